Context: an optimization exercise on an open-source flow, tuned for small area, a short achievable clock period and few clock cycles. The choices shown serve that exercise and are no tape-out recipe. The RTL was checked by simulation tests, not by an equivalence proof against the original design. Runs are listed by start time; runs that overlapped did not see each other's results, and the first one shown may already differ from the original design. Not every run is shown, and edits may drop behaviour that the tests do not exercise.

[config.mk]
export PLATFORM = sky130hd
export DESIGN_NAME = arc_detector
export DESIGN_NICKNAME = arc_detector
export VERILOG_FILES = /design/flow/design.v
export SDC_FILE = /design/flow/constraint.sdc
export NUM_CORES = 4
export LEC_CHECK = 0
export CAP_MARGIN = 20
export CORE_MARGIN = 2
export CORE_UTILIZATION = 55
export SLEW_MARGIN = 20
[constraint.sdc]
create_clock -name core_clock -period 14.0 [get_ports {clk}]
set_input_delay 2.8000 -clock core_clock [delete_from_list [all_inputs] [get_ports {clk}]]
set_output_delay 2.8000 -clock core_clock [all_outputs]
set_load 0.01 [all_outputs]
[design.v]
module arc_detector (
    input  wire        clk,
    input  wire        rst,         
    input  wire [14:0] depth,       
    input  wire [14:0] alpha,       
    input  wire [14:0] floor_q,     
    input  wire [5:0]  confirm,     
    input  wire [15:0] holdoff,     
    input  wire [7:0]  limit,       
    input  wire [15:0] learn,       
    input  wire        latch_in,    
    input  wire        s_valid,
    input  wire [15:0] s_data,      
    input  wire        s_clr,       
    output wire        s_ready,
    output reg         r_valid,
    output reg         r_evt,       
    output reg         r_inh,       
    output reg         r_latch,     
    output reg  [31:0] r_arcs       
);
    localparam [10:0] POLL_LAST = 11'd1999;    
    reg               xv;
    reg  signed [15:0] x;
    reg               clr;
    reg               sat;           
    reg        [14:0] alpha_r;
    reg        [14:0] e_r;           
    wire              stall;
    assign s_ready = ~stall;
    always @(posedge clk) begin
        if (rst)
            xv <= 1'b0;
        else if (!stall)
            xv <= s_valid;
        if (!stall) begin
            x   <= s_data;
            clr <= s_clr;
        end
        sat     <= stall & ~rst;
        alpha_r <= alpha;
        e_r     <= 15'd0 - depth;
    end
    reg signed [30:0] b;
    reg        [15:0] c;
    reg               m_hold, m_learn;
    reg        [10:0] poll;
    wire signed [15:0] bq = b[30:15];
    wire [14:0] bq_u = b[29:15];
    wire above_floor = ~b[30] & (b[29:15] >= floor_q);
    wire [16:0] diff = {x[15], x} - {bq[15], bq};
    wire        ovf  = diff[16] ^ diff[15];
    assign stall = xv & ovf & ~sat;
    wire [15:0] s = sat ? {~b[30], {15{b[30]}}} : diff[15:0];
    wire ba_one0 = alpha_r[0] ^ 1'b0;
    wire ba_two0 = (alpha_r[1] & ~alpha_r[0] & ~1'b0) | (~alpha_r[1] & alpha_r[0] & 1'b0);
    wire ba_neg0 = alpha_r[1];
    wire ba_one1 = alpha_r[2] ^ alpha_r[1];
    wire ba_two1 = (alpha_r[3] & ~alpha_r[2] & ~alpha_r[1]) | (~alpha_r[3] & alpha_r[2] & alpha_r[1]);
    wire ba_neg1 = alpha_r[3];
    wire ba_one2 = alpha_r[4] ^ alpha_r[3];
    wire ba_two2 = (alpha_r[5] & ~alpha_r[4] & ~alpha_r[3]) | (~alpha_r[5] & alpha_r[4] & alpha_r[3]);
    wire ba_neg2 = alpha_r[5];
    wire ba_one3 = alpha_r[6] ^ alpha_r[5];
    wire ba_two3 = (alpha_r[7] & ~alpha_r[6] & ~alpha_r[5]) | (~alpha_r[7] & alpha_r[6] & alpha_r[5]);
    wire ba_neg3 = alpha_r[7];
    wire ba_one4 = alpha_r[8] ^ alpha_r[7];
    wire ba_two4 = (alpha_r[9] & ~alpha_r[8] & ~alpha_r[7]) | (~alpha_r[9] & alpha_r[8] & alpha_r[7]);
    wire ba_neg4 = alpha_r[9];
    wire ba_one5 = alpha_r[10] ^ alpha_r[9];
    wire ba_two5 = (alpha_r[11] & ~alpha_r[10] & ~alpha_r[9]) | (~alpha_r[11] & alpha_r[10] & alpha_r[9]);
    wire ba_neg5 = alpha_r[11];
    wire ba_one6 = alpha_r[12] ^ alpha_r[11];
    wire ba_two6 = (alpha_r[13] & ~alpha_r[12] & ~alpha_r[11]) | (~alpha_r[13] & alpha_r[12] & alpha_r[11]);
    wire ba_neg6 = alpha_r[13];
    wire ba_one7 = alpha_r[14] ^ alpha_r[13];
    wire ba_two7 = (1'b0 & ~alpha_r[14] & ~alpha_r[13]) | (~1'b0 & alpha_r[14] & alpha_r[13]);
    wire ba_neg7 = 1'b0;
    wire ba_p0_0 = ((ba_one0 & s[0]) | (ba_two0 & 1'b0)) ^ ba_neg0;
    wire ba_p0_1 = ((ba_one0 & s[1]) | (ba_two0 & s[0])) ^ ba_neg0;
    wire ba_p0_2 = ((ba_one0 & s[2]) | (ba_two0 & s[1])) ^ ba_neg0;
    wire ba_p0_3 = ((ba_one0 & s[3]) | (ba_two0 & s[2])) ^ ba_neg0;
    wire ba_p0_4 = ((ba_one0 & s[4]) | (ba_two0 & s[3])) ^ ba_neg0;
    wire ba_p0_5 = ((ba_one0 & s[5]) | (ba_two0 & s[4])) ^ ba_neg0;
    wire ba_p0_6 = ((ba_one0 & s[6]) | (ba_two0 & s[5])) ^ ba_neg0;
    wire ba_p0_7 = ((ba_one0 & s[7]) | (ba_two0 & s[6])) ^ ba_neg0;
    wire ba_p0_8 = ((ba_one0 & s[8]) | (ba_two0 & s[7])) ^ ba_neg0;
    wire ba_p0_9 = ((ba_one0 & s[9]) | (ba_two0 & s[8])) ^ ba_neg0;
    wire ba_p0_10 = ((ba_one0 & s[10]) | (ba_two0 & s[9])) ^ ba_neg0;
    wire ba_p0_11 = ((ba_one0 & s[11]) | (ba_two0 & s[10])) ^ ba_neg0;
    wire ba_p0_12 = ((ba_one0 & s[12]) | (ba_two0 & s[11])) ^ ba_neg0;
    wire ba_p0_13 = ((ba_one0 & s[13]) | (ba_two0 & s[12])) ^ ba_neg0;
    wire ba_p0_14 = ((ba_one0 & s[14]) | (ba_two0 & s[13])) ^ ba_neg0;
    wire ba_p0_15 = ((ba_one0 & s[15]) | (ba_two0 & s[14])) ^ ba_neg0;
    wire ba_p0_16 = ((ba_one0 & s[15]) | (ba_two0 & s[15])) ^ ba_neg0;
    wire ba_p1_0 = ((ba_one1 & s[0]) | (ba_two1 & 1'b0)) ^ ba_neg1;
    wire ba_p1_1 = ((ba_one1 & s[1]) | (ba_two1 & s[0])) ^ ba_neg1;
    wire ba_p1_2 = ((ba_one1 & s[2]) | (ba_two1 & s[1])) ^ ba_neg1;
    wire ba_p1_3 = ((ba_one1 & s[3]) | (ba_two1 & s[2])) ^ ba_neg1;
    wire ba_p1_4 = ((ba_one1 & s[4]) | (ba_two1 & s[3])) ^ ba_neg1;
    wire ba_p1_5 = ((ba_one1 & s[5]) | (ba_two1 & s[4])) ^ ba_neg1;
    wire ba_p1_6 = ((ba_one1 & s[6]) | (ba_two1 & s[5])) ^ ba_neg1;
    wire ba_p1_7 = ((ba_one1 & s[7]) | (ba_two1 & s[6])) ^ ba_neg1;
    wire ba_p1_8 = ((ba_one1 & s[8]) | (ba_two1 & s[7])) ^ ba_neg1;
    wire ba_p1_9 = ((ba_one1 & s[9]) | (ba_two1 & s[8])) ^ ba_neg1;
    wire ba_p1_10 = ((ba_one1 & s[10]) | (ba_two1 & s[9])) ^ ba_neg1;
    wire ba_p1_11 = ((ba_one1 & s[11]) | (ba_two1 & s[10])) ^ ba_neg1;
    wire ba_p1_12 = ((ba_one1 & s[12]) | (ba_two1 & s[11])) ^ ba_neg1;
    wire ba_p1_13 = ((ba_one1 & s[13]) | (ba_two1 & s[12])) ^ ba_neg1;
    wire ba_p1_14 = ((ba_one1 & s[14]) | (ba_two1 & s[13])) ^ ba_neg1;
    wire ba_p1_15 = ((ba_one1 & s[15]) | (ba_two1 & s[14])) ^ ba_neg1;
    wire ba_p1_16 = ((ba_one1 & s[15]) | (ba_two1 & s[15])) ^ ba_neg1;
    wire ba_p2_0 = ((ba_one2 & s[0]) | (ba_two2 & 1'b0)) ^ ba_neg2;
    wire ba_p2_1 = ((ba_one2 & s[1]) | (ba_two2 & s[0])) ^ ba_neg2;
    wire ba_p2_2 = ((ba_one2 & s[2]) | (ba_two2 & s[1])) ^ ba_neg2;
    wire ba_p2_3 = ((ba_one2 & s[3]) | (ba_two2 & s[2])) ^ ba_neg2;
    wire ba_p2_4 = ((ba_one2 & s[4]) | (ba_two2 & s[3])) ^ ba_neg2;
    wire ba_p2_5 = ((ba_one2 & s[5]) | (ba_two2 & s[4])) ^ ba_neg2;
    wire ba_p2_6 = ((ba_one2 & s[6]) | (ba_two2 & s[5])) ^ ba_neg2;
    wire ba_p2_7 = ((ba_one2 & s[7]) | (ba_two2 & s[6])) ^ ba_neg2;
    wire ba_p2_8 = ((ba_one2 & s[8]) | (ba_two2 & s[7])) ^ ba_neg2;
    wire ba_p2_9 = ((ba_one2 & s[9]) | (ba_two2 & s[8])) ^ ba_neg2;
    wire ba_p2_10 = ((ba_one2 & s[10]) | (ba_two2 & s[9])) ^ ba_neg2;
    wire ba_p2_11 = ((ba_one2 & s[11]) | (ba_two2 & s[10])) ^ ba_neg2;
    wire ba_p2_12 = ((ba_one2 & s[12]) | (ba_two2 & s[11])) ^ ba_neg2;
    wire ba_p2_13 = ((ba_one2 & s[13]) | (ba_two2 & s[12])) ^ ba_neg2;
    wire ba_p2_14 = ((ba_one2 & s[14]) | (ba_two2 & s[13])) ^ ba_neg2;
    wire ba_p2_15 = ((ba_one2 & s[15]) | (ba_two2 & s[14])) ^ ba_neg2;
    wire ba_p2_16 = ((ba_one2 & s[15]) | (ba_two2 & s[15])) ^ ba_neg2;
    wire ba_p3_0 = ((ba_one3 & s[0]) | (ba_two3 & 1'b0)) ^ ba_neg3;
    wire ba_p3_1 = ((ba_one3 & s[1]) | (ba_two3 & s[0])) ^ ba_neg3;
    wire ba_p3_2 = ((ba_one3 & s[2]) | (ba_two3 & s[1])) ^ ba_neg3;
    wire ba_p3_3 = ((ba_one3 & s[3]) | (ba_two3 & s[2])) ^ ba_neg3;
    wire ba_p3_4 = ((ba_one3 & s[4]) | (ba_two3 & s[3])) ^ ba_neg3;
    wire ba_p3_5 = ((ba_one3 & s[5]) | (ba_two3 & s[4])) ^ ba_neg3;
    wire ba_p3_6 = ((ba_one3 & s[6]) | (ba_two3 & s[5])) ^ ba_neg3;
    wire ba_p3_7 = ((ba_one3 & s[7]) | (ba_two3 & s[6])) ^ ba_neg3;
    wire ba_p3_8 = ((ba_one3 & s[8]) | (ba_two3 & s[7])) ^ ba_neg3;
    wire ba_p3_9 = ((ba_one3 & s[9]) | (ba_two3 & s[8])) ^ ba_neg3;
    wire ba_p3_10 = ((ba_one3 & s[10]) | (ba_two3 & s[9])) ^ ba_neg3;
    wire ba_p3_11 = ((ba_one3 & s[11]) | (ba_two3 & s[10])) ^ ba_neg3;
    wire ba_p3_12 = ((ba_one3 & s[12]) | (ba_two3 & s[11])) ^ ba_neg3;
    wire ba_p3_13 = ((ba_one3 & s[13]) | (ba_two3 & s[12])) ^ ba_neg3;
    wire ba_p3_14 = ((ba_one3 & s[14]) | (ba_two3 & s[13])) ^ ba_neg3;
    wire ba_p3_15 = ((ba_one3 & s[15]) | (ba_two3 & s[14])) ^ ba_neg3;
    wire ba_p3_16 = ((ba_one3 & s[15]) | (ba_two3 & s[15])) ^ ba_neg3;
    wire ba_p4_0 = ((ba_one4 & s[0]) | (ba_two4 & 1'b0)) ^ ba_neg4;
    wire ba_p4_1 = ((ba_one4 & s[1]) | (ba_two4 & s[0])) ^ ba_neg4;
    wire ba_p4_2 = ((ba_one4 & s[2]) | (ba_two4 & s[1])) ^ ba_neg4;
    wire ba_p4_3 = ((ba_one4 & s[3]) | (ba_two4 & s[2])) ^ ba_neg4;
    wire ba_p4_4 = ((ba_one4 & s[4]) | (ba_two4 & s[3])) ^ ba_neg4;
    wire ba_p4_5 = ((ba_one4 & s[5]) | (ba_two4 & s[4])) ^ ba_neg4;
    wire ba_p4_6 = ((ba_one4 & s[6]) | (ba_two4 & s[5])) ^ ba_neg4;
    wire ba_p4_7 = ((ba_one4 & s[7]) | (ba_two4 & s[6])) ^ ba_neg4;
    wire ba_p4_8 = ((ba_one4 & s[8]) | (ba_two4 & s[7])) ^ ba_neg4;
    wire ba_p4_9 = ((ba_one4 & s[9]) | (ba_two4 & s[8])) ^ ba_neg4;
    wire ba_p4_10 = ((ba_one4 & s[10]) | (ba_two4 & s[9])) ^ ba_neg4;
    wire ba_p4_11 = ((ba_one4 & s[11]) | (ba_two4 & s[10])) ^ ba_neg4;
    wire ba_p4_12 = ((ba_one4 & s[12]) | (ba_two4 & s[11])) ^ ba_neg4;
    wire ba_p4_13 = ((ba_one4 & s[13]) | (ba_two4 & s[12])) ^ ba_neg4;
    wire ba_p4_14 = ((ba_one4 & s[14]) | (ba_two4 & s[13])) ^ ba_neg4;
    wire ba_p4_15 = ((ba_one4 & s[15]) | (ba_two4 & s[14])) ^ ba_neg4;
    wire ba_p4_16 = ((ba_one4 & s[15]) | (ba_two4 & s[15])) ^ ba_neg4;
    wire ba_p5_0 = ((ba_one5 & s[0]) | (ba_two5 & 1'b0)) ^ ba_neg5;
    wire ba_p5_1 = ((ba_one5 & s[1]) | (ba_two5 & s[0])) ^ ba_neg5;
    wire ba_p5_2 = ((ba_one5 & s[2]) | (ba_two5 & s[1])) ^ ba_neg5;
    wire ba_p5_3 = ((ba_one5 & s[3]) | (ba_two5 & s[2])) ^ ba_neg5;
    wire ba_p5_4 = ((ba_one5 & s[4]) | (ba_two5 & s[3])) ^ ba_neg5;
    wire ba_p5_5 = ((ba_one5 & s[5]) | (ba_two5 & s[4])) ^ ba_neg5;
    wire ba_p5_6 = ((ba_one5 & s[6]) | (ba_two5 & s[5])) ^ ba_neg5;
    wire ba_p5_7 = ((ba_one5 & s[7]) | (ba_two5 & s[6])) ^ ba_neg5;
    wire ba_p5_8 = ((ba_one5 & s[8]) | (ba_two5 & s[7])) ^ ba_neg5;
    wire ba_p5_9 = ((ba_one5 & s[9]) | (ba_two5 & s[8])) ^ ba_neg5;
    wire ba_p5_10 = ((ba_one5 & s[10]) | (ba_two5 & s[9])) ^ ba_neg5;
    wire ba_p5_11 = ((ba_one5 & s[11]) | (ba_two5 & s[10])) ^ ba_neg5;
    wire ba_p5_12 = ((ba_one5 & s[12]) | (ba_two5 & s[11])) ^ ba_neg5;
    wire ba_p5_13 = ((ba_one5 & s[13]) | (ba_two5 & s[12])) ^ ba_neg5;
    wire ba_p5_14 = ((ba_one5 & s[14]) | (ba_two5 & s[13])) ^ ba_neg5;
    wire ba_p5_15 = ((ba_one5 & s[15]) | (ba_two5 & s[14])) ^ ba_neg5;
    wire ba_p5_16 = ((ba_one5 & s[15]) | (ba_two5 & s[15])) ^ ba_neg5;
    wire ba_p6_0 = ((ba_one6 & s[0]) | (ba_two6 & 1'b0)) ^ ba_neg6;
    wire ba_p6_1 = ((ba_one6 & s[1]) | (ba_two6 & s[0])) ^ ba_neg6;
    wire ba_p6_2 = ((ba_one6 & s[2]) | (ba_two6 & s[1])) ^ ba_neg6;
    wire ba_p6_3 = ((ba_one6 & s[3]) | (ba_two6 & s[2])) ^ ba_neg6;
    wire ba_p6_4 = ((ba_one6 & s[4]) | (ba_two6 & s[3])) ^ ba_neg6;
    wire ba_p6_5 = ((ba_one6 & s[5]) | (ba_two6 & s[4])) ^ ba_neg6;
    wire ba_p6_6 = ((ba_one6 & s[6]) | (ba_two6 & s[5])) ^ ba_neg6;
    wire ba_p6_7 = ((ba_one6 & s[7]) | (ba_two6 & s[6])) ^ ba_neg6;
    wire ba_p6_8 = ((ba_one6 & s[8]) | (ba_two6 & s[7])) ^ ba_neg6;
    wire ba_p6_9 = ((ba_one6 & s[9]) | (ba_two6 & s[8])) ^ ba_neg6;
    wire ba_p6_10 = ((ba_one6 & s[10]) | (ba_two6 & s[9])) ^ ba_neg6;
    wire ba_p6_11 = ((ba_one6 & s[11]) | (ba_two6 & s[10])) ^ ba_neg6;
    wire ba_p6_12 = ((ba_one6 & s[12]) | (ba_two6 & s[11])) ^ ba_neg6;
    wire ba_p6_13 = ((ba_one6 & s[13]) | (ba_two6 & s[12])) ^ ba_neg6;
    wire ba_p6_14 = ((ba_one6 & s[14]) | (ba_two6 & s[13])) ^ ba_neg6;
    wire ba_p6_15 = ((ba_one6 & s[15]) | (ba_two6 & s[14])) ^ ba_neg6;
    wire ba_p6_16 = ((ba_one6 & s[15]) | (ba_two6 & s[15])) ^ ba_neg6;
    wire ba_p7_0 = ((ba_one7 & s[0]) | (ba_two7 & 1'b0)) ^ ba_neg7;
    wire ba_p7_1 = ((ba_one7 & s[1]) | (ba_two7 & s[0])) ^ ba_neg7;
    wire ba_p7_2 = ((ba_one7 & s[2]) | (ba_two7 & s[1])) ^ ba_neg7;
    wire ba_p7_3 = ((ba_one7 & s[3]) | (ba_two7 & s[2])) ^ ba_neg7;
    wire ba_p7_4 = ((ba_one7 & s[4]) | (ba_two7 & s[3])) ^ ba_neg7;
    wire ba_p7_5 = ((ba_one7 & s[5]) | (ba_two7 & s[4])) ^ ba_neg7;
    wire ba_p7_6 = ((ba_one7 & s[6]) | (ba_two7 & s[5])) ^ ba_neg7;
    wire ba_p7_7 = ((ba_one7 & s[7]) | (ba_two7 & s[6])) ^ ba_neg7;
    wire ba_p7_8 = ((ba_one7 & s[8]) | (ba_two7 & s[7])) ^ ba_neg7;
    wire ba_p7_9 = ((ba_one7 & s[9]) | (ba_two7 & s[8])) ^ ba_neg7;
    wire ba_p7_10 = ((ba_one7 & s[10]) | (ba_two7 & s[9])) ^ ba_neg7;
    wire ba_p7_11 = ((ba_one7 & s[11]) | (ba_two7 & s[10])) ^ ba_neg7;
    wire ba_p7_12 = ((ba_one7 & s[12]) | (ba_two7 & s[11])) ^ ba_neg7;
    wire ba_p7_13 = ((ba_one7 & s[13]) | (ba_two7 & s[12])) ^ ba_neg7;
    wire ba_p7_14 = ((ba_one7 & s[14]) | (ba_two7 & s[13])) ^ ba_neg7;
    wire ba_p7_15 = ((ba_one7 & s[15]) | (ba_two7 & s[14])) ^ ba_neg7;
    wire ba_p7_16 = ((ba_one7 & s[15]) | (ba_two7 & s[15])) ^ ba_neg7;
    wire ta_1;
    assign ta_1 = b[8] ^ ba_neg4;
    wire ta_2;
    assign ta_2 = b[8] & ba_neg4;
    wire ta_3;
    assign ta_3 = b[9] ^ ba_p0_9;
    wire ta_4;
    assign ta_4 = b[9] & ba_p0_9;
    wire ta_5;
    assign ta_5 = b[10] ^ ba_neg5 ^ ba_p0_10;
    wire ta_6;
    assign ta_6 = (b[10] & ba_neg5) | (b[10] & ba_p0_10) | (ba_neg5 & ba_p0_10);
    wire ta_7;
    assign ta_7 = ba_p1_8 ^ ba_p2_6;
    wire ta_8;
    assign ta_8 = ba_p1_8 & ba_p2_6;
    wire ta_9;
    assign ta_9 = b[11] ^ ba_p0_11 ^ ba_p1_9;
    wire ta_10;
    assign ta_10 = (b[11] & ba_p0_11) | (b[11] & ba_p1_9) | (ba_p0_11 & ba_p1_9);
    wire ta_11;
    assign ta_11 = ba_p2_7 ^ ba_p3_5;
    wire ta_12;
    assign ta_12 = ba_p2_7 & ba_p3_5;
    wire ta_13;
    assign ta_13 = b[12] ^ ba_neg6 ^ ba_p0_12;
    wire ta_14;
    assign ta_14 = (b[12] & ba_neg6) | (b[12] & ba_p0_12) | (ba_neg6 & ba_p0_12);
    wire ta_15;
    assign ta_15 = ba_p1_10 ^ ba_p2_8 ^ ba_p3_6;
    wire ta_16;
    assign ta_16 = (ba_p1_10 & ba_p2_8) | (ba_p1_10 & ba_p3_6) | (ba_p2_8 & ba_p3_6);
    wire ta_17;
    assign ta_17 = ba_p4_4 ^ ba_p5_2;
    wire ta_18;
    assign ta_18 = ba_p4_4 & ba_p5_2;
    wire ta_19;
    assign ta_19 = b[13] ^ ba_p0_13 ^ ba_p1_11;
    wire ta_20;
    assign ta_20 = (b[13] & ba_p0_13) | (b[13] & ba_p1_11) | (ba_p0_13 & ba_p1_11);
    wire ta_21;
    assign ta_21 = ba_p2_9 ^ ba_p3_7 ^ ba_p4_5;
    wire ta_22;
    assign ta_22 = (ba_p2_9 & ba_p3_7) | (ba_p2_9 & ba_p4_5) | (ba_p3_7 & ba_p4_5);
    wire ta_23;
    assign ta_23 = ba_p5_3 ^ ba_p6_1;
    wire ta_24;
    assign ta_24 = ba_p5_3 & ba_p6_1;
    wire ta_25;
    assign ta_25 = b[14] ^ ba_p0_14 ^ ba_p1_12;
    wire ta_26;
    assign ta_26 = (b[14] & ba_p0_14) | (b[14] & ba_p1_12) | (ba_p0_14 & ba_p1_12);
    wire ta_27;
    assign ta_27 = ba_p2_10 ^ ba_p3_8 ^ ba_p4_6;
    wire ta_28;
    assign ta_28 = (ba_p2_10 & ba_p3_8) | (ba_p2_10 & ba_p4_6) | (ba_p3_8 & ba_p4_6);
    wire ta_29;
    assign ta_29 = ba_p5_4 ^ ba_p6_2 ^ ba_p7_0;
    wire ta_30;
    assign ta_30 = (ba_p5_4 & ba_p6_2) | (ba_p5_4 & ba_p7_0) | (ba_p6_2 & ba_p7_0);
    wire ta_31;
    assign ta_31 = b[15] ^ ba_p0_15 ^ ba_p1_13;
    wire ta_32;
    assign ta_32 = (b[15] & ba_p0_15) | (b[15] & ba_p1_13) | (ba_p0_15 & ba_p1_13);
    wire ta_33;
    assign ta_33 = ba_p2_11 ^ ba_p3_9 ^ ba_p4_7;
    wire ta_34;
    assign ta_34 = (ba_p2_11 & ba_p3_9) | (ba_p2_11 & ba_p4_7) | (ba_p3_9 & ba_p4_7);
    wire ta_35;
    assign ta_35 = ba_p5_5 ^ ba_p6_3 ^ ba_p7_1;
    wire ta_36;
    assign ta_36 = (ba_p5_5 & ba_p6_3) | (ba_p5_5 & ba_p7_1) | (ba_p6_3 & ba_p7_1);
    wire ta_37;
    assign ta_37 = b[16] ^ ba_p0_16 ^ ba_p1_14;
    wire ta_38;
    assign ta_38 = (b[16] & ba_p0_16) | (b[16] & ba_p1_14) | (ba_p0_16 & ba_p1_14);
    wire ta_39;
    assign ta_39 = ba_p2_12 ^ ba_p3_10 ^ ba_p4_8;
    wire ta_40;
    assign ta_40 = (ba_p2_12 & ba_p3_10) | (ba_p2_12 & ba_p4_8) | (ba_p3_10 & ba_p4_8);
    wire ta_41;
    assign ta_41 = ba_p5_6 ^ ba_p6_4 ^ ba_p7_2;
    wire ta_42;
    assign ta_42 = (ba_p5_6 & ba_p6_4) | (ba_p5_6 & ba_p7_2) | (ba_p6_4 & ba_p7_2);
    wire ta_43;
    assign ta_43 = b[17] ^ ba_p0_16 ^ ba_p1_15;
    wire ta_44;
    assign ta_44 = (b[17] & ba_p0_16) | (b[17] & ba_p1_15) | (ba_p0_16 & ba_p1_15);
    wire ta_45;
    assign ta_45 = ba_p2_13 ^ ba_p3_11 ^ ba_p4_9;
    wire ta_46;
    assign ta_46 = (ba_p2_13 & ba_p3_11) | (ba_p2_13 & ba_p4_9) | (ba_p3_11 & ba_p4_9);
    wire ta_47;
    assign ta_47 = ba_p5_7 ^ ba_p6_5 ^ ba_p7_3;
    wire ta_48;
    assign ta_48 = (ba_p5_7 & ba_p6_5) | (ba_p5_7 & ba_p7_3) | (ba_p6_5 & ba_p7_3);
    wire ta_49;
    assign ta_49 = b[18] ^ ~ba_p0_16 ^ ~ba_p1_16;
    wire ta_50;
    assign ta_50 = (b[18] & ~ba_p0_16) | (b[18] & ~ba_p1_16) | (~ba_p0_16 & ~ba_p1_16);
    wire ta_51;
    assign ta_51 = ba_p2_14 ^ ba_p3_12 ^ ba_p4_10;
    wire ta_52;
    assign ta_52 = (ba_p2_14 & ba_p3_12) | (ba_p2_14 & ba_p4_10) | (ba_p3_12 & ba_p4_10);
    wire ta_53;
    assign ta_53 = ba_p5_8 ^ ba_p6_6 ^ ba_p7_4;
    wire ta_54;
    assign ta_54 = (ba_p5_8 & ba_p6_6) | (ba_p5_8 & ba_p7_4) | (ba_p6_6 & ba_p7_4);
    wire ta_55;
    assign ta_55 = 1'b1 ^ b[19] ^ ba_p2_15;
    wire ta_56;
    assign ta_56 = (1'b1 & b[19]) | (1'b1 & ba_p2_15) | (b[19] & ba_p2_15);
    wire ta_57;
    assign ta_57 = ba_p3_13 ^ ba_p4_11 ^ ba_p5_9;
    wire ta_58;
    assign ta_58 = (ba_p3_13 & ba_p4_11) | (ba_p3_13 & ba_p5_9) | (ba_p4_11 & ba_p5_9);
    wire ta_59;
    assign ta_59 = ba_p6_7 ^ ba_p7_5;
    wire ta_60;
    assign ta_60 = ba_p6_7 & ba_p7_5;
    wire ta_61;
    assign ta_61 = b[20] ^ ~ba_p2_16 ^ ba_p3_14;
    wire ta_62;
    assign ta_62 = (b[20] & ~ba_p2_16) | (b[20] & ba_p3_14) | (~ba_p2_16 & ba_p3_14);
    wire ta_63;
    assign ta_63 = ba_p4_12 ^ ba_p5_10 ^ ba_p6_8;
    wire ta_64;
    assign ta_64 = (ba_p4_12 & ba_p5_10) | (ba_p4_12 & ba_p6_8) | (ba_p5_10 & ba_p6_8);
    wire ta_65;
    assign ta_65 = 1'b1 ^ b[21] ^ ba_p3_15;
    wire ta_66;
    assign ta_66 = (1'b1 & b[21]) | (1'b1 & ba_p3_15) | (b[21] & ba_p3_15);
    wire ta_67;
    assign ta_67 = ba_p4_13 ^ ba_p5_11;
    wire ta_68;
    assign ta_68 = ba_p4_13 & ba_p5_11;
    wire ta_69;
    assign ta_69 = b[22] ^ ~ba_p3_16 ^ ba_p4_14;
    wire ta_70;
    assign ta_70 = (b[22] & ~ba_p3_16) | (b[22] & ba_p4_14) | (~ba_p3_16 & ba_p4_14);
    wire ta_71;
    assign ta_71 = 1'b1 ^ b[23];
    wire ta_72;
    assign ta_72 = 1'b1 & b[23];
    wire ta_73;
    assign ta_73 = b[4] ^ ba_neg2;
    wire ta_74;
    assign ta_74 = b[4] & ba_neg2;
    wire ta_75;
    assign ta_75 = b[5] ^ ba_p0_5;
    wire ta_76;
    assign ta_76 = b[5] & ba_p0_5;
    wire ta_77;
    assign ta_77 = b[6] ^ ba_neg3 ^ ba_p0_6;
    wire ta_78;
    assign ta_78 = (b[6] & ba_neg3) | (b[6] & ba_p0_6) | (ba_neg3 & ba_p0_6);
    wire ta_79;
    assign ta_79 = ba_p1_4 ^ ba_p2_2;
    wire ta_80;
    assign ta_80 = ba_p1_4 & ba_p2_2;
    wire ta_81;
    assign ta_81 = b[7] ^ ba_p0_7 ^ ba_p1_5;
    wire ta_82;
    assign ta_82 = (b[7] & ba_p0_7) | (b[7] & ba_p1_5) | (ba_p0_7 & ba_p1_5);
    wire ta_83;
    assign ta_83 = ba_p2_3 ^ ba_p3_1;
    wire ta_84;
    assign ta_84 = ba_p2_3 & ba_p3_1;
    wire ta_85;
    assign ta_85 = ta_1 ^ ba_p0_8 ^ ba_p1_6;
    wire ta_86;
    assign ta_86 = (ta_1 & ba_p0_8) | (ta_1 & ba_p1_6) | (ba_p0_8 & ba_p1_6);
    wire ta_87;
    assign ta_87 = ba_p2_4 ^ ba_p3_2 ^ ba_p4_0;
    wire ta_88;
    assign ta_88 = (ba_p2_4 & ba_p3_2) | (ba_p2_4 & ba_p4_0) | (ba_p3_2 & ba_p4_0);
    wire ta_89;
    assign ta_89 = ta_2 ^ ba_p1_7 ^ ba_p2_5;
    wire ta_90;
    assign ta_90 = (ta_2 & ba_p1_7) | (ta_2 & ba_p2_5) | (ba_p1_7 & ba_p2_5);
    wire ta_91;
    assign ta_91 = ba_p3_3 ^ ba_p4_1 ^ ta_3;
    wire ta_92;
    assign ta_92 = (ba_p3_3 & ba_p4_1) | (ba_p3_3 & ta_3) | (ba_p4_1 & ta_3);
    wire ta_93;
    assign ta_93 = ba_p3_4 ^ ba_p4_2 ^ ba_p5_0;
    wire ta_94;
    assign ta_94 = (ba_p3_4 & ba_p4_2) | (ba_p3_4 & ba_p5_0) | (ba_p4_2 & ba_p5_0);
    wire ta_95;
    assign ta_95 = ta_4 ^ ta_5 ^ ta_7;
    wire ta_96;
    assign ta_96 = (ta_4 & ta_5) | (ta_4 & ta_7) | (ta_5 & ta_7);
    wire ta_97;
    assign ta_97 = ba_p4_3 ^ ba_p5_1 ^ ta_6;
    wire ta_98;
    assign ta_98 = (ba_p4_3 & ba_p5_1) | (ba_p4_3 & ta_6) | (ba_p5_1 & ta_6);
    wire ta_99;
    assign ta_99 = ta_8 ^ ta_9 ^ ta_11;
    wire ta_100;
    assign ta_100 = (ta_8 & ta_9) | (ta_8 & ta_11) | (ta_9 & ta_11);
    wire ta_101;
    assign ta_101 = ba_p6_0 ^ ta_10 ^ ta_12;
    wire ta_102;
    assign ta_102 = (ba_p6_0 & ta_10) | (ba_p6_0 & ta_12) | (ta_10 & ta_12);
    wire ta_103;
    assign ta_103 = ta_13 ^ ta_15 ^ ta_17;
    wire ta_104;
    assign ta_104 = (ta_13 & ta_15) | (ta_13 & ta_17) | (ta_15 & ta_17);
    wire ta_105;
    assign ta_105 = ta_14 ^ ta_16 ^ ta_18;
    wire ta_106;
    assign ta_106 = (ta_14 & ta_16) | (ta_14 & ta_18) | (ta_16 & ta_18);
    wire ta_107;
    assign ta_107 = ta_19 ^ ta_21 ^ ta_23;
    wire ta_108;
    assign ta_108 = (ta_19 & ta_21) | (ta_19 & ta_23) | (ta_21 & ta_23);
    wire ta_109;
    assign ta_109 = ta_20 ^ ta_22 ^ ta_24;
    wire ta_110;
    assign ta_110 = (ta_20 & ta_22) | (ta_20 & ta_24) | (ta_22 & ta_24);
    wire ta_111;
    assign ta_111 = ta_25 ^ ta_27 ^ ta_29;
    wire ta_112;
    assign ta_112 = (ta_25 & ta_27) | (ta_25 & ta_29) | (ta_27 & ta_29);
    wire ta_113;
    assign ta_113 = ta_26 ^ ta_28 ^ ta_30;
    wire ta_114;
    assign ta_114 = (ta_26 & ta_28) | (ta_26 & ta_30) | (ta_28 & ta_30);
    wire ta_115;
    assign ta_115 = ta_31 ^ ta_33 ^ ta_35;
    wire ta_116;
    assign ta_116 = (ta_31 & ta_33) | (ta_31 & ta_35) | (ta_33 & ta_35);
    wire ta_117;
    assign ta_117 = ta_32 ^ ta_34 ^ ta_36;
    wire ta_118;
    assign ta_118 = (ta_32 & ta_34) | (ta_32 & ta_36) | (ta_34 & ta_36);
    wire ta_119;
    assign ta_119 = ta_37 ^ ta_39 ^ ta_41;
    wire ta_120;
    assign ta_120 = (ta_37 & ta_39) | (ta_37 & ta_41) | (ta_39 & ta_41);
    wire ta_121;
    assign ta_121 = ta_38 ^ ta_40 ^ ta_42;
    wire ta_122;
    assign ta_122 = (ta_38 & ta_40) | (ta_38 & ta_42) | (ta_40 & ta_42);
    wire ta_123;
    assign ta_123 = ta_43 ^ ta_45 ^ ta_47;
    wire ta_124;
    assign ta_124 = (ta_43 & ta_45) | (ta_43 & ta_47) | (ta_45 & ta_47);
    wire ta_125;
    assign ta_125 = ta_44 ^ ta_46 ^ ta_48;
    wire ta_126;
    assign ta_126 = (ta_44 & ta_46) | (ta_44 & ta_48) | (ta_46 & ta_48);
    wire ta_127;
    assign ta_127 = ta_49 ^ ta_51 ^ ta_53;
    wire ta_128;
    assign ta_128 = (ta_49 & ta_51) | (ta_49 & ta_53) | (ta_51 & ta_53);
    wire ta_129;
    assign ta_129 = ta_50 ^ ta_52 ^ ta_54;
    wire ta_130;
    assign ta_130 = (ta_50 & ta_52) | (ta_50 & ta_54) | (ta_52 & ta_54);
    wire ta_131;
    assign ta_131 = ta_55 ^ ta_57 ^ ta_59;
    wire ta_132;
    assign ta_132 = (ta_55 & ta_57) | (ta_55 & ta_59) | (ta_57 & ta_59);
    wire ta_133;
    assign ta_133 = ba_p7_6 ^ ta_56 ^ ta_58;
    wire ta_134;
    assign ta_134 = (ba_p7_6 & ta_56) | (ba_p7_6 & ta_58) | (ta_56 & ta_58);
    wire ta_135;
    assign ta_135 = ta_60 ^ ta_61 ^ ta_63;
    wire ta_136;
    assign ta_136 = (ta_60 & ta_61) | (ta_60 & ta_63) | (ta_61 & ta_63);
    wire ta_137;
    assign ta_137 = ba_p6_9 ^ ba_p7_7 ^ ta_62;
    wire ta_138;
    assign ta_138 = (ba_p6_9 & ba_p7_7) | (ba_p6_9 & ta_62) | (ba_p7_7 & ta_62);
    wire ta_139;
    assign ta_139 = ta_64 ^ ta_65 ^ ta_67;
    wire ta_140;
    assign ta_140 = (ta_64 & ta_65) | (ta_64 & ta_67) | (ta_65 & ta_67);
    wire ta_141;
    assign ta_141 = ba_p5_12 ^ ba_p6_10 ^ ba_p7_8;
    wire ta_142;
    assign ta_142 = (ba_p5_12 & ba_p6_10) | (ba_p5_12 & ba_p7_8) | (ba_p6_10 & ba_p7_8);
    wire ta_143;
    assign ta_143 = ta_66 ^ ta_68 ^ ta_69;
    wire ta_144;
    assign ta_144 = (ta_66 & ta_68) | (ta_66 & ta_69) | (ta_68 & ta_69);
    wire ta_145;
    assign ta_145 = ta_71 ^ ba_p4_15 ^ ba_p5_13;
    wire ta_146;
    assign ta_146 = (ta_71 & ba_p4_15) | (ta_71 & ba_p5_13) | (ba_p4_15 & ba_p5_13);
    wire ta_147;
    assign ta_147 = ba_p6_11 ^ ba_p7_9 ^ ta_70;
    wire ta_148;
    assign ta_148 = (ba_p6_11 & ba_p7_9) | (ba_p6_11 & ta_70) | (ba_p7_9 & ta_70);
    wire ta_149;
    assign ta_149 = b[24] ^ ta_72 ^ ~ba_p4_16;
    wire ta_150;
    assign ta_150 = (b[24] & ta_72) | (b[24] & ~ba_p4_16) | (ta_72 & ~ba_p4_16);
    wire ta_151;
    assign ta_151 = ba_p5_14 ^ ba_p6_12 ^ ba_p7_10;
    wire ta_152;
    assign ta_152 = (ba_p5_14 & ba_p6_12) | (ba_p5_14 & ba_p7_10) | (ba_p6_12 & ba_p7_10);
    wire ta_153;
    assign ta_153 = 1'b1 ^ b[25] ^ ba_p5_15;
    wire ta_154;
    assign ta_154 = (1'b1 & b[25]) | (1'b1 & ba_p5_15) | (b[25] & ba_p5_15);
    wire ta_155;
    assign ta_155 = ba_p6_13 ^ ba_p7_11;
    wire ta_156;
    assign ta_156 = ba_p6_13 & ba_p7_11;
    wire ta_157;
    assign ta_157 = b[26] ^ ~ba_p5_16 ^ ba_p6_14;
    wire ta_158;
    assign ta_158 = (b[26] & ~ba_p5_16) | (b[26] & ba_p6_14) | (~ba_p5_16 & ba_p6_14);
    wire ta_159;
    assign ta_159 = 1'b1 ^ b[27];
    wire ta_160;
    assign ta_160 = 1'b1 & b[27];
    wire ta_161;
    assign ta_161 = b[2] ^ ba_neg1;
    wire ta_162;
    assign ta_162 = b[2] & ba_neg1;
    wire ta_163;
    assign ta_163 = b[3] ^ ba_p0_3;
    wire ta_164;
    assign ta_164 = b[3] & ba_p0_3;
    wire ta_165;
    assign ta_165 = ta_73 ^ ba_p0_4 ^ ba_p1_2;
    wire ta_166;
    assign ta_166 = (ta_73 & ba_p0_4) | (ta_73 & ba_p1_2) | (ba_p0_4 & ba_p1_2);
    wire ta_167;
    assign ta_167 = ta_74 ^ ba_p1_3 ^ ba_p2_1;
    wire ta_168;
    assign ta_168 = (ta_74 & ba_p1_3) | (ta_74 & ba_p2_1) | (ba_p1_3 & ba_p2_1);
    wire ta_169;
    assign ta_169 = ba_p3_0 ^ ta_76 ^ ta_77;
    wire ta_170;
    assign ta_170 = (ba_p3_0 & ta_76) | (ba_p3_0 & ta_77) | (ta_76 & ta_77);
    wire ta_171;
    assign ta_171 = ta_78 ^ ta_80 ^ ta_81;
    wire ta_172;
    assign ta_172 = (ta_78 & ta_80) | (ta_78 & ta_81) | (ta_80 & ta_81);
    wire ta_173;
    assign ta_173 = ta_82 ^ ta_84 ^ ta_85;
    wire ta_174;
    assign ta_174 = (ta_82 & ta_84) | (ta_82 & ta_85) | (ta_84 & ta_85);
    wire ta_175;
    assign ta_175 = ta_86 ^ ta_88 ^ ta_89;
    wire ta_176;
    assign ta_176 = (ta_86 & ta_88) | (ta_86 & ta_89) | (ta_88 & ta_89);
    wire ta_177;
    assign ta_177 = ta_90 ^ ta_93 ^ ta_92;
    wire ta_178;
    assign ta_178 = (ta_90 & ta_93) | (ta_90 & ta_92) | (ta_93 & ta_92);
    wire ta_179;
    assign ta_179 = ta_94 ^ ta_97 ^ ta_96;
    wire ta_180;
    assign ta_180 = (ta_94 & ta_97) | (ta_94 & ta_96) | (ta_97 & ta_96);
    wire ta_181;
    assign ta_181 = ta_98 ^ ta_101 ^ ta_100;
    wire ta_182;
    assign ta_182 = (ta_98 & ta_101) | (ta_98 & ta_100) | (ta_101 & ta_100);
    wire ta_183;
    assign ta_183 = ta_102 ^ ta_105 ^ ta_104;
    wire ta_184;
    assign ta_184 = (ta_102 & ta_105) | (ta_102 & ta_104) | (ta_105 & ta_104);
    wire ta_185;
    assign ta_185 = ta_106 ^ ta_109 ^ ta_108;
    wire ta_186;
    assign ta_186 = (ta_106 & ta_109) | (ta_106 & ta_108) | (ta_109 & ta_108);
    wire ta_187;
    assign ta_187 = ta_110 ^ ta_113 ^ ta_112;
    wire ta_188;
    assign ta_188 = (ta_110 & ta_113) | (ta_110 & ta_112) | (ta_113 & ta_112);
    wire ta_189;
    assign ta_189 = ta_114 ^ ta_117 ^ ta_116;
    wire ta_190;
    assign ta_190 = (ta_114 & ta_117) | (ta_114 & ta_116) | (ta_117 & ta_116);
    wire ta_191;
    assign ta_191 = ta_118 ^ ta_121 ^ ta_120;
    wire ta_192;
    assign ta_192 = (ta_118 & ta_121) | (ta_118 & ta_120) | (ta_121 & ta_120);
    wire ta_193;
    assign ta_193 = ta_122 ^ ta_125 ^ ta_124;
    wire ta_194;
    assign ta_194 = (ta_122 & ta_125) | (ta_122 & ta_124) | (ta_125 & ta_124);
    wire ta_195;
    assign ta_195 = ta_126 ^ ta_129 ^ ta_128;
    wire ta_196;
    assign ta_196 = (ta_126 & ta_129) | (ta_126 & ta_128) | (ta_129 & ta_128);
    wire ta_197;
    assign ta_197 = ta_130 ^ ta_133 ^ ta_132;
    wire ta_198;
    assign ta_198 = (ta_130 & ta_133) | (ta_130 & ta_132) | (ta_133 & ta_132);
    wire ta_199;
    assign ta_199 = ta_134 ^ ta_137 ^ ta_136;
    wire ta_200;
    assign ta_200 = (ta_134 & ta_137) | (ta_134 & ta_136) | (ta_137 & ta_136);
    wire ta_201;
    assign ta_201 = ta_141 ^ ta_138 ^ ta_140;
    wire ta_202;
    assign ta_202 = (ta_141 & ta_138) | (ta_141 & ta_140) | (ta_138 & ta_140);
    wire ta_203;
    assign ta_203 = ta_142 ^ ta_145 ^ ta_147;
    wire ta_204;
    assign ta_204 = (ta_142 & ta_145) | (ta_142 & ta_147) | (ta_145 & ta_147);
    wire ta_205;
    assign ta_205 = ta_146 ^ ta_149 ^ ta_151;
    wire ta_206;
    assign ta_206 = (ta_146 & ta_149) | (ta_146 & ta_151) | (ta_149 & ta_151);
    wire ta_207;
    assign ta_207 = ta_150 ^ ta_152 ^ ta_153;
    wire ta_208;
    assign ta_208 = (ta_150 & ta_152) | (ta_150 & ta_153) | (ta_152 & ta_153);
    wire ta_209;
    assign ta_209 = ba_p7_12 ^ ta_154 ^ ta_156;
    wire ta_210;
    assign ta_210 = (ba_p7_12 & ta_154) | (ba_p7_12 & ta_156) | (ta_154 & ta_156);
    wire ta_211;
    assign ta_211 = ta_159 ^ ba_p6_15 ^ ba_p7_13;
    wire ta_212;
    assign ta_212 = (ta_159 & ba_p6_15) | (ta_159 & ba_p7_13) | (ba_p6_15 & ba_p7_13);
    wire ta_213;
    assign ta_213 = b[28] ^ ta_160 ^ ~ba_p6_16;
    wire ta_214;
    assign ta_214 = (b[28] & ta_160) | (b[28] & ~ba_p6_16) | (ta_160 & ~ba_p6_16);
    wire ta_215;
    assign ta_215 = 1'b1 ^ b[29];
    wire ta_216;
    assign ta_216 = 1'b1 & b[29];
    wire ta_217;
    assign ta_217 = b[0] ^ ba_neg0;
    wire ta_218;
    assign ta_218 = b[0] & ba_neg0;
    wire ta_219;
    assign ta_219 = b[1] ^ ba_p0_1;
    wire ta_220;
    assign ta_220 = b[1] & ba_p0_1;
    wire ta_221;
    assign ta_221 = ta_161 ^ ba_p0_2 ^ ba_p1_0;
    wire ta_222;
    assign ta_222 = (ta_161 & ba_p0_2) | (ta_161 & ba_p1_0) | (ba_p0_2 & ba_p1_0);
    wire ta_223;
    assign ta_223 = ta_162 ^ ba_p1_1 ^ ta_163;
    wire ta_224;
    assign ta_224 = (ta_162 & ba_p1_1) | (ta_162 & ta_163) | (ba_p1_1 & ta_163);
    wire ta_225;
    assign ta_225 = ba_p2_0 ^ ta_164 ^ ta_165;
    wire ta_226;
    assign ta_226 = (ba_p2_0 & ta_164) | (ba_p2_0 & ta_165) | (ta_164 & ta_165);
    wire ta_227;
    assign ta_227 = ta_166 ^ ta_167 ^ ta_75;
    wire ta_228;
    assign ta_228 = (ta_166 & ta_167) | (ta_166 & ta_75) | (ta_167 & ta_75);
    wire ta_229;
    assign ta_229 = ta_168 ^ ta_79 ^ ta_169;
    wire ta_230;
    assign ta_230 = (ta_168 & ta_79) | (ta_168 & ta_169) | (ta_79 & ta_169);
    wire ta_231;
    assign ta_231 = ta_83 ^ ta_170 ^ ta_171;
    wire ta_232;
    assign ta_232 = (ta_83 & ta_170) | (ta_83 & ta_171) | (ta_170 & ta_171);
    wire ta_233;
    assign ta_233 = ta_87 ^ ta_172 ^ ta_173;
    wire ta_234;
    assign ta_234 = (ta_87 & ta_172) | (ta_87 & ta_173) | (ta_172 & ta_173);
    wire ta_235;
    assign ta_235 = ta_174 ^ ta_175 ^ ta_91;
    wire ta_236;
    assign ta_236 = (ta_174 & ta_175) | (ta_174 & ta_91) | (ta_175 & ta_91);
    wire ta_237;
    assign ta_237 = ta_176 ^ ta_95 ^ ta_177;
    wire ta_238;
    assign ta_238 = (ta_176 & ta_95) | (ta_176 & ta_177) | (ta_95 & ta_177);
    wire ta_239;
    assign ta_239 = ta_99 ^ ta_178 ^ ta_179;
    wire ta_240;
    assign ta_240 = (ta_99 & ta_178) | (ta_99 & ta_179) | (ta_178 & ta_179);
    wire ta_241;
    assign ta_241 = ta_103 ^ ta_180 ^ ta_181;
    wire ta_242;
    assign ta_242 = (ta_103 & ta_180) | (ta_103 & ta_181) | (ta_180 & ta_181);
    wire ta_243;
    assign ta_243 = ta_107 ^ ta_182 ^ ta_183;
    wire ta_244;
    assign ta_244 = (ta_107 & ta_182) | (ta_107 & ta_183) | (ta_182 & ta_183);
    wire ta_245;
    assign ta_245 = ta_111 ^ ta_184 ^ ta_185;
    wire ta_246;
    assign ta_246 = (ta_111 & ta_184) | (ta_111 & ta_185) | (ta_184 & ta_185);
    wire ta_247;
    assign ta_247 = ta_115 ^ ta_186 ^ ta_187;
    wire ta_248;
    assign ta_248 = (ta_115 & ta_186) | (ta_115 & ta_187) | (ta_186 & ta_187);
    wire ta_249;
    assign ta_249 = ta_119 ^ ta_188 ^ ta_189;
    wire ta_250;
    assign ta_250 = (ta_119 & ta_188) | (ta_119 & ta_189) | (ta_188 & ta_189);
    wire ta_251;
    assign ta_251 = ta_123 ^ ta_190 ^ ta_191;
    wire ta_252;
    assign ta_252 = (ta_123 & ta_190) | (ta_123 & ta_191) | (ta_190 & ta_191);
    wire ta_253;
    assign ta_253 = ta_127 ^ ta_192 ^ ta_193;
    wire ta_254;
    assign ta_254 = (ta_127 & ta_192) | (ta_127 & ta_193) | (ta_192 & ta_193);
    wire ta_255;
    assign ta_255 = ta_131 ^ ta_194 ^ ta_195;
    wire ta_256;
    assign ta_256 = (ta_131 & ta_194) | (ta_131 & ta_195) | (ta_194 & ta_195);
    wire ta_257;
    assign ta_257 = ta_135 ^ ta_196 ^ ta_197;
    wire ta_258;
    assign ta_258 = (ta_135 & ta_196) | (ta_135 & ta_197) | (ta_196 & ta_197);
    wire ta_259;
    assign ta_259 = ta_139 ^ ta_198 ^ ta_199;
    wire ta_260;
    assign ta_260 = (ta_139 & ta_198) | (ta_139 & ta_199) | (ta_198 & ta_199);
    wire ta_261;
    assign ta_261 = ta_143 ^ ta_200 ^ ta_201;
    wire ta_262;
    assign ta_262 = (ta_143 & ta_200) | (ta_143 & ta_201) | (ta_200 & ta_201);
    wire ta_263;
    assign ta_263 = ta_144 ^ ta_202 ^ ta_203;
    wire ta_264;
    assign ta_264 = (ta_144 & ta_202) | (ta_144 & ta_203) | (ta_202 & ta_203);
    wire ta_265;
    assign ta_265 = ta_148 ^ ta_205 ^ ta_204;
    wire ta_266;
    assign ta_266 = (ta_148 & ta_205) | (ta_148 & ta_204) | (ta_205 & ta_204);
    wire ta_267;
    assign ta_267 = ta_155 ^ ta_206 ^ ta_207;
    wire ta_268;
    assign ta_268 = (ta_155 & ta_206) | (ta_155 & ta_207) | (ta_206 & ta_207);
    wire ta_269;
    assign ta_269 = ta_157 ^ ta_209 ^ ta_208;
    wire ta_270;
    assign ta_270 = (ta_157 & ta_209) | (ta_157 & ta_208) | (ta_209 & ta_208);
    wire ta_271;
    assign ta_271 = ta_158 ^ ta_211 ^ ta_210;
    wire ta_272;
    assign ta_272 = (ta_158 & ta_211) | (ta_158 & ta_210) | (ta_211 & ta_210);
    wire ta_273;
    assign ta_273 = ba_p7_14 ^ ta_212 ^ ta_213;
    wire ta_274;
    assign ta_274 = (ba_p7_14 & ta_212) | (ba_p7_14 & ta_213) | (ta_212 & ta_213);
    wire ta_275;
    assign ta_275 = ta_215 ^ ba_p7_15 ^ ta_214;
    wire ta_276;
    assign ta_276 = (ta_215 & ba_p7_15) | (ta_215 & ta_214) | (ba_p7_15 & ta_214);
    wire ta_277;
    assign ta_277 = b[30] ^ ta_216 ^ ~ba_p7_16;
    wire [30:0] ta_s = {ta_276, ta_274, ta_272, ta_270, ta_268, ta_266, ta_264, ta_262, ta_260, ta_258, ta_256, ta_254, ta_252, ta_250, ta_248, ta_246, ta_244, ta_242, ta_240, ta_238, ta_236, ta_234, ta_232, ta_230, ta_228, ta_226, ta_224, ta_222, ta_220, ta_218, ta_217};
    wire [30:0] ta_c = {ta_277, ta_275, ta_273, ta_271, ta_269, ta_267, ta_265, ta_263, ta_261, ta_259, ta_257, ta_255, ta_253, ta_251, ta_249, ta_247, ta_245, ta_243, ta_241, ta_239, ta_237, ta_235, ta_233, ta_231, ta_229, ta_227, ta_225, ta_223, ta_221, ta_219, ba_p0_0};
    wire [30:0] b_next = ta_s + ta_c;
    wire bd_one0 = e_r[0] ^ 1'b0;
    wire bd_two0 = (e_r[1] & ~e_r[0] & ~1'b0) | (~e_r[1] & e_r[0] & 1'b0);
    wire bd_neg0 = e_r[1];
    wire bd_one1 = e_r[2] ^ e_r[1];
    wire bd_two1 = (e_r[3] & ~e_r[2] & ~e_r[1]) | (~e_r[3] & e_r[2] & e_r[1]);
    wire bd_neg1 = e_r[3];
    wire bd_one2 = e_r[4] ^ e_r[3];
    wire bd_two2 = (e_r[5] & ~e_r[4] & ~e_r[3]) | (~e_r[5] & e_r[4] & e_r[3]);
    wire bd_neg2 = e_r[5];
    wire bd_one3 = e_r[6] ^ e_r[5];
    wire bd_two3 = (e_r[7] & ~e_r[6] & ~e_r[5]) | (~e_r[7] & e_r[6] & e_r[5]);
    wire bd_neg3 = e_r[7];
    wire bd_one4 = e_r[8] ^ e_r[7];
    wire bd_two4 = (e_r[9] & ~e_r[8] & ~e_r[7]) | (~e_r[9] & e_r[8] & e_r[7]);
    wire bd_neg4 = e_r[9];
    wire bd_one5 = e_r[10] ^ e_r[9];
    wire bd_two5 = (e_r[11] & ~e_r[10] & ~e_r[9]) | (~e_r[11] & e_r[10] & e_r[9]);
    wire bd_neg5 = e_r[11];
    wire bd_one6 = e_r[12] ^ e_r[11];
    wire bd_two6 = (e_r[13] & ~e_r[12] & ~e_r[11]) | (~e_r[13] & e_r[12] & e_r[11]);
    wire bd_neg6 = e_r[13];
    wire bd_one7 = e_r[14] ^ e_r[13];
    wire bd_two7 = (1'b0 & ~e_r[14] & ~e_r[13]) | (~1'b0 & e_r[14] & e_r[13]);
    wire bd_neg7 = 1'b0;
    wire bd_p0_0 = ((bd_one0 & bq_u[0]) | (bd_two0 & 1'b0)) ^ bd_neg0;
    wire bd_p0_1 = ((bd_one0 & bq_u[1]) | (bd_two0 & bq_u[0])) ^ bd_neg0;
    wire bd_p0_2 = ((bd_one0 & bq_u[2]) | (bd_two0 & bq_u[1])) ^ bd_neg0;
    wire bd_p0_3 = ((bd_one0 & bq_u[3]) | (bd_two0 & bq_u[2])) ^ bd_neg0;
    wire bd_p0_4 = ((bd_one0 & bq_u[4]) | (bd_two0 & bq_u[3])) ^ bd_neg0;
    wire bd_p0_5 = ((bd_one0 & bq_u[5]) | (bd_two0 & bq_u[4])) ^ bd_neg0;
    wire bd_p0_6 = ((bd_one0 & bq_u[6]) | (bd_two0 & bq_u[5])) ^ bd_neg0;
    wire bd_p0_7 = ((bd_one0 & bq_u[7]) | (bd_two0 & bq_u[6])) ^ bd_neg0;
    wire bd_p0_8 = ((bd_one0 & bq_u[8]) | (bd_two0 & bq_u[7])) ^ bd_neg0;
    wire bd_p0_9 = ((bd_one0 & bq_u[9]) | (bd_two0 & bq_u[8])) ^ bd_neg0;
    wire bd_p0_10 = ((bd_one0 & bq_u[10]) | (bd_two0 & bq_u[9])) ^ bd_neg0;
    wire bd_p0_11 = ((bd_one0 & bq_u[11]) | (bd_two0 & bq_u[10])) ^ bd_neg0;
    wire bd_p0_12 = ((bd_one0 & bq_u[12]) | (bd_two0 & bq_u[11])) ^ bd_neg0;
    wire bd_p0_13 = ((bd_one0 & bq_u[13]) | (bd_two0 & bq_u[12])) ^ bd_neg0;
    wire bd_p0_14 = ((bd_one0 & bq_u[14]) | (bd_two0 & bq_u[13])) ^ bd_neg0;
    wire bd_p0_15 = ((bd_one0 & 1'b0) | (bd_two0 & bq_u[14])) ^ bd_neg0;
    wire bd_p0_16 = ((bd_one0 & 1'b0) | (bd_two0 & 1'b0)) ^ bd_neg0;
    wire bd_p1_0 = ((bd_one1 & bq_u[0]) | (bd_two1 & 1'b0)) ^ bd_neg1;
    wire bd_p1_1 = ((bd_one1 & bq_u[1]) | (bd_two1 & bq_u[0])) ^ bd_neg1;
    wire bd_p1_2 = ((bd_one1 & bq_u[2]) | (bd_two1 & bq_u[1])) ^ bd_neg1;
    wire bd_p1_3 = ((bd_one1 & bq_u[3]) | (bd_two1 & bq_u[2])) ^ bd_neg1;
    wire bd_p1_4 = ((bd_one1 & bq_u[4]) | (bd_two1 & bq_u[3])) ^ bd_neg1;
    wire bd_p1_5 = ((bd_one1 & bq_u[5]) | (bd_two1 & bq_u[4])) ^ bd_neg1;
    wire bd_p1_6 = ((bd_one1 & bq_u[6]) | (bd_two1 & bq_u[5])) ^ bd_neg1;
    wire bd_p1_7 = ((bd_one1 & bq_u[7]) | (bd_two1 & bq_u[6])) ^ bd_neg1;
    wire bd_p1_8 = ((bd_one1 & bq_u[8]) | (bd_two1 & bq_u[7])) ^ bd_neg1;
    wire bd_p1_9 = ((bd_one1 & bq_u[9]) | (bd_two1 & bq_u[8])) ^ bd_neg1;
    wire bd_p1_10 = ((bd_one1 & bq_u[10]) | (bd_two1 & bq_u[9])) ^ bd_neg1;
    wire bd_p1_11 = ((bd_one1 & bq_u[11]) | (bd_two1 & bq_u[10])) ^ bd_neg1;
    wire bd_p1_12 = ((bd_one1 & bq_u[12]) | (bd_two1 & bq_u[11])) ^ bd_neg1;
    wire bd_p1_13 = ((bd_one1 & bq_u[13]) | (bd_two1 & bq_u[12])) ^ bd_neg1;
    wire bd_p1_14 = ((bd_one1 & bq_u[14]) | (bd_two1 & bq_u[13])) ^ bd_neg1;
    wire bd_p1_15 = ((bd_one1 & 1'b0) | (bd_two1 & bq_u[14])) ^ bd_neg1;
    wire bd_p1_16 = ((bd_one1 & 1'b0) | (bd_two1 & 1'b0)) ^ bd_neg1;
    wire bd_p2_0 = ((bd_one2 & bq_u[0]) | (bd_two2 & 1'b0)) ^ bd_neg2;
    wire bd_p2_1 = ((bd_one2 & bq_u[1]) | (bd_two2 & bq_u[0])) ^ bd_neg2;
    wire bd_p2_2 = ((bd_one2 & bq_u[2]) | (bd_two2 & bq_u[1])) ^ bd_neg2;
    wire bd_p2_3 = ((bd_one2 & bq_u[3]) | (bd_two2 & bq_u[2])) ^ bd_neg2;
    wire bd_p2_4 = ((bd_one2 & bq_u[4]) | (bd_two2 & bq_u[3])) ^ bd_neg2;
    wire bd_p2_5 = ((bd_one2 & bq_u[5]) | (bd_two2 & bq_u[4])) ^ bd_neg2;
    wire bd_p2_6 = ((bd_one2 & bq_u[6]) | (bd_two2 & bq_u[5])) ^ bd_neg2;
    wire bd_p2_7 = ((bd_one2 & bq_u[7]) | (bd_two2 & bq_u[6])) ^ bd_neg2;
    wire bd_p2_8 = ((bd_one2 & bq_u[8]) | (bd_two2 & bq_u[7])) ^ bd_neg2;
    wire bd_p2_9 = ((bd_one2 & bq_u[9]) | (bd_two2 & bq_u[8])) ^ bd_neg2;
    wire bd_p2_10 = ((bd_one2 & bq_u[10]) | (bd_two2 & bq_u[9])) ^ bd_neg2;
    wire bd_p2_11 = ((bd_one2 & bq_u[11]) | (bd_two2 & bq_u[10])) ^ bd_neg2;
    wire bd_p2_12 = ((bd_one2 & bq_u[12]) | (bd_two2 & bq_u[11])) ^ bd_neg2;
    wire bd_p2_13 = ((bd_one2 & bq_u[13]) | (bd_two2 & bq_u[12])) ^ bd_neg2;
    wire bd_p2_14 = ((bd_one2 & bq_u[14]) | (bd_two2 & bq_u[13])) ^ bd_neg2;
    wire bd_p2_15 = ((bd_one2 & 1'b0) | (bd_two2 & bq_u[14])) ^ bd_neg2;
    wire bd_p2_16 = ((bd_one2 & 1'b0) | (bd_two2 & 1'b0)) ^ bd_neg2;
    wire bd_p3_0 = ((bd_one3 & bq_u[0]) | (bd_two3 & 1'b0)) ^ bd_neg3;
    wire bd_p3_1 = ((bd_one3 & bq_u[1]) | (bd_two3 & bq_u[0])) ^ bd_neg3;
    wire bd_p3_2 = ((bd_one3 & bq_u[2]) | (bd_two3 & bq_u[1])) ^ bd_neg3;
    wire bd_p3_3 = ((bd_one3 & bq_u[3]) | (bd_two3 & bq_u[2])) ^ bd_neg3;
    wire bd_p3_4 = ((bd_one3 & bq_u[4]) | (bd_two3 & bq_u[3])) ^ bd_neg3;
    wire bd_p3_5 = ((bd_one3 & bq_u[5]) | (bd_two3 & bq_u[4])) ^ bd_neg3;
    wire bd_p3_6 = ((bd_one3 & bq_u[6]) | (bd_two3 & bq_u[5])) ^ bd_neg3;
    wire bd_p3_7 = ((bd_one3 & bq_u[7]) | (bd_two3 & bq_u[6])) ^ bd_neg3;
    wire bd_p3_8 = ((bd_one3 & bq_u[8]) | (bd_two3 & bq_u[7])) ^ bd_neg3;
    wire bd_p3_9 = ((bd_one3 & bq_u[9]) | (bd_two3 & bq_u[8])) ^ bd_neg3;
    wire bd_p3_10 = ((bd_one3 & bq_u[10]) | (bd_two3 & bq_u[9])) ^ bd_neg3;
    wire bd_p3_11 = ((bd_one3 & bq_u[11]) | (bd_two3 & bq_u[10])) ^ bd_neg3;
    wire bd_p3_12 = ((bd_one3 & bq_u[12]) | (bd_two3 & bq_u[11])) ^ bd_neg3;
    wire bd_p3_13 = ((bd_one3 & bq_u[13]) | (bd_two3 & bq_u[12])) ^ bd_neg3;
    wire bd_p3_14 = ((bd_one3 & bq_u[14]) | (bd_two3 & bq_u[13])) ^ bd_neg3;
    wire bd_p3_15 = ((bd_one3 & 1'b0) | (bd_two3 & bq_u[14])) ^ bd_neg3;
    wire bd_p3_16 = ((bd_one3 & 1'b0) | (bd_two3 & 1'b0)) ^ bd_neg3;
    wire bd_p4_0 = ((bd_one4 & bq_u[0]) | (bd_two4 & 1'b0)) ^ bd_neg4;
    wire bd_p4_1 = ((bd_one4 & bq_u[1]) | (bd_two4 & bq_u[0])) ^ bd_neg4;
    wire bd_p4_2 = ((bd_one4 & bq_u[2]) | (bd_two4 & bq_u[1])) ^ bd_neg4;
    wire bd_p4_3 = ((bd_one4 & bq_u[3]) | (bd_two4 & bq_u[2])) ^ bd_neg4;
    wire bd_p4_4 = ((bd_one4 & bq_u[4]) | (bd_two4 & bq_u[3])) ^ bd_neg4;
    wire bd_p4_5 = ((bd_one4 & bq_u[5]) | (bd_two4 & bq_u[4])) ^ bd_neg4;
    wire bd_p4_6 = ((bd_one4 & bq_u[6]) | (bd_two4 & bq_u[5])) ^ bd_neg4;
    wire bd_p4_7 = ((bd_one4 & bq_u[7]) | (bd_two4 & bq_u[6])) ^ bd_neg4;
    wire bd_p4_8 = ((bd_one4 & bq_u[8]) | (bd_two4 & bq_u[7])) ^ bd_neg4;
    wire bd_p4_9 = ((bd_one4 & bq_u[9]) | (bd_two4 & bq_u[8])) ^ bd_neg4;
    wire bd_p4_10 = ((bd_one4 & bq_u[10]) | (bd_two4 & bq_u[9])) ^ bd_neg4;
    wire bd_p4_11 = ((bd_one4 & bq_u[11]) | (bd_two4 & bq_u[10])) ^ bd_neg4;
    wire bd_p4_12 = ((bd_one4 & bq_u[12]) | (bd_two4 & bq_u[11])) ^ bd_neg4;
    wire bd_p4_13 = ((bd_one4 & bq_u[13]) | (bd_two4 & bq_u[12])) ^ bd_neg4;
    wire bd_p4_14 = ((bd_one4 & bq_u[14]) | (bd_two4 & bq_u[13])) ^ bd_neg4;
    wire bd_p4_15 = ((bd_one4 & 1'b0) | (bd_two4 & bq_u[14])) ^ bd_neg4;
    wire bd_p4_16 = ((bd_one4 & 1'b0) | (bd_two4 & 1'b0)) ^ bd_neg4;
    wire bd_p5_0 = ((bd_one5 & bq_u[0]) | (bd_two5 & 1'b0)) ^ bd_neg5;
    wire bd_p5_1 = ((bd_one5 & bq_u[1]) | (bd_two5 & bq_u[0])) ^ bd_neg5;
    wire bd_p5_2 = ((bd_one5 & bq_u[2]) | (bd_two5 & bq_u[1])) ^ bd_neg5;
    wire bd_p5_3 = ((bd_one5 & bq_u[3]) | (bd_two5 & bq_u[2])) ^ bd_neg5;
    wire bd_p5_4 = ((bd_one5 & bq_u[4]) | (bd_two5 & bq_u[3])) ^ bd_neg5;
    wire bd_p5_5 = ((bd_one5 & bq_u[5]) | (bd_two5 & bq_u[4])) ^ bd_neg5;
    wire bd_p5_6 = ((bd_one5 & bq_u[6]) | (bd_two5 & bq_u[5])) ^ bd_neg5;
    wire bd_p5_7 = ((bd_one5 & bq_u[7]) | (bd_two5 & bq_u[6])) ^ bd_neg5;
    wire bd_p5_8 = ((bd_one5 & bq_u[8]) | (bd_two5 & bq_u[7])) ^ bd_neg5;
    wire bd_p5_9 = ((bd_one5 & bq_u[9]) | (bd_two5 & bq_u[8])) ^ bd_neg5;
    wire bd_p5_10 = ((bd_one5 & bq_u[10]) | (bd_two5 & bq_u[9])) ^ bd_neg5;
    wire bd_p5_11 = ((bd_one5 & bq_u[11]) | (bd_two5 & bq_u[10])) ^ bd_neg5;
    wire bd_p5_12 = ((bd_one5 & bq_u[12]) | (bd_two5 & bq_u[11])) ^ bd_neg5;
    wire bd_p5_13 = ((bd_one5 & bq_u[13]) | (bd_two5 & bq_u[12])) ^ bd_neg5;
    wire bd_p5_14 = ((bd_one5 & bq_u[14]) | (bd_two5 & bq_u[13])) ^ bd_neg5;
    wire bd_p5_15 = ((bd_one5 & 1'b0) | (bd_two5 & bq_u[14])) ^ bd_neg5;
    wire bd_p5_16 = ((bd_one5 & 1'b0) | (bd_two5 & 1'b0)) ^ bd_neg5;
    wire bd_p6_0 = ((bd_one6 & bq_u[0]) | (bd_two6 & 1'b0)) ^ bd_neg6;
    wire bd_p6_1 = ((bd_one6 & bq_u[1]) | (bd_two6 & bq_u[0])) ^ bd_neg6;
    wire bd_p6_2 = ((bd_one6 & bq_u[2]) | (bd_two6 & bq_u[1])) ^ bd_neg6;
    wire bd_p6_3 = ((bd_one6 & bq_u[3]) | (bd_two6 & bq_u[2])) ^ bd_neg6;
    wire bd_p6_4 = ((bd_one6 & bq_u[4]) | (bd_two6 & bq_u[3])) ^ bd_neg6;
    wire bd_p6_5 = ((bd_one6 & bq_u[5]) | (bd_two6 & bq_u[4])) ^ bd_neg6;
    wire bd_p6_6 = ((bd_one6 & bq_u[6]) | (bd_two6 & bq_u[5])) ^ bd_neg6;
    wire bd_p6_7 = ((bd_one6 & bq_u[7]) | (bd_two6 & bq_u[6])) ^ bd_neg6;
    wire bd_p6_8 = ((bd_one6 & bq_u[8]) | (bd_two6 & bq_u[7])) ^ bd_neg6;
    wire bd_p6_9 = ((bd_one6 & bq_u[9]) | (bd_two6 & bq_u[8])) ^ bd_neg6;
    wire bd_p6_10 = ((bd_one6 & bq_u[10]) | (bd_two6 & bq_u[9])) ^ bd_neg6;
    wire bd_p6_11 = ((bd_one6 & bq_u[11]) | (bd_two6 & bq_u[10])) ^ bd_neg6;
    wire bd_p6_12 = ((bd_one6 & bq_u[12]) | (bd_two6 & bq_u[11])) ^ bd_neg6;
    wire bd_p6_13 = ((bd_one6 & bq_u[13]) | (bd_two6 & bq_u[12])) ^ bd_neg6;
    wire bd_p6_14 = ((bd_one6 & bq_u[14]) | (bd_two6 & bq_u[13])) ^ bd_neg6;
    wire bd_p6_15 = ((bd_one6 & 1'b0) | (bd_two6 & bq_u[14])) ^ bd_neg6;
    wire bd_p6_16 = ((bd_one6 & 1'b0) | (bd_two6 & 1'b0)) ^ bd_neg6;
    wire bd_p7_0 = ((bd_one7 & bq_u[0]) | (bd_two7 & 1'b0)) ^ bd_neg7;
    wire bd_p7_1 = ((bd_one7 & bq_u[1]) | (bd_two7 & bq_u[0])) ^ bd_neg7;
    wire bd_p7_2 = ((bd_one7 & bq_u[2]) | (bd_two7 & bq_u[1])) ^ bd_neg7;
    wire bd_p7_3 = ((bd_one7 & bq_u[3]) | (bd_two7 & bq_u[2])) ^ bd_neg7;
    wire bd_p7_4 = ((bd_one7 & bq_u[4]) | (bd_two7 & bq_u[3])) ^ bd_neg7;
    wire bd_p7_5 = ((bd_one7 & bq_u[5]) | (bd_two7 & bq_u[4])) ^ bd_neg7;
    wire bd_p7_6 = ((bd_one7 & bq_u[6]) | (bd_two7 & bq_u[5])) ^ bd_neg7;
    wire bd_p7_7 = ((bd_one7 & bq_u[7]) | (bd_two7 & bq_u[6])) ^ bd_neg7;
    wire bd_p7_8 = ((bd_one7 & bq_u[8]) | (bd_two7 & bq_u[7])) ^ bd_neg7;
    wire bd_p7_9 = ((bd_one7 & bq_u[9]) | (bd_two7 & bq_u[8])) ^ bd_neg7;
    wire bd_p7_10 = ((bd_one7 & bq_u[10]) | (bd_two7 & bq_u[9])) ^ bd_neg7;
    wire bd_p7_11 = ((bd_one7 & bq_u[11]) | (bd_two7 & bq_u[10])) ^ bd_neg7;
    wire bd_p7_12 = ((bd_one7 & bq_u[12]) | (bd_two7 & bq_u[11])) ^ bd_neg7;
    wire bd_p7_13 = ((bd_one7 & bq_u[13]) | (bd_two7 & bq_u[12])) ^ bd_neg7;
    wire bd_p7_14 = ((bd_one7 & bq_u[14]) | (bd_two7 & bq_u[13])) ^ bd_neg7;
    wire bd_p7_15 = ((bd_one7 & 1'b0) | (bd_two7 & bq_u[14])) ^ bd_neg7;
    wire bd_p7_16 = ((bd_one7 & 1'b0) | (bd_two7 & 1'b0)) ^ bd_neg7;
    wire td_1;
    assign td_1 = 1'b1 ^ bd_neg4;
    wire td_2;
    assign td_2 = 1'b1 & bd_neg4;
    wire td_3;
    assign td_3 = 1'b1 ^ bd_p0_9;
    wire td_4;
    assign td_4 = 1'b1 & bd_p0_9;
    wire td_5;
    assign td_5 = 1'b1 ^ bd_neg5 ^ bd_p0_10;
    wire td_6;
    assign td_6 = (1'b1 & bd_neg5) | (1'b1 & bd_p0_10) | (bd_neg5 & bd_p0_10);
    wire td_7;
    assign td_7 = bd_p1_8 ^ bd_p2_6;
    wire td_8;
    assign td_8 = bd_p1_8 & bd_p2_6;
    wire td_9;
    assign td_9 = 1'b1 ^ bd_p0_11 ^ bd_p1_9;
    wire td_10;
    assign td_10 = (1'b1 & bd_p0_11) | (1'b1 & bd_p1_9) | (bd_p0_11 & bd_p1_9);
    wire td_11;
    assign td_11 = bd_p2_7 ^ bd_p3_5;
    wire td_12;
    assign td_12 = bd_p2_7 & bd_p3_5;
    wire td_13;
    assign td_13 = 1'b1 ^ bd_neg6 ^ bd_p0_12;
    wire td_14;
    assign td_14 = (1'b1 & bd_neg6) | (1'b1 & bd_p0_12) | (bd_neg6 & bd_p0_12);
    wire td_15;
    assign td_15 = bd_p1_10 ^ bd_p2_8 ^ bd_p3_6;
    wire td_16;
    assign td_16 = (bd_p1_10 & bd_p2_8) | (bd_p1_10 & bd_p3_6) | (bd_p2_8 & bd_p3_6);
    wire td_17;
    assign td_17 = bd_p4_4 ^ bd_p5_2;
    wire td_18;
    assign td_18 = bd_p4_4 & bd_p5_2;
    wire td_19;
    assign td_19 = 1'b1 ^ bd_p0_13 ^ bd_p1_11;
    wire td_20;
    assign td_20 = (1'b1 & bd_p0_13) | (1'b1 & bd_p1_11) | (bd_p0_13 & bd_p1_11);
    wire td_21;
    assign td_21 = bd_p2_9 ^ bd_p3_7 ^ bd_p4_5;
    wire td_22;
    assign td_22 = (bd_p2_9 & bd_p3_7) | (bd_p2_9 & bd_p4_5) | (bd_p3_7 & bd_p4_5);
    wire td_23;
    assign td_23 = bd_p5_3 ^ bd_p6_1;
    wire td_24;
    assign td_24 = bd_p5_3 & bd_p6_1;
    wire td_25;
    assign td_25 = 1'b1 ^ bd_p0_14 ^ bd_p1_12;
    wire td_26;
    assign td_26 = (1'b1 & bd_p0_14) | (1'b1 & bd_p1_12) | (bd_p0_14 & bd_p1_12);
    wire td_27;
    assign td_27 = bd_p2_10 ^ bd_p3_8 ^ bd_p4_6;
    wire td_28;
    assign td_28 = (bd_p2_10 & bd_p3_8) | (bd_p2_10 & bd_p4_6) | (bd_p3_8 & bd_p4_6);
    wire td_29;
    assign td_29 = bd_p5_4 ^ bd_p6_2 ^ bd_p7_0;
    wire td_30;
    assign td_30 = (bd_p5_4 & bd_p6_2) | (bd_p5_4 & bd_p7_0) | (bd_p6_2 & bd_p7_0);
    wire td_31;
    assign td_31 = ~x[0] ^ bd_p0_15 ^ bd_p1_13;
    wire td_32;
    assign td_32 = (~x[0] & bd_p0_15) | (~x[0] & bd_p1_13) | (bd_p0_15 & bd_p1_13);
    wire td_33;
    assign td_33 = bd_p2_11 ^ bd_p3_9 ^ bd_p4_7;
    wire td_34;
    assign td_34 = (bd_p2_11 & bd_p3_9) | (bd_p2_11 & bd_p4_7) | (bd_p3_9 & bd_p4_7);
    wire td_35;
    assign td_35 = bd_p5_5 ^ bd_p6_3 ^ bd_p7_1;
    wire td_36;
    assign td_36 = (bd_p5_5 & bd_p6_3) | (bd_p5_5 & bd_p7_1) | (bd_p6_3 & bd_p7_1);
    wire td_37;
    assign td_37 = ~x[1] ^ bd_p0_16 ^ bd_p1_14;
    wire td_38;
    assign td_38 = (~x[1] & bd_p0_16) | (~x[1] & bd_p1_14) | (bd_p0_16 & bd_p1_14);
    wire td_39;
    assign td_39 = bd_p2_12 ^ bd_p3_10 ^ bd_p4_8;
    wire td_40;
    assign td_40 = (bd_p2_12 & bd_p3_10) | (bd_p2_12 & bd_p4_8) | (bd_p3_10 & bd_p4_8);
    wire td_41;
    assign td_41 = bd_p5_6 ^ bd_p6_4 ^ bd_p7_2;
    wire td_42;
    assign td_42 = (bd_p5_6 & bd_p6_4) | (bd_p5_6 & bd_p7_2) | (bd_p6_4 & bd_p7_2);
    wire td_43;
    assign td_43 = ~x[2] ^ bd_p0_16 ^ bd_p1_15;
    wire td_44;
    assign td_44 = (~x[2] & bd_p0_16) | (~x[2] & bd_p1_15) | (bd_p0_16 & bd_p1_15);
    wire td_45;
    assign td_45 = bd_p2_13 ^ bd_p3_11 ^ bd_p4_9;
    wire td_46;
    assign td_46 = (bd_p2_13 & bd_p3_11) | (bd_p2_13 & bd_p4_9) | (bd_p3_11 & bd_p4_9);
    wire td_47;
    assign td_47 = bd_p5_7 ^ bd_p6_5 ^ bd_p7_3;
    wire td_48;
    assign td_48 = (bd_p5_7 & bd_p6_5) | (bd_p5_7 & bd_p7_3) | (bd_p6_5 & bd_p7_3);
    wire td_49;
    assign td_49 = ~x[3] ^ ~bd_p0_16 ^ ~bd_p1_16;
    wire td_50;
    assign td_50 = (~x[3] & ~bd_p0_16) | (~x[3] & ~bd_p1_16) | (~bd_p0_16 & ~bd_p1_16);
    wire td_51;
    assign td_51 = bd_p2_14 ^ bd_p3_12 ^ bd_p4_10;
    wire td_52;
    assign td_52 = (bd_p2_14 & bd_p3_12) | (bd_p2_14 & bd_p4_10) | (bd_p3_12 & bd_p4_10);
    wire td_53;
    assign td_53 = bd_p5_8 ^ bd_p6_6 ^ bd_p7_4;
    wire td_54;
    assign td_54 = (bd_p5_8 & bd_p6_6) | (bd_p5_8 & bd_p7_4) | (bd_p6_6 & bd_p7_4);
    wire td_55;
    assign td_55 = 1'b1 ^ ~x[4] ^ bd_p2_15;
    wire td_56;
    assign td_56 = (1'b1 & ~x[4]) | (1'b1 & bd_p2_15) | (~x[4] & bd_p2_15);
    wire td_57;
    assign td_57 = bd_p3_13 ^ bd_p4_11 ^ bd_p5_9;
    wire td_58;
    assign td_58 = (bd_p3_13 & bd_p4_11) | (bd_p3_13 & bd_p5_9) | (bd_p4_11 & bd_p5_9);
    wire td_59;
    assign td_59 = bd_p6_7 ^ bd_p7_5;
    wire td_60;
    assign td_60 = bd_p6_7 & bd_p7_5;
    wire td_61;
    assign td_61 = ~x[5] ^ ~bd_p2_16 ^ bd_p3_14;
    wire td_62;
    assign td_62 = (~x[5] & ~bd_p2_16) | (~x[5] & bd_p3_14) | (~bd_p2_16 & bd_p3_14);
    wire td_63;
    assign td_63 = bd_p4_12 ^ bd_p5_10 ^ bd_p6_8;
    wire td_64;
    assign td_64 = (bd_p4_12 & bd_p5_10) | (bd_p4_12 & bd_p6_8) | (bd_p5_10 & bd_p6_8);
    wire td_65;
    assign td_65 = 1'b1 ^ ~x[6] ^ bd_p3_15;
    wire td_66;
    assign td_66 = (1'b1 & ~x[6]) | (1'b1 & bd_p3_15) | (~x[6] & bd_p3_15);
    wire td_67;
    assign td_67 = bd_p4_13 ^ bd_p5_11;
    wire td_68;
    assign td_68 = bd_p4_13 & bd_p5_11;
    wire td_69;
    assign td_69 = ~x[7] ^ ~bd_p3_16 ^ bd_p4_14;
    wire td_70;
    assign td_70 = (~x[7] & ~bd_p3_16) | (~x[7] & bd_p4_14) | (~bd_p3_16 & bd_p4_14);
    wire td_71;
    assign td_71 = 1'b1 ^ ~x[8];
    wire td_72;
    assign td_72 = 1'b1 & ~x[8];
    wire td_73;
    assign td_73 = 1'b1 ^ bd_neg2;
    wire td_74;
    assign td_74 = 1'b1 & bd_neg2;
    wire td_75;
    assign td_75 = 1'b1 ^ bd_p0_5;
    wire td_76;
    assign td_76 = 1'b1 & bd_p0_5;
    wire td_77;
    assign td_77 = 1'b1 ^ bd_neg3 ^ bd_p0_6;
    wire td_78;
    assign td_78 = (1'b1 & bd_neg3) | (1'b1 & bd_p0_6) | (bd_neg3 & bd_p0_6);
    wire td_79;
    assign td_79 = bd_p1_4 ^ bd_p2_2;
    wire td_80;
    assign td_80 = bd_p1_4 & bd_p2_2;
    wire td_81;
    assign td_81 = 1'b1 ^ bd_p0_7 ^ bd_p1_5;
    wire td_82;
    assign td_82 = (1'b1 & bd_p0_7) | (1'b1 & bd_p1_5) | (bd_p0_7 & bd_p1_5);
    wire td_83;
    assign td_83 = bd_p2_3 ^ bd_p3_1;
    wire td_84;
    assign td_84 = bd_p2_3 & bd_p3_1;
    wire td_85;
    assign td_85 = td_1 ^ bd_p0_8 ^ bd_p1_6;
    wire td_86;
    assign td_86 = (td_1 & bd_p0_8) | (td_1 & bd_p1_6) | (bd_p0_8 & bd_p1_6);
    wire td_87;
    assign td_87 = bd_p2_4 ^ bd_p3_2 ^ bd_p4_0;
    wire td_88;
    assign td_88 = (bd_p2_4 & bd_p3_2) | (bd_p2_4 & bd_p4_0) | (bd_p3_2 & bd_p4_0);
    wire td_89;
    assign td_89 = td_2 ^ bd_p1_7 ^ bd_p2_5;
    wire td_90;
    assign td_90 = (td_2 & bd_p1_7) | (td_2 & bd_p2_5) | (bd_p1_7 & bd_p2_5);
    wire td_91;
    assign td_91 = bd_p3_3 ^ bd_p4_1 ^ td_3;
    wire td_92;
    assign td_92 = (bd_p3_3 & bd_p4_1) | (bd_p3_3 & td_3) | (bd_p4_1 & td_3);
    wire td_93;
    assign td_93 = bd_p3_4 ^ bd_p4_2 ^ bd_p5_0;
    wire td_94;
    assign td_94 = (bd_p3_4 & bd_p4_2) | (bd_p3_4 & bd_p5_0) | (bd_p4_2 & bd_p5_0);
    wire td_95;
    assign td_95 = td_4 ^ td_5 ^ td_7;
    wire td_96;
    assign td_96 = (td_4 & td_5) | (td_4 & td_7) | (td_5 & td_7);
    wire td_97;
    assign td_97 = bd_p4_3 ^ bd_p5_1 ^ td_6;
    wire td_98;
    assign td_98 = (bd_p4_3 & bd_p5_1) | (bd_p4_3 & td_6) | (bd_p5_1 & td_6);
    wire td_99;
    assign td_99 = td_8 ^ td_9 ^ td_11;
    wire td_100;
    assign td_100 = (td_8 & td_9) | (td_8 & td_11) | (td_9 & td_11);
    wire td_101;
    assign td_101 = bd_p6_0 ^ td_10 ^ td_12;
    wire td_102;
    assign td_102 = (bd_p6_0 & td_10) | (bd_p6_0 & td_12) | (td_10 & td_12);
    wire td_103;
    assign td_103 = td_13 ^ td_15 ^ td_17;
    wire td_104;
    assign td_104 = (td_13 & td_15) | (td_13 & td_17) | (td_15 & td_17);
    wire td_105;
    assign td_105 = td_14 ^ td_16 ^ td_18;
    wire td_106;
    assign td_106 = (td_14 & td_16) | (td_14 & td_18) | (td_16 & td_18);
    wire td_107;
    assign td_107 = td_19 ^ td_21 ^ td_23;
    wire td_108;
    assign td_108 = (td_19 & td_21) | (td_19 & td_23) | (td_21 & td_23);
    wire td_109;
    assign td_109 = td_20 ^ td_22 ^ td_24;
    wire td_110;
    assign td_110 = (td_20 & td_22) | (td_20 & td_24) | (td_22 & td_24);
    wire td_111;
    assign td_111 = td_25 ^ td_27 ^ td_29;
    wire td_112;
    assign td_112 = (td_25 & td_27) | (td_25 & td_29) | (td_27 & td_29);
    wire td_113;
    assign td_113 = td_26 ^ td_28 ^ td_30;
    wire td_114;
    assign td_114 = (td_26 & td_28) | (td_26 & td_30) | (td_28 & td_30);
    wire td_115;
    assign td_115 = td_31 ^ td_33 ^ td_35;
    wire td_116;
    assign td_116 = (td_31 & td_33) | (td_31 & td_35) | (td_33 & td_35);
    wire td_117;
    assign td_117 = td_32 ^ td_34 ^ td_36;
    wire td_118;
    assign td_118 = (td_32 & td_34) | (td_32 & td_36) | (td_34 & td_36);
    wire td_119;
    assign td_119 = td_37 ^ td_39 ^ td_41;
    wire td_120;
    assign td_120 = (td_37 & td_39) | (td_37 & td_41) | (td_39 & td_41);
    wire td_121;
    assign td_121 = td_38 ^ td_40 ^ td_42;
    wire td_122;
    assign td_122 = (td_38 & td_40) | (td_38 & td_42) | (td_40 & td_42);
    wire td_123;
    assign td_123 = td_43 ^ td_45 ^ td_47;
    wire td_124;
    assign td_124 = (td_43 & td_45) | (td_43 & td_47) | (td_45 & td_47);
    wire td_125;
    assign td_125 = td_44 ^ td_46 ^ td_48;
    wire td_126;
    assign td_126 = (td_44 & td_46) | (td_44 & td_48) | (td_46 & td_48);
    wire td_127;
    assign td_127 = td_49 ^ td_51 ^ td_53;
    wire td_128;
    assign td_128 = (td_49 & td_51) | (td_49 & td_53) | (td_51 & td_53);
    wire td_129;
    assign td_129 = td_50 ^ td_52 ^ td_54;
    wire td_130;
    assign td_130 = (td_50 & td_52) | (td_50 & td_54) | (td_52 & td_54);
    wire td_131;
    assign td_131 = td_55 ^ td_57 ^ td_59;
    wire td_132;
    assign td_132 = (td_55 & td_57) | (td_55 & td_59) | (td_57 & td_59);
    wire td_133;
    assign td_133 = bd_p7_6 ^ td_56 ^ td_58;
    wire td_134;
    assign td_134 = (bd_p7_6 & td_56) | (bd_p7_6 & td_58) | (td_56 & td_58);
    wire td_135;
    assign td_135 = td_60 ^ td_61 ^ td_63;
    wire td_136;
    assign td_136 = (td_60 & td_61) | (td_60 & td_63) | (td_61 & td_63);
    wire td_137;
    assign td_137 = bd_p6_9 ^ bd_p7_7 ^ td_62;
    wire td_138;
    assign td_138 = (bd_p6_9 & bd_p7_7) | (bd_p6_9 & td_62) | (bd_p7_7 & td_62);
    wire td_139;
    assign td_139 = td_64 ^ td_65 ^ td_67;
    wire td_140;
    assign td_140 = (td_64 & td_65) | (td_64 & td_67) | (td_65 & td_67);
    wire td_141;
    assign td_141 = bd_p5_12 ^ bd_p6_10 ^ bd_p7_8;
    wire td_142;
    assign td_142 = (bd_p5_12 & bd_p6_10) | (bd_p5_12 & bd_p7_8) | (bd_p6_10 & bd_p7_8);
    wire td_143;
    assign td_143 = td_66 ^ td_68 ^ td_69;
    wire td_144;
    assign td_144 = (td_66 & td_68) | (td_66 & td_69) | (td_68 & td_69);
    wire td_145;
    assign td_145 = td_71 ^ bd_p4_15 ^ bd_p5_13;
    wire td_146;
    assign td_146 = (td_71 & bd_p4_15) | (td_71 & bd_p5_13) | (bd_p4_15 & bd_p5_13);
    wire td_147;
    assign td_147 = bd_p6_11 ^ bd_p7_9 ^ td_70;
    wire td_148;
    assign td_148 = (bd_p6_11 & bd_p7_9) | (bd_p6_11 & td_70) | (bd_p7_9 & td_70);
    wire td_149;
    assign td_149 = ~x[9] ^ td_72 ^ ~bd_p4_16;
    wire td_150;
    assign td_150 = (~x[9] & td_72) | (~x[9] & ~bd_p4_16) | (td_72 & ~bd_p4_16);
    wire td_151;
    assign td_151 = bd_p5_14 ^ bd_p6_12 ^ bd_p7_10;
    wire td_152;
    assign td_152 = (bd_p5_14 & bd_p6_12) | (bd_p5_14 & bd_p7_10) | (bd_p6_12 & bd_p7_10);
    wire td_153;
    assign td_153 = 1'b1 ^ ~x[10] ^ bd_p5_15;
    wire td_154;
    assign td_154 = (1'b1 & ~x[10]) | (1'b1 & bd_p5_15) | (~x[10] & bd_p5_15);
    wire td_155;
    assign td_155 = bd_p6_13 ^ bd_p7_11;
    wire td_156;
    assign td_156 = bd_p6_13 & bd_p7_11;
    wire td_157;
    assign td_157 = ~x[11] ^ ~bd_p5_16 ^ bd_p6_14;
    wire td_158;
    assign td_158 = (~x[11] & ~bd_p5_16) | (~x[11] & bd_p6_14) | (~bd_p5_16 & bd_p6_14);
    wire td_159;
    assign td_159 = 1'b1 ^ ~x[12];
    wire td_160;
    assign td_160 = 1'b1 & ~x[12];
    wire td_161;
    assign td_161 = 1'b1 ^ bd_neg1;
    wire td_162;
    assign td_162 = 1'b1 & bd_neg1;
    wire td_163;
    assign td_163 = 1'b1 ^ bd_p0_3;
    wire td_164;
    assign td_164 = 1'b1 & bd_p0_3;
    wire td_165;
    assign td_165 = td_73 ^ bd_p0_4 ^ bd_p1_2;
    wire td_166;
    assign td_166 = (td_73 & bd_p0_4) | (td_73 & bd_p1_2) | (bd_p0_4 & bd_p1_2);
    wire td_167;
    assign td_167 = td_74 ^ bd_p1_3 ^ bd_p2_1;
    wire td_168;
    assign td_168 = (td_74 & bd_p1_3) | (td_74 & bd_p2_1) | (bd_p1_3 & bd_p2_1);
    wire td_169;
    assign td_169 = bd_p3_0 ^ td_76 ^ td_77;
    wire td_170;
    assign td_170 = (bd_p3_0 & td_76) | (bd_p3_0 & td_77) | (td_76 & td_77);
    wire td_171;
    assign td_171 = td_78 ^ td_80 ^ td_81;
    wire td_172;
    assign td_172 = (td_78 & td_80) | (td_78 & td_81) | (td_80 & td_81);
    wire td_173;
    assign td_173 = td_82 ^ td_84 ^ td_85;
    wire td_174;
    assign td_174 = (td_82 & td_84) | (td_82 & td_85) | (td_84 & td_85);
    wire td_175;
    assign td_175 = td_86 ^ td_88 ^ td_89;
    wire td_176;
    assign td_176 = (td_86 & td_88) | (td_86 & td_89) | (td_88 & td_89);
    wire td_177;
    assign td_177 = td_90 ^ td_93 ^ td_92;
    wire td_178;
    assign td_178 = (td_90 & td_93) | (td_90 & td_92) | (td_93 & td_92);
    wire td_179;
    assign td_179 = td_94 ^ td_96 ^ td_97;
    wire td_180;
    assign td_180 = (td_94 & td_96) | (td_94 & td_97) | (td_96 & td_97);
    wire td_181;
    assign td_181 = td_98 ^ td_100 ^ td_101;
    wire td_182;
    assign td_182 = (td_98 & td_100) | (td_98 & td_101) | (td_100 & td_101);
    wire td_183;
    assign td_183 = td_102 ^ td_104 ^ td_105;
    wire td_184;
    assign td_184 = (td_102 & td_104) | (td_102 & td_105) | (td_104 & td_105);
    wire td_185;
    assign td_185 = td_106 ^ td_108 ^ td_109;
    wire td_186;
    assign td_186 = (td_106 & td_108) | (td_106 & td_109) | (td_108 & td_109);
    wire td_187;
    assign td_187 = td_110 ^ td_112 ^ td_113;
    wire td_188;
    assign td_188 = (td_110 & td_112) | (td_110 & td_113) | (td_112 & td_113);
    wire td_189;
    assign td_189 = td_114 ^ td_116 ^ td_117;
    wire td_190;
    assign td_190 = (td_114 & td_116) | (td_114 & td_117) | (td_116 & td_117);
    wire td_191;
    assign td_191 = td_118 ^ td_120 ^ td_121;
    wire td_192;
    assign td_192 = (td_118 & td_120) | (td_118 & td_121) | (td_120 & td_121);
    wire td_193;
    assign td_193 = td_122 ^ td_124 ^ td_125;
    wire td_194;
    assign td_194 = (td_122 & td_124) | (td_122 & td_125) | (td_124 & td_125);
    wire td_195;
    assign td_195 = td_126 ^ td_128 ^ td_129;
    wire td_196;
    assign td_196 = (td_126 & td_128) | (td_126 & td_129) | (td_128 & td_129);
    wire td_197;
    assign td_197 = td_130 ^ td_132 ^ td_133;
    wire td_198;
    assign td_198 = (td_130 & td_132) | (td_130 & td_133) | (td_132 & td_133);
    wire td_199;
    assign td_199 = td_134 ^ td_136 ^ td_137;
    wire td_200;
    assign td_200 = (td_134 & td_136) | (td_134 & td_137) | (td_136 & td_137);
    wire td_201;
    assign td_201 = td_141 ^ td_138 ^ td_140;
    wire td_202;
    assign td_202 = (td_141 & td_138) | (td_141 & td_140) | (td_138 & td_140);
    wire td_203;
    assign td_203 = td_142 ^ td_145 ^ td_144;
    wire td_204;
    assign td_204 = (td_142 & td_145) | (td_142 & td_144) | (td_145 & td_144);
    wire td_205;
    assign td_205 = td_146 ^ td_149 ^ td_151;
    wire td_206;
    assign td_206 = (td_146 & td_149) | (td_146 & td_151) | (td_149 & td_151);
    wire td_207;
    assign td_207 = td_150 ^ td_152 ^ td_153;
    wire td_208;
    assign td_208 = (td_150 & td_152) | (td_150 & td_153) | (td_152 & td_153);
    wire td_209;
    assign td_209 = bd_p7_12 ^ td_154 ^ td_156;
    wire td_210;
    assign td_210 = (bd_p7_12 & td_154) | (bd_p7_12 & td_156) | (td_154 & td_156);
    wire td_211;
    assign td_211 = td_159 ^ bd_p6_15 ^ bd_p7_13;
    wire td_212;
    assign td_212 = (td_159 & bd_p6_15) | (td_159 & bd_p7_13) | (bd_p6_15 & bd_p7_13);
    wire td_213;
    assign td_213 = ~x[13] ^ td_160 ^ ~bd_p6_16;
    wire td_214;
    assign td_214 = (~x[13] & td_160) | (~x[13] & ~bd_p6_16) | (td_160 & ~bd_p6_16);
    wire td_215;
    assign td_215 = 1'b1 ^ ~x[14];
    wire td_216;
    assign td_216 = 1'b1 & ~x[14];
    wire td_217;
    assign td_217 = 1'b1 ^ bd_neg0;
    wire td_218;
    assign td_218 = 1'b1 & bd_neg0;
    wire td_219;
    assign td_219 = 1'b1 ^ bd_p0_1;
    wire td_220;
    assign td_220 = 1'b1 & bd_p0_1;
    wire td_221;
    assign td_221 = td_161 ^ bd_p0_2 ^ bd_p1_0;
    wire td_222;
    assign td_222 = (td_161 & bd_p0_2) | (td_161 & bd_p1_0) | (bd_p0_2 & bd_p1_0);
    wire td_223;
    assign td_223 = td_162 ^ bd_p1_1 ^ td_163;
    wire td_224;
    assign td_224 = (td_162 & bd_p1_1) | (td_162 & td_163) | (bd_p1_1 & td_163);
    wire td_225;
    assign td_225 = bd_p2_0 ^ td_164 ^ td_165;
    wire td_226;
    assign td_226 = (bd_p2_0 & td_164) | (bd_p2_0 & td_165) | (td_164 & td_165);
    wire td_227;
    assign td_227 = td_166 ^ td_167 ^ td_75;
    wire td_228;
    assign td_228 = (td_166 & td_167) | (td_166 & td_75) | (td_167 & td_75);
    wire td_229;
    assign td_229 = td_168 ^ td_79 ^ td_169;
    wire td_230;
    assign td_230 = (td_168 & td_79) | (td_168 & td_169) | (td_79 & td_169);
    wire td_231;
    assign td_231 = td_83 ^ td_170 ^ td_171;
    wire td_232;
    assign td_232 = (td_83 & td_170) | (td_83 & td_171) | (td_170 & td_171);
    wire td_233;
    assign td_233 = td_87 ^ td_172 ^ td_173;
    wire td_234;
    assign td_234 = (td_87 & td_172) | (td_87 & td_173) | (td_172 & td_173);
    wire td_235;
    assign td_235 = td_174 ^ td_175 ^ td_91;
    wire td_236;
    assign td_236 = (td_174 & td_175) | (td_174 & td_91) | (td_175 & td_91);
    wire td_237;
    assign td_237 = td_176 ^ td_95 ^ td_177;
    wire td_238;
    assign td_238 = (td_176 & td_95) | (td_176 & td_177) | (td_95 & td_177);
    wire td_239;
    assign td_239 = td_99 ^ td_178 ^ td_179;
    wire td_240;
    assign td_240 = (td_99 & td_178) | (td_99 & td_179) | (td_178 & td_179);
    wire td_241;
    assign td_241 = td_103 ^ td_180 ^ td_181;
    wire td_242;
    assign td_242 = (td_103 & td_180) | (td_103 & td_181) | (td_180 & td_181);
    wire td_243;
    assign td_243 = td_107 ^ td_182 ^ td_183;
    wire td_244;
    assign td_244 = (td_107 & td_182) | (td_107 & td_183) | (td_182 & td_183);
    wire td_245;
    assign td_245 = td_111 ^ td_184 ^ td_185;
    wire td_246;
    assign td_246 = (td_111 & td_184) | (td_111 & td_185) | (td_184 & td_185);
    wire td_247;
    assign td_247 = td_115 ^ td_186 ^ td_187;
    wire td_248;
    assign td_248 = (td_115 & td_186) | (td_115 & td_187) | (td_186 & td_187);
    wire td_249;
    assign td_249 = td_119 ^ td_188 ^ td_189;
    wire td_250;
    assign td_250 = (td_119 & td_188) | (td_119 & td_189) | (td_188 & td_189);
    wire td_251;
    assign td_251 = td_123 ^ td_190 ^ td_191;
    wire td_252;
    assign td_252 = (td_123 & td_190) | (td_123 & td_191) | (td_190 & td_191);
    wire td_253;
    assign td_253 = td_127 ^ td_192 ^ td_193;
    wire td_254;
    assign td_254 = (td_127 & td_192) | (td_127 & td_193) | (td_192 & td_193);
    wire td_255;
    assign td_255 = td_131 ^ td_194 ^ td_195;
    wire td_256;
    assign td_256 = (td_131 & td_194) | (td_131 & td_195) | (td_194 & td_195);
    wire td_257;
    assign td_257 = td_135 ^ td_196 ^ td_197;
    wire td_258;
    assign td_258 = (td_135 & td_196) | (td_135 & td_197) | (td_196 & td_197);
    wire td_259;
    assign td_259 = td_139 ^ td_198 ^ td_199;
    wire td_260;
    assign td_260 = (td_139 & td_198) | (td_139 & td_199) | (td_198 & td_199);
    wire td_261;
    assign td_261 = td_143 ^ td_200 ^ td_201;
    wire td_262;
    assign td_262 = (td_143 & td_200) | (td_143 & td_201) | (td_200 & td_201);
    wire td_263;
    assign td_263 = td_147 ^ td_202 ^ td_203;
    wire td_264;
    assign td_264 = (td_147 & td_202) | (td_147 & td_203) | (td_202 & td_203);
    wire td_265;
    assign td_265 = td_148 ^ td_205 ^ td_204;
    wire td_266;
    assign td_266 = (td_148 & td_205) | (td_148 & td_204) | (td_205 & td_204);
    wire td_267;
    assign td_267 = td_155 ^ td_206 ^ td_207;
    wire td_268;
    assign td_268 = (td_155 & td_206) | (td_155 & td_207) | (td_206 & td_207);
    wire td_269;
    assign td_269 = td_157 ^ td_208 ^ td_209;
    wire td_270;
    assign td_270 = (td_157 & td_208) | (td_157 & td_209) | (td_208 & td_209);
    wire td_271;
    assign td_271 = td_158 ^ td_211 ^ td_210;
    wire td_272;
    assign td_272 = (td_158 & td_211) | (td_158 & td_210) | (td_211 & td_210);
    wire td_273;
    assign td_273 = bd_p7_14 ^ td_212 ^ td_213;
    wire td_274;
    assign td_274 = (bd_p7_14 & td_212) | (bd_p7_14 & td_213) | (td_212 & td_213);
    wire td_275;
    assign td_275 = td_215 ^ bd_p7_15 ^ td_214;
    wire td_276;
    assign td_276 = (td_215 & bd_p7_15) | (td_215 & td_214) | (bd_p7_15 & td_214);
    wire td_277;
    assign td_277 = 1'b1 ^ td_216 ^ ~bd_p7_16;
    wire [30:0] td_s = {td_276, td_274, td_272, td_270, td_268, td_266, td_264, td_262, td_260, td_258, td_256, td_254, td_252, td_250, td_248, td_246, td_244, td_242, td_240, td_238, td_236, td_234, td_232, td_230, td_228, td_226, td_224, td_222, td_220, td_218, td_217};
    wire [30:0] td_c = {td_277, td_275, td_273, td_271, td_269, td_267, td_265, td_263, td_261, td_259, td_257, td_255, td_253, td_251, td_249, td_247, td_245, td_243, td_241, td_239, td_237, td_235, td_233, td_231, td_229, td_227, td_225, td_223, td_221, td_219, bd_p0_0};
    wire [30:0] td_sum = td_s + td_c;
    wire below  = x[15] | ~td_sum[30];
    wire detect = above_floor & below;
    wire c_one = (c == 16'd1);
    wire [15:0] c_dec = c - 16'd1;
    wire arc = ~m_hold & ~m_learn & detect & c_one;
    wire upd = ~m_hold & (m_learn | ~detect);
    wire [31:0] arcs_inc = r_arcs + 32'd1;
    wire poll_end = (poll == POLL_LAST);
    reg        n_inh, n_latch, n_hold_mode, n_learn_mode;
    reg [31:0] n_arcs;
    reg [15:0] n_c;
    always @(*) begin
        n_inh        = r_inh;
        n_latch      = r_latch;
        n_arcs       = r_arcs;
        n_hold_mode  = m_hold;
        n_learn_mode = m_learn;
        n_c          = c_dec;
        if (m_hold) begin
            if (c_one) begin
                n_hold_mode = 1'b0;
                n_c = {10'd0, confirm};
                if (!r_latch) n_inh = 1'b0;
            end
        end else if (m_learn) begin
            if (c_one) begin
                n_learn_mode = 1'b0;
                n_c = {10'd0, confirm};
            end
        end else if (detect) begin
            if (c_one) begin
                n_inh  = 1'b1;
                n_arcs = arcs_inc;
                n_hold_mode = 1'b1;
                n_c = holdoff;
                if (arcs_inc >= {24'd0, limit})
                    n_latch = 1'b1;
            end
        end else begin
            n_c = {10'd0, confirm};
        end
        if (poll_end && clr && n_latch) begin
            n_latch = 1'b0;
            n_arcs  = 32'd0;
            if (!n_hold_mode)
                n_inh = 1'b0;
        end
    end
    always @(posedge clk) begin
        if (rst) begin
            b       <= 31'sd0;
            c       <= (learn != 16'd0) ? learn : {10'd0, confirm};
            m_hold  <= 1'b0;
            m_learn <= (learn != 16'd0);
            poll    <= 11'd0;
            r_valid <= 1'b0;
            r_inh   <= 1'b0;
            r_latch <= latch_in;
            r_arcs  <= 32'd0;
        end else begin
            r_valid <= xv & ~stall;
            if (xv & ~stall) begin
                if (upd) b <= b_next;
                c       <= n_c;
                m_hold  <= n_hold_mode;
                m_learn <= n_learn_mode;
                poll    <= poll_end ? 11'd0 : poll + 11'd1;
                r_inh   <= n_inh;
                r_latch <= n_latch;
                r_arcs  <= n_arcs;
            end
        end
        r_evt <= arc;
    end
endmodule
[flow/run.sh]
#!/bin/bash
# The standard layout, with timing repair asked to leave setup slack so that
# the design runs well below the fixed clock period.
set -euo pipefail
bash standard.sh SETUP_SLACK_MARGIN=7 finish > standard.log 2>&1
[standard.sh]
#!/bin/bash
# synth_recipe.tcl (not shown) runs the flow's synth.tcl, then flattens the netlist and writes it again
# the make line also repeats each setting of config.mk as NAME=value (left out here)
make -C /OpenROAD-flow-scripts/flow DESIGN_CONFIG=/design/flow/config.mk WORK_HOME=/design/flow/orfs CLKGATE_MAP_FILE= SYNTH_SCRIPT=/design/flow/synth_recipe.tcl "${@:-finish}"
==> impl_metrics.env, run 1 <==
export IMPL_status="timing/DRC/antenna clean"
export IMPL_holdBufCountCts=0
export IMPL_postSynthNetCount=3740
export IMPL_fmax_mhz=140
export IMPL_nets=3784
export IMPL_synth_edff_count=35
export IMPL_dp_hpwl_microns=63400
export IMPL_rows=77
export IMPL_cts_buffers=17
export IMPL_num_antenna_cells=0
export IMPL_cpMostUsedCell="nor2_1"
export IMPL_vias_per_cell=6.60
export IMPL_track_usage=0.383
export IMPL_die_w_microns=216
export IMPL_dr_pass1_iters=7
export IMPL_skew_ns=0.0185
export IMPL_finalCriticalPeriod_ns=7.14
export IMPL_fin_cells=3912
export IMPL_grt_pass1_vias=24000
export IMPL_async_reset_ff_frac=0
export IMPL_final_hold_viol_count=0
export IMPL_synth_cell_type_count=78
export IMPL_setup_ws_ns=6.86
export IMPL_grt_pass1_wl_microns=139000
export IMPL_tritoncts="built"
export IMPL_slowest_stage="fa_1"
export IMPL_worst_path_max_fanout=6
export IMPL_rsz0062_at_grt="yes"
export IMPL_wl_per_cell_microns=23.7
export IMPL_worstSetupPathType="register to register"
export IMPL_synthFlopType="dfxtp_1"
export IMPL_clk_latency_ns=0.49
export IMPL_crit_arrival_ns=7.50
export IMPL_area_growth_pct=17.7
export IMPL_cts_buffer_depth=2
export IMPL_met3_usage=0.0896
export IMPL_h_tree_depth=4
export IMPL_die_area_sq_um=46600
export IMPL_start_util=0.558
export IMPL_drc=0
export IMPL_grt_max_degree=90
export IMPL_hp_class="register to register"
export IMPL_syn_area_sq_um=24700
export IMPL_drive_gt1_frac=0.138
export IMPL_totalWireLength_microns=92800
export IMPL_hold_path_cell_count=2
export IMPL_rr_worst_depth=33
export IMPL_core_area_sq_um=44300
export IMPL_maxSlewViolCount=0
export IMPL_maxCapViolCount=0
export IMPL_worstSetupStartpointType="register"
export IMPL_ys_seq_area_frac=0.132
export IMPL_io_buffers=148
export IMPL_worst_slew_pin_slew_ns=1.17
export IMPL_ys_warn_count=1
export IMPL_finalSetupViolCount=0
export IMPL_max_slew_margin=0.219
export IMPL_dr_total_vias=25800
export IMPL_tns_ns=0
export IMPL_cts_num_sinks=145
export IMPL_end_kind="register"
export IMPL_clk_pin_slew_ns=0.08
export IMPL_cts_root_buf="clkbuf_16"
export IMPL_dp_slack_ns=5.50
export IMPL_syn_area_per_cell_sq_um=7.57
export IMPL_drtIter0Drc=3184
export IMPL_die_h_microns=216
export IMPL_placed_cells=3773
export IMPL_period_share=0.510
export IMPL_pin_count=149
export IMPL_stdcell_area_sq_um=29100
export IMPL_final_cell_mix="inv_1 (352), a21oi_1 (349), nor2_1 (264)"
export IMPL_drtAntennaViolNets=0
export IMPL_rrSetupSlack_ns=6.86
export IMPL_ys_ff_latch=145
export IMPL_antenna_found_initial=0
export IMPL_gp_congestion=0.995
export IMPL_globalRoute_busiestLayer="met2"
export IMPL_required_ns=14.36
export IMPL_final_common_cell="inv_1"
export IMPL_met1_usage=0.496
export IMPL_dpl_instance_area_sq_um=26400
export IMPL_slowest_delay_ns=0.60
export IMPL_grt_ovfl_total=0
export IMPL_gr_usage_met2=0.587
export IMPL_synthCells=3263
-- critical path: cells and delay by family (launching register included) --
kind / cells / cell delay [ns]
AOI/OAI and AO/OA: 11 / 2.21
xor gates and xnor gates: 2 / 0.35
adders and majority gates: 7 / 2.74
buffers and inverters: 7 / 0.67
DFF: 1 / 0.49
muxes: 1 / 0.12
and+or+nand+nor: 5 / 0.40
-- logic make-up after synthesis --
| logic type | synth area share |
|---|---|
| AO/OA/AOI/OAI | 0.300 |
| buffers and inverters | 0.110 |
| AND/OR/NAND/NOR | 0.131 |
| adder cells (fa/ha/maj) | 0.265 |
| flip-flops | 0.132 |
| XOR/XNOR | 0.0422 |
| multiplexers | 0.0200 |
-- flip-flops by register name, summed over array words and instances, names as in the netlist, 11 cells and up --
signal / flops
r_arcs: 32
b: 31
c: 16
x: 16
alpha_r: 15
e_r: 15
poll: 11
-- layer usage --
metal  part of all wire  vias up
li1                   -    11600
met1               0.39    12300
met2               0.44     1539
met3               0.11      345
met4              0.061        0
met5                  0        -
-- synth_stat cells, drive strengths merged, types with 10 or more instances --
cell type    n  area share
o21ai      145       0.029
a22oi       78       0.024
dfxtp      110       0.089
a221oi      85       0.030
or3         12      0.0030
a21o        40       0.012
o22ai      102       0.026
a22o        41       0.015
o211ai      12      0.0036
nor4        18      0.0063
clkbuf     258       0.039
nand2      194       0.029
edfxtp      35       0.043
a21oi      375       0.076
o221ai      10      0.0035
inv        393       0.060
xnor2       74       0.026
a211oi      82       0.025
o31ai       53       0.016
o311a       16      0.0065
maj3        31       0.013
o21a        30      0.0091
xor2        45       0.016
a31oi       22      0.0056
nand4       19      0.0051
and4        11      0.0040
and2        24      0.0061
nand3       45      0.0093
nor3        54       0.011
and3        15      0.0038
mux2i       47       0.019
buf         48      0.0099
nor2b       12      0.0030
ha         143       0.072
fa         222        0.18
nor2       273       0.041
-- worst paths after layout --
| check | startpoint | end |
|---|---|---|
| hold / removal | poll[1]$_SDFFE_PP0P_ | poll[1]$_SDFFE_PP0P_ |
| setup / recovery | x[0]$_DFFE_PN_ | b[28]$_SDFFE_PP0P_ |
| setup reg to reg | x[0]$_DFFE_PN_ | b[28]$_SDFFE_PP0P_ |
| hold reg to reg | poll[1]$_SDFFE_PP0P_ | poll[1]$_SDFFE_PP0P_ |
-- final cells by class --
| type | instances | area (sq um) |
|---|---|---|
| multi-input cells | 2412 | 19800 |
| fillers | 3845 | 15200 |
| flip-flops and latches | 145 | 3270 |
| repair buffers | 329 | 3140 |
| inverters | 401 | 1560 |
| well taps | 592 | 741 |
| clock buffers | 18 | 429 |
| clock inverters | 14 | 165 |
| repair inverters | 1 | 7.51 |
-- what timing repair did --
item | CTS | global route
resized for setup | 117 | 180
pin swaps | 27 | 108
cloned | 5 | 4
setup endpoints to repair | 84 | 79
setup buffers | 43 | 55
-- stage by stage --
stage                     hold WS [ns]   util
after floorplan                  0.449      -
after global placement           0.457  0.596
after detailed placement         0.471  0.596
after CTS                        0.489  0.629
after global routing             0.514  0.656
final                            0.486  0.656
Testbench counts, summed over its fixed seeds: cycles 192,016.
Power of run 1 is left out: the tool's default activity adds up to more than one toggle a clock period on the data nets, which glitch-free logic cannot reach.
==> run 2: changes to the inputs <==
==> flow/run.sh (replaced) <==
#!/bin/bash
# The standard layout, with timing repair asked to leave setup slack so that
# the design runs well below the fixed clock period.
set -euo pipefail
bash standard.sh SETUP_SLACK_MARGIN=8 finish > standard.log 2>&1
--- a/config.mk
+++ b/config.mk
@@ -7,5 +7,5 @@
 export LEC_CHECK = 0
 export CAP_MARGIN = 20
 export CORE_MARGIN = 2
-export CORE_UTILIZATION = 55
+export CORE_UTILIZATION = 40
 export SLEW_MARGIN = 20
==> impl_metrics.env, run 2 <==
export IMPL_status="timing/DRC/antenna clean"
export IMPL_syn_area_sq_um=24700
export IMPL_dp_hpwl_microns=63500
export IMPL_drc=0
export IMPL_grt_max_degree=90
export IMPL_dp_slack_ns=5.31
export IMPL_syn_area_per_cell_sq_um=7.57
export IMPL_async_reset_ff_frac=0
export IMPL_io_buffers=148
export IMPL_vias_per_cell=6.19
export IMPL_maxSlewViolCount=0
export IMPL_wl_per_cell_microns=22.9
export IMPL_synth_edff_count=35
export IMPL_synthTopCellsByArea="fa_1 (18%), dfxtp_1 (8.9%), a21oi_1 (7.6%), ha_1 (7.2%), inv_1 (5.9%)"
export IMPL_worstSetupPathType="register to register"
export IMPL_nets=3784
export IMPL_largest_register_ffs=32
export IMPL_synth_cell_type_count=78
export IMPL_crit_arrival_ns=7.47
export IMPL_max_slew_margin=0.270
export IMPL_fillers=5879
export IMPL_final_hold_viol_count=0
export IMPL_synth_top_cell_area_share=0.180
export IMPL_grt_ovfl_total=0
export IMPL_fin_util=0.485
export IMPL_rows=91
export IMPL_core_area_sq_um=61400
export IMPL_cts_num_sinks=145
export IMPL_period_share=0.507
export IMPL_postSynthNetCount=3740
export IMPL_totalWireLength_microns=94200
export IMPL_die_w_microns=253
export IMPL_synth_compound_area_frac=0.300
export IMPL_cts_root_buf="clkbuf_16"
export IMPL_fmax_mhz=141
export IMPL_final_cell_mix="inv_1 (355), a21oi_1 (343), nor2_1 (256)"
export IMPL_clk_pin_slew_ns=0.09
export IMPL_dr_pass1_iters=6
export IMPL_die_h_microns=253
export IMPL_synthFlopType="dfxtp_1"
export IMPL_slowest_delay_ns=0.54
export IMPL_track_usage=0.289
export IMPL_finalSetupViolCount=0
export IMPL_required_ns=14.38
export IMPL_yosysMostFrequentCell="inv_1"
export IMPL_synth_top_area_cell="fa_1"
export IMPL_top_regs="r_arcs: 32 flops, b: 31 flops"
export IMPL_tns_ns=0
export IMPL_grt_pass1_vias=24400
export IMPL_area_growth_pct=20.6
export IMPL_setup_ws_ns=6.91
export IMPL_antenna_found_initial=0
export IMPL_ys_warn_count=1
export IMPL_worst_path_max_fanout=3
export IMPL_synth_mux_area_frac=0.0200
export IMPL_ys_ff_latch=145
export IMPL_worstSetupStartpointType="register"
export IMPL_drive_gt1_frac=0.148
export IMPL_start_util=0.403
export IMPL_h_tree_depth=4
export IMPL_final_common_cell="inv_1"
export IMPL_synth_comb_area_leader="compound AO/OA/AOI/OAI gates"
export IMPL_drtIter0Drc=2551
export IMPL_maxCapViolCount=0
export IMPL_end_kind="register"
export IMPL_num_antenna_cells=0
export IMPL_yosys_top_cells_count="inv_1 (389), a21oi_1 (375), nor2_1 (273)"
export IMPL_pin_count=149
export IMPL_tritoncts="built"
export IMPL_worst_slew_pin_slew_ns=1.09
export IMPL_grt_pass1_wl_microns=143000
export IMPL_rsz0062_at_grt="yes"
export IMPL_skew_ns=0.0250
export IMPL_slowest_stage="fa_2"
export IMPL_ys_seq_area_frac=0.132
export IMPL_holdBufCountCts=0
export IMPL_drtAntennaViolNets=0
export IMPL_synth_xor_area_frac=0.0422
export IMPL_dr_total_vias=25500
export IMPL_cts_buffer_depth=2
export IMPL_finalCriticalPeriod_ns=7.09
export IMPL_yosys_area_share_simple=0.131
export IMPL_gp_congestion=0.953
export IMPL_rrSetupSlack_ns=6.91
export IMPL_synthCells=3263
export IMPL_hp_class="register to register"
export IMPL_cts_buffers=17
export IMPL_die_area_sq_um=63800
export IMPL_clk_latency_ns=0.51
export IMPL_top_register="r_arcs"
export IMPL_synthAdderAreaFrac=0.265
==> run 2: area by class of cell <==
class,count,area [sq um],share of cell area
Tap cell,790,988,0.0332
Timing Repair Buffer,329,3370,0.113
Multi-Input combinational cell,2412,20000,0.670
Clock buffer,17,425,0.0143
Sequential cell,145,3310,0.111
Timing Repair inverter,1,7.51,0.000252
Inverter,401,1560,0.0523
Clock inverter,15,164,0.00550
==> run 2: worst max-delay path, delay by kind of cell (launching register included) <==
| family | cells | cell delay [ns] |
|---|---|---|
| DFF | 1 | 0.53 |
| and+or+nand+nor | 4 | 0.37 |
| adders and majority gates | 7 | 2.49 |
| muxes | 1 | 0.13 |
| buffers and inverters | 9 | 0.89 |
| AOI/OAI and AO/OA | 12 | 2.09 |
| xor gates and xnor gates | 2 | 0.44 |
==> run 2: metrics by stage <==
stage,cell area [sq um],hold slack [ns],cells
2_1_floorplan,25200,0.449,3263
3_3_place_gp,26900,0.460,3962
3_5_place_dp,26900,0.481,3962
4_1_cts,29200,0.492,4085
5_1_grt,29800,0.512,4110
6_report,29800,0.490,4110
==> run 2: layer usage <==
metal / GRT usage / routed length, microns / up-vias
li1: - / - / 11600
met1: 0.367 / 37800 / 12400
met2: 0.474 / 44200 / 1197
met3: 0.0494 / 7580 / 262
met4: 0.145 / 4660 / 0
met5: 0 / 0 / -
==> run 2: kinds of logic (layout without fill, tap and decap cells) <==
kind of cell | after synthesis | after routing
fa+ha+maj | 396 | 396
xor+xnor | 119 | 119
buf+inv | 707 | 763
simple gates | 704 | 705
mux | 49 | 49
flops | 145 | 145
compound gates | 1143 | 1143
==> run 2: final timing paths <==
| kind | end | cells after the start | from |
|---|---|---|---|
| min reg2reg | poll[10]$_SDFFE_PP0P_ | 2 | poll[10]$_SDFFE_PP0P_ |
| max | b[28]$_SDFFE_PP0P_ | 35 | x[0]$_DFFE_PN_ |
| max reg2reg | b[28]$_SDFFE_PP0P_ | 35 | x[0]$_DFFE_PN_ |
| min | poll[10]$_SDFFE_PP0P_ | 2 | poll[10]$_SDFFE_PP0P_ |
==> run 2: repair_timing <==
action	in CTS	in global routing
endpoints found under the hold margin	0	0
setup endpoints to repair	84	83
gates resized for setup	223	87
setup buffers	82	24
pin swaps	73	67
gates cloned	9	1
Power of run 2 is left out for the same reason.
==> run 3: changes to the inputs <==
--- a/design.v
+++ b/design.v
@@ -20,27 +20,35 @@
     output reg  [31:0] r_arcs       
 );
     localparam [10:0] POLL_LAST = 11'd1999;    
-    reg               xv;
-    reg  signed [15:0] x;
-    reg               clr;
-    reg               sat;           
+    reg               va, vb;
+    reg  signed [15:0] xa;
+    reg               x15;           
+    reg               ca, clr;
+    reg        [15:0] dq;            
     reg        [14:0] alpha_r;
-    reg        [14:0] e_r;           
+    reg        [14:0] d_r;           
+    wire       [15:0] dq_next;
     wire              stall;
     assign s_ready = ~stall;
     always @(posedge clk) begin
-        if (rst)
-            xv <= 1'b0;
-        else if (!stall)
-            xv <= s_valid;
+        if (rst) begin
+            va <= 1'b0;
+            vb <= 1'b0;
+        end else if (!stall) begin
+            va <= s_valid;
+            vb <= va;
+        end
         if (!stall) begin
-            x   <= s_data;
-            clr <= s_clr;
+            xa  <= s_data;
+            ca  <= s_clr;
+            x15 <= xa[15];
+            clr <= ca;
         end
-        sat     <= stall & ~rst;
+        dq      <= stall ? {x15, {15{~x15}}} : dq_next;
         alpha_r <= alpha;
-        e_r     <= 15'd0 - depth;
+        d_r     <= depth;
     end
+    wire xv = vb & ~stall;
     reg signed [30:0] b;
     reg        [15:0] c;
     reg               m_hold, m_learn;
@@ -48,10 +56,9 @@
     wire signed [15:0] bq = b[30:15];
     wire [14:0] bq_u = b[29:15];
     wire above_floor = ~b[30] & (b[29:15] >= floor_q);
-    wire [16:0] diff = {x[15], x} - {bq[15], bq};
-    wire        ovf  = diff[16] ^ diff[15];
-    assign stall = xv & ovf & ~sat;
-    wire [15:0] s = sat ? {~b[30], {15{b[30]}}} : diff[15:0];
+    wire ovf = (x15 ^ b[30]) & (dq[15] ^ x15);
+    assign stall = vb & ovf;
+    wire [15:0] s = dq;
     wire ba_one0 = alpha_r[0] ^ 1'b0;
     wire ba_two0 = (alpha_r[1] & ~alpha_r[0] & ~1'b0) | (~alpha_r[1] & alpha_r[0] & 1'b0);
     wire ba_neg0 = alpha_r[1];
@@ -769,29 +776,29 @@
     wire [30:0] ta_s = {ta_276, ta_274, ta_272, ta_270, ta_268, ta_266, ta_264, ta_262, ta_260, ta_258, ta_256, ta_254, ta_252, ta_250, ta_248, ta_246, ta_244, ta_242, ta_240, ta_238, ta_236, ta_234, ta_232, ta_230, ta_228, ta_226, ta_224, ta_222, ta_220, ta_218, ta_217};
     wire [30:0] ta_c = {ta_277, ta_275, ta_273, ta_271, ta_269, ta_267, ta_265, ta_263, ta_261, ta_259, ta_257, ta_255, ta_253, ta_251, ta_249, ta_247, ta_245, ta_243, ta_241, ta_239, ta_237, ta_235, ta_233, ta_231, ta_229, ta_227, ta_225, ta_223, ta_221, ta_219, ba_p0_0};
     wire [30:0] b_next = ta_s + ta_c;
-    wire bd_one0 = e_r[0] ^ 1'b0;
-    wire bd_two0 = (e_r[1] & ~e_r[0] & ~1'b0) | (~e_r[1] & e_r[0] & 1'b0);
-    wire bd_neg0 = e_r[1];
-    wire bd_one1 = e_r[2] ^ e_r[1];
-    wire bd_two1 = (e_r[3] & ~e_r[2] & ~e_r[1]) | (~e_r[3] & e_r[2] & e_r[1]);
-    wire bd_neg1 = e_r[3];
-    wire bd_one2 = e_r[4] ^ e_r[3];
-    wire bd_two2 = (e_r[5] & ~e_r[4] & ~e_r[3]) | (~e_r[5] & e_r[4] & e_r[3]);
-    wire bd_neg2 = e_r[5];
-    wire bd_one3 = e_r[6] ^ e_r[5];
-    wire bd_two3 = (e_r[7] & ~e_r[6] & ~e_r[5]) | (~e_r[7] & e_r[6] & e_r[5]);
-    wire bd_neg3 = e_r[7];
-    wire bd_one4 = e_r[8] ^ e_r[7];
-    wire bd_two4 = (e_r[9] & ~e_r[8] & ~e_r[7]) | (~e_r[9] & e_r[8] & e_r[7]);
-    wire bd_neg4 = e_r[9];
-    wire bd_one5 = e_r[10] ^ e_r[9];
-    wire bd_two5 = (e_r[11] & ~e_r[10] & ~e_r[9]) | (~e_r[11] & e_r[10] & e_r[9]);
-    wire bd_neg5 = e_r[11];
-    wire bd_one6 = e_r[12] ^ e_r[11];
-    wire bd_two6 = (e_r[13] & ~e_r[12] & ~e_r[11]) | (~e_r[13] & e_r[12] & e_r[11]);
-    wire bd_neg6 = e_r[13];
-    wire bd_one7 = e_r[14] ^ e_r[13];
-    wire bd_two7 = (1'b0 & ~e_r[14] & ~e_r[13]) | (~1'b0 & e_r[14] & e_r[13]);
+    wire bd_one0 = d_r[0] ^ 1'b0;
+    wire bd_two0 = (d_r[1] & ~d_r[0] & ~1'b0) | (~d_r[1] & d_r[0] & 1'b0);
+    wire bd_neg0 = d_r[1];
+    wire bd_one1 = d_r[2] ^ d_r[1];
+    wire bd_two1 = (d_r[3] & ~d_r[2] & ~d_r[1]) | (~d_r[3] & d_r[2] & d_r[1]);
+    wire bd_neg1 = d_r[3];
+    wire bd_one2 = d_r[4] ^ d_r[3];
+    wire bd_two2 = (d_r[5] & ~d_r[4] & ~d_r[3]) | (~d_r[5] & d_r[4] & d_r[3]);
+    wire bd_neg2 = d_r[5];
+    wire bd_one3 = d_r[6] ^ d_r[5];
+    wire bd_two3 = (d_r[7] & ~d_r[6] & ~d_r[5]) | (~d_r[7] & d_r[6] & d_r[5]);
+    wire bd_neg3 = d_r[7];
+    wire bd_one4 = d_r[8] ^ d_r[7];
+    wire bd_two4 = (d_r[9] & ~d_r[8] & ~d_r[7]) | (~d_r[9] & d_r[8] & d_r[7]);
+    wire bd_neg4 = d_r[9];
+    wire bd_one5 = d_r[10] ^ d_r[9];
+    wire bd_two5 = (d_r[11] & ~d_r[10] & ~d_r[9]) | (~d_r[11] & d_r[10] & d_r[9]);
+    wire bd_neg5 = d_r[11];
+    wire bd_one6 = d_r[12] ^ d_r[11];
+    wire bd_two6 = (d_r[13] & ~d_r[12] & ~d_r[11]) | (~d_r[13] & d_r[12] & d_r[11]);
+    wire bd_neg6 = d_r[13];
+    wire bd_one7 = d_r[14] ^ d_r[13];
+    wire bd_two7 = (1'b0 & ~d_r[14] & ~d_r[13]) | (~1'b0 & d_r[14] & d_r[13]);
     wire bd_neg7 = 1'b0;
     wire bd_p0_0 = ((bd_one0 & bq_u[0]) | (bd_two0 & 1'b0)) ^ bd_neg0;
     wire bd_p0_1 = ((bd_one0 & bq_u[1]) | (bd_two0 & bq_u[0])) ^ bd_neg0;
@@ -930,568 +937,524 @@
     wire bd_p7_15 = ((bd_one7 & 1'b0) | (bd_two7 & bq_u[14])) ^ bd_neg7;
     wire bd_p7_16 = ((bd_one7 & 1'b0) | (bd_two7 & 1'b0)) ^ bd_neg7;
     wire td_1;
-    assign td_1 = 1'b1 ^ bd_neg4;
+    assign td_1 = bd_neg5 ^ bd_p0_10;
     wire td_2;
-    assign td_2 = 1'b1 & bd_neg4;
+    assign td_2 = bd_neg5 & bd_p0_10;
     wire td_3;
-    assign td_3 = 1'b1 ^ bd_p0_9;
+    assign td_3 = bd_p0_11 ^ bd_p1_9;
     wire td_4;
-    assign td_4 = 1'b1 & bd_p0_9;
+    assign td_4 = bd_p0_11 & bd_p1_9;
     wire td_5;
-    assign td_5 = 1'b1 ^ bd_neg5 ^ bd_p0_10;
+    assign td_5 = bd_neg6 ^ bd_p0_12 ^ bd_p1_10;
     wire td_6;
-    assign td_6 = (1'b1 & bd_neg5) | (1'b1 & bd_p0_10) | (bd_neg5 & bd_p0_10);
+    assign td_6 = (bd_neg6 & bd_p0_12) | (bd_neg6 & bd_p1_10) | (bd_p0_12 & bd_p1_10);
     wire td_7;
-    assign td_7 = bd_p1_8 ^ bd_p2_6;
+    assign td_7 = bd_p2_8 ^ bd_p3_6;
     wire td_8;
-    assign td_8 = bd_p1_8 & bd_p2_6;
+    assign td_8 = bd_p2_8 & bd_p3_6;
     wire td_9;
-    assign td_9 = 1'b1 ^ bd_p0_11 ^ bd_p1_9;
+    assign td_9 = bd_p0_13 ^ bd_p1_11 ^ bd_p2_9;
     wire td_10;
-    assign td_10 = (1'b1 & bd_p0_11) | (1'b1 & bd_p1_9) | (bd_p0_11 & bd_p1_9);
+    assign td_10 = (bd_p0_13 & bd_p1_11) | (bd_p0_13 & bd_p2_9) | (bd_p1_11 & bd_p2_9);
     wire td_11;
-    assign td_11 = bd_p2_7 ^ bd_p3_5;
+    assign td_11 = bd_p3_7 ^ bd_p4_5;
     wire td_12;
-    assign td_12 = bd_p2_7 & bd_p3_5;
+    assign td_12 = bd_p3_7 & bd_p4_5;
     wire td_13;
-    assign td_13 = 1'b1 ^ bd_neg6 ^ bd_p0_12;
+    assign td_13 = bd_p0_14 ^ bd_p1_12 ^ bd_p2_10;
     wire td_14;
-    assign td_14 = (1'b1 & bd_neg6) | (1'b1 & bd_p0_12) | (bd_neg6 & bd_p0_12);
+    assign td_14 = (bd_p0_14 & bd_p1_12) | (bd_p0_14 & bd_p2_10) | (bd_p1_12 & bd_p2_10);
     wire td_15;
-    assign td_15 = bd_p1_10 ^ bd_p2_8 ^ bd_p3_6;
+    assign td_15 = bd_p3_8 ^ bd_p4_6 ^ bd_p5_4;
     wire td_16;
-    assign td_16 = (bd_p1_10 & bd_p2_8) | (bd_p1_10 & bd_p3_6) | (bd_p2_8 & bd_p3_6);
+    assign td_16 = (bd_p3_8 & bd_p4_6) | (bd_p3_8 & bd_p5_4) | (bd_p4_6 & bd_p5_4);
     wire td_17;
-    assign td_17 = bd_p4_4 ^ bd_p5_2;
+    assign td_17 = dq[0] ^ bd_p0_15 ^ bd_p1_13;
     wire td_18;
-    assign td_18 = bd_p4_4 & bd_p5_2;
+    assign td_18 = (dq[0] & bd_p0_15) | (dq[0] & bd_p1_13) | (bd_p0_15 & bd_p1_13);
     wire td_19;
-    assign td_19 = 1'b1 ^ bd_p0_13 ^ bd_p1_11;
+    assign td_19 = bd_p2_11 ^ bd_p3_9 ^ bd_p4_7;
     wire td_20;
-    assign td_20 = (1'b1 & bd_p0_13) | (1'b1 & bd_p1_11) | (bd_p0_13 & bd_p1_11);
+    assign td_20 = (bd_p2_11 & bd_p3_9) | (bd_p2_11 & bd_p4_7) | (bd_p3_9 & bd_p4_7);
     wire td_21;
-    assign td_21 = bd_p2_9 ^ bd_p3_7 ^ bd_p4_5;
+    assign td_21 = bd_p5_5 ^ bd_p6_3;
     wire td_22;
-    assign td_22 = (bd_p2_9 & bd_p3_7) | (bd_p2_9 & bd_p4_5) | (bd_p3_7 & bd_p4_5);
+    assign td_22 = bd_p5_5 & bd_p6_3;
     wire td_23;
-    assign td_23 = bd_p5_3 ^ bd_p6_1;
+    assign td_23 = dq[1] ^ bd_p0_16 ^ bd_p1_14;
     wire td_24;
-    assign td_24 = bd_p5_3 & bd_p6_1;
+    assign td_24 = (dq[1] & bd_p0_16) | (dq[1] & bd_p1_14) | (bd_p0_16 & bd_p1_14);
     wire td_25;
-    assign td_25 = 1'b1 ^ bd_p0_14 ^ bd_p1_12;
+    assign td_25 = bd_p2_12 ^ bd_p3_10 ^ bd_p4_8;
     wire td_26;
-    assign td_26 = (1'b1 & bd_p0_14) | (1'b1 & bd_p1_12) | (bd_p0_14 & bd_p1_12);
+    assign td_26 = (bd_p2_12 & bd_p3_10) | (bd_p2_12 & bd_p4_8) | (bd_p3_10 & bd_p4_8);
     wire td_27;
-    assign td_27 = bd_p2_10 ^ bd_p3_8 ^ bd_p4_6;
+    assign td_27 = bd_p5_6 ^ bd_p6_4 ^ bd_p7_2;
     wire td_28;
-    assign td_28 = (bd_p2_10 & bd_p3_8) | (bd_p2_10 & bd_p4_6) | (bd_p3_8 & bd_p4_6);
+    assign td_28 = (bd_p5_6 & bd_p6_4) | (bd_p5_6 & bd_p7_2) | (bd_p6_4 & bd_p7_2);
     wire td_29;
-    assign td_29 = bd_p5_4 ^ bd_p6_2 ^ bd_p7_0;
+    assign td_29 = dq[2] ^ bd_p0_16 ^ bd_p1_15;
     wire td_30;
-    assign td_30 = (bd_p5_4 & bd_p6_2) | (bd_p5_4 & bd_p7_0) | (bd_p6_2 & bd_p7_0);
+    assign td_30 = (dq[2] & bd_p0_16) | (dq[2] & bd_p1_15) | (bd_p0_16 & bd_p1_15);
     wire td_31;
-    assign td_31 = ~x[0] ^ bd_p0_15 ^ bd_p1_13;
+    assign td_31 = bd_p2_13 ^ bd_p3_11 ^ bd_p4_9;
     wire td_32;
-    assign td_32 = (~x[0] & bd_p0_15) | (~x[0] & bd_p1_13) | (bd_p0_15 & bd_p1_13);
+    assign td_32 = (bd_p2_13 & bd_p3_11) | (bd_p2_13 & bd_p4_9) | (bd_p3_11 & bd_p4_9);
     wire td_33;
-    assign td_33 = bd_p2_11 ^ bd_p3_9 ^ bd_p4_7;
+    assign td_33 = bd_p5_7 ^ bd_p6_5 ^ bd_p7_3;
     wire td_34;
-    assign td_34 = (bd_p2_11 & bd_p3_9) | (bd_p2_11 & bd_p4_7) | (bd_p3_9 & bd_p4_7);
+    assign td_34 = (bd_p5_7 & bd_p6_5) | (bd_p5_7 & bd_p7_3) | (bd_p6_5 & bd_p7_3);
     wire td_35;
-    assign td_35 = bd_p5_5 ^ bd_p6_3 ^ bd_p7_1;
+    assign td_35 = dq[3] ^ ~bd_p0_16 ^ ~bd_p1_16;
     wire td_36;
-    assign td_36 = (bd_p5_5 & bd_p6_3) | (bd_p5_5 & bd_p7_1) | (bd_p6_3 & bd_p7_1);
+    assign td_36 = (dq[3] & ~bd_p0_16) | (dq[3] & ~bd_p1_16) | (~bd_p0_16 & ~bd_p1_16);
     wire td_37;
-    assign td_37 = ~x[1] ^ bd_p0_16 ^ bd_p1_14;
+    assign td_37 = bd_p2_14 ^ bd_p3_12 ^ bd_p4_10;
     wire td_38;
-    assign td_38 = (~x[1] & bd_p0_16) | (~x[1] & bd_p1_14) | (bd_p0_16 & bd_p1_14);
+    assign td_38 = (bd_p2_14 & bd_p3_12) | (bd_p2_14 & bd_p4_10) | (bd_p3_12 & bd_p4_10);
     wire td_39;
-    assign td_39 = bd_p2_12 ^ bd_p3_10 ^ bd_p4_8;
+    assign td_39 = bd_p5_8 ^ bd_p6_6 ^ bd_p7_4;
     wire td_40;
-    assign td_40 = (bd_p2_12 & bd_p3_10) | (bd_p2_12 & bd_p4_8) | (bd_p3_10 & bd_p4_8);
+    assign td_40 = (bd_p5_8 & bd_p6_6) | (bd_p5_8 & bd_p7_4) | (bd_p6_6 & bd_p7_4);
     wire td_41;
-    assign td_41 = bd_p5_6 ^ bd_p6_4 ^ bd_p7_2;
+    assign td_41 = 1'b1 ^ dq[4] ^ bd_p2_15;
     wire td_42;
-    assign td_42 = (bd_p5_6 & bd_p6_4) | (bd_p5_6 & bd_p7_2) | (bd_p6_4 & bd_p7_2);
+    assign td_42 = (1'b1 & dq[4]) | (1'b1 & bd_p2_15) | (dq[4] & bd_p2_15);
     wire td_43;
-    assign td_43 = ~x[2] ^ bd_p0_16 ^ bd_p1_15;
+    assign td_43 = bd_p3_13 ^ bd_p4_11 ^ bd_p5_9;
     wire td_44;
-    assign td_44 = (~x[2] & bd_p0_16) | (~x[2] & bd_p1_15) | (bd_p0_16 & bd_p1_15);
+    assign td_44 = (bd_p3_13 & bd_p4_11) | (bd_p3_13 & bd_p5_9) | (bd_p4_11 & bd_p5_9);
     wire td_45;
-    assign td_45 = bd_p2_13 ^ bd_p3_11 ^ bd_p4_9;
+    assign td_45 = bd_p6_7 ^ bd_p7_5;
     wire td_46;
-    assign td_46 = (bd_p2_13 & bd_p3_11) | (bd_p2_13 & bd_p4_9) | (bd_p3_11 & bd_p4_9);
+    assign td_46 = bd_p6_7 & bd_p7_5;
     wire td_47;
-    assign td_47 = bd_p5_7 ^ bd_p6_5 ^ bd_p7_3;
+    assign td_47 = dq[5] ^ ~bd_p2_16 ^ bd_p3_14;
     wire td_48;
-    assign td_48 = (bd_p5_7 & bd_p6_5) | (bd_p5_7 & bd_p7_3) | (bd_p6_5 & bd_p7_3);
+    assign td_48 = (dq[5] & ~bd_p2_16) | (dq[5] & bd_p3_14) | (~bd_p2_16 & bd_p3_14);
     wire td_49;
-    assign td_49 = ~x[3] ^ ~bd_p0_16 ^ ~bd_p1_16;
+    assign td_49 = bd_p4_12 ^ bd_p5_10 ^ bd_p6_8;
     wire td_50;
-    assign td_50 = (~x[3] & ~bd_p0_16) | (~x[3] & ~bd_p1_16) | (~bd_p0_16 & ~bd_p1_16);
+    assign td_50 = (bd_p4_12 & bd_p5_10) | (bd_p4_12 & bd_p6_8) | (bd_p5_10 & bd_p6_8);
     wire td_51;
-    assign td_51 = bd_p2_14 ^ bd_p3_12 ^ bd_p4_10;
+    assign td_51 = 1'b1 ^ dq[6] ^ bd_p3_15;
     wire td_52;
-    assign td_52 = (bd_p2_14 & bd_p3_12) | (bd_p2_14 & bd_p4_10) | (bd_p3_12 & bd_p4_10);
+    assign td_52 = (1'b1 & dq[6]) | (1'b1 & bd_p3_15) | (dq[6] & bd_p3_15);
     wire td_53;
-    assign td_53 = bd_p5_8 ^ bd_p6_6 ^ bd_p7_4;
+    assign td_53 = bd_p4_13 ^ bd_p5_11;
     wire td_54;
-    assign td_54 = (bd_p5_8 & bd_p6_6) | (bd_p5_8 & bd_p7_4) | (bd_p6_6 & bd_p7_4);
+    assign td_54 = bd_p4_13 & bd_p5_11;
     wire td_55;
-    assign td_55 = 1'b1 ^ ~x[4] ^ bd_p2_15;
+    assign td_55 = dq[7] ^ ~bd_p3_16 ^ bd_p4_14;
     wire td_56;
-    assign td_56 = (1'b1 & ~x[4]) | (1'b1 & bd_p2_15) | (~x[4] & bd_p2_15);
+    assign td_56 = (dq[7] & ~bd_p3_16) | (dq[7] & bd_p4_14) | (~bd_p3_16 & bd_p4_14);
     wire td_57;
-    assign td_57 = bd_p3_13 ^ bd_p4_11 ^ bd_p5_9;
+    assign td_57 = 1'b1 ^ dq[8];
     wire td_58;
-    assign td_58 = (bd_p3_13 & bd_p4_11) | (bd_p3_13 & bd_p5_9) | (bd_p4_11 & bd_p5_9);
+    assign td_58 = 1'b1 & dq[8];
     wire td_59;
-    assign td_59 = bd_p6_7 ^ bd_p7_5;
+    assign td_59 = bd_neg3 ^ bd_p0_6;
     wire td_60;
-    assign td_60 = bd_p6_7 & bd_p7_5;
+    assign td_60 = bd_neg3 & bd_p0_6;
     wire td_61;
-    assign td_61 = ~x[5] ^ ~bd_p2_16 ^ bd_p3_14;
+    assign td_61 = bd_p0_7 ^ bd_p1_5;
     wire td_62;
-    assign td_62 = (~x[5] & ~bd_p2_16) | (~x[5] & bd_p3_14) | (~bd_p2_16 & bd_p3_14);
+    assign td_62 = bd_p0_7 & bd_p1_5;
     wire td_63;
-    assign td_63 = bd_p4_12 ^ bd_p5_10 ^ bd_p6_8;
+    assign td_63 = bd_neg4 ^ bd_p0_8 ^ bd_p1_6;
     wire td_64;
-    assign td_64 = (bd_p4_12 & bd_p5_10) | (bd_p4_12 & bd_p6_8) | (bd_p5_10 & bd_p6_8);
+    assign td_64 = (bd_neg4 & bd_p0_8) | (bd_neg4 & bd_p1_6) | (bd_p0_8 & bd_p1_6);
     wire td_65;
-    assign td_65 = 1'b1 ^ ~x[6] ^ bd_p3_15;
+    assign td_65 = bd_p2_4 ^ bd_p3_2;
     wire td_66;
-    assign td_66 = (1'b1 & ~x[6]) | (1'b1 & bd_p3_15) | (~x[6] & bd_p3_15);
+    assign td_66 = bd_p2_4 & bd_p3_2;
     wire td_67;
-    assign td_67 = bd_p4_13 ^ bd_p5_11;
+    assign td_67 = bd_p0_9 ^ bd_p1_7 ^ bd_p2_5;
     wire td_68;
-    assign td_68 = bd_p4_13 & bd_p5_11;
+    assign td_68 = (bd_p0_9 & bd_p1_7) | (bd_p0_9 & bd_p2_5) | (bd_p1_7 & bd_p2_5);
     wire td_69;
-    assign td_69 = ~x[7] ^ ~bd_p3_16 ^ bd_p4_14;
+    assign td_69 = bd_p3_3 ^ bd_p4_1;
     wire td_70;
-    assign td_70 = (~x[7] & ~bd_p3_16) | (~x[7] & bd_p4_14) | (~bd_p3_16 & bd_p4_14);
+    assign td_70 = bd_p3_3 & bd_p4_1;
     wire td_71;
-    assign td_71 = 1'b1 ^ ~x[8];
+    assign td_71 = bd_p1_8 ^ bd_p2_6 ^ bd_p3_4;
     wire td_72;
-    assign td_72 = 1'b1 & ~x[8];
+    assign td_72 = (bd_p1_8 & bd_p2_6) | (bd_p1_8 & bd_p3_4) | (bd_p2_6 & bd_p3_4);
     wire td_73;
-    assign td_73 = 1'b1 ^ bd_neg2;
+    assign td_73 = bd_p4_2 ^ bd_p5_0 ^ td_1;
     wire td_74;
-    assign td_74 = 1'b1 & bd_neg2;
+    assign td_74 = (bd_p4_2 & bd_p5_0) | (bd_p4_2 & td_1) | (bd_p5_0 & td_1);
     wire td_75;
-    assign td_75 = 1'b1 ^ bd_p0_5;
+    assign td_75 = bd_p2_7 ^ bd_p3_5 ^ bd_p4_3;
     wire td_76;
-    assign td_76 = 1'b1 & bd_p0_5;
+    assign td_76 = (bd_p2_7 & bd_p3_5) | (bd_p2_7 & bd_p4_3) | (bd_p3_5 & bd_p4_3);
     wire td_77;
-    assign td_77 = 1'b1 ^ bd_neg3 ^ bd_p0_6;
+    assign td_77 = bd_p5_1 ^ td_2 ^ td_3;
     wire td_78;
-    assign td_78 = (1'b1 & bd_neg3) | (1'b1 & bd_p0_6) | (bd_neg3 & bd_p0_6);
+    assign td_78 = (bd_p5_1 & td_2) | (bd_p5_1 & td_3) | (td_2 & td_3);
     wire td_79;
-    assign td_79 = bd_p1_4 ^ bd_p2_2;
+    assign td_79 = bd_p4_4 ^ bd_p5_2 ^ bd_p6_0;
     wire td_80;
-    assign td_80 = bd_p1_4 & bd_p2_2;
+    assign td_80 = (bd_p4_4 & bd_p5_2) | (bd_p4_4 & bd_p6_0) | (bd_p5_2 & bd_p6_0);
     wire td_81;
-    assign td_81 = 1'b1 ^ bd_p0_7 ^ bd_p1_5;
+    assign td_81 = td_4 ^ td_5 ^ td_7;
     wire td_82;
-    assign td_82 = (1'b1 & bd_p0_7) | (1'b1 & bd_p1_5) | (bd_p0_7 & bd_p1_5);
+    assign td_82 = (td_4 & td_5) | (td_4 & td_7) | (td_5 & td_7);
     wire td_83;
-    assign td_83 = bd_p2_3 ^ bd_p3_1;
+    assign td_83 = bd_p5_3 ^ bd_p6_1 ^ td_6;
     wire td_84;
-    assign td_84 = bd_p2_3 & bd_p3_1;
+    assign td_84 = (bd_p5_3 & bd_p6_1) | (bd_p5_3 & td_6) | (bd_p6_1 & td_6);
     wire td_85;
-    assign td_85 = td_1 ^ bd_p0_8 ^ bd_p1_6;
+    assign td_85 = td_8 ^ td_9 ^ td_11;
     wire td_86;
-    assign td_86 = (td_1 & bd_p0_8) | (td_1 & bd_p1_6) | (bd_p0_8 & bd_p1_6);
+    assign td_86 = (td_8 & td_9) | (td_8 & td_11) | (td_9 & td_11);
     wire td_87;
-    assign td_87 = bd_p2_4 ^ bd_p3_2 ^ bd_p4_0;
+    assign td_87 = bd_p6_2 ^ bd_p7_0 ^ td_10;
     wire td_88;
-    assign td_88 = (bd_p2_4 & bd_p3_2) | (bd_p2_4 & bd_p4_0) | (bd_p3_2 & bd_p4_0);
+    assign td_88 = (bd_p6_2 & bd_p7_0) | (bd_p6_2 & td_10) | (bd_p7_0 & td_10);
     wire td_89;
-    assign td_89 = td_2 ^ bd_p1_7 ^ bd_p2_5;
+    assign td_89 = td_12 ^ td_13 ^ td_15;
     wire td_90;
-    assign td_90 = (td_2 & bd_p1_7) | (td_2 & bd_p2_5) | (bd_p1_7 & bd_p2_5);
+    assign td_90 = (td_12 & td_13) | (td_12 & td_15) | (td_13 & td_15);
     wire td_91;
-    assign td_91 = bd_p3_3 ^ bd_p4_1 ^ td_3;
+    assign td_91 = bd_p7_1 ^ td_14 ^ td_16;
     wire td_92;
-    assign td_92 = (bd_p3_3 & bd_p4_1) | (bd_p3_3 & td_3) | (bd_p4_1 & td_3);
+    assign td_92 = (bd_p7_1 & td_14) | (bd_p7_1 & td_16) | (td_14 & td_16);
     wire td_93;
-    assign td_93 = bd_p3_4 ^ bd_p4_2 ^ bd_p5_0;
+    assign td_93 = td_17 ^ td_19 ^ td_21;
     wire td_94;
-    assign td_94 = (bd_p3_4 & bd_p4_2) | (bd_p3_4 & bd_p5_0) | (bd_p4_2 & bd_p5_0);
+    assign td_94 = (td_17 & td_19) | (td_17 & td_21) | (td_19 & td_21);
     wire td_95;
-    assign td_95 = td_4 ^ td_5 ^ td_7;
+    assign td_95 = td_18 ^ td_20 ^ td_22;
     wire td_96;
-    assign td_96 = (td_4 & td_5) | (td_4 & td_7) | (td_5 & td_7);
+    assign td_96 = (td_18 & td_20) | (td_18 & td_22) | (td_20 & td_22);
     wire td_97;
-    assign td_97 = bd_p4_3 ^ bd_p5_1 ^ td_6;
+    assign td_97 = td_23 ^ td_25 ^ td_27;
     wire td_98;
-    assign td_98 = (bd_p4_3 & bd_p5_1) | (bd_p4_3 & td_6) | (bd_p5_1 & td_6);
+    assign td_98 = (td_23 & td_25) | (td_23 & td_27) | (td_25 & td_27);
     wire td_99;
-    assign td_99 = td_8 ^ td_9 ^ td_11;
+    assign td_99 = td_24 ^ td_26 ^ td_28;
     wire td_100;
-    assign td_100 = (td_8 & td_9) | (td_8 & td_11) | (td_9 & td_11);
+    assign td_100 = (td_24 & td_26) | (td_24 & td_28) | (td_26 & td_28);
     wire td_101;
-    assign td_101 = bd_p6_0 ^ td_10 ^ td_12;
+    assign td_101 = td_29 ^ td_31 ^ td_33;
     wire td_102;
-    assign td_102 = (bd_p6_0 & td_10) | (bd_p6_0 & td_12) | (td_10 & td_12);
+    assign td_102 = (td_29 & td_31) | (td_29 & td_33) | (td_31 & td_33);
     wire td_103;
-    assign td_103 = td_13 ^ td_15 ^ td_17;
+    assign td_103 = td_30 ^ td_32 ^ td_34;
     wire td_104;
-    assign td_104 = (td_13 & td_15) | (td_13 & td_17) | (td_15 & td_17);
+    assign td_104 = (td_30 & td_32) | (td_30 & td_34) | (td_32 & td_34);
     wire td_105;
-    assign td_105 = td_14 ^ td_16 ^ td_18;
+    assign td_105 = td_35 ^ td_37 ^ td_39;
     wire td_106;
-    assign td_106 = (td_14 & td_16) | (td_14 & td_18) | (td_16 & td_18);
+    assign td_106 = (td_35 & td_37) | (td_35 & td_39) | (td_37 & td_39);
     wire td_107;
-    assign td_107 = td_19 ^ td_21 ^ td_23;
+    assign td_107 = td_36 ^ td_38 ^ td_40;
     wire td_108;
-    assign td_108 = (td_19 & td_21) | (td_19 & td_23) | (td_21 & td_23);
+    assign td_108 = (td_36 & td_38) | (td_36 & td_40) | (td_38 & td_40);
     wire td_109;
-    assign td_109 = td_20 ^ td_22 ^ td_24;
+    assign td_109 = td_41 ^ td_43 ^ td_45;
     wire td_110;
-    assign td_110 = (td_20 & td_22) | (td_20 & td_24) | (td_22 & td_24);
+    assign td_110 = (td_41 & td_43) | (td_41 & td_45) | (td_43 & td_45);
     wire td_111;
-    assign td_111 = td_25 ^ td_27 ^ td_29;
+    assign td_111 = bd_p7_6 ^ td_42 ^ td_44;
     wire td_112;
-    assign td_112 = (td_25 & td_27) | (td_25 & td_29) | (td_27 & td_29);
+    assign td_112 = (bd_p7_6 & td_42) | (bd_p7_6 & td_44) | (td_42 & td_44);
     wire td_113;
-    assign td_113 = td_26 ^ td_28 ^ td_30;
+    assign td_113 = td_46 ^ td_47 ^ td_49;
     wire td_114;
-    assign td_114 = (td_26 & td_28) | (td_26 & td_30) | (td_28 & td_30);
+    assign td_114 = (td_46 & td_47) | (td_46 & td_49) | (td_47 & td_49);
     wire td_115;
-    assign td_115 = td_31 ^ td_33 ^ td_35;
+    assign td_115 = bd_p6_9 ^ bd_p7_7 ^ td_48;
     wire td_116;
-    assign td_116 = (td_31 & td_33) | (td_31 & td_35) | (td_33 & td_35);
+    assign td_116 = (bd_p6_9 & bd_p7_7) | (bd_p6_9 & td_48) | (bd_p7_7 & td_48);
     wire td_117;
-    assign td_117 = td_32 ^ td_34 ^ td_36;
+    assign td_117 = td_50 ^ td_51 ^ td_53;
     wire td_118;
-    assign td_118 = (td_32 & td_34) | (td_32 & td_36) | (td_34 & td_36);
+    assign td_118 = (td_50 & td_51) | (td_50 & td_53) | (td_51 & td_53);
     wire td_119;
-    assign td_119 = td_37 ^ td_39 ^ td_41;
+    assign td_119 = bd_p5_12 ^ bd_p6_10 ^ bd_p7_8;
     wire td_120;
-    assign td_120 = (td_37 & td_39) | (td_37 & td_41) | (td_39 & td_41);
+    assign td_120 = (bd_p5_12 & bd_p6_10) | (bd_p5_12 & bd_p7_8) | (bd_p6_10 & bd_p7_8);
     wire td_121;
-    assign td_121 = td_38 ^ td_40 ^ td_42;
+    assign td_121 = td_52 ^ td_54 ^ td_55;
     wire td_122;
-    assign td_122 = (td_38 & td_40) | (td_38 & td_42) | (td_40 & td_42);
+    assign td_122 = (td_52 & td_54) | (td_52 & td_55) | (td_54 & td_55);
     wire td_123;
-    assign td_123 = td_43 ^ td_45 ^ td_47;
+    assign td_123 = td_57 ^ bd_p4_15 ^ bd_p5_13;
     wire td_124;
-    assign td_124 = (td_43 & td_45) | (td_43 & td_47) | (td_45 & td_47);
+    assign td_124 = (td_57 & bd_p4_15) | (td_57 & bd_p5_13) | (bd_p4_15 & bd_p5_13);
     wire td_125;
-    assign td_125 = td_44 ^ td_46 ^ td_48;
+    assign td_125 = bd_p6_11 ^ bd_p7_9 ^ td_56;
     wire td_126;
-    assign td_126 = (td_44 & td_46) | (td_44 & td_48) | (td_46 & td_48);
+    assign td_126 = (bd_p6_11 & bd_p7_9) | (bd_p6_11 & td_56) | (bd_p7_9 & td_56);
     wire td_127;
-    assign td_127 = td_49 ^ td_51 ^ td_53;
+    assign td_127 = dq[9] ^ td_58 ^ ~bd_p4_16;
     wire td_128;
-    assign td_128 = (td_49 & td_51) | (td_49 & td_53) | (td_51 & td_53);
+    assign td_128 = (dq[9] & td_58) | (dq[9] & ~bd_p4_16) | (td_58 & ~bd_p4_16);
     wire td_129;
-    assign td_129 = td_50 ^ td_52 ^ td_54;
+    assign td_129 = bd_p5_14 ^ bd_p6_12 ^ bd_p7_10;
     wire td_130;
-    assign td_130 = (td_50 & td_52) | (td_50 & td_54) | (td_52 & td_54);
+    assign td_130 = (bd_p5_14 & bd_p6_12) | (bd_p5_14 & bd_p7_10) | (bd_p6_12 & bd_p7_10);
     wire td_131;
-    assign td_131 = td_55 ^ td_57 ^ td_59;
+    assign td_131 = 1'b1 ^ dq[10] ^ bd_p5_15;
     wire td_132;
-    assign td_132 = (td_55 & td_57) | (td_55 & td_59) | (td_57 & td_59);
+    assign td_132 = (1'b1 & dq[10]) | (1'b1 & bd_p5_15) | (dq[10] & bd_p5_15);
     wire td_133;
-    assign td_133 = bd_p7_6 ^ td_56 ^ td_58;
+    assign td_133 = bd_p6_13 ^ bd_p7_11;
     wire td_134;
-    assign td_134 = (bd_p7_6 & td_56) | (bd_p7_6 & td_58) | (td_56 & td_58);
+    assign td_134 = bd_p6_13 & bd_p7_11;
     wire td_135;
-    assign td_135 = td_60 ^ td_61 ^ td_63;
+    assign td_135 = dq[11] ^ ~bd_p5_16 ^ bd_p6_14;
     wire td_136;
-    assign td_136 = (td_60 & td_61) | (td_60 & td_63) | (td_61 & td_63);
+    assign td_136 = (dq[11] & ~bd_p5_16) | (dq[11] & bd_p6_14) | (~bd_p5_16 & bd_p6_14);
     wire td_137;
-    assign td_137 = bd_p6_9 ^ bd_p7_7 ^ td_62;
+    assign td_137 = 1'b1 ^ dq[12];
     wire td_138;
-    assign td_138 = (bd_p6_9 & bd_p7_7) | (bd_p6_9 & td_62) | (bd_p7_7 & td_62);
+    assign td_138 = 1'b1 & dq[12];
     wire td_139;
-    assign td_139 = td_64 ^ td_65 ^ td_67;
+    assign td_139 = bd_neg2 ^ bd_p0_4;
     wire td_140;
-    assign td_140 = (td_64 & td_65) | (td_64 & td_67) | (td_65 & td_67);
+    assign td_140 = bd_neg2 & bd_p0_4;
     wire td_141;
-    assign td_141 = bd_p5_12 ^ bd_p6_10 ^ bd_p7_8;
+    assign td_141 = bd_p0_5 ^ bd_p1_3;
     wire td_142;
-    assign td_142 = (bd_p5_12 & bd_p6_10) | (bd_p5_12 & bd_p7_8) | (bd_p6_10 & bd_p7_8);
+    assign td_142 = bd_p0_5 & bd_p1_3;
     wire td_143;
-    assign td_143 = td_66 ^ td_68 ^ td_69;
+    assign td_143 = bd_p1_4 ^ bd_p2_2 ^ bd_p3_0;
     wire td_144;
-    assign td_144 = (td_66 & td_68) | (td_66 & td_69) | (td_68 & td_69);
+    assign td_144 = (bd_p1_4 & bd_p2_2) | (bd_p1_4 & bd_p3_0) | (bd_p2_2 & bd_p3_0);
     wire td_145;
-    assign td_145 = td_71 ^ bd_p4_15 ^ bd_p5_13;
+    assign td_145 = bd_p2_3 ^ bd_p3_1 ^ td_60;
     wire td_146;
-    assign td_146 = (td_71 & bd_p4_15) | (td_71 & bd_p5_13) | (bd_p4_15 & bd_p5_13);
+    assign td_146 = (bd_p2_3 & bd_p3_1) | (bd_p2_3 & td_60) | (bd_p3_1 & td_60);
     wire td_147;
-    assign td_147 = bd_p6_11 ^ bd_p7_9 ^ td_70;
+    assign td_147 = bd_p4_0 ^ td_62 ^ td_63;
     wire td_148;
-    assign td_148 = (bd_p6_11 & bd_p7_9) | (bd_p6_11 & td_70) | (bd_p7_9 & td_70);
+    assign td_148 = (bd_p4_0 & td_62) | (bd_p4_0 & td_63) | (td_62 & td_63);
     wire td_149;
-    assign td_149 = ~x[9] ^ td_72 ^ ~bd_p4_16;
+    assign td_149 = td_64 ^ td_66 ^ td_67;
     wire td_150;
-    assign td_150 = (~x[9] & td_72) | (~x[9] & ~bd_p4_16) | (td_72 & ~bd_p4_16);
+    assign td_150 = (td_64 & td_66) | (td_64 & td_67) | (td_66 & td_67);
     wire td_151;
-    assign td_151 = bd_p5_14 ^ bd_p6_12 ^ bd_p7_10;
+    assign td_151 = td_68 ^ td_70 ^ td_71;
     wire td_152;
-    assign td_152 = (bd_p5_14 & bd_p6_12) | (bd_p5_14 & bd_p7_10) | (bd_p6_12 & bd_p7_10);
+    assign td_152 = (td_68 & td_70) | (td_68 & td_71) | (td_70 & td_71);
     wire td_153;
-    assign td_153 = 1'b1 ^ ~x[10] ^ bd_p5_15;
+    assign td_153 = td_72 ^ td_75 ^ td_74;
     wire td_154;
-    assign td_154 = (1'b1 & ~x[10]) | (1'b1 & bd_p5_15) | (~x[10] & bd_p5_15);
+    assign td_154 = (td_72 & td_75) | (td_72 & td_74) | (td_75 & td_74);
     wire td_155;
-    assign td_155 = bd_p6_13 ^ bd_p7_11;
+    assign td_155 = td_76 ^ td_79 ^ td_78;
     wire td_156;
-    assign td_156 = bd_p6_13 & bd_p7_11;
+    assign td_156 = (td_76 & td_79) | (td_76 & td_78) | (td_79 & td_78);
     wire td_157;
-    assign td_157 = ~x[11] ^ ~bd_p5_16 ^ bd_p6_14;
+    assign td_157 = td_80 ^ td_82 ^ td_83;
     wire td_158;
-    assign td_158 = (~x[11] & ~bd_p5_16) | (~x[11] & bd_p6_14) | (~bd_p5_16 & bd_p6_14);
+    assign td_158 = (td_80 & td_82) | (td_80 & td_83) | (td_82 & td_83);
     wire td_159;
-    assign td_159 = 1'b1 ^ ~x[12];
+    assign td_159 = td_84 ^ td_86 ^ td_87;
     wire td_160;
-    assign td_160 = 1'b1 & ~x[12];
+    assign td_160 = (td_84 & td_86) | (td_84 & td_87) | (td_86 & td_87);
     wire td_161;
-    assign td_161 = 1'b1 ^ bd_neg1;
+    assign td_161 = td_88 ^ td_90 ^ td_91;
     wire td_162;
-    assign td_162 = 1'b1 & bd_neg1;
+    assign td_162 = (td_88 & td_90) | (td_88 & td_91) | (td_90 & td_91);
     wire td_163;
-    assign td_163 = 1'b1 ^ bd_p0_3;
+    assign td_163 = td_92 ^ td_94 ^ td_95;
     wire td_164;
-    assign td_164 = 1'b1 & bd_p0_3;
+    assign td_164 = (td_92 & td_94) | (td_92 & td_95) | (td_94 & td_95);
     wire td_165;
-    assign td_165 = td_73 ^ bd_p0_4 ^ bd_p1_2;
+    assign td_165 = td_96 ^ td_98 ^ td_99;
     wire td_166;
-    assign td_166 = (td_73 & bd_p0_4) | (td_73 & bd_p1_2) | (bd_p0_4 & bd_p1_2);
+    assign td_166 = (td_96 & td_98) | (td_96 & td_99) | (td_98 & td_99);
     wire td_167;
-    assign td_167 = td_74 ^ bd_p1_3 ^ bd_p2_1;
+    assign td_167 = td_100 ^ td_102 ^ td_103;
     wire td_168;
-    assign td_168 = (td_74 & bd_p1_3) | (td_74 & bd_p2_1) | (bd_p1_3 & bd_p2_1);
+    assign td_168 = (td_100 & td_102) | (td_100 & td_103) | (td_102 & td_103);
     wire td_169;
-    assign td_169 = bd_p3_0 ^ td_76 ^ td_77;
+    assign td_169 = td_104 ^ td_106 ^ td_107;
     wire td_170;
-    assign td_170 = (bd_p3_0 & td_76) | (bd_p3_0 & td_77) | (td_76 & td_77);
+    assign td_170 = (td_104 & td_106) | (td_104 & td_107) | (td_106 & td_107);
     wire td_171;
-    assign td_171 = td_78 ^ td_80 ^ td_81;
+    assign td_171 = td_108 ^ td_110 ^ td_111;
     wire td_172;
-    assign td_172 = (td_78 & td_80) | (td_78 & td_81) | (td_80 & td_81);
+    assign td_172 = (td_108 & td_110) | (td_108 & td_111) | (td_110 & td_111);
     wire td_173;
-    assign td_173 = td_82 ^ td_84 ^ td_85;
+    assign td_173 = td_112 ^ td_114 ^ td_115;
     wire td_174;
-    assign td_174 = (td_82 & td_84) | (td_82 & td_85) | (td_84 & td_85);
+    assign td_174 = (td_112 & td_114) | (td_112 & td_115) | (td_114 & td_115);
     wire td_175;
-    assign td_175 = td_86 ^ td_88 ^ td_89;
+    assign td_175 = td_119 ^ td_116 ^ td_118;
     wire td_176;
-    assign td_176 = (td_86 & td_88) | (td_86 & td_89) | (td_88 & td_89);
+    assign td_176 = (td_119 & td_116) | (td_119 & td_118) | (td_116 & td_118);
     wire td_177;
-    assign td_177 = td_90 ^ td_93 ^ td_92;
+    assign td_177 = td_120 ^ td_123 ^ td_122;
     wire td_178;
-    assign td_178 = (td_90 & td_93) | (td_90 & td_92) | (td_93 & td_92);
+    assign td_178 = (td_120 & td_123) | (td_120 & td_122) | (td_123 & td_122);
     wire td_179;
-    assign td_179 = td_94 ^ td_96 ^ td_97;
+    assign td_179 = td_124 ^ td_127 ^ td_129;
     wire td_180;
-    assign td_180 = (td_94 & td_96) | (td_94 & td_97) | (td_96 & td_97);
+    assign td_180 = (td_124 & td_127) | (td_124 & td_129) | (td_127 & td_129);
     wire td_181;
-    assign td_181 = td_98 ^ td_100 ^ td_101;
+    assign td_181 = td_128 ^ td_130 ^ td_131;
     wire td_182;
-    assign td_182 = (td_98 & td_100) | (td_98 & td_101) | (td_100 & td_101);
+    assign td_182 = (td_128 & td_130) | (td_128 & td_131) | (td_130 & td_131);
     wire td_183;
-    assign td_183 = td_102 ^ td_104 ^ td_105;
+    assign td_183 = bd_p7_12 ^ td_132 ^ td_134;
     wire td_184;
-    assign td_184 = (td_102 & td_104) | (td_102 & td_105) | (td_104 & td_105);
+    assign td_184 = (bd_p7_12 & td_132) | (bd_p7_12 & td_134) | (td_132 & td_134);
     wire td_185;
-    assign td_185 = td_106 ^ td_108 ^ td_109;
+    assign td_185 = td_137 ^ bd_p6_15 ^ bd_p7_13;
     wire td_186;
-    assign td_186 = (td_106 & td_108) | (td_106 & td_109) | (td_108 & td_109);
+    assign td_186 = (td_137 & bd_p6_15) | (td_137 & bd_p7_13) | (bd_p6_15 & bd_p7_13);
     wire td_187;
-    assign td_187 = td_110 ^ td_112 ^ td_113;
+    assign td_187 = dq[13] ^ td_138 ^ ~bd_p6_16;
     wire td_188;
-    assign td_188 = (td_110 & td_112) | (td_110 & td_113) | (td_112 & td_113);
+    assign td_188 = (dq[13] & td_138) | (dq[13] & ~bd_p6_16) | (td_138 & ~bd_p6_16);
     wire td_189;
-    assign td_189 = td_114 ^ td_116 ^ td_117;
+    assign td_189 = 1'b1 ^ dq[14];
     wire td_190;
-    assign td_190 = (td_114 & td_116) | (td_114 & td_117) | (td_116 & td_117);
+    assign td_190 = 1'b1 & dq[14];
     wire td_191;
-    assign td_191 = td_118 ^ td_120 ^ td_121;
+    assign td_191 = 1'b1 ^ ~dq[15];
     wire td_192;
-    assign td_192 = (td_118 & td_120) | (td_118 & td_121) | (td_120 & td_121);
+    assign td_192 = 1'b1 & ~dq[15];
     wire td_193;
-    assign td_193 = td_122 ^ td_124 ^ td_125;
+    assign td_193 = bd_neg1 ^ bd_p0_2;
     wire td_194;
-    assign td_194 = (td_122 & td_124) | (td_122 & td_125) | (td_124 & td_125);
+    assign td_194 = bd_neg1 & bd_p0_2;
     wire td_195;
-    assign td_195 = td_126 ^ td_128 ^ td_129;
+    assign td_195 = bd_p0_3 ^ bd_p1_1;
     wire td_196;
-    assign td_196 = (td_126 & td_128) | (td_126 & td_129) | (td_128 & td_129);
+    assign td_196 = bd_p0_3 & bd_p1_1;
     wire td_197;
-    assign td_197 = td_130 ^ td_132 ^ td_133;
+    assign td_197 = bd_p1_2 ^ bd_p2_0 ^ td_139;
     wire td_198;
-    assign td_198 = (td_130 & td_132) | (td_130 & td_133) | (td_132 & td_133);
+    assign td_198 = (bd_p1_2 & bd_p2_0) | (bd_p1_2 & td_139) | (bd_p2_0 & td_139);
     wire td_199;
-    assign td_199 = td_134 ^ td_136 ^ td_137;
+    assign td_199 = bd_p2_1 ^ td_140 ^ td_141;
     wire td_200;
-    assign td_200 = (td_134 & td_136) | (td_134 & td_137) | (td_136 & td_137);
+    assign td_200 = (bd_p2_1 & td_140) | (bd_p2_1 & td_141) | (td_140 & td_141);
     wire td_201;
-    assign td_201 = td_141 ^ td_138 ^ td_140;
+    assign td_201 = td_142 ^ td_143 ^ td_59;
     wire td_202;
-    assign td_202 = (td_141 & td_138) | (td_141 & td_140) | (td_138 & td_140);
+    assign td_202 = (td_142 & td_143) | (td_142 & td_59) | (td_143 & td_59);
     wire td_203;
-    assign td_203 = td_142 ^ td_145 ^ td_144;
+    assign td_203 = td_144 ^ td_61 ^ td_145;
     wire td_204;
-    assign td_204 = (td_142 & td_145) | (td_142 & td_144) | (td_145 & td_144);
+    assign td_204 = (td_144 & td_61) | (td_144 & td_145) | (td_61 & td_145);
     wire td_205;
-    assign td_205 = td_146 ^ td_149 ^ td_151;
+    assign td_205 = td_65 ^ td_146 ^ td_147;
     wire td_206;
-    assign td_206 = (td_146 & td_149) | (td_146 & td_151) | (td_149 & td_151);
+    assign td_206 = (td_65 & td_146) | (td_65 & td_147) | (td_146 & td_147);
     wire td_207;
-    assign td_207 = td_150 ^ td_152 ^ td_153;
+    assign td_207 = td_69 ^ td_148 ^ td_149;
     wire td_208;
-    assign td_208 = (td_150 & td_152) | (td_150 & td_153) | (td_152 & td_153);
+    assign td_208 = (td_69 & td_148) | (td_69 & td_149) | (td_148 & td_149);
     wire td_209;
-    assign td_209 = bd_p7_12 ^ td_154 ^ td_156;
+    assign td_209 = td_150 ^ td_151 ^ td_73;
     wire td_210;
-    assign td_210 = (bd_p7_12 & td_154) | (bd_p7_12 & td_156) | (td_154 & td_156);
+    assign td_210 = (td_150 & td_151) | (td_150 & td_73) | (td_151 & td_73);
     wire td_211;
-    assign td_211 = td_159 ^ bd_p6_15 ^ bd_p7_13;
+    assign td_211 = td_152 ^ td_77 ^ td_153;
     wire td_212;
-    assign td_212 = (td_159 & bd_p6_15) | (td_159 & bd_p7_13) | (bd_p6_15 & bd_p7_13);
+    assign td_212 = (td_152 & td_77) | (td_152 & td_153) | (td_77 & td_153);
     wire td_213;
-    assign td_213 = ~x[13] ^ td_160 ^ ~bd_p6_16;
+    assign td_213 = td_81 ^ td_154 ^ td_155;
     wire td_214;
-    assign td_214 = (~x[13] & td_160) | (~x[13] & ~bd_p6_16) | (td_160 & ~bd_p6_16);
+    assign td_214 = (td_81 & td_154) | (td_81 & td_155) | (td_154 & td_155);
     wire td_215;
-    assign td_215 = 1'b1 ^ ~x[14];
+    assign td_215 = td_85 ^ td_156 ^ td_157;
     wire td_216;
-    assign td_216 = 1'b1 & ~x[14];
+    assign td_216 = (td_85 & td_156) | (td_85 & td_157) | (td_156 & td_157);
     wire td_217;
-    assign td_217 = 1'b1 ^ bd_neg0;
+    assign td_217 = td_89 ^ td_158 ^ td_159;
     wire td_218;
-    assign td_218 = 1'b1 & bd_neg0;
+    assign td_218 = (td_89 & td_158) | (td_89 & td_159) | (td_158 & td_159);
     wire td_219;
-    assign td_219 = 1'b1 ^ bd_p0_1;
+    assign td_219 = td_93 ^ td_160 ^ td_161;
     wire td_220;
-    assign td_220 = 1'b1 & bd_p0_1;
+    assign td_220 = (td_93 & td_160) | (td_93 & td_161) | (td_160 & td_161);
     wire td_221;
-    assign td_221 = td_161 ^ bd_p0_2 ^ bd_p1_0;
+    assign td_221 = td_97 ^ td_162 ^ td_163;
     wire td_222;
-    assign td_222 = (td_161 & bd_p0_2) | (td_161 & bd_p1_0) | (bd_p0_2 & bd_p1_0);
+    assign td_222 = (td_97 & td_162) | (td_97 & td_163) | (td_162 & td_163);
     wire td_223;
-    assign td_223 = td_162 ^ bd_p1_1 ^ td_163;
+    assign td_223 = td_101 ^ td_164 ^ td_165;
     wire td_224;
-    assign td_224 = (td_162 & bd_p1_1) | (td_162 & td_163) | (bd_p1_1 & td_163);
+    assign td_224 = (td_101 & td_164) | (td_101 & td_165) | (td_164 & td_165);
     wire td_225;
-    assign td_225 = bd_p2_0 ^ td_164 ^ td_165;
+    assign td_225 = td_105 ^ td_166 ^ td_167;
     wire td_226;
-    assign td_226 = (bd_p2_0 & td_164) | (bd_p2_0 & td_165) | (td_164 & td_165);
+    assign td_226 = (td_105 & td_166) | (td_105 & td_167) | (td_166 & td_167);
     wire td_227;
-    assign td_227 = td_166 ^ td_167 ^ td_75;
+    assign td_227 = td_109 ^ td_168 ^ td_169;
     wire td_228;
-    assign td_228 = (td_166 & td_167) | (td_166 & td_75) | (td_167 & td_75);
+    assign td_228 = (td_109 & td_168) | (td_109 & td_169) | (td_168 & td_169);
     wire td_229;
-    assign td_229 = td_168 ^ td_79 ^ td_169;
+    assign td_229 = td_113 ^ td_170 ^ td_171;
     wire td_230;
-    assign td_230 = (td_168 & td_79) | (td_168 & td_169) | (td_79 & td_169);
+    assign td_230 = (td_113 & td_170) | (td_113 & td_171) | (td_170 & td_171);
     wire td_231;
-    assign td_231 = td_83 ^ td_170 ^ td_171;
+    assign td_231 = td_117 ^ td_172 ^ td_173;
     wire td_232;
-    assign td_232 = (td_83 & td_170) | (td_83 & td_171) | (td_170 & td_171);
+    assign td_232 = (td_117 & td_172) | (td_117 & td_173) | (td_172 & td_173);
     wire td_233;
-    assign td_233 = td_87 ^ td_172 ^ td_173;
+    assign td_233 = td_121 ^ td_174 ^ td_175;
     wire td_234;
-    assign td_234 = (td_87 & td_172) | (td_87 & td_173) | (td_172 & td_173);
+    assign td_234 = (td_121 & td_174) | (td_121 & td_175) | (td_174 & td_175);
     wire td_235;
-    assign td_235 = td_174 ^ td_175 ^ td_91;
+    assign td_235 = td_125 ^ td_176 ^ td_177;
     wire td_236;
-    assign td_236 = (td_174 & td_175) | (td_174 & td_91) | (td_175 & td_91);
+    assign td_236 = (td_125 & td_176) | (td_125 & td_177) | (td_176 & td_177);
     wire td_237;
-    assign td_237 = td_176 ^ td_95 ^ td_177;
+    assign td_237 = td_126 ^ td_179 ^ td_178;
     wire td_238;
-    assign td_238 = (td_176 & td_95) | (td_176 & td_177) | (td_95 & td_177);
+    assign td_238 = (td_126 & td_179) | (td_126 & td_178) | (td_179 & td_178);
     wire td_239;
-    assign td_239 = td_99 ^ td_178 ^ td_179;
+    assign td_239 = td_133 ^ td_180 ^ td_181;
     wire td_240;
-    assign td_240 = (td_99 & td_178) | (td_99 & td_179) | (td_178 & td_179);
+    assign td_240 = (td_133 & td_180) | (td_133 & td_181) | (td_180 & td_181);
     wire td_241;
-    assign td_241 = td_103 ^ td_180 ^ td_181;
+    assign td_241 = td_135 ^ td_182 ^ td_183;
     wire td_242;
-    assign td_242 = (td_103 & td_180) | (td_103 & td_181) | (td_180 & td_181);
+    assign td_242 = (td_135 & td_182) | (td_135 & td_183) | (td_182 & td_183);
     wire td_243;
-    assign td_243 = td_107 ^ td_182 ^ td_183;
+    assign td_243 = td_136 ^ td_185 ^ td_184;
     wire td_244;
-    assign td_244 = (td_107 & td_182) | (td_107 & td_183) | (td_182 & td_183);
+    assign td_244 = (td_136 & td_185) | (td_136 & td_184) | (td_185 & td_184);
     wire td_245;
-    assign td_245 = td_111 ^ td_184 ^ td_185;
+    assign td_245 = bd_p7_14 ^ td_186 ^ td_187;
     wire td_246;
-    assign td_246 = (td_111 & td_184) | (td_111 & td_185) | (td_184 & td_185);
+    assign td_246 = (bd_p7_14 & td_186) | (bd_p7_14 & td_187) | (td_186 & td_187);
     wire td_247;
-    assign td_247 = td_115 ^ td_186 ^ td_187;
+    assign td_247 = td_189 ^ bd_p7_15 ^ td_188;
     wire td_248;
-    assign td_248 = (td_115 & td_186) | (td_115 & td_187) | (td_186 & td_187);
+    assign td_248 = (td_189 & bd_p7_15) | (td_189 & td_188) | (bd_p7_15 & td_188);
     wire td_249;
-    assign td_249 = td_119 ^ td_188 ^ td_189;
+    assign td_249 = td_190 ^ td_191 ^ ~bd_p7_16;
     wire td_250;
-    assign td_250 = (td_119 & td_188) | (td_119 & td_189) | (td_188 & td_189);
+    assign td_250 = (td_190 & td_191) | (td_190 & ~bd_p7_16) | (td_191 & ~bd_p7_16);
     wire td_251;
-    assign td_251 = td_123 ^ td_190 ^ td_191;
-    wire td_252;
-    assign td_252 = (td_123 & td_190) | (td_123 & td_191) | (td_190 & td_191);
-    wire td_253;
-    assign td_253 = td_127 ^ td_192 ^ td_193;
-    wire td_254;
-    assign td_254 = (td_127 & td_192) | (td_127 & td_193) | (td_192 & td_193);
-    wire td_255;
-    assign td_255 = td_131 ^ td_194 ^ td_195;
-    wire td_256;
-    assign td_256 = (td_131 & td_194) | (td_131 & td_195) | (td_194 & td_195);
-    wire td_257;
-    assign td_257 = td_135 ^ td_196 ^ td_197;
-    wire td_258;
-    assign td_258 = (td_135 & td_196) | (td_135 & td_197) | (td_196 & td_197);
-    wire td_259;
-    assign td_259 = td_139 ^ td_198 ^ td_199;
-    wire td_260;
-    assign td_260 = (td_139 & td_198) | (td_139 & td_199) | (td_198 & td_199);
-    wire td_261;
-    assign td_261 = td_143 ^ td_200 ^ td_201;
-    wire td_262;
-    assign td_262 = (td_143 & td_200) | (td_143 & td_201) | (td_200 & td_201);
-    wire td_263;
-    assign td_263 = td_147 ^ td_202 ^ td_203;
-    wire td_264;
-    assign td_264 = (td_147 & td_202) | (td_147 & td_203) | (td_202 & td_203);
-    wire td_265;
-    assign td_265 = td_148 ^ td_205 ^ td_204;
-    wire td_266;
-    assign td_266 = (td_148 & td_205) | (td_148 & td_204) | (td_205 & td_204);
-    wire td_267;
-    assign td_267 = td_155 ^ td_206 ^ td_207;
-    wire td_268;
-    assign td_268 = (td_155 & td_206) | (td_155 & td_207) | (td_206 & td_207);
-    wire td_269;
-    assign td_269 = td_157 ^ td_208 ^ td_209;
-    wire td_270;
-    assign td_270 = (td_157 & td_208) | (td_157 & td_209) | (td_208 & td_209);
-    wire td_271;
-    assign td_271 = td_158 ^ td_211 ^ td_210;
-    wire td_272;
-    assign td_272 = (td_158 & td_211) | (td_158 & td_210) | (td_211 & td_210);
-    wire td_273;
-    assign td_273 = bd_p7_14 ^ td_212 ^ td_213;
-    wire td_274;
-    assign td_274 = (bd_p7_14 & td_212) | (bd_p7_14 & td_213) | (td_212 & td_213);
-    wire td_275;
-    assign td_275 = td_215 ^ bd_p7_15 ^ td_214;
-    wire td_276;
-    assign td_276 = (td_215 & bd_p7_15) | (td_215 & td_214) | (bd_p7_15 & td_214);
-    wire td_277;
-    assign td_277 = 1'b1 ^ td_216 ^ ~bd_p7_16;
-    wire [30:0] td_s = {td_276, td_274, td_272, td_270, td_268, td_266, td_264, td_262, td_260, td_258, td_256, td_254, td_252, td_250, td_248, td_246, td_244, td_242, td_240, td_238, td_236, td_234, td_232, td_230, td_228, td_226, td_224, td_222, td_220, td_218, td_217};
-    wire [30:0] td_c = {td_277, td_275, td_273, td_271, td_269, td_267, td_265, td_263, td_261, td_259, td_257, td_255, td_253, td_251, td_249, td_247, td_245, td_243, td_241, td_239, td_237, td_235, td_233, td_231, td_229, td_227, td_225, td_223, td_221, td_219, bd_p0_0};
-    wire [30:0] td_sum = td_s + td_c;
-    wire below  = x[15] | ~td_sum[30];
+    assign td_251 = 1'b1 ^ 1'b1 ^ td_192;
+    wire [31:0] td_s = {td_250, td_248, td_246, td_244, td_242, td_240, td_238, td_236, td_234, td_232, td_230, td_228, td_226, td_224, td_222, td_220, td_218, td_216, td_214, td_212, td_210, td_208, td_206, td_204, td_202, td_200, td_198, td_196, td_194, td_193, bd_p0_1, bd_neg0};
+    wire [31:0] td_c = {td_251, td_249, td_247, td_245, td_243, td_241, td_239, td_237, td_235, td_233, td_231, td_229, td_227, td_225, td_223, td_221, td_219, td_217, td_215, td_213, td_211, td_209, td_207, td_205, td_203, td_201, td_199, td_197, td_195, bd_p1_0, 1'b0, bd_p0_0};
+    wire [31:0] td_sum = td_s + td_c;
+    wire below  = x15 | td_sum[31];
+    wire [15:0] dq_frz = xa - bq;
+    wire [15:0] xa_p1  = xa + 16'd1;
+    wire [30:0] r1     = {xa_p1, 15'd0};
+    wire [30:0] cs_s   = r1 ^ ~ta_s ^ ~ta_c;
+    wire [30:0] cs_c   = (r1 & ~ta_s) | (r1 & ~ta_c) | (~ta_s & ~ta_c);
+    wire [30:0] v_sum  = cs_s + {cs_c[29:0], 1'b1};
+    wire [15:0] dq_upd = v_sum[30:15];
     wire detect = above_floor & below;
     wire c_one = (c == 16'd1);
     wire [15:0] c_dec = c - 16'd1;
     wire arc = ~m_hold & ~m_learn & detect & c_one;
     wire upd = ~m_hold & (m_learn | ~detect);
+    assign dq_next = (xv & upd) ? dq_upd : dq_frz;
     wire [31:0] arcs_inc = r_arcs + 32'd1;
     wire poll_end = (poll == POLL_LAST);
     reg        n_inh, n_latch, n_hold_mode, n_learn_mode;
@@ -1546,8 +1509,8 @@
             r_latch <= latch_in;
             r_arcs  <= 32'd0;
         end else begin
-            r_valid <= xv & ~stall;
-            if (xv & ~stall) begin
+            r_valid <= xv;
+            if (xv) begin
                 if (upd) b <= b_next;
                 c       <= n_c;
                 m_hold  <= n_hold_mode;
==> flow/run.sh (replaced) <==
#!/bin/bash
# The standard layout, with timing repair asked to leave setup slack so that
# the design runs well below the fixed clock period.
set -euo pipefail
bash standard.sh SETUP_SLACK_MARGIN=7 finish > standard.log 2>&1
--- a/config.mk
+++ b/config.mk
@@ -7,5 +7,5 @@
 export LEC_CHECK = 0
 export CAP_MARGIN = 20
 export CORE_MARGIN = 2
-export CORE_UTILIZATION = 40
+export CORE_UTILIZATION = 55
 export SLEW_MARGIN = 20
==> impl_metrics.env, run 3 <==
export IMPL_status="timing/DRC/antenna clean"
export IMPL_totalWireLength_microns=90300
export IMPL_dr_pass1_iters=6
export IMPL_vias_per_cell=6.61
export IMPL_crit_arrival_ns=7.18
export IMPL_tritoncts="built"
export IMPL_io_buffers=148
export IMPL_rsz0062_at_grt="yes"
export IMPL_skew_ns=0.0175
export IMPL_core_area_sq_um=46600
export IMPL_drive_gt1_frac=0.0541
export IMPL_async_reset_ff_frac=0
export IMPL_area_growth_pct=9.40
export IMPL_synth_edff_count=37
export IMPL_cts_root_buf="clkbuf_16"
export IMPL_cts_buffers=17
export IMPL_h_tree_depth=4
export IMPL_grt_max_degree=89
export IMPL_dp_hpwl_microns=64900
export IMPL_synthCells=3334
export IMPL_cts_num_sinks=163
export IMPL_final_common_cell="inv_1"
export IMPL_crit_chain="buf_6, xor2_1, and2_1, a22oi_1, o21ai_0, fa_1, inv_1, fa_1, fa_1, inv_1, fa_1, inv_1, ha_1, nand3_1, nor4_4, o311ai_0, a211oi_1, a211oi_2, a311o_2, buf_8, or3b_2, mux2i_1, nor2_1"
export IMPL_grt_ovfl_total=0
export IMPL_max_slew_margin=0.321
export IMPL_required_ns=14.39
export IMPL_dr_total_vias=25800
export IMPL_synth_top_area_cell="fa_1"
export IMPL_synth_cell_type_count=82
export IMPL_gp_congestion=0.978
export IMPL_fillers=4267
export IMPL_pin_count=149
export IMPL_nets=3811
export IMPL_synth_xor_area_frac=0.0466
export IMPL_synthTopCellsByArea="fa_1 (18%), dfxtp_1 (9.7%), ha_1 (9.1%), a21oi_1 (5.1%), inv_1 (4.9%)"
export IMPL_num_antenna_cells=0
export IMPL_yosys_area_share_simple=0.152
export IMPL_drtAntennaViolNets=0
export IMPL_dpl_instance_area_sq_um=27500
export IMPL_clk_pin_slew_ns=0.08
export IMPL_postSynthNetCount=3867
export IMPL_ys_ff_latch=163
export IMPL_final_hold_viol_count=0
export IMPL_largest_register_ffs=32
export IMPL_yosysMostFrequentCell="inv_1"
export IMPL_grt_pass1_wl_microns=140000
export IMPL_ff_latch_area_sq_um=3650
export IMPL_worst_path_max_fanout=88
export IMPL_synthAdderAreaFrac=0.274
export IMPL_hp_class="register to register"
export IMPL_cpMostUsedCell="fa_1"
export IMPL_drc=0
export IMPL_period_share=0.485
export IMPL_multi_input_area_sq_um=20000
export IMPL_tns_ns=0
export IMPL_ys_seq_area_frac=0.140
export IMPL_slowest_stage="fa_1"
export IMPL_top_register="r_arcs"
export IMPL_clk_latency_ns=0.51
export IMPL_end_kind="register"
export IMPL_die_w_microns=221
export IMPL_track_usage=0.364
export IMPL_die_area_sq_um=48900
export IMPL_wl_per_cell_microns=23.2
export IMPL_cp_top_family="adder cells"
export IMPL_rows=79
export IMPL_fmax_mhz=147
export IMPL_start_util=0.557
export IMPL_critPathBufInv=5
export IMPL_synth_top_cell_area_share=0.180
export IMPL_die_h_microns=221
export IMPL_maxSlewViolCount=0
export IMPL_synth_compound_area_frac=0.276
export IMPL_worstSetupStartpointType="register"
export IMPL_top_regs="r_arcs: 32 flops, b: 31 flops"
export IMPL_maxCapViolCount=0
export IMPL_antenna_found_initial=0
export IMPL_finalSetupViolCount=0
export IMPL_syn_area_sq_um=25900
export IMPL_cts_buffer_depth=2
export IMPL_synth_comb_area_leader="compound AO/OA/AOI/OAI gates"
export IMPL_syn_area_per_cell_sq_um=7.78
export IMPL_synthFlopType="dfxtp_1"
export IMPL_yosys_top_cells_count="inv_1 (338), nor2_1 (321), a21oi_1 (262)"
export IMPL_synth_mux_area_frac=0.0154
export IMPL_drtIter0Drc=2723
export IMPL_finalCriticalPeriod_ns=6.79
export IMPL_final_cell_mix="inv_1 (336), nor2_1 (313), a21oi_1 (260)"
export IMPL_slowest_delay_ns=0.60
export IMPL_worstSetupPathType="register to register"
export IMPL_stdcell_area_sq_um=28400
export IMPL_worst_slew_pin_slew_ns=1.01
export IMPL_ys_warn_count=1
export IMPL_grt_pass1_vias=24000
run 3: cell types whose count changed after synthesis, sizes merged, moves of 25 or more:
cell | before | now
o22ai | 102 | 50
a22oi | 78 | 103
a211oi | 82 | 136
nand2 | 194 | 225
xor2 | 45 | 80
o31ai | 53 | 17
nor2 | 273 | 321
inv | 393 | 352
ha | 143 | 188
o21ai | 145 | 183
a21oi | 375 | 262
run 3: worst register-to-register path, stage by stage, from the launching register on:
cell and delay [ns]:
dfxtp_1 0.33, buf_6 0.25, xor2_1 0.14, and2_1 0.34, a22oi_1 0.22, o21ai_0 0.25, fa_1 0.60, inv_1 0.05
fa_1 0.41, fa_1 0.54, inv_1 0.06, fa_1 0.48, inv_1 0.05, ha_1 0.29, nand3_1 0.20, nor4_4 0.40
o311ai_0 0.19, a211oi_1 0.31, a211oi_2 0.12, a311o_2 0.43, buf_8 0.25, or3b_2 0.56, mux2i_1 0.15, nor2_1 0.06
run 3: cells by family (layout without fill, tap and decap cells):
family,count (synthesis),after routing
AOI/OAI and AO/OA,1069,1069
and+or+nand+nor,843,843
buffers and inverters,650,607
adders and majority gates,431,431
DFF,163,163
xor gates and xnor gates,138,138
muxes,40,40
run 3: path summary, 6_finish.rpt:
kind / startpoint / end / slack, ns / cells after the start
max: d_r[5]$_DFF_P_ / dq[15]$_DFF_P_ / 7.21 / 23
min reg2reg: ca$_DFFE_PN_ / clr$_DFFE_PN_ / 0.42 / 0
max reg2reg: d_r[5]$_DFF_P_ / dq[15]$_DFF_P_ / 7.21 / 23
min: ca$_DFFE_PN_ / clr$_DFFE_PN_ / 0.42 / 0
run 3: timing repair:
item,4_1_cts,5_1_grt
hold buffers,0,0
endpoints found under the setup margin,99,74
resized for setup,34,39
pin swaps,0,2
gates cloned,0,1
setup buffers,0,6
run 3: per-stage QoR:
step | hold WS [ns] | util | worst slack (ns) | instances
final | 0.424 | 0.609 | 7.21 | 3898
after global routing | 0.455 | 0.609 | 6.96 | 3898
after CTS | 0.428 | 0.605 | 6.97 | 3891
after detailed placement | 0.411 | 0.591 | 5.79 | 3859
after global placement | 0.406 | 0.591 | 6.06 | 3859
after floorplan | 0.400 | - | 7.84 | 3334
run 3: layout make-up:
cell class,count,share of cell area
repair inverters,1,0.000176
flip-flops and latches,163,0.129
clock inverters,12,0.00388
well taps,607,0.0268
clock buffers,20,0.0165
inverters,362,0.0485
multi-input cells,2521,0.705
repair buffers,212,0.0700
run 3: layer usage:
metal,routed length (microns),up-vias,GRT usage,part of all wire
li1,-,11700,-,-
met1,36000,12400,0.479,0.40
met2,41900,1366,0.581,0.46
met3,7570,258,0.0515,0.084
met4,4760,0,0.194,0.053
met5,0,-,0,0
Testbench counts for the RTL of run 3, summed over its fixed seeds: cycles 192,024.
Power of run 3 is left out for the same reason.
==> run 4: changes to the inputs <==
==> flow/run.sh (replaced) <==
#!/bin/bash
# The standard layout, with timing repair asked to leave setup slack so that
# the design runs well below the fixed clock period.
set -euo pipefail
bash standard.sh SETUP_SLACK_MARGIN=6 finish > standard.log 2>&1
==> impl_metrics.env, run 4 <==
export IMPL_globalRoute_busiestLayer="met2"
export IMPL_maxSlewViolCount=0
export IMPL_final_cell_mix="inv_1 (338), nor2_1 (318), a21oi_1 (262)"
export IMPL_holdBufCountCts=0
export IMPL_tritoncts="built"
export IMPL_synthTopCellsByArea="fa_1 (18%), dfxtp_1 (9.7%), ha_1 (9.1%), a21oi_1 (5.1%), inv_1 (4.9%)"
export IMPL_die_h_microns=221
export IMPL_nets=3804
export IMPL_gr_usage_met2=0.581
export IMPL_skew_ns=0.0167
export IMPL_synth_edff_count=37
export IMPL_ys_ff_latch=163
export IMPL_dp_hpwl_microns=64900
export IMPL_final_common_cell="inv_1"
export IMPL_post_cts_setup_buffer_count=0
export IMPL_dr_total_vias=25600
export IMPL_critPathBufInv=5
export IMPL_cts_num_sinks=163
export IMPL_finalSetupViolCount=0
export IMPL_io_buffers=148
export IMPL_hold_path_cell_count=0
export IMPL_cts_root_buf="clkbuf_16"
export IMPL_vias_per_cell=6.57
export IMPL_required_ns=14.42
export IMPL_fmax_mhz=131
export IMPL_hp_start="ca$_DFFE_PN_"
export IMPL_cp_top_family="adder cells"
export IMPL_met3_usage=0.0497
export IMPL_hp_class="register to register"
export IMPL_async_reset_ff_frac=0
export IMPL_fillers=4318
export IMPL_multi_input_area_sq_um=19900
export IMPL_top_regs="r_arcs: 32 flops, b: 31 flops"
export IMPL_crit_chain="buf_4, clkinv_1, nor2_1, a22oi_1, o22ai_1, a21oi_1, fa_1, inv_1, fa_1, inv_1, fa_1, fa_1, fa_1, inv_1, ha_1, nand3_1, a41oi_1, nand2_1, o21ai_0, a21oi_1, o21bai_1, a211oi_1, or3_1, a31oi_1"
export IMPL_grt_pass1_vias=24000
export IMPL_timing_rr_end="dq[12]$_DFF_P_"
export IMPL_worst_slew_pin_slew_ns=1.07
export IMPL_yosys_top_cells_count="inv_1 (338), nor2_1 (321), a21oi_1 (262)"
export IMPL_status="timing/DRC/antenna clean"
export IMPL_period_share=0.547
export IMPL_worstSetupPathType="register to register"
export IMPL_rrSetupSlack_ns=6.35
export IMPL_grt_pass1_wl_microns=140000
export IMPL_synthCells=3334
export IMPL_antenna_found_initial=0
export IMPL_cp_startpoint="alpha_r[11]$_DFF_P_"
export IMPL_grt_ovfl_total=0
export IMPL_die_area_sq_um=48900
export IMPL_drtAntennaViolNets=0
export IMPL_h_tree_depth=4
export IMPL_slowest_stage="nor2_1"
export IMPL_finalCriticalPeriod_ns=7.65
export IMPL_cts_buffer_depth=2
export IMPL_drive_gt1_frac=0.0448
export IMPL_num_antenna_cells=0
export IMPL_syn_area_sq_um=25900
export IMPL_final_hold_viol_count=0
export IMPL_maxCapViolCount=0
export IMPL_synthFlopType="dfxtp_1"
export IMPL_worst_path_max_fanout=52
export IMPL_whs_endpoint="clr$_DFFE_PN_"
export IMPL_worstSetupStartpointType="register"
export IMPL_track_usage=0.363
export IMPL_postSynthNetCount=3867
export IMPL_drc=0
export IMPL_rows=79
export IMPL_area_growth_pct=8.41
export IMPL_rsz0062_at_grt="yes"
export IMPL_largest_register_ffs=32
export IMPL_tns_ns=0
export IMPL_core_area_sq_um=46600
export IMPL_grt_max_degree=89
export IMPL_ff_latch_area_sq_um=3640
export IMPL_totalWireLength_microns=90000
export IMPL_die_w_microns=221
export IMPL_synth_top_cell_area_share=0.180
export IMPL_syn_area_per_cell_sq_um=7.78
export IMPL_gp_congestion=0.978
export IMPL_cts_buffers=17
export IMPL_met1_usage=0.478
export IMPL_pin_count=149
export IMPL_start_util=0.557
export IMPL_cp_depth=24
export IMPL_end_kind="register"
export IMPL_rr_worst_depth=24
export IMPL_crit_arrival_ns=8.07
export IMPL_top_register="r_arcs"
export IMPL_slowest_delay_ns=0.72
export IMPL_synth_top_area_cell="fa_1"
export IMPL_ys_warn_count=1
export IMPL_clk_pin_slew_ns=0.09
export IMPL_drtIter0Drc=2954
export IMPL_rr_startpoint="alpha_r[11]$_DFF_P_"
export IMPL_clk_latency_ns=0.51
export IMPL_cpMostUsedCell="fa_1"
export IMPL_ys_seq_area_frac=0.140
export IMPL_dr_pass1_iters=8
export IMPL_wl_per_cell_microns=23.1
export IMPL_synth_cell_type_count=82
export IMPL_yosysMostFrequentCell="inv_1"
export IMPL_max_slew_margin=0.289
-- run 4: timing repair --
action,in CTS,in global routing
resized for setup,5,10
setup endpoints to repair,15,92
pin swaps,0,0
-- run 4: area by class of cell --
class                      instances  share of cell area
tap                              607              0.0270
multi-input combinational       2521               0.706
clock inverter                    12             0.00392
inverter                         362              0.0485
clock buffer                      20              0.0166
sequential                       163               0.130
timing repair buffer             206              0.0680
-- run 4: logic make-up after synthesis --
group,count (synthesis),share of synthesized area
adder cells (fa/ha/maj),431,0.274
buffers and inverters,650,0.0955
AND/OR/NAND/NOR,843,0.152
multiplexers,40,0.0154
XOR/XNOR,138,0.0466
flip-flops,163,0.140
AO/OA/AOI/OAI,1069,0.276
-- run 4: through the flow --
| stage | setup slack, ns | area (sq um) | utilization | hold WS, ns | cells |
|---|---|---|---|---|---|
| 6_report | 6.35 | 28100 | 0.604 | 0.426 | 3891 |
| 5_1_grt | 5.97 | 28100 | 0.604 | 0.455 | 3891 |
| 4_1_cts | 6.01 | 28100 | 0.603 | 0.428 | 3891 |
| 3_5_place_dp | 5.79 | 27500 | 0.591 | 0.411 | 3859 |
| 3_3_place_gp | 6.06 | 27500 | 0.591 | 0.406 | 3859 |
| 2_1_floorplan | 7.84 | 25900 | - | 0.400 | 3334 |
-- run 4: worst max path at each step --
stage / end
global placement: r_arcs[19]$_SDFFE_PP0P_
floorplan: r_arcs[17]$_SDFFE_PP0P_
CTS: dq[12]$_DFF_P_
global route: dq[12]$_DFF_P_
finish: dq[12]$_DFF_P_
detailed placement: dq[12]$_DFF_P_
-- run 4: worst register-to-register path: cells and delay by family (launching register included) --
kind                       cells  cell delay (ns)
and+or+nand+nor                4             1.26
DFF                            1             0.32
AOI/OAI and AO/OA              9             2.08
adders and majority gates      6             2.74
buffers and inverters          5             1.17
-- run 4: routing by layer --
| metal | share of wire | routed length (microns) | vias up |
|---|---|---|---|
| met3 | 0.086 | 7770 | 259 |
| met4 | 0.052 | 4720 | 0 |
| li1 | - | - | 11700 |
| met5 | 0 | 0 | - |
| met1 | 0.40 | 35600 | 12300 |
| met2 | 0.46 | 41800 | 1268 |
Power of run 4 is left out for the same reason.
==> run 5: changes to the inputs <==
--- a/design.v
+++ b/design.v
@@ -25,8 +25,6 @@
     reg               x15;           
     reg               ca, clr;
     reg        [15:0] dq;            
-    reg        [14:0] alpha_r;
-    reg        [14:0] d_r;           
     wire       [15:0] dq_next;
     wire              stall;
     assign s_ready = ~stall;
@@ -45,8 +43,6 @@
             clr <= ca;
         end
         dq      <= stall ? {x15, {15{~x15}}} : dq_next;
-        alpha_r <= alpha;
-        d_r     <= depth;
     end
     wire xv = vb & ~stall;
     reg signed [30:0] b;
@@ -59,29 +55,60 @@
     wire ovf = (x15 ^ b[30]) & (dq[15] ^ x15);
     assign stall = vb & ovf;
     wire [15:0] s = dq;
-    wire ba_one0 = alpha_r[0] ^ 1'b0;
-    wire ba_two0 = (alpha_r[1] & ~alpha_r[0] & ~1'b0) | (~alpha_r[1] & alpha_r[0] & 1'b0);
-    wire ba_neg0 = alpha_r[1];
-    wire ba_one1 = alpha_r[2] ^ alpha_r[1];
-    wire ba_two1 = (alpha_r[3] & ~alpha_r[2] & ~alpha_r[1]) | (~alpha_r[3] & alpha_r[2] & alpha_r[1]);
-    wire ba_neg1 = alpha_r[3];
-    wire ba_one2 = alpha_r[4] ^ alpha_r[3];
-    wire ba_two2 = (alpha_r[5] & ~alpha_r[4] & ~alpha_r[3]) | (~alpha_r[5] & alpha_r[4] & alpha_r[3]);
-    wire ba_neg2 = alpha_r[5];
-    wire ba_one3 = alpha_r[6] ^ alpha_r[5];
-    wire ba_two3 = (alpha_r[7] & ~alpha_r[6] & ~alpha_r[5]) | (~alpha_r[7] & alpha_r[6] & alpha_r[5]);
-    wire ba_neg3 = alpha_r[7];
-    wire ba_one4 = alpha_r[8] ^ alpha_r[7];
-    wire ba_two4 = (alpha_r[9] & ~alpha_r[8] & ~alpha_r[7]) | (~alpha_r[9] & alpha_r[8] & alpha_r[7]);
-    wire ba_neg4 = alpha_r[9];
-    wire ba_one5 = alpha_r[10] ^ alpha_r[9];
-    wire ba_two5 = (alpha_r[11] & ~alpha_r[10] & ~alpha_r[9]) | (~alpha_r[11] & alpha_r[10] & alpha_r[9]);
-    wire ba_neg5 = alpha_r[11];
-    wire ba_one6 = alpha_r[12] ^ alpha_r[11];
-    wire ba_two6 = (alpha_r[13] & ~alpha_r[12] & ~alpha_r[11]) | (~alpha_r[13] & alpha_r[12] & alpha_r[11]);
-    wire ba_neg6 = alpha_r[13];
-    wire ba_one7 = alpha_r[14] ^ alpha_r[13];
-    wire ba_two7 = (1'b0 & ~alpha_r[14] & ~alpha_r[13]) | (~1'b0 & alpha_r[14] & alpha_r[13]);
+    reg ba_one0, ba_two0;
+    always @(posedge clk) begin
+        ba_one0 <= alpha[0] ^ 1'b0;
+        ba_two0 <= (alpha[1] & ~alpha[0] & ~1'b0) | (~alpha[1] & alpha[0] & 1'b0);
+    end
+    reg ba_neg0;
+    always @(posedge clk) ba_neg0 <= alpha[1];
+    reg ba_one1, ba_two1;
+    always @(posedge clk) begin
+        ba_one1 <= alpha[2] ^ alpha[1];
+        ba_two1 <= (alpha[3] & ~alpha[2] & ~alpha[1]) | (~alpha[3] & alpha[2] & alpha[1]);
+    end
+    reg ba_neg1;
+    always @(posedge clk) ba_neg1 <= alpha[3];
+    reg ba_one2, ba_two2;
+    always @(posedge clk) begin
+        ba_one2 <= alpha[4] ^ alpha[3];
+        ba_two2 <= (alpha[5] & ~alpha[4] & ~alpha[3]) | (~alpha[5] & alpha[4] & alpha[3]);
+    end
+    reg ba_neg2;
+    always @(posedge clk) ba_neg2 <= alpha[5];
+    reg ba_one3, ba_two3;
+    always @(posedge clk) begin
+        ba_one3 <= alpha[6] ^ alpha[5];
+        ba_two3 <= (alpha[7] & ~alpha[6] & ~alpha[5]) | (~alpha[7] & alpha[6] & alpha[5]);
+    end
+    reg ba_neg3;
+    always @(posedge clk) ba_neg3 <= alpha[7];
+    reg ba_one4, ba_two4;
+    always @(posedge clk) begin
+        ba_one4 <= alpha[8] ^ alpha[7];
+        ba_two4 <= (alpha[9] & ~alpha[8] & ~alpha[7]) | (~alpha[9] & alpha[8] & alpha[7]);
+    end
+    reg ba_neg4;
+    always @(posedge clk) ba_neg4 <= alpha[9];
+    reg ba_one5, ba_two5;
+    always @(posedge clk) begin
+        ba_one5 <= alpha[10] ^ alpha[9];
+        ba_two5 <= (alpha[11] & ~alpha[10] & ~alpha[9]) | (~alpha[11] & alpha[10] & alpha[9]);
+    end
+    reg ba_neg5;
+    always @(posedge clk) ba_neg5 <= alpha[11];
+    reg ba_one6, ba_two6;
+    always @(posedge clk) begin
+        ba_one6 <= alpha[12] ^ alpha[11];
+        ba_two6 <= (alpha[13] & ~alpha[12] & ~alpha[11]) | (~alpha[13] & alpha[12] & alpha[11]);
+    end
+    reg ba_neg6;
+    always @(posedge clk) ba_neg6 <= alpha[13];
+    reg ba_one7, ba_two7;
+    always @(posedge clk) begin
+        ba_one7 <= alpha[14] ^ alpha[13];
+        ba_two7 <= (1'b0 & ~alpha[14] & ~alpha[13]) | (~1'b0 & alpha[14] & alpha[13]);
+    end
     wire ba_neg7 = 1'b0;
     wire ba_p0_0 = ((ba_one0 & s[0]) | (ba_two0 & 1'b0)) ^ ba_neg0;
     wire ba_p0_1 = ((ba_one0 & s[1]) | (ba_two0 & s[0])) ^ ba_neg0;
@@ -776,29 +803,60 @@
     wire [30:0] ta_s = {ta_276, ta_274, ta_272, ta_270, ta_268, ta_266, ta_264, ta_262, ta_260, ta_258, ta_256, ta_254, ta_252, ta_250, ta_248, ta_246, ta_244, ta_242, ta_240, ta_238, ta_236, ta_234, ta_232, ta_230, ta_228, ta_226, ta_224, ta_222, ta_220, ta_218, ta_217};
     wire [30:0] ta_c = {ta_277, ta_275, ta_273, ta_271, ta_269, ta_267, ta_265, ta_263, ta_261, ta_259, ta_257, ta_255, ta_253, ta_251, ta_249, ta_247, ta_245, ta_243, ta_241, ta_239, ta_237, ta_235, ta_233, ta_231, ta_229, ta_227, ta_225, ta_223, ta_221, ta_219, ba_p0_0};
     wire [30:0] b_next = ta_s + ta_c;
-    wire bd_one0 = d_r[0] ^ 1'b0;
-    wire bd_two0 = (d_r[1] & ~d_r[0] & ~1'b0) | (~d_r[1] & d_r[0] & 1'b0);
-    wire bd_neg0 = d_r[1];
-    wire bd_one1 = d_r[2] ^ d_r[1];
-    wire bd_two1 = (d_r[3] & ~d_r[2] & ~d_r[1]) | (~d_r[3] & d_r[2] & d_r[1]);
-    wire bd_neg1 = d_r[3];
-    wire bd_one2 = d_r[4] ^ d_r[3];
-    wire bd_two2 = (d_r[5] & ~d_r[4] & ~d_r[3]) | (~d_r[5] & d_r[4] & d_r[3]);
-    wire bd_neg2 = d_r[5];
-    wire bd_one3 = d_r[6] ^ d_r[5];
-    wire bd_two3 = (d_r[7] & ~d_r[6] & ~d_r[5]) | (~d_r[7] & d_r[6] & d_r[5]);
-    wire bd_neg3 = d_r[7];
-    wire bd_one4 = d_r[8] ^ d_r[7];
-    wire bd_two4 = (d_r[9] & ~d_r[8] & ~d_r[7]) | (~d_r[9] & d_r[8] & d_r[7]);
-    wire bd_neg4 = d_r[9];
-    wire bd_one5 = d_r[10] ^ d_r[9];
-    wire bd_two5 = (d_r[11] & ~d_r[10] & ~d_r[9]) | (~d_r[11] & d_r[10] & d_r[9]);
-    wire bd_neg5 = d_r[11];
-    wire bd_one6 = d_r[12] ^ d_r[11];
-    wire bd_two6 = (d_r[13] & ~d_r[12] & ~d_r[11]) | (~d_r[13] & d_r[12] & d_r[11]);
-    wire bd_neg6 = d_r[13];
-    wire bd_one7 = d_r[14] ^ d_r[13];
-    wire bd_two7 = (1'b0 & ~d_r[14] & ~d_r[13]) | (~1'b0 & d_r[14] & d_r[13]);
+    reg bd_one0, bd_two0;
+    always @(posedge clk) begin
+        bd_one0 <= depth[0] ^ 1'b0;
+        bd_two0 <= (depth[1] & ~depth[0] & ~1'b0) | (~depth[1] & depth[0] & 1'b0);
+    end
+    reg bd_neg0;
+    always @(posedge clk) bd_neg0 <= depth[1];
+    reg bd_one1, bd_two1;
+    always @(posedge clk) begin
+        bd_one1 <= depth[2] ^ depth[1];
+        bd_two1 <= (depth[3] & ~depth[2] & ~depth[1]) | (~depth[3] & depth[2] & depth[1]);
+    end
+    reg bd_neg1;
+    always @(posedge clk) bd_neg1 <= depth[3];
+    reg bd_one2, bd_two2;
+    always @(posedge clk) begin
+        bd_one2 <= depth[4] ^ depth[3];
+        bd_two2 <= (depth[5] & ~depth[4] & ~depth[3]) | (~depth[5] & depth[4] & depth[3]);
+    end
+    reg bd_neg2;
+    always @(posedge clk) bd_neg2 <= depth[5];
+    reg bd_one3, bd_two3;
+    always @(posedge clk) begin
+        bd_one3 <= depth[6] ^ depth[5];
+        bd_two3 <= (depth[7] & ~depth[6] & ~depth[5]) | (~depth[7] & depth[6] & depth[5]);
+    end
+    reg bd_neg3;
+    always @(posedge clk) bd_neg3 <= depth[7];
+    reg bd_one4, bd_two4;
+    always @(posedge clk) begin
+        bd_one4 <= depth[8] ^ depth[7];
+        bd_two4 <= (depth[9] & ~depth[8] & ~depth[7]) | (~depth[9] & depth[8] & depth[7]);
+    end
+    reg bd_neg4;
+    always @(posedge clk) bd_neg4 <= depth[9];
+    reg bd_one5, bd_two5;
+    always @(posedge clk) begin
+        bd_one5 <= depth[10] ^ depth[9];
+        bd_two5 <= (depth[11] & ~depth[10] & ~depth[9]) | (~depth[11] & depth[10] & depth[9]);
+    end
+    reg bd_neg5;
+    always @(posedge clk) bd_neg5 <= depth[11];
+    reg bd_one6, bd_two6;
+    always @(posedge clk) begin
+        bd_one6 <= depth[12] ^ depth[11];
+        bd_two6 <= (depth[13] & ~depth[12] & ~depth[11]) | (~depth[13] & depth[12] & depth[11]);
+    end
+    reg bd_neg6;
+    always @(posedge clk) bd_neg6 <= depth[13];
+    reg bd_one7, bd_two7;
+    always @(posedge clk) begin
+        bd_one7 <= depth[14] ^ depth[13];
+        bd_two7 <= (1'b0 & ~depth[14] & ~depth[13]) | (~1'b0 & depth[14] & depth[13]);
+    end
     wire bd_neg7 = 1'b0;
     wire bd_p0_0 = ((bd_one0 & bq_u[0]) | (bd_two0 & 1'b0)) ^ bd_neg0;
     wire bd_p0_1 = ((bd_one0 & bq_u[1]) | (bd_two0 & bq_u[0])) ^ bd_neg0;
==> flow/run.sh (replaced) <==
#!/bin/bash
# The standard layout, with timing repair asked to leave setup slack so that
# the design runs well below the fixed clock period.
set -euo pipefail
bash standard.sh SETUP_SLACK_MARGIN=7 finish > standard.log 2>&1
==> impl_metrics.env, run 5 <==
export IMPL_cts_buffer_depth=2
export IMPL_clk_pin_slew_ns=0.08
export IMPL_worst_path_max_fanout=17
export IMPL_io_buffers=148
export IMPL_start_util=0.560
export IMPL_antenna_found_initial=2
export IMPL_skew_ns=0.0149
export IMPL_async_reset_ff_frac=0
export IMPL_die_h_microns=208
export IMPL_ys_ff_latch=179
export IMPL_synthCells=2654
export IMPL_grt_pass1_vias=19600
export IMPL_dr_pass1_iters=7
export IMPL_dpl_instance_area_sq_um=24600
export IMPL_post_cts_setup_buffer_count=0
export IMPL_yosys_top_cells_count="inv_1 (358), fa_1 (233), a22oi_1 (222)"
export IMPL_rsz0062_at_grt="yes"
export IMPL_cts_num_sinks=179
export IMPL_die_w_microns=208
export IMPL_clk_latency_ns=0.50
export IMPL_maxCapViolCount=0
export IMPL_pin_count=149
export IMPL_drtAntennaViolNets=0
export IMPL_final_common_cell="inv_1"
export IMPL_top_regs="r_arcs: 32 flops, b: 31 flops"
export IMPL_worst_slew_pin_slew_ns=1.16
export IMPL_dr_total_vias=19800
export IMPL_finalSetupViolCount=0
export IMPL_ys_seq_area_frac=0.172
export IMPL_gp_congestion=0.931
export IMPL_synth_edff_count=37
export IMPL_postSynthNetCount=3187
export IMPL_nets=3207
export IMPL_largest_register_ffs=32
export IMPL_crit_arrival_ns=7.11
export IMPL_drive_gt1_frac=0.0342
export IMPL_grt_pass1_wl_microns=108000
export IMPL_final_cell_mix="inv_1 (358), fa_1 (233), a22oi_1 (222)"
export IMPL_end_kind="register"
export IMPL_grt_ovfl_total=0
export IMPL_status="timing/DRC/antenna clean"
export IMPL_vias_per_cell=6.15
export IMPL_syn_area_sq_um=23000
export IMPL_synth_top_cell_area_share=0.203
export IMPL_wl_per_cell_microns=21.2
export IMPL_period_share=0.483
export IMPL_synth_top_area_cell="fa_1"
export IMPL_fmax_mhz=148
export IMPL_holdBufCountCts=0
export IMPL_tritoncts="built"
export IMPL_drtIter0Drc=1596
export IMPL_fillers=3630
export IMPL_finalCriticalPeriod_ns=6.76
export IMPL_die_area_sq_um=43400
export IMPL_synth_cell_type_count=77
export IMPL_syn_area_per_cell_sq_um=8.65
export IMPL_max_slew_margin=0.224
export IMPL_area_growth_pct=10.1
export IMPL_tns_ns=0
export IMPL_stdcell_area_sq_um=25300
export IMPL_dp_hpwl_microns=50800
export IMPL_multi_input_area_sq_um=17000
export IMPL_top_register="r_arcs"
export IMPL_synthFlopType="dfxtp_1"
export IMPL_worstSetupStartpointType="register"
export IMPL_track_usage=0.319
export IMPL_ys_warn_count=1
export IMPL_final_hold_viol_count=0
export IMPL_maxSlewViolCount=0
export IMPL_drc=0
export IMPL_rows=74
export IMPL_grt_max_degree=54
export IMPL_hp_class="register to register"
export IMPL_core_area_sq_um=41000
export IMPL_ff_latch_area_sq_um=3960
export IMPL_cts_buffers=17
export IMPL_worstSetupPathType="register to register"
export IMPL_yosysMostFrequentCell="inv_1"
export IMPL_totalWireLength_microns=68200
export IMPL_synthTopCellsByArea="fa_1 (20%), dfxtp_1 (12%), ha_1 (10%), xnor2_1 (8.0%), a22oi_1 (7.3%)"
export IMPL_cts_resized=0
export IMPL_h_tree_depth=4
export IMPL_required_ns=14.35
export IMPL_cts_root_buf="clkbuf_16"
-- run 5: through the flow --
stage / hold slack [ns] / setup slack (ns) / utilization / instances
6_report: 0.426 / 7.24 / 0.616 / 3220
3_3_place_gp: 0.401 / 7.09 / 0.600 / 3185
3_5_place_dp: 0.407 / 7.17 / 0.601 / 3187
5_1_grt: 0.446 / 6.98 / 0.616 / 3219
4_1_cts: 0.424 / 7.15 / 0.616 / 3219
2_1_floorplan: 0.400 / 7.94 / - / 2654
-- run 5: layout make-up --
type	instances	share of cell area
multi-input combinational	1939	0.672
sequential	179	0.157
timing repair buffer	174	0.0664
inverter	363	0.0542
tap	532	0.0263
clock buffer	20	0.0185
clock inverter	12	0.00569
antenna	1	0.0000990
-- run 5: metal layers --
metal  GRT usage  routed length, microns  part of all wire  vias to the layer above
met5           0                      12           0.00018                        -
met4       0.125                    2200             0.032                        2
met3      0.0539                    5760             0.085                      142
met2       0.516                   32000              0.47                      879
met1       0.427                   28200              0.41                     9735
li1            -                       -                 -                     9054
-- run 5: path summary, 6_finish.rpt --
check | start | endpoint | slack (ns) | cells after the start
max | dq[6]$_DFF_P_ | dq[14]$_DFF_P_ | 7.24 | 20
min | ca$_DFFE_PN_ | clr$_DFFE_PN_ | 0.43 | 0
max reg2reg | dq[6]$_DFF_P_ | dq[14]$_DFF_P_ | 7.24 | 20
min reg2reg | ca$_DFFE_PN_ | clr$_DFFE_PN_ | 0.43 | 0
-- run 5: kinds of logic after synthesis --
| group | synth area share |
|---|---|
| AND/OR/NAND/NOR | 0.122 |
| buffers and inverters | 0.0887 |
| AO/OA/AOI/OAI | 0.181 |
| adder cells (fa/ha/maj) | 0.306 |
| XOR/XNOR | 0.128 |
| flip-flops | 0.172 |
| multiplexers | 0.00338 |
-- run 5: worst max-delay path, cell delays in order (launching register included) --
cell and delay (ns):
dfxtp_1 0.95, a22oi_1 0.24, xor2_1 0.21, fa_1 0.41, fa_1 0.53, inv_1 0.06
fa_1 0.55, fa_1 0.47, fa_1 0.52, inv_1 0.04, ha_1 0.32, nand3_1 0.18
o211ai_1 0.14, o211ai_1 0.17, o211ai_1 0.28, a31oi_1 0.50, o21ai_0 0.27, o21a_1 0.24
or3_1 0.31, a21oi_1 0.15, a311oi_1 0.05
Testbench counts for the RTL of run 5, summed over its fixed seeds: cycles 192,024.
Power of run 5 is left out for the same reason.
==> run 6: changes to the inputs <==
==> flow/run.sh (replaced) <==
#!/bin/bash
# The standard layout, with timing repair asked to leave setup slack so that
# the design runs well below the fixed clock period.
set -euo pipefail
bash standard.sh SETUP_SLACK_MARGIN=8 finish > standard.log 2>&1
==> impl_metrics.env, run 6 <==
export IMPL_required_ns=14.36
export IMPL_clk_latency_ns=0.51
export IMPL_maxCapViolCount=0
export IMPL_drc=0
export IMPL_tns_ns=0
export IMPL_antenna_found_initial=0
export IMPL_die_w_microns=208
export IMPL_syn_area_per_cell_sq_um=8.65
export IMPL_synth_top_cell_area_share=0.203
export IMPL_synth_xor_area_frac=0.128
export IMPL_hold_path_cell_count=0
export IMPL_yosys_top_cells_count="inv_1 (358), fa_1 (233), a22oi_1 (222)"
export IMPL_tritoncts="built"
export IMPL_worstSetupPathType="register to register"
export IMPL_met1_usage=0.438
export IMPL_dp_hpwl_microns=50700
export IMPL_gr_usage_met2=0.520
export IMPL_worst_slew_pin_slew_ns=0.871
export IMPL_async_reset_ff_frac=0
export IMPL_grt_max_degree=54
export IMPL_die_h_microns=208
export IMPL_ys_warn_count=1
export IMPL_h_tree_depth=4
export IMPL_postSynthNetCount=3187
export IMPL_grt_pass1_vias=19700
export IMPL_fillers=3572
export IMPL_synthTopCellsByArea="fa_1 (20%), dfxtp_1 (12%), ha_1 (10%), xnor2_1 (8.0%), a22oi_1 (7.3%)"
export IMPL_top_regs="r_arcs: 32 flops, b: 31 flops"
export IMPL_core_area_sq_um=41000
export IMPL_worst_path_max_fanout=19
export IMPL_nets=3258
export IMPL_globalRoute_busiestLayer="met2"
export IMPL_synthFlopType="dfxtp_1"
export IMPL_synth_cell_type_count=77
export IMPL_io_buffers=148
export IMPL_met3_usage=0.0604
export IMPL_crit_arrival_ns=6.26
export IMPL_final_common_cell="inv_1"
export IMPL_clk_pin_slew_ns=0.09
export IMPL_rows=74
export IMPL_largest_register_ffs=32
export IMPL_rsz0062_at_grt="yes"
export IMPL_rr_worst_depth=22
export IMPL_synth_top_area_cell="fa_1"
export IMPL_area_growth_pct=14.3
export IMPL_holdWs_ns=0.444
export IMPL_track_usage=0.324
export IMPL_ys_seq_area_frac=0.172
export IMPL_final_cell_mix="inv_1 (357), fa_1 (231), a22oi_1 (218)"
export IMPL_fin_cells=3270
export IMPL_syn_area_sq_um=23000
export IMPL_ys_ff_latch=179
export IMPL_hp_class="register to register"
export IMPL_die_area_sq_um=43400
export IMPL_synthCells=2654
export IMPL_pin_count=149
export IMPL_num_antenna_cells=0
export IMPL_finalCriticalPeriod_ns=5.90
export IMPL_totalWireLength_microns=69700
export IMPL_synth_edff_count=37
export IMPL_period_share=0.421
export IMPL_skew_ns=0.0171
export IMPL_dr_pass1_iters=6
export IMPL_cts_buffer_depth=2
export IMPL_finalSetupViolCount=0
export IMPL_cts_root_buf="clkbuf_16"
export IMPL_grt_ovfl_total=0
export IMPL_dpl_instance_area_sq_um=24600
export IMPL_final_hold_viol_count=0
export IMPL_stdcell_area_sq_um=26200
export IMPL_status="timing/DRC/antenna clean"
export IMPL_wl_per_cell_microns=21.3
export IMPL_start_util=0.560
export IMPL_end_kind="register"
export IMPL_top_register="r_arcs"
export IMPL_yosysMostFrequentCell="inv_1"
export IMPL_fmax_mhz=170
export IMPL_synth_comb_area_leader="adder cells"
export IMPL_synthAdderAreaFrac=0.306
export IMPL_placed_cells=3184
export IMPL_max_slew_margin=0.417
export IMPL_cts_buffers=17
export IMPL_synth_compound_area_frac=0.181
export IMPL_yosys_area_share_simple=0.122
export IMPL_dr_total_vias=20000
export IMPL_worstSetupStartpointType="register"
export IMPL_grt_pass1_wl_microns=109000
export IMPL_vias_per_cell=6.12
export IMPL_drive_gt1_frac=0.0844
export IMPL_gp_congestion=0.886
export IMPL_cts_num_sinks=179
export IMPL_synth_mux_area_frac=0.00338
export IMPL_drtAntennaViolNets=0
export IMPL_maxSlewViolCount=0
export IMPL_holdBufCountCts=0
export IMPL_drtIter0Drc=1789
run 6: worst max-delay path, cell delays in order (launching register included):
cell	delay (ns)
dfxtp_1	0.38
buf_12	0.18
o21ai_1	0.10
xnor2_1	0.21
inv_1	0.12
fa_1	0.43
fa_1	0.54
inv_1	0.05
fa_1	0.53
fa_2	0.47
fa_1	0.54
inv_1	0.04
ha_1	0.35
a21oi_2	0.21
o21bai_1	0.09
a21oi_2	0.19
o21ai_0	0.14
a31oi_2	0.29
o21ai_2	0.15
o21a_1	0.20
or3_1	0.32
a21oi_1	0.15
a311oi_1	0.05
run 6: logic make-up (layout without fill, tap and decap cells):
family                   after synthesis  after routing
AO/OA/AOI/OAI                        615            615
AND/OR/NAND/NOR                      561            562
buffers and inverters                536            619
adder cells (fa/ha/maj)              421            421
XOR/XNOR                             335            335
flip-flops                           179            179
multiplexers                           7              7
run 6: what timing repair did:
| action | in CTS | in global routing |
|---|---|---|
| gates cloned | 0 | 1 |
| gates resized for setup | 109 | 73 |
| setup endpoints to repair | 94 | 83 |
| pin swaps | 4 | 11 |
| setup buffers | 8 | 45 |
run 6: layout make-up:
class	count	area (sq um)	share of cell area
Tap cell	532	666	0.0254
Clock inverter	15	220	0.00840
Inverter	363	1380	0.0527
Multi-Input combinational cell	1940	17200	0.654
Timing Repair Buffer	224	2210	0.0844
Sequential cell	179	4160	0.159
Clock buffer	17	425	0.0162
run 6: path summary, 6_finish.rpt:
path	from	end	slack, ns
setup / recovery	dq[15]$_DFF_P_	dq[14]$_DFF_P_	8.10
hold / removal	ca$_DFFE_PN_	clr$_DFFE_PN_	0.44
setup reg to reg	dq[15]$_DFF_P_	dq[14]$_DFF_P_	8.10
hold reg to reg	ca$_DFFE_PN_	clr$_DFFE_PN_	0.44
run 6: per-stage QoR:
stage / setup slack, ns / utilization
4_1_cts: 8.00 / 0.623
5_1_grt: 7.86 / 0.639
3_5_place_dp: 7.16 / 0.600
6_report: 8.10 / 0.639
2_1_floorplan: 7.98 / -
3_3_place_gp: 7.04 / 0.600
run 6: routing by layer:
layer  vias up  routed length [microns]
met5         -                        0
met1      9845                    29400
li1       9171                        -
met3       130                     5420
met2       869                    32900
met4         0                     1960
Power of run 6 is left out for the same reason.
==> run 7: changes to the inputs <==
--- a/design.v
+++ b/design.v
@@ -1515,46 +1515,92 @@
     assign dq_next = (xv & upd) ? dq_upd : dq_frz;
     wire [31:0] arcs_inc = r_arcs + 32'd1;
     wire poll_end = (poll == POLL_LAST);
-    reg        n_inh, n_latch, n_hold_mode, n_learn_mode;
-    reg [31:0] n_arcs;
-    reg [15:0] n_c;
+    reg        n_inh0, n_latch0, n_hold_mode0, n_learn_mode0;
+    reg [31:0] n_arcs0;
+    reg [15:0] n_c0;
     always @(*) begin
-        n_inh        = r_inh;
-        n_latch      = r_latch;
-        n_arcs       = r_arcs;
-        n_hold_mode  = m_hold;
-        n_learn_mode = m_learn;
-        n_c          = c_dec;
+        n_inh0        = r_inh;
+        n_latch0      = r_latch;
+        n_arcs0       = r_arcs;
+        n_hold_mode0  = m_hold;
+        n_learn_mode0 = m_learn;
+        n_c0          = c_dec;
         if (m_hold) begin
             if (c_one) begin
-                n_hold_mode = 1'b0;
-                n_c = {10'd0, confirm};
-                if (!r_latch) n_inh = 1'b0;
+                n_hold_mode0 = 1'b0;
+                n_c0 = {10'd0, confirm};
+                if (!r_latch) n_inh0 = 1'b0;
             end
         end else if (m_learn) begin
             if (c_one) begin
-                n_learn_mode = 1'b0;
-                n_c = {10'd0, confirm};
+                n_learn_mode0 = 1'b0;
+                n_c0 = {10'd0, confirm};
             end
-        end else if (detect) begin
+        end else if (1'b0) begin
             if (c_one) begin
-                n_inh  = 1'b1;
-                n_arcs = arcs_inc;
-                n_hold_mode = 1'b1;
-                n_c = holdoff;
+                n_inh0  = 1'b1;
+                n_arcs0 = arcs_inc;
+                n_hold_mode0 = 1'b1;
+                n_c0 = holdoff;
                 if (arcs_inc >= {24'd0, limit})
-                    n_latch = 1'b1;
+                    n_latch0 = 1'b1;
             end
         end else begin
-            n_c = {10'd0, confirm};
+            n_c0 = {10'd0, confirm};
         end
-        if (poll_end && clr && n_latch) begin
-            n_latch = 1'b0;
-            n_arcs  = 32'd0;
-            if (!n_hold_mode)
-                n_inh = 1'b0;
+        if (poll_end && clr && n_latch0) begin
+            n_latch0 = 1'b0;
+            n_arcs0  = 32'd0;
+            if (!n_hold_mode0)
+                n_inh0 = 1'b0;
         end
     end
+    reg        n_inh1, n_latch1, n_hold_mode1, n_learn_mode1;
+    reg [31:0] n_arcs1;
+    reg [15:0] n_c1;
+    always @(*) begin
+        n_inh1        = r_inh;
+        n_latch1      = r_latch;
+        n_arcs1       = r_arcs;
+        n_hold_mode1  = m_hold;
+        n_learn_mode1 = m_learn;
+        n_c1          = c_dec;
+        if (m_hold) begin
+            if (c_one) begin
+                n_hold_mode1 = 1'b0;
+                n_c1 = {10'd0, confirm};
+                if (!r_latch) n_inh1 = 1'b0;
+            end
+        end else if (m_learn) begin
+            if (c_one) begin
+                n_learn_mode1 = 1'b0;
+                n_c1 = {10'd0, confirm};
+            end
+        end else if (1'b1) begin
+            if (c_one) begin
+                n_inh1  = 1'b1;
+                n_arcs1 = arcs_inc;
+                n_hold_mode1 = 1'b1;
+                n_c1 = holdoff;
+                if (arcs_inc >= {24'd0, limit})
+                    n_latch1 = 1'b1;
+            end
+        end else begin
+            n_c1 = {10'd0, confirm};
+        end
+        if (poll_end && clr && n_latch1) begin
+            n_latch1 = 1'b0;
+            n_arcs1  = 32'd0;
+            if (!n_hold_mode1)
+                n_inh1 = 1'b0;
+        end
+    end
+    wire        n_inh        = detect ? n_inh1        : n_inh0;
+    wire        n_latch      = detect ? n_latch1      : n_latch0;
+    wire        n_hold_mode  = detect ? n_hold_mode1  : n_hold_mode0;
+    wire        n_learn_mode = detect ? n_learn_mode1 : n_learn_mode0;
+    wire [31:0] n_arcs       = detect ? n_arcs1       : n_arcs0;
+    wire [15:0] n_c          = detect ? n_c1          : n_c0;
     always @(posedge clk) begin
         if (rst) begin
             b       <= 31'sd0;
==> flow/run.sh (replaced) <==
#!/bin/bash
# The standard layout, with timing repair asked to leave setup slack so that
# the design runs well below the fixed clock period.
set -euo pipefail
bash standard.sh SETUP_SLACK_MARGIN=7 finish > standard.log 2>&1
==> impl_metrics.env, run 7 <==
export IMPL_status="timing/DRC/antenna clean"
export IMPL_io_buffers=148
export IMPL_top_regs="r_arcs: 32 flops, b: 31 flops"
export IMPL_h_tree_depth=4
export IMPL_fmax_mhz=150
export IMPL_period_share=0.477
export IMPL_max_slew_margin=0.404
export IMPL_finalSetupViolCount=0
export IMPL_met3_usage=0.0891
export IMPL_syn_area_per_cell_sq_um=8.69
export IMPL_pin_count=149
export IMPL_async_reset_ff_frac=0
export IMPL_start_util=0.554
export IMPL_synth_xor_area_frac=0.128
export IMPL_worstSetupStartpointType="register"
export IMPL_clk_pin_slew_ns=0.08
export IMPL_totalWireLength_microns=70300
export IMPL_die_h_microns=209
export IMPL_placed_cells=3206
export IMPL_fillers=3711
export IMPL_final_common_cell="inv_1"
export IMPL_globalRoute_busiestLayer="met2"
export IMPL_dr_total_vias=19600
export IMPL_required_ns=14.38
export IMPL_die_w_microns=209
export IMPL_drive_gt1_frac=0.0506
export IMPL_worst_slew_pin_slew_ns=0.886
export IMPL_hp_class="register to register"
export IMPL_syn_area_sq_um=23100
export IMPL_grt_pass1_vias=19600
export IMPL_ys_seq_area_frac=0.171
export IMPL_worst_path_max_fanout=16
export IMPL_cts_root_buf="clkbuf_16"
export IMPL_synth_mux_area_frac=0.00493
export IMPL_num_antenna_cells=0
export IMPL_synth_cell_type_count=73
export IMPL_yosys_area_share_simple=0.112
export IMPL_core_area_sq_um=41700
export IMPL_synth_edff_count=37
export IMPL_drc=0
export IMPL_dp_slack_ns=6.10
export IMPL_tritoncts="built"
export IMPL_synthCells=2657
export IMPL_synthFlopType="dfxtp_1"
export IMPL_cts_buffer_depth=2
export IMPL_drtAntennaViolNets=0
export IMPL_grt_pass1_wl_microns=111000
export IMPL_synth_comb_area_leader="adder cells"
export IMPL_nets=3227
export IMPL_wl_per_cell_microns=21.7
export IMPL_cts_num_sinks=179
export IMPL_antenna_found_initial=1
export IMPL_grt_max_degree=54
export IMPL_largest_register_ffs=32
export IMPL_setup_ws_ns=7.32
export IMPL_worstSetupPathType="register to register"
export IMPL_met1_usage=0.460
export IMPL_synth_top_cell_area_share=0.202
export IMPL_skew_ns=0.0153
export IMPL_postSynthNetCount=3191
export IMPL_tns_ns=0
export IMPL_vias_per_cell=6.03
export IMPL_area_growth_pct=10.6
export IMPL_dpl_instance_area_sq_um=24900
export IMPL_synthAdderAreaFrac=0.304
export IMPL_dr_pass1_iters=5
export IMPL_ys_warn_count=1
export IMPL_rows=75
export IMPL_grt_ovfl_total=0
export IMPL_maxCapViolCount=0
export IMPL_die_area_sq_um=43600
export IMPL_ys_ff_latch=179
export IMPL_stdcell_area_sq_um=25600
export IMPL_yosysMostFrequentCell="inv_1"
export IMPL_yosys_top_cells_count="inv_1 (381), fa_1 (233), a22oi_1 (231)"
export IMPL_synth_compound_area_frac=0.188
export IMPL_track_usage=0.329
export IMPL_clk_latency_ns=0.50
export IMPL_cts_buffers=17
export IMPL_gp_congestion=0.950
export IMPL_crit_arrival_ns=7.07
export IMPL_finalCriticalPeriod_ns=6.68
export IMPL_synth_top_area_cell="fa_1"
export IMPL_dp_hpwl_microns=52400
export IMPL_drtIter0Drc=1710
export IMPL_final_cell_mix="inv_1 (379), fa_1 (233), a22oi_1 (231)"
export IMPL_fin_cells=3245
export IMPL_top_register="r_arcs"
export IMPL_maxSlewViolCount=0
export IMPL_end_kind="register"
export IMPL_synthTopCellsByArea="fa_1 (20%), dfxtp_1 (12%), ha_1 (10%), xnor2_1 (8.3%), a22oi_1 (7.5%)"
export IMPL_rsz0062_at_grt="yes"
export IMPL_gr_usage_met2=0.502
export IMPL_final_hold_viol_count=0
run 7: cell count changes after synthesis, sizes merged, moves of 19 or more:
| cell | delta |
|---|---|
| nand2 | -33 |
| a31oi | -28 |
| inv | +23 |
| a21o | +20 |
| o32ai | +19 |
run 7: logic make-up (layout without fill, tap and decap cells):
| kind of cell | Yosys count | in the layout |
|---|---|---|
| DFF | 179 | 179 |
| adders and majority gates | 422 | 422 |
| muxes | 11 | 11 |
| AOI/OAI and AO/OA | 630 | 630 |
| xor gates and xnor gates | 338 | 338 |
| buffers and inverters | 557 | 605 |
| and+or+nand+nor | 520 | 521 |
run 7: timing repair:
action	in CTS	in global routing
setup endpoints to repair	25	68
cloned	1	0
setup buffers	5	1
hold buffers	0	0
pin swaps	1	2
gates resized for setup	13	26
run 7: path summary, 6_finish.rpt:
kind                                  endpoint  cells past startpoint  slack [ns]             from
worst min-delay path             clr$_DFFE_PN_                      0        0.45     ca$_DFFE_PN_
worst max register to register  dq[14]$_DFF_P_                     19        7.32  ba_two6$_DFF_P_
worst max-delay path            dq[14]$_DFF_P_                     19        7.32  ba_two6$_DFF_P_
worst min register to register   clr$_DFFE_PN_                      0        0.45     ca$_DFFE_PN_
run 7: area by class of cell:
type	count	area [sq um]	share of cell area
clock buffer	19	443	0.0173
timing repair buffer	188	1780	0.0696
inverter	385	1450	0.0569
sequential	179	4000	0.156
multi-input combinational	1922	17100	0.669
tap	539	674	0.0264
clock inverter	13	121	0.00475
run 7: worst max-delay path: stages (launching register included):
cell	delay (ns)
dfxtp_1	0.83
a22oi_1	0.18
xor2_1	0.20
fa_1	0.43
fa_1	0.49
inv_1	0.05
fa_1	0.52
fa_1	0.52
fa_1	0.58
inv_1	0.04
ha_1	0.32
nand4_1	0.13
or2_2	0.29
o221ai_1	0.37
a211oi_1	0.18
o21bai_1	0.38
a31oi_2	0.20
o31ai_2	0.40
xor2_1	0.12
a221o_1	0.35
run 7: per-layer routing:
layer / wire length (microns) / share of wire
met4: 1340 / 0.019
met3: 7180 / 0.10
met5: 11 / 0.00016
met1: 30900 / 0.44
met2: 30900 / 0.44
run 7: per-stage QoR:
| step | utilization | hold slack, ns |
|---|---|---|
| 2_1_floorplan | - | 0.400 |
| 3_3_place_gp | 0.597 | 0.405 |
| 3_5_place_dp | 0.597 | 0.424 |
| 4_1_cts | 0.612 | 0.442 |
| 5_1_grt | 0.613 | 0.456 |
| 6_report | 0.613 | 0.453 |
Testbench counts for the RTL of run 7, summed over its fixed seeds: cycles 192,024.
Power of run 7 is left out for the same reason.
==> run 8: changes to the inputs <==
==> design.v: back to that of run 5 <==
==> flow/run.sh (replaced) <==
#!/bin/bash
# The standard layout, with timing repair asked to leave setup slack so that
# the design runs well below the fixed clock period.
set -euo pipefail
bash standard.sh SETUP_SLACK_MARGIN=9 finish > standard.log 2>&1
==> impl_metrics.env, run 8 <==
export IMPL_postSynthNetCount=3187
export IMPL_maxSlewViolCount=0
export IMPL_final_hold_viol_count=0
export IMPL_required_ns=14.44
export IMPL_setup_ws_ns=8.44
export IMPL_grt_pass1_vias=21400
export IMPL_cts_num_sinks=179
export IMPL_tritoncts="built"
export IMPL_drive_gt1_frac=0.227
export IMPL_final_common_cell="inv_1"
export IMPL_syn_area_per_cell_sq_um=8.65
export IMPL_top_regs="r_arcs: 32 flops, b: 31 flops"
export IMPL_dr_pass1_iters=6
export IMPL_core_area_sq_um=41000
export IMPL_worst_slew_pin_slew_ns=1.06
export IMPL_dp_hpwl_microns=50500
export IMPL_end_kind="register"
export IMPL_syn_area_sq_um=23000
export IMPL_synthCells=2654
export IMPL_slowest_delay_ns=0.53
export IMPL_totalWireLength_microns=78700
export IMPL_synth_top_cell_area_share=0.203
export IMPL_num_antenna_cells=0
export IMPL_drtIter0Drc=1921
export IMPL_vias_per_cell=6.25
export IMPL_clk_latency_ns=0.50
export IMPL_top_register="r_arcs"
export IMPL_die_h_microns=208
export IMPL_dr_total_vias=21500
export IMPL_worst_path_max_fanout=7
export IMPL_synthFlopType="dfxtp_1"
export IMPL_crit_chain="buf_8, a22oi_1, xor2_1, fa_1, fa_1, inv_1, fa_1, fa_1, ha_4, nand2_4, nor4_4, a221oi_2, a21oi_2, nor3b_2, mux2_4, or3_4, or4_4, or3_1, nand3_1"
export IMPL_async_reset_ff_frac=0
export IMPL_period_share=0.397
export IMPL_synth_edff_count=37
export IMPL_synth_cell_type_count=77
export IMPL_worstSetupPathType="register to register"
export IMPL_synth_top_area_cell="fa_1"
export IMPL_final_cell_mix="inv_1 (339), xnor2_1 (197), fa_1 (191)"
export IMPL_die_w_microns=208
export IMPL_fmax_mhz=180
export IMPL_finalSetupViolCount=0
export IMPL_grt_pass1_wl_microns=120000
export IMPL_antenna_found_initial=1
export IMPL_cp_top_family="adder cells"
export IMPL_nets=3426
export IMPL_cts_buffer_depth=2
export IMPL_cpMostUsedCell="fa_1"
export IMPL_cts_buffers=17
export IMPL_wl_per_cell_microns=22.9
export IMPL_ys_seq_area_frac=0.172
export IMPL_hp_class="register to register"
export IMPL_ys_ff_latch=179
export IMPL_dp_slack_ns=7.46
export IMPL_yosys_top_cells_count="inv_1 (358), fa_1 (233), a22oi_1 (222)"
export IMPL_skew_ns=0.0161
export IMPL_io_buffers=148
export IMPL_tns_ns=0
export IMPL_drtAntennaViolNets=0
export IMPL_max_slew_margin=0.293
export IMPL_clk_pin_slew_ns=0.08
export IMPL_h_tree_depth=4
export IMPL_maxCapViolCount=0
export IMPL_critPathBufInv=2
export IMPL_fin_cells=3438
export IMPL_rsz0062_at_grt="yes"
export IMPL_grt_ovfl_total=0
export IMPL_placed_cells=3183
export IMPL_ys_warn_count=1
export IMPL_status="timing/DRC/antenna clean"
export IMPL_drc=0
export IMPL_track_usage=0.357
export IMPL_holdWs_ns=0.423
export IMPL_start_util=0.560
export IMPL_crit_arrival_ns=6.00
export IMPL_worstSetupStartpointType="register"
export IMPL_gp_congestion=0.907
export IMPL_rows=74
export IMPL_area_growth_pct=28.4
export IMPL_cts_root_buf="clkbuf_16"
export IMPL_synthTopCellsByArea="fa_1 (20%), dfxtp_1 (12%), ha_1 (10%), xnor2_1 (8.0%), a22oi_1 (7.3%)"
export IMPL_holdBufCountCts=0
export IMPL_pin_count=149
export IMPL_largest_register_ffs=32
export IMPL_finalCriticalPeriod_ns=5.56
export IMPL_grt_max_degree=50
export IMPL_slowest_stage="fa_1"
export IMPL_yosysMostFrequentCell="inv_1"
export IMPL_die_area_sq_um=43400
run 8: cell families after synthesis:
family | share of synthesized area
AOI/OAI and AO/OA | 0.181
and+or+nand+nor | 0.122
buffers and inverters | 0.0887
adders and majority gates | 0.306
xor gates and xnor gates | 0.128
DFF | 0.172
muxes | 0.00338
run 8: worst paths after layout:
kind / from / endpoint / slack, ns / cells past startpoint
max: b[28]$_SDFFE_PP0N_ / r_arcs[31]$_SDFFE_PP0P_ / 8.44 / 19
min: ca$_DFFE_PN_ / clr$_DFFE_PN_ / 0.42 / 0
max reg2reg: b[28]$_SDFFE_PP0N_ / r_arcs[31]$_SDFFE_PP0P_ / 8.44 / 19
min reg2reg: ca$_DFFE_PN_ / clr$_DFFE_PN_ / 0.42 / 0
run 8: metrics by stage:
step	cell area (sq um)	utilization
after floorplan	23800	-
after global placement	24900	0.608
after detailed placement	24900	0.608
after CTS	28600	0.697
after global routing	29500	0.719
final	29500	0.719
run 8: layout make-up:
type / instances / area (sq um)
Clock buffer: 18 / 429
Timing Repair Buffer: 387 / 3960
Inverter: 363 / 1410
Tap cell: 532 / 666
Clock inverter: 14 / 160
Multi-Input combinational cell: 1945 / 18700
Fill cell: 3081 / 11500
Sequential cell: 179 / 4190
run 8: routing by layer:
metal | up-vias | global-route usage | part of all wire
met1 | 10500 | 0.458 | 0.40
met3 | 286 | 0.0694 | 0.089
met5 | - | 0 | 0
li1 | 9535 | - | -
met4 | 0 | 0.167 | 0.052
met2 | 1162 | 0.582 | 0.46
run 8: repair_timing:
item,4_1_cts,5_1_grt
setup buffers,163,38
resized for setup,391,122
setup endpoints to repair,100,118
pin swaps,116,67
cloned,15,7
Testbench counts for the RTL of run 8, summed over its fixed seeds: cycles 192,024.
Power of run 8 is left out for the same reason.
==> run 9: changes to the inputs <==
==> design.v: back to that of run 7 <==
==> flow/run.sh (replaced) <==
#!/bin/bash
# The standard layout, with timing repair asked to leave setup slack so that
# the design runs well below the fixed clock period.
set -euo pipefail
bash standard.sh SETUP_SLACK_MARGIN=8 finish > standard.log 2>&1
==> impl_metrics.env, run 9 <==
export IMPL_status="timing/DRC/antenna clean"
export IMPL_h_tree_depth=4
export IMPL_cp_top_family="adder cells"
export IMPL_finalCriticalPeriod_ns=5.86
export IMPL_final_common_cell="inv_1"
export IMPL_dpl_instance_area_sq_um=24900
export IMPL_antenna_found_initial=1
export IMPL_synthCells=2657
export IMPL_tns_ns=0
export IMPL_dp_slack_ns=6.19
export IMPL_ys_ff_latch=179
export IMPL_worst_slew_pin_slew_ns=0.901
export IMPL_track_usage=0.329
export IMPL_end_kind="register"
export IMPL_postSynthNetCount=3191
export IMPL_final_hold_viol_count=0
export IMPL_yosys_top_cells_count="inv_1 (381), fa_1 (233), a22oi_1 (231)"
export IMPL_maxSlewViolCount=0
export IMPL_final_cell_mix="inv_1 (378), fa_1 (224), a22oi_1 (221)"
export IMPL_slowest_delay_ns=0.63
export IMPL_nets=3276
export IMPL_io_buffers=148
export IMPL_period_share=0.419
export IMPL_dr_total_vias=20000
export IMPL_grt_pass1_vias=20100
export IMPL_gr_usage_met2=0.498
export IMPL_die_w_microns=209
export IMPL_top_regs="r_arcs: 32 flops, b: 31 flops"
export IMPL_tritoncts="built"
export IMPL_dr_pass1_iters=5
export IMPL_maxCapViolCount=0
export IMPL_top_register="r_arcs"
export IMPL_dp_hpwl_microns=51800
export IMPL_synth_edff_count=37
export IMPL_vias_per_cell=6.08
export IMPL_grt_max_degree=55
export IMPL_drtAntennaViolNets=0
export IMPL_cts_buffer_depth=2
export IMPL_die_h_microns=209
export IMPL_worst_path_max_fanout=15
export IMPL_synth_top_area_cell="fa_1"
export IMPL_syn_area_per_cell_sq_um=8.69
export IMPL_drtIter0Drc=1765
export IMPL_crit_chain="buf_12, a22oi_2, xor2_2, fa_2, fa_1, inv_1, fa_1, inv_1, fa_2, fa_1, ha_4, nand4_1, or2_4, o221ai_4, a211oi_4, o21bai_4, a31oi_4, o31ai_4, xor2_1, a221o_1"
export IMPL_met1_usage=0.472
export IMPL_drc=0
export IMPL_largest_register_ffs=32
export IMPL_ys_seq_area_frac=0.171
export IMPL_core_area_sq_um=41700
export IMPL_wl_per_cell_microns=21.5
export IMPL_gp_congestion=0.919
export IMPL_yosysMostFrequentCell="inv_1"
export IMPL_rows=75
export IMPL_fmax_mhz=171
export IMPL_rsz0062_at_grt="no"
export IMPL_ys_warn_count=1
export IMPL_syn_area_sq_um=23100
export IMPL_finalSetupViolCount=0
export IMPL_clk_latency_ns=0.49
export IMPL_grt_pass1_wl_microns=112000
export IMPL_slowest_stage="fa_2"
export IMPL_cpMostUsedCell="fa_1"
export IMPL_start_util=0.554
export IMPL_area_growth_pct=15.1
export IMPL_synth_cell_type_count=73
export IMPL_synth_top_cell_area_share=0.202
export IMPL_critPathBufInv=3
export IMPL_globalRoute_busiestLayer="met2"
export IMPL_crit_arrival_ns=6.24
export IMPL_skew_ns=0.0138
export IMPL_totalWireLength_microns=70900
export IMPL_stdcell_area_sq_um=26600
export IMPL_max_slew_margin=0.394
export IMPL_worstSetupPathType="register to register"
export IMPL_required_ns=14.37
export IMPL_clk_pin_slew_ns=0.08
export IMPL_pin_count=149
export IMPL_met3_usage=0.0702
export IMPL_grt_ovfl_total=0
export IMPL_synthTopCellsByArea="fa_1 (20%), dfxtp_1 (12%), ha_1 (10%), xnor2_1 (8.3%), a22oi_1 (7.5%)"
export IMPL_cts_buffers=17
export IMPL_die_area_sq_um=43600
export IMPL_cts_num_sinks=179
export IMPL_synthFlopType="dfxtp_1"
export IMPL_hp_class="register to register"
export IMPL_worstSetupStartpointType="register"
export IMPL_cts_root_buf="clkbuf_16"
export IMPL_drive_gt1_frac=0.0915
export IMPL_setup_ws_ns=8.14
export IMPL_async_reset_ff_frac=0
-- run 9: changes by cell type in the layout (fill, tap and decap cells not counted), sizes merged, moves of 8 or more --
cell / delta
a22oi: +9
o32ai: +19
a31oi: -28
buf: -143
nand2: -34
dlygate4sd2: -8
inv: +20
nand3: -12
xnor2: +10
nand4: +12
a21o: +20
clkdlybuf4s50: +8
-- run 9: logic make-up (layout without fill, tap and decap cells) --
group / after synthesis / after routing / synth area share
adders and majority gates: 422 / 422 / 0.304
AOI/OAI and AO/OA: 630 / 630 / 0.188
muxes: 11 / 11 / 0.00493
xor gates and xnor gates: 338 / 338 / 0.128
DFF: 179 / 179 / 0.171
and+or+nand+nor: 520 / 521 / 0.112
buffers and inverters: 557 / 654 / 0.0912
other: 0 / 1 / 0
-- run 9: timing repair --
action                                  4_1_cts  5_1_grt
hold buffers                                  0        0
endpoints found under the setup margin       96       68
pin swaps                                     6       24
gates cloned                                  1        0
setup buffers                                13       44
resized for setup                           110       99
-- run 9: layout make-up --
type	count	area [sq um]
multi-input cells	1922	17400
repair buffers	237	2350
clock buffers	19	443
well taps	539	674
diodes	1	2.50
fillers	3652	15100
inverters	385	1470
clock inverters	13	123
flip-flops and latches	179	4140
-- run 9: layer usage --
layer | wire length, microns | up-vias
li1 | - | 9237
met1 | 31300 | 9764
met2 | 31000 | 909
met3 | 6820 | 122
met4 | 1830 | 0
met5 | 0 | -
-- run 9: final timing paths --
kind	cells past startpoint	start	slack, ns	to
hold / removal	0	ca$_DFFE_PN_	0.43	clr$_DFFE_PN_
setup reg to reg	20	dq[10]$_DFF_P_	8.14	dq[14]$_DFF_P_
setup / recovery	20	dq[10]$_DFF_P_	8.14	dq[14]$_DFF_P_
hold reg to reg	0	ca$_DFFE_PN_	0.43	clr$_DFFE_PN_
-- run 9: through the flow --
stage / hold slack [ns] / utilization / cells
2_1_floorplan: 0.400 / - / 2657
3_3_place_gp: 0.406 / 0.596 / 3204
3_5_place_dp: 0.410 / 0.596 / 3204
4_1_cts: 0.430 / 0.620 / 3250
5_1_grt: 0.443 / 0.638 / 3294
6_report: 0.426 / 0.638 / 3295
Testbench counts for the RTL of run 9, summed over its fixed seeds: cycles 192,024.
Power of run 9 is left out for the same reason.
==> run 10: changes to the inputs <==
--- a/design.v
+++ b/design.v
@@ -25,6 +25,8 @@
     reg               x15;           
     reg               ca, clr;
     reg        [15:0] dq;            
+    reg        [14:0] floor_r;
+    reg        [7:0]  limit_r;
     wire       [15:0] dq_next;
     wire              stall;
     assign s_ready = ~stall;
@@ -43,6 +45,8 @@
             clr <= ca;
         end
         dq      <= stall ? {x15, {15{~x15}}} : dq_next;
+        floor_r <= floor_q;
+        limit_r <= limit;
     end
     wire xv = vb & ~stall;
     reg signed [30:0] b;
@@ -51,7 +55,7 @@
     reg        [10:0] poll;
     wire signed [15:0] bq = b[30:15];
     wire [14:0] bq_u = b[29:15];
-    wire above_floor = ~b[30] & (b[29:15] >= floor_q);
+    wire above_floor = ~b[30] & (b[29:15] >= floor_r);
     wire ovf = (x15 ^ b[30]) & (dq[15] ^ x15);
     assign stall = vb & ovf;
     wire [15:0] s = dq;
@@ -1542,7 +1546,7 @@
                 n_arcs0 = arcs_inc;
                 n_hold_mode0 = 1'b1;
                 n_c0 = holdoff;
-                if (arcs_inc >= {24'd0, limit})
+                if (arcs_inc >= {24'd0, limit_r})
                     n_latch0 = 1'b1;
             end
         end else begin
@@ -1582,7 +1586,7 @@
                 n_arcs1 = arcs_inc;
                 n_hold_mode1 = 1'b1;
                 n_c1 = holdoff;
-                if (arcs_inc >= {24'd0, limit})
+                if (arcs_inc >= {24'd0, limit_r})
                     n_latch1 = 1'b1;
             end
         end else begin
==> flow/run.sh (replaced) <==
#!/bin/bash
# The standard layout, with timing repair asked to leave setup slack so that
# the design runs well below the fixed clock period.
set -euo pipefail
bash standard.sh SETUP_SLACK_MARGIN=9 finish > standard.log 2>&1
==> impl_metrics.env, run 10 <==
export IMPL_gp_congestion=0.927
export IMPL_syn_area_sq_um=23800
export IMPL_worst_slew_pin_slew_ns=1.06
export IMPL_clk_pin_slew_ns=0.06
export IMPL_drtIter0Drc=1803
export IMPL_slowest_delay_ns=0.53
export IMPL_wl_per_cell_microns=23.6
export IMPL_yosys_top_cells_count="inv_1 (356), fa_1 (233), a22oi_1 (228)"
export IMPL_crit_chain="buf_6, a22oi_2, xnor2_2, fa_2, inv_2, fa_2, fa_1, inv_1, fa_1, inv_1, ha_2, or4_4, a21oi_2, o21ai_1, a41o_1, a41oi_4, mux2i_4, buf_12, buf_6, buf_12, and4_4, buf_4, nand2_1, o221ai_2"
export IMPL_final_common_cell="inv_1"
export IMPL_drtAntennaViolNets=0
export IMPL_clk_latency_ns=0.57
export IMPL_nets=3494
export IMPL_hold_path_cell_count=0
export IMPL_required_ns=14.40
export IMPL_rr_worst_depth=24
export IMPL_final_cell_mix="inv_1 (347), xnor2_1 (212), fa_1 (205)"
export IMPL_yosysMostFrequentCell="inv_1"
export IMPL_dp_hpwl_microns=52600
export IMPL_tns_ns=0
export IMPL_synthCells=2694
export IMPL_cts_buffer_depth=3
export IMPL_synthFlopType="dfxtp_1"
export IMPL_crit_arrival_ns=6.12
export IMPL_synth_edff_count=37
export IMPL_top_register="r_arcs"
export IMPL_grt_max_degree=62
export IMPL_synth_top_area_cell="fa_1"
export IMPL_syn_area_per_cell_sq_um=8.83
export IMPL_die_w_microns=212
export IMPL_io_buffers=148
export IMPL_dr_pass1_iters=6
export IMPL_pin_count=149
export IMPL_area_growth_pct=29.4
export IMPL_totalWireLength_microns=84300
export IMPL_fillers=3268
export IMPL_top_regs="r_arcs: 32 flops, b: 31 flops"
export IMPL_status="timing/DRC/antenna clean"
export IMPL_grt_ovfl_total=0
export IMPL_period_share=0.408
export IMPL_worstSetupPathType="register to register"
export IMPL_ys_ff_latch=202
export IMPL_synth_cell_type_count=85
export IMPL_grt_pass1_wl_microns=128000
export IMPL_ys_seq_area_frac=0.186
export IMPL_finalSetupViolCount=0
export IMPL_rsz0062_at_grt="yes"
export IMPL_hp_class="register to register"
export IMPL_async_reset_ff_frac=0
export IMPL_die_area_sq_um=44900
export IMPL_vias_per_cell=6.15
export IMPL_skew_ns=0.0149
export IMPL_ys_warn_count=1
export IMPL_track_usage=0.371
export IMPL_synthTopCellsByArea="fa_1 (20%), dfxtp_1 (14%), ha_1 (9.9%), xnor2_1 (8.2%), a22oi_1 (7.2%)"
export IMPL_worstSetupStartpointType="register"
export IMPL_slowest_stage="fa_2"
export IMPL_holdBufCountCts=0
export IMPL_largest_register_ffs=32
export IMPL_maxSlewViolCount=0
export IMPL_finalCriticalPeriod_ns=5.72
export IMPL_holdWs_ns=0.427
export IMPL_cts_root_buf="clkbuf_16"
export IMPL_cts_buffers=27
export IMPL_start_util=0.555
export IMPL_tritoncts="built"
export IMPL_rows=76
export IMPL_drc=0
export IMPL_max_slew_margin=0.296
export IMPL_h_tree_depth=1
export IMPL_drive_gt1_frac=0.221
export IMPL_synth_top_cell_area_share=0.196
export IMPL_cts_num_sinks=202
export IMPL_fmax_mhz=175
export IMPL_maxCapViolCount=0
export IMPL_core_area_sq_um=42900
export IMPL_dr_total_vias=21900
export IMPL_fin_util=0.718
export IMPL_grt_pass1_vias=22100
export IMPL_worst_path_max_fanout=7
export IMPL_final_hold_viol_count=0
export IMPL_postSynthNetCount=3228
export IMPL_die_h_microns=212
export IMPL_end_kind="register"
export IMPL_antenna_found_initial=1
run 10: cell count changes in the layout (fill, tap and decap cells not counted), moves of 21 or more:
cell,delta
a21oi_1,-48
a21oi_2,+39
a22oi_1,-31
a22oi_2,+28
and3_1,+21
buf_12,+26
buf_4,+101
buf_6,+30
dfxtp_1,+22
inv_1,-31
nand2_1,-23
nand2_4,+27
o21ai_0,-24
run 10: metrics by stage:
stage / area, sq um / setup slack [ns] / std cells
global placement: 25800 / 7.35 / 3274
CTS: 29700 / 8.32 / 3519
detailed placement: 25800 / 7.28 / 3274
global route: 30800 / 8.14 / 3567
finish: 30800 / 8.28 / 3567
floorplan: 24700 / 8.46 / 2694
run 10: path summary, 6_finish.rpt:
check / from / endpoint / slack, ns
min reg2reg: ca$_DFFE_PN_ / clr$_DFFE_PN_ / 0.43
min: ca$_DFFE_PN_ / clr$_DFFE_PN_ / 0.43
max reg2reg: b[27]$_SDFFE_PP0N_ / c[8]$_DFFE_PP_ / 8.28
max: b[27]$_SDFFE_PP0N_ / c[8]$_DFFE_PP_ / 8.28
run 10: what timing repair did:
action	in CTS	in global routing
gates resized for setup	319	148
pin swaps	116	108
setup endpoints to repair	101	117
cloned	19	4
setup buffers	176	43
run 10: area by class of cell:
class,instances,area [sq um],area share
diodes,1,2.50,0.0000813
clock buffers,30,728,0.0237
clock inverters,20,200,0.00650
inverters,360,1380,0.0450
multi-input cells,1957,18700,0.609
flip-flops and latches,202,4610,0.150
well taps,585,732,0.0238
repair buffers,412,4390,0.143
run 10: cell families (layout without fill, tap and decap cells):
group / count (synthesis) / after routing / share of synthesized area
and+or+nand+nor: 567 / 575 / 0.122
other: 0 / 1 / 0
AOI/OAI and AO/OA: 621 / 621 / 0.183
adders and majority gates: 422 / 422 / 0.296
xor gates and xnor gates: 332 / 332 / 0.122
DFF: 202 / 202 / 0.186
buffers and inverters: 543 / 822 / 0.0886
muxes: 7 / 7 / 0.00305
run 10: per-layer routing:
| layer | track usage | wire length [microns] | vias up |
|---|---|---|---|
| met5 | 0 | 0 | - |
| met4 | 0.173 | 4210 | 0 |
| met3 | 0.0639 | 7120 | 280 |
| met2 | 0.599 | 39000 | 1117 |
| met1 | 0.484 | 33900 | 10800 |
| li1 | - | - | 9766 |
run 10: critical path, delay by kind of cell (launching register included):
kind | cells | cell delay [ns]
muxes | 1 | 0.34
xor gates and xnor gates | 1 | 0.09
DFF | 1 | 0.40
buffers and inverters | 8 | 0.82
AOI/OAI and AO/OA | 6 | 1.10
and+or+nand+nor | 3 | 0.82
adders and majority gates | 5 | 1.98
Testbench counts for the RTL of run 10, summed over its fixed seeds: cycles 192,024.
Power of run 10 is left out for the same reason.
==> run 11: changes to the inputs <==
==> flow/run.sh (replaced) <==
#!/bin/bash
# The standard layout, with timing repair asked to leave setup slack so that
# the design runs well below the fixed clock period.
set -euo pipefail
bash standard.sh SETUP_SLACK_MARGIN=8 finish > standard.log 2>&1
==> impl_metrics.env, run 11 <==
export IMPL_status="timing/DRC/antenna clean"
export IMPL_cts_num_sinks=202
export IMPL_hp_class="register to register"
export IMPL_cts_root_buf="clkbuf_16"
export IMPL_area_growth_pct=15.6
export IMPL_io_buffers=148
export IMPL_synth_top_area_cell="fa_1"
export IMPL_whs_endpoint="clr$_DFFE_PN_"
export IMPL_antenna_found_initial=2
export IMPL_tritoncts="built"
export IMPL_synth_cell_type_count=85
export IMPL_pin_count=149
export IMPL_tns_ns=0
export IMPL_rrSetupSlack_ns=8.10
export IMPL_nets=3309
export IMPL_worst_path_max_fanout=16
export IMPL_dpl_instance_area_sq_um=25500
export IMPL_finalCriticalPeriod_ns=5.90
export IMPL_largest_register_ffs=32
export IMPL_final_hold_viol_count=0
export IMPL_ys_seq_area_frac=0.186
export IMPL_grt_ovfl_total=0
export IMPL_rows=76
export IMPL_cts_buffer_depth=3
export IMPL_synthCells=2694
export IMPL_yosys_top_cells_count="inv_1 (356), fa_1 (233), a22oi_1 (228)"
export IMPL_yosysMostFrequentCell="inv_1"
export IMPL_max_slew_margin=0.327
export IMPL_syn_area_sq_um=23800
export IMPL_holdWs_ns=0.430
export IMPL_dp_hpwl_microns=51800
export IMPL_synth_top_cell_area_share=0.196
export IMPL_start_util=0.555
export IMPL_final_common_cell="inv_1"
export IMPL_setup_ws_ns=8.10
export IMPL_end_kind="register"
export IMPL_rr_startpoint="dq[9]$_DFF_P_"
export IMPL_worstSetupPathType="register to register"
export IMPL_gp_congestion=0.918
export IMPL_grt_pass1_vias=20200
export IMPL_die_h_microns=212
export IMPL_clk_latency_ns=0.59
export IMPL_h_tree_depth=1
export IMPL_maxSlewViolCount=0
export IMPL_synthFlopType="dfxtp_1"
export IMPL_finalSetupViolCount=0
export IMPL_maxCapViolCount=0
export IMPL_drtAntennaViolNets=0
export IMPL_dr_total_vias=20300
export IMPL_grt_pass1_wl_microns=112000
export IMPL_hp_start="ca$_DFFE_PN_"
export IMPL_top_register="r_arcs"
export IMPL_rr_worst_depth=22
export IMPL_clk_pin_slew_ns=0.06
export IMPL_ys_warn_count=1
export IMPL_cts_buffers=28
export IMPL_hold_path_cell_count=0
export IMPL_postSynthNetCount=3228
export IMPL_syn_area_per_cell_sq_um=8.83
export IMPL_drive_gt1_frac=0.0969
export IMPL_worst_slew_pin_slew_ns=1.01
export IMPL_timing_rr_end="dq[14]$_DFF_P_"
export IMPL_crit_arrival_ns=6.33
export IMPL_stdcell_area_sq_um=27500
export IMPL_skew_ns=0.0241
export IMPL_ys_ff_latch=202
export IMPL_drc=0
export IMPL_dr_pass1_iters=6
export IMPL_wl_per_cell_microns=20.9
export IMPL_top_regs="r_arcs: 32 flops, b: 31 flops"
export IMPL_synthTopCellsByArea="fa_1 (20%), dfxtp_1 (14%), ha_1 (9.9%), xnor2_1 (8.2%), a22oi_1 (7.2%)"
export IMPL_worstSetupStartpointType="register"
export IMPL_synth_edff_count=37
export IMPL_required_ns=14.43
export IMPL_fillers=3663
export IMPL_rsz0062_at_grt="yes"
export IMPL_grt_max_degree=60
export IMPL_fmax_mhz=170
export IMPL_drtIter0Drc=1519
export IMPL_vias_per_cell=5.99
export IMPL_core_area_sq_um=42900
export IMPL_totalWireLength_microns=70900
export IMPL_dp_slack_ns=6.29
export IMPL_die_area_sq_um=44900
export IMPL_final_cell_mix="inv_1 (353), fa_1 (227), xnor2_1 (219)"
export IMPL_die_w_microns=212
export IMPL_track_usage=0.316
export IMPL_period_share=0.421
export IMPL_async_reset_ff_frac=0
[run 11: cell counts after synthesis]
No cell type changed its count.
[run 11: how the worst max path moves through the flow]
stage	start	endpoint	slack, ns	depth (start not counted)
floorplan	dq[12]$_DFF_P_	dq[14]$_DFF_P_	8.00	22
global placement	bd_neg5$_DFF_P_	r_arcs[0]$_SDFFE_PP0P_	6.45	20
detailed placement	bd_neg5$_DFF_P_	r_arcs[0]$_SDFFE_PP0P_	6.29	20
CTS	b[29]$_SDFFE_PP0N_	b[9]$_SDFFE_PP0N_	8.00	21
global route	ba_one4$_DFF_P_	dq[14]$_DFF_P_	7.87	21
finish	dq[9]$_DFF_P_	dq[14]$_DFF_P_	8.10	22
[run 11: timing repair]
action,4_1_cts,5_1_grt
setup buffers,19,35
gates resized for setup,130,65
endpoints found under the setup margin,100,95
hold buffers,0,0
cloned,1,3
pin swaps,7,17
[run 11: stage by stage]
stage	util	instances
6_report	0.641	3384
5_1_grt	0.641	3383
4_1_cts	0.627	3344
3_5_place_dp	0.594	3272
3_3_place_gp	0.594	3272
2_1_floorplan	-	2694
[run 11: cell families after synthesis]
group	synth area share
XOR/XNOR	0.122
AO/OA/AOI/OAI	0.183
multiplexers	0.00305
AND/OR/NAND/NOR	0.122
buffers and inverters	0.0886
flip-flops	0.186
adder cells (fa/ha/maj)	0.296
[run 11: cell type report]
| cell class | count | area [sq um] | area share |
|---|---|---|---|
| Clock buffer | 35 | 777 | 0.0283 |
| Multi-Input combinational cell | 1952 | 17600 | 0.639 |
| Clock inverter | 17 | 173 | 0.00628 |
| Inverter | 360 | 1370 | 0.0498 |
| Sequential cell | 202 | 4600 | 0.167 |
| Antenna cell | 2 | 5.00 | 0.000182 |
| Timing Repair Buffer | 231 | 2270 | 0.0825 |
| Tap cell | 585 | 732 | 0.0266 |
[run 11: worst max-delay path, stage by stage, from the launching register on]
cell,delay [ns]
dfxtp_4,0.39
buf_12,0.16
a22oi_2,0.09
xor2_1,0.17
fa_2,0.44
fa_1,0.51
inv_1,0.05
fa_1,0.49
inv_1,0.05
fa_2,0.57
fa_1,0.47
ha_4,0.25
nand4_1,0.12
a211oi_1,0.08
a2111oi_2,0.26
o21ai_2,0.16
a31oi_1,0.19
buf_4,0.17
nor3_1,0.07
o31a_1,0.30
or4_1,0.49
a21oi_2,0.17
nor3_1,0.07
[run 11: metal layers]
metal	up-vias	track usage	share of wire
met4	0	0.0981	0.030
met2	770	0.518	0.47
met1	10000	0.441	0.44
li1	9355	-	-
met5	-	0	0
met3	140	0.0316	0.065
Power of run 11 is left out for the same reason.
==> run 12: changes to the inputs <==
--- a/design.v
+++ b/design.v
@@ -25,8 +25,6 @@
     reg               x15;           
     reg               ca, clr;
     reg        [15:0] dq;            
-    reg        [14:0] floor_r;
-    reg        [7:0]  limit_r;
     wire       [15:0] dq_next;
     wire              stall;
     assign s_ready = ~stall;
@@ -45,8 +43,6 @@
             clr <= ca;
         end
         dq      <= stall ? {x15, {15{~x15}}} : dq_next;
-        floor_r <= floor_q;
-        limit_r <= limit;
     end
     wire xv = vb & ~stall;
     reg signed [30:0] b;
@@ -55,7 +51,7 @@
     reg        [10:0] poll;
     wire signed [15:0] bq = b[30:15];
     wire [14:0] bq_u = b[29:15];
-    wire above_floor = ~b[30] & (b[29:15] >= floor_r);
+    wire above_floor = ~b[30] & (b[29:15] >= floor_q);
     wire ovf = (x15 ^ b[30]) & (dq[15] ^ x15);
     assign stall = vb & ovf;
     wire [15:0] s = dq;
@@ -1546,7 +1542,7 @@
                 n_arcs0 = arcs_inc;
                 n_hold_mode0 = 1'b1;
                 n_c0 = holdoff;
-                if (arcs_inc >= {24'd0, limit_r})
+                if (arcs_inc >= {24'd0, limit})
                     n_latch0 = 1'b1;
             end
         end else begin
@@ -1586,7 +1582,7 @@
                 n_arcs1 = arcs_inc;
                 n_hold_mode1 = 1'b1;
                 n_c1 = holdoff;
-                if (arcs_inc >= {24'd0, limit_r})
+                if (arcs_inc >= {24'd0, limit})
                     n_latch1 = 1'b1;
             end
         end else begin
--- a/config.mk
+++ b/config.mk
@@ -7,5 +7,5 @@
 export LEC_CHECK = 0
 export CAP_MARGIN = 20
 export CORE_MARGIN = 2
-export CORE_UTILIZATION = 55
+export CORE_UTILIZATION = 65
 export SLEW_MARGIN = 20
==> impl_metrics.env, run 12 <==
export IMPL_start_util=0.654
export IMPL_required_ns=14.34
export IMPL_final_common_cell="inv_1"
export IMPL_h_tree_depth=4
export IMPL_syn_area_sq_um=23100
export IMPL_ys_warn_count=1
export IMPL_top_register="r_arcs"
export IMPL_cpMostUsedCell="fa_1"
export IMPL_finalSetupViolCount=0
export IMPL_die_area_sq_um=37100
export IMPL_synth_cell_type_count=73
export IMPL_ys_seq_area_frac=0.171
export IMPL_syn_area_per_cell_sq_um=8.69
export IMPL_worst_path_max_fanout=17
export IMPL_dp_hpwl_microns=50500
export IMPL_grt_max_degree=78
export IMPL_placed_cells=3124
export IMPL_max_slew_margin=0.365
export IMPL_worstSetupStartpointType="register"
export IMPL_synth_top_cell_area_share=0.202
export IMPL_cts_num_sinks=179
export IMPL_gp_congestion=0.936
export IMPL_synthFlopType="dfxtp_1"
export IMPL_clk_latency_ns=0.47
export IMPL_rows=69
export IMPL_dpl_instance_area_sq_um=24700
export IMPL_grt_pass1_vias=20000
export IMPL_totalWireLength_microns=70500
export IMPL_drtIter0Drc=2349
export IMPL_finalCriticalPeriod_ns=5.89
export IMPL_status="timing/DRC/antenna clean"
export IMPL_top_regs="r_arcs: 32 flops, b: 31 flops"
export IMPL_synth_edff_count=37
export IMPL_synthTopCellsByArea="fa_1 (20%), dfxtp_1 (12%), ha_1 (10%), xnor2_1 (8.3%), a22oi_1 (7.5%)"
export IMPL_slowest_stage="fa_1"
export IMPL_drtAntennaViolNets=0
export IMPL_grt_pass1_wl_microns=108000
export IMPL_drc=0
export IMPL_yosysMostFrequentCell="inv_1"
export IMPL_crit_arrival_ns=6.23
export IMPL_drive_gt1_frac=0.0809
export IMPL_fin_util=0.741
export IMPL_core_area_sq_um=35300
export IMPL_final_cell_mix="inv_1 (379), fa_1 (227), a22oi_1 (224)"
export IMPL_stdcell_area_sq_um=26200
export IMPL_crit_chain="buf_8, a22oi_1, xor2_1, fa_1, fa_1, inv_1, fa_2, fa_1, inv_1, ha_1, ha_2, or3_4, o32ai_4, o221ai_4, a211oi_4, o21bai_4, a31oi_4, o31ai_4, xor2_1, a221o_1"
export IMPL_yosys_top_cells_count="inv_1 (381), fa_1 (233), a22oi_1 (231)"
export IMPL_fmax_mhz=170
export IMPL_skew_ns=0.0218
export IMPL_rsz0062_at_grt="yes"
export IMPL_nets=3252
export IMPL_async_reset_ff_frac=0
export IMPL_period_share=0.421
export IMPL_pin_count=149
export IMPL_postSynthNetCount=3191
export IMPL_cts_buffers=17
export IMPL_slowest_delay_ns=0.58
export IMPL_largest_register_ffs=32
export IMPL_worstSetupPathType="register to register"
export IMPL_tritoncts="built"
export IMPL_cts_buffer_depth=2
export IMPL_final_hold_viol_count=0
export IMPL_maxCapViolCount=0
export IMPL_antenna_found_initial=5
export IMPL_synth_top_area_cell="fa_1"
export IMPL_track_usage=0.378
export IMPL_ys_ff_latch=179
export IMPL_synthCells=2657
export IMPL_hp_class="register to register"
export IMPL_die_w_microns=192
export IMPL_die_h_microns=192
export IMPL_wl_per_cell_microns=22.1
export IMPL_clk_pin_slew_ns=0.09
export IMPL_worst_slew_pin_slew_ns=0.952
export IMPL_cts_root_buf="clkbuf_16"
export IMPL_tns_ns=0
export IMPL_fin_cells=3195
export IMPL_grt_ovfl_total=0
export IMPL_dr_pass1_iters=7
export IMPL_io_buffers=148
export IMPL_area_growth_pct=13.3
export IMPL_dr_total_vias=20500
export IMPL_end_kind="register"
export IMPL_vias_per_cell=6.40
export IMPL_maxSlewViolCount=0
==> run 12: cell families (layout without fill, tap and decap cells) <==
kind of cell | after synthesis | after routing | synth area share
compound gates | 630 | 631 | 0.188
fa+ha+maj | 422 | 422 | 0.304
flops | 179 | 179 | 0.171
other cells | 0 | 3 | 0
xor+xnor | 338 | 338 | 0.128
mux | 11 | 11 | 0.00493
buf+inv | 557 | 629 | 0.0912
simple gates | 520 | 521 | 0.112
==> run 12: cell type report <==
type / count / area (sq um)
fillers: 2717 / 9150
clock inverters: 13 / 144
multi-input cells: 1923 / 17400
repair buffers: 212 / 2050
well taps: 461 / 577
flip-flops and latches: 179 / 4120
inverters: 385 / 1460
diodes: 3 / 7.51
clock buffers: 19 / 433
==> run 12: timing repair <==
| action | CTS | global route |
|---|---|---|
| gates cloned | 1 | 2 |
| gates resized for setup | 100 | 79 |
| setup buffers | 15 | 18 |
| pin swaps | 5 | 14 |
| endpoints found under the setup margin | 96 | 86 |
| hold buffers | 0 | 0 |
==> run 12: per-layer routing <==
layer	track usage	wire, microns	vias to the layer above
li1	-	-	9178
met1	0.520	28600	9802
met2	0.567	30700	1231
met3	0.0922	8200	243
met4	0.160	3000	0
met5	0	0	-
==> run 12: metrics by stage <==
step           worst slack, ns  hold slack, ns
3_3_place_gp              6.42           0.403
2_1_floorplan             8.04           0.400
4_1_cts                   8.00           0.423
6_report                  8.11           0.423
5_1_grt                   7.96           0.427
3_5_place_dp              6.22           0.405
==> run 12: path summary, 6_finish.rpt <==
check            startpoint              to  slack, ns  depth (start not counted)
max          dq[10]$_DFF_P_  dq[14]$_DFF_P_       8.11                         20
min            ca$_DFFE_PN_   clr$_DFFE_PN_       0.42                          0
max reg2reg  dq[10]$_DFF_P_  dq[14]$_DFF_P_       8.11                         20
min reg2reg    ca$_DFFE_PN_   clr$_DFFE_PN_       0.42                          0
==> run 12: critical path, delay by kind of cell (launching register included) <==
kind            cells  cell delay (ns)
simple gates        1             0.38
compound gates      8             1.87
fa+ha+maj           6             2.50
flops               1             0.35
xor+xnor            2             0.33
buf+inv             3             0.32
Testbench counts for the RTL of run 12, summed over its fixed seeds: cycles 192,024.
Power of run 12 is left out for the same reason.

## re-timing with driven ports
In the flow no input, the clock included, has a driving cell. The finished layouts below were timed again as built, in two steps.
Step 1 assumes that a clkbuf_16 drives the clock port and a buf_2 every other input.
Step 2 moves the port delays by t, midway between the first and last clock arrival at a register: inputs arrive t later, outputs are due t later. That takes back most of the time a late clock gives input paths.
Three values: no drivers, after step 1, after step 2; two values: the first two.
run | shift t [ns] | setup slack, ns | hold slack, ns | worst setup path after step 2 | cell pins on the clock port's net
run 1 | 0.548 | 6.859 / 6.859 / 6.859 | 0.486 / 0.486 / 0.486 | register to register | 1
run 2 | 0.558 | 6.907 / 6.907 / 6.907 | 0.490 / 0.490 / 0.490 | register to register | 1
run 3 | 0.565 | 7.215 / 7.215 / 7.215 | 0.424 / 0.424 / 0.424 | register to register | 1
run 4 | 0.565 | 6.346 / 6.346 / 6.346 | 0.426 / 0.426 / 0.426 | register to register | 1
run 5 | 0.554 | 7.245 / 7.245 / 7.245 | 0.426 / 0.426 / 0.426 | register to register | 1
run 6 | 0.567 | 8.100 / 8.100 / 7.623 | 0.444 / 0.444 / 0.444 | input to register | 1
run 7 | 0.546 | 7.318 / 7.318 / 7.318 | 0.453 / 0.453 / 0.453 | register to register | 1
run 8 | 0.551 | 8.442 / 8.442 / 8.118 | 0.423 / 0.423 / 0.423 | input to register | 1
run 9 | 0.541 | 8.138 / 8.138 / 7.911 | 0.426 / 0.426 / 0.426 | input to register | 1
run 10 | 0.621 | 8.281 / 8.281 / 8.281 | 0.427 / 0.427 / 0.427 | register to register | 1
run 11 | 0.639 | 8.101 / 8.101 / 8.101 | 0.430 / 0.430 / 0.430 | register to register | 1
run 12 | 0.517 | 8.113 / 8.092 / 7.958 | 0.423 / 0.423 / 0.423 | input to register | 1
After both steps every run listed still meets setup and hold. The setup slack of run 6, which loses most, moves by 0.000 ns with the drivers and by -0.477 ns with both steps.
